Source: an optimization exercise on an open RTL-to-GDS flow (aim: small area, a short achievable clock period and few clock cycles per item). Production flows keep margins and buffers that such runs may drop. At most, simulation tests tie the RTL to the original design; equivalence was not proved. The runs stand in the order in which they began. Some may have run side by side, so a run need not build on the results above it, and the first need not be the original design. Not every run is shown, and edits may drop behaviour that the tests do not exercise. Only the layout flow was run in runs 3, 4 and 6; the RTL was not checked for function there. Power figures rest on the tool's default switching activity, not on a simulated workload.

`flow/config.mk`:
```
export PLATFORM = sky130hd
export DESIGN_NAME = gen_pair
export DESIGN_NICKNAME = gen_pair
export VERILOG_FILES = /design/flow/design.v
export SDC_FILE = /design/flow/constraint.sdc
export NUM_CORES = 4
export LEC_CHECK = 0
export CAP_MARGIN = 20
export CORE_MARGIN = 2
export CORE_UTILIZATION = 25
export PLACE_DENSITY = 0.35
export SLEW_MARGIN = 20
```
`flow/constraint.sdc`:
```
create_clock -name core_clock -period 30.0 [get_ports {clk}]
set_input_delay 6.0000 -clock core_clock [delete_from_list [all_inputs] [get_ports {clk}]]
set_output_delay 6.0000 -clock core_clock [all_outputs]
set_load 0.01 [all_outputs]
```
`flow/design.v`:
```
module gen_pair (
    input  wire        clk,
    input  wire        rst,           
    input  wire        load,
    input  wire [10:0] cfg_width,     
    input  wire [31:0] cfg_p0,
    input  wire [63:0] cfg_p1,
    input  wire [63:0] cfg_p2,
    output reg  [1:0]  err,           
    input  wire        beat_ready,
    output wire        beat_valid,
    output wire [63:0] beat,
    output wire [31:0] beat_addr,
    output wire [31:0] beat_step
);
    localparam [2:0] LIN_UP = 3'd0, LIN_DOWN = 3'd1, COMPLEMENT = 3'd2, GRAY = 3'd3,
                     ROW_FAST = 3'd4, COL_FAST = 3'd5, GALLOP = 3'd6, BUTTERFLY = 3'd7;
    localparam [3:0] SOLID = 4'd0, CHECKER = 4'd1, ROW_STRIPE = 4'd2, COL_STRIPE = 4'd3,
                     ADDR = 4'd4, PRBS7 = 4'd5, PRBS15 = 4'd6, PRBS23 = 4'd7, PRBS31 = 4'd8;
    wire [3:0]  d_aord     = cfg_p0[6:3];
    wire [3:0]  d_dpat     = cfg_p0[10:7];
    wire [7:0]  d_ratem1   = cfg_p0[18:11];
    wire [4:0]  d_colbits  = cfg_p0[23:19];
    wire [4:0]  d_rowbits  = cfg_p0[28:24];
    wire [2:0]  d_bankbits = cfg_p0[31:29];
    wire [31:0] d_start    = cfg_p1[31:0];
    wire [30:0] d_seed     = cfg_p1[62:32];
    wire [9:0]  d_aoff     = cfg_p2[9:0];
    wire        d_aen      = cfg_p2[10];
    wire [9:0]  d_doff     = cfg_p2[20:11];
    wire [9:0]  d_dwm1     = cfg_p2[30:21];
    wire        d_den      = cfg_p2[31];
    wire [15:0] d_step     = cfg_p2[47:32];
    wire        d_inv      = cfg_p2[48];
    wire [6:0]  d_abfull = {2'b0, d_colbits} + {2'b0, d_rowbits} + {4'b0, d_bankbits};
    wire [5:0]  d_ab     = d_abfull[5:0];
    wire d_ill = (d_aord > 4'd7) || (d_dpat > 4'd8) || (d_abfull > 7'd32) ||
                 ((d_aord == {1'b0, GALLOP} || d_aord == {1'b0, BUTTERFLY}) &&
                  (d_ab == 6'd0 || d_ab > 6'd16)) ||
                 (d_aen && ({1'b0, d_aoff} + {5'd0, d_ab} > {1'b0, cfg_width})) ||
                 (d_den && ({1'b0, d_doff} + {1'b0, d_dwm1} + 11'd1 > {1'b0, cfg_width}));
    wire d_badw  = (cfg_width == 11'd0) || (cfg_width > 11'd1024);
    wire d_unsup = (cfg_width > 11'd64);
    wire [1:0] d_err = d_ill ? 2'd1 : d_badw ? 2'd2 : d_unsup ? 2'd3 : 2'd0;
    reg [33:0] d_period;
    always @(*) begin
        case (d_aord[2:0])
            COMPLEMENT: d_period = 34'd2 << d_ab;
            GALLOP:     d_period = (34'd2 << (2 * d_ab)) - (34'd2 << d_ab);
            BUTTERFLY:  d_period = {28'd0, d_ab} << (d_ab + 6'd1);
            default:    d_period = 34'd1 << d_ab;
        endcase
    end
    wire [16:0] d_stepmag = d_step[15] ? (17'd0 - {d_step[15], d_step}) : {1'b0, d_step};
    wire        d_pbig    = d_period > {17'd0, d_stepmag};
    wire [33:0] d_stepdir = d_step[15] ? d_period - {17'd0, d_stepmag} : {17'd0, d_stepmag};
    wire        d_divaddr = (d_aord[2:0] == GALLOP) || (d_aord[2:0] == BUTTERFLY);
    reg [30:0] d_prbs;
    always @(*) begin
        case (d_dpat)
            PRBS7:   d_prbs = (d_seed[6:0]  == 0) ? 31'h7f       : {24'd0, d_seed[6:0]};
            PRBS15:  d_prbs = (d_seed[14:0] == 0) ? 31'h7fff     : {16'd0, d_seed[14:0]};
            PRBS23:  d_prbs = (d_seed[22:0] == 0) ? 31'h7fffff   : {8'd0,  d_seed[22:0]};
            PRBS31:  d_prbs = (d_seed[30:0] == 0) ? 31'h7fffffff : d_seed;
            default: d_prbs = 31'd0;
        endcase
    end
    reg [6:0]  width;
    reg [2:0]  aord;
    reg [3:0]  dpat;
    reg [7:0]  ratem1;
    reg [4:0]  colbits;
    reg [4:0]  rowbits;
    reg [5:0]  ab;
    reg [31:0] start;
    reg        aen;
    reg [6:0]  aoff;
    reg        den;
    reg [6:0]  doff;
    reg [5:0]  dwm1;
    reg        inv;
    reg [33:0] period;
    reg [33:0] stepmod;
    reg [47:0] n;         
    reg [30:0] prbs;      
    reg [7:0]  rep;       
    reg [31:0] steps;     
    reg        step_neg;
    reg [15:0] stepmag;   
    localparam [1:0] S_READY = 2'd0, S_MOD = 2'd1, S_ADDR = 2'd2;
    reg [1:0]  phase;
    reg [4:0]  dcnt;      
    reg [16:0] drem;      
    reg [31:0] dquo;      
    assign beat_valid = (phase == S_READY);
    wire xfer = beat_valid && beat_ready && !load;
    wire [32:0] nmask = (33'd1 << ab) - 33'd1;
    wire [31:0] amask = nmask[31:0];
    wire        divaddr = (aord == GALLOP) || (aord == BUTTERFLY);
    wire [31:0] q_half  = n[32:1];
    wire [15:0] divisor = (phase == S_MOD) ? period[15:0] :
                          (aord == GALLOP) ? amask[15:0] : {10'd0, ab};
    wire        dbit    = (phase == S_MOD) ? ((dcnt < 5'd16) ? stepmag[dcnt[3:0]] : 1'b0)
                                           : q_half[dcnt];
    wire [16:0] dtry    = {drem[15:0], dbit};
    wire        dfit    = dtry >= {1'b0, divisor};
    wire [16:0] drem_nx = dfit ? dtry - {1'b0, divisor} : dtry;
    wire [33:0] stepmod_div = (step_neg && drem_nx != 17'd0) ?
                              period - {17'd0, drem_nx} : {17'd0, drem_nx};
    wire [31:0] dq      = dquo;
    wire [15:0] dr      = drem[15:0];
    wire [31:0] x_up   = (start + n[31:0]) & amask;
    wire [31:0] x_down = (start - n[31:0]) & amask;
    wire [31:0] y_comp = (start + n[32:1]) & amask;
    wire [31:0] rmask = (32'd1 << rowbits) - 32'd1;
    wire [31:0] cmask = (32'd1 << colbits) - 32'd1;
    wire [31:0] rf_r  = x_up & rmask;
    wire [31:0] rf_c  = (x_up >> rowbits) & cmask;
    wire [5:0]  rcbits = {1'b0, rowbits} + {1'b0, colbits};
    wire [31:0] rf_b  = x_up >> rcbits;
    wire [31:0] g_j   = ({16'd0, dr} >= dq) ? {16'd0, dr} + 32'd1 : {16'd0, dr};
    wire [31:0] bf_base = (start + dq) & amask;
    reg [31:0] a;
    always @(*) begin
        case (aord)
            LIN_UP:     a = x_up;
            LIN_DOWN:   a = x_down;
            COMPLEMENT: a = n[0] ? (y_comp ^ amask) : y_comp;
            GRAY:       a = x_up ^ (x_up >> 1);
            ROW_FAST:   a = (rf_b << rcbits) | (rf_r << colbits) | rf_c;
            COL_FAST:   a = x_up;
            GALLOP:     a = (start + (n[0] ? g_j : dq)) & amask;
            default:    a = n[0] ? bf_base : (bf_base ^ (32'd1 << dr[4:0]));
        endcase
    end
    wire c0 = (colbits != 5'd0) ? a[0] : 1'b0;
    wire r0 = (rowbits != 5'd0) ? a[colbits] : 1'b0;
    wire [63:0] dmask = {64{1'b1}} >> (6'd63 - dwm1);
    reg [63:0] addr_bits;
    reg [5:0]  aidx;
    integer j;
    always @(*) begin
        for (j = 0; j < 64; j = j + 1) begin
            aidx = (ab == 6'd0) ? 6'd0 : (j[5:0] % ab);
            addr_bits[j] = a[aidx[4:0]];
        end
    end
    reg [63:0] prbs_bits;
    reg [30:0] prbs_state [0:63];    
    reg [30:0] ps;
    reg        fb;
    integer k;
    always @(*) begin
        ps = prbs;
        for (k = 0; k < 64; k = k + 1) begin
            case (dpat)
                PRBS7:   fb = ps[6]  ^ ps[5];
                PRBS15:  fb = ps[14] ^ ps[13];
                PRBS23:  fb = ps[22] ^ ps[17];
                default: fb = ps[30] ^ ps[27];
            endcase
            prbs_bits[k] = fb;
            ps = {ps[29:0], fb};
            prbs_state[k] = ps;
        end
    end
    wire [30:0] prbs_next = prbs_state[dwm1];
    reg [63:0] pattern;
    always @(*) begin
        case (dpat)
            CHECKER:    pattern = {32{2'b10}} ^ {64{r0 ^ c0}};
            ROW_STRIPE: pattern = {64{r0}};
            COL_STRIPE: pattern = {64{c0}};
            ADDR:       pattern = addr_bits;
            PRBS7, PRBS15, PRBS23, PRBS31: pattern = prbs_bits;
            default:    pattern = 64'd0;
        endcase
    end
    wire [63:0] data = (pattern & dmask) ^ (inv ? dmask : 64'd0);
    wire [63:0] wmask   = {64{1'b1}} >> (7'd64 - width);
    wire [63:0] a_field = aen ? ({32'd0, a} << aoff) : 64'd0;
    wire [63:0] d_field = den ? (data << doff) : 64'd0;
    assign beat      = (a_field ^ d_field) & wmask;
    assign beat_addr = a;
    assign beat_step = steps;
    wire [34:0] nsum   = {1'b0, n[33:0]} + {1'b0, stepmod};
    wire [47:0] n_next = (nsum >= {1'b0, period}) ? {13'd0, nsum - {1'b0, period}} : {13'd0, nsum};
    always @(posedge clk) begin
        if (rst) begin
            err     <= 2'd0;
            width   <= 7'd1;
            aord    <= LIN_UP;
            dpat    <= SOLID;
            ratem1  <= 8'd0;
            colbits <= 5'd0;
            rowbits <= 5'd0;
            ab      <= 6'd0;
            start   <= 32'd0;
            aen     <= 1'b0;
            aoff    <= 7'd0;
            den     <= 1'b0;
            doff    <= 7'd0;
            dwm1    <= 6'd0;
            inv     <= 1'b0;
            period  <= 34'd1;
            stepmod <= 34'd0;
            n       <= 48'd0;
            prbs    <= 31'd0;
            rep     <= 8'd0;
            steps   <= 32'd0;
            step_neg <= 1'b0;
            stepmag <= 16'd0;
            phase   <= S_READY;
            dcnt    <= 5'd0;
            drem    <= 17'd0;
            dquo    <= 32'd0;
        end else if (load) begin
            err <= d_err;
            if (d_err == 2'd0) begin
                width   <= cfg_width[6:0];
                aord    <= d_aord[2:0];
                dpat    <= d_dpat;
                ratem1  <= d_ratem1;
                colbits <= d_colbits;
                rowbits <= d_rowbits;
                ab      <= d_ab;
                start   <= d_start;
                aen     <= d_aen;
                aoff    <= d_aen ? d_aoff[6:0] : 7'd0;
                den     <= d_den;
                doff    <= d_den ? d_doff[6:0] : 7'd0;
                dwm1    <= d_den ? d_dwm1[5:0] : 6'd0;
                inv     <= d_inv;
                period  <= d_period;
                stepmod <= d_pbig ? d_stepdir : 34'd0;
                step_neg <= d_step[15];
                stepmag <= d_stepmag[15:0];
                n       <= 48'd0;
                prbs    <= d_prbs;
                rep     <= 8'd0;
                steps   <= 32'd0;
                phase   <= !d_pbig ? S_MOD : d_divaddr ? S_ADDR : S_READY;
                dcnt    <= 5'd31;
                drem    <= 17'd0;
                dquo    <= 32'd0;
            end else if (phase != S_READY) begin
                div_iterate();
            end
        end else if (xfer) begin
            if (rep == ratem1) begin
                rep   <= 8'd0;
                n     <= n_next;
                prbs  <= prbs_next;
                steps <= steps + 32'd1;
                if (divaddr) begin
                    phase <= S_ADDR;
                    dcnt  <= 5'd31;
                    drem  <= 17'd0;
                    dquo  <= 32'd0;
                end
            end else begin
                rep <= rep + 8'd1;
            end
        end else if (phase != S_READY) begin
            div_iterate();
        end
    end
    task div_iterate;
        begin
            drem <= drem_nx;
            dquo[dcnt] <= dfit;
            dcnt <= dcnt - 5'd1;
            if (dcnt == 5'd0) begin
                if (phase == S_MOD) begin
                    stepmod <= stepmod_div;
                    drem    <= 17'd0;
                    dquo    <= 32'd0;
                    dcnt    <= 5'd31;
                    phase   <= divaddr ? S_ADDR : S_READY;
                end else begin
                    phase <= S_READY;
                end
            end
        end
    endtask
endmodule
```
`flow/run.sh`:
```
#!/bin/bash
# synth_recipe.tcl (not shown) runs the flow's synth.tcl, then flattens the netlist and writes it again
# the make line also repeats each setting of config.mk as NAME=value (left out here)
make -C /OpenROAD-flow-scripts/flow DESIGN_CONFIG=/design/flow/config.mk WORK_HOME=/design/flow/orfs CLKGATE_MAP_FILE= SYNTH_SCRIPT=/design/flow/synth_recipe.tcl finish
```
==> results_dict.tcl, run 1 <==
set metrics [dict create \
    placement.cell_area_um2 139300 \
    post-route-period-util_pct 82.02 \
    worst_ir_drop_vdd_mv 0.08471 \
    timing_max_transition_violations_final 0 \
    synthesis.instances 18850 \
    critical_path_start_type "register" \
    setup_slack_ns 5.393 \
    finish.utilization_pct 27.90 \
    core_ar_um2 505500 \
    layout_commonest_cell "sky130_fd_sc_hd__nand2_1" \
    clock_latency_on_the_worst_skew_pair_ns 0.71 \
    layout_common_cells "sky130_fd_sc_hd__nand2_1 (1981), sky130_fd_sc_hd__nor2_1 (1901), sky130_fd_sc_hd__a21oi_1 (1545)" \
    cts-root-buf "sky130_fd_sc_hd__clkbuf_16" \
    cellPowerDensity_nw_per_um2 25.78 \
    via_count_of_the_first_global_routing_pass 148300 \
    dominantRegCellSynth "sky130_fd_sc_hd__dfxtp_1" \
    synthesized_flop_and_latch_total 340 \
    design.die.area_um2 513800 \
    report.final.setup_viol 0 \
    edff_count_synth 0 \
    antenna_violations_before_repair 83 \
    proportion_of_synthesized_chip_area_in_sequential_cells_pct 5.358 \
    core.rowCount 261 \
    die_span_y_um 716.8 \
    routed-via-count 160700 \
    hold_path_depth 2 \
    detailedPlace.worstSlack_ns 6.464 \
    reg2reg_depth 54 \
    cts_hold_buf 0 \
    cts_sinks 340 \
    critical_path_arrival_ns 18.61 \
    cpMaxStageDelayCell "sky130_fd_sc_hd__mux2i_1" \
    gr-usage-met1_pct 44.44 \
    ys_types 142 \
    number_of_buffers_created_by_cts 46 \
    grt_pass1_wl_um 1231000 \
    async_set_or_reset_flop_fraction_in_the_synthesized_netlist_pct 0 \
    io_pins 306 \
    rsz0062_at_grt "no" \
    dp.final_hpwl_um 662900 \
    setup.worst_path.class "register to output port" \
    starting_density_of_the_core_pct 25.13 \
    worst_setup_path_end_kind "output port" \
    htreeDepth 2 \
    transition_time_at_the_pin_with_the_least_slew_margin_ns 1.271 \
    layout-drive-gt1-share_pct 10.03 \
    pin_count_of_the_biggest_net_entering_global_routing 100 \
    grt_use_met2_pct 50.30 \
    track_usage_pct 33.18 \
    timing.max_cap.violations 0 \
    routed_wire_length_per_instance_um 35.70 \
    crit_path_max_fanout 16 \
    timing.final.crit_period_ns 24.61 \
    achievable-frequency_mhz 40.64 \
    layout.filler_cells 56480 \
    holdWs_ns 0.4545 \
    outcome "timing/DRC/antenna clean" \
    crit_required_ns 24.00 \
    drt-total-wl_um 897700 \
    skew_ns 0.06514 \
    crit_path_max_incr_delay_ns 0.90 \
    num-nets-final 19570 \
    syn_nets 20040 \
    drt-pass1-iter-count 8 \
    avgViaCountPerCell 6.392 \
    hold_viol_final 0 \
    post_route_design_area_um2 141000 \
    drt_first_iter_violations 22380 \
    synth_area_per_cell_um2 6.739 \
    ant_nets 0 \
    cts.repair_timing.setup_buffer_count 0 \
    bufs_on_longest_clock_path 3 \
    tns_ns 0 \
    detail_route.drc_violations 0 \
    max_slew_margin_pct 14.74 \
    globalplace.congestion 1.010 \
    cts.clk_slew.worst_paths_ns 0.06 \
    portBuffers 286 \
    cts_resized 0 \
    area_growth_syn_to_layout_pct 11.03 \
    global_route.usage.met3_pct 6.262 \
    die_extent_in_x_um 716.8 \
    grt_remaining_overflow 0 \
    tritoncts "built" \
    syn-cell-area_um2 127000 \
    grt_most_used_layer "met2" \
    min-delay-path-class "register to register" \
    ys_warn_count 2 \
    total_leakage_power_nw 49.43 \
]
## registers in the layout, summed over array words and instances (netlist names), 8 cells and up
signal / count
drem: 16
rep: 8
prbs: 31
stepmod: 34
period: 34
start: 32
steps: 32
dquo: 32
stepmag: 16
n: 34
ratem1: 8
## power breakdown
group          total, mW  internal, mW  switching (mW)
registers          0.506         0.472          0.0337
logic               2.50         0.930            1.57
clock network      0.629         0.365           0.264
## worst max-delay path, delay by kind of cell, from the launching register on
kind / cells / cell delay, ns
compound gates: 18 / 5.99
simple gates: 18 / 4.46
mux: 4 / 2.69
fa+ha+maj: 6 / 2.17
buf+inv: 7 / 2.14
flops: 1 / 0.40
## layer usage
metal	share of wire (%)	vias to the layer above
li1	-	70550
met1	42	79330
met2	42	8971
met3	8.9	1829
met4	6.4	30
met5	0.023	-
## synth_stat cells (all sizes together) (165+ instances only)
cell | count | area [µm²]
a211oi | 346 | 2660
nor3 | 594 | 2999
ha | 1002 | 12540
mux2 | 196 | 2207
xnor2 | 721 | 6330
nand2b | 222 | 1389
mux4 | 292 | 6576
nand4 | 165 | 1032
a31oi | 218 | 1379
mux2i | 514 | 5152
o21ai | 1256 | 6305
inv | 572 | 2150
nand3 | 484 | 2432
a21oi | 1572 | 7920
o211ai | 430 | 3238
o22ai | 474 | 2984
a221oi | 202 | 1794
clkbuf | 1304 | 4900
dfxtp | 340 | 6807
nand2 | 1990 | 7477
nor2 | 1933 | 7268
buf | 296 | 1297
xor2 | 302 | 2645
a22oi | 252 | 1911
o21a | 229 | 1720
a21o | 341 | 2561
o221ai | 277 | 2432
## through the flow
| step | instances | total power, mW |
|---|---|---|
| after floorplan | 18850 | 2.202 |
| after global placement | 25030 | 2.980 |
| after detailed placement | 25030 | 2.971 |
| after CTS | 25120 | 3.617 |
| after global routing | 25120 | 3.885 |
| final | 25140 | 3.636 |
## final timing paths
check                           from                       end  slack [ns]
max reg2reg       ab[0]$_SDFFE_PP0P_  stepmod[22]$_SDFFE_PP0P_       16.48
max               ab[5]$_SDFFE_PP0P_                  beat[63]        5.39
min          period[26]$_SDFFE_PP0P_   period[26]$_SDFFE_PP0P_        0.45
min reg2reg  period[26]$_SDFFE_PP0P_   period[26]$_SDFFE_PP0P_        0.45
## area by class of cell
class	instances	area, µm²	share of cell area [%]
Tap cell	6706	8391	5.949
Antenna cell	24	60.06	0.04258
Multi-Input combinational cell	16320	112900	80.06
Inverter	590	2265	1.606
Clock buffer	66	1348	0.9554
Clock inverter	18	300.3	0.2129
Timing Repair Buffer	1077	8914	6.320
Sequential cell	340	6847	4.854
## kinds of logic after synthesis
family | Yosys count | share of synthesized area, %
and+or+nand+nor | 6346 | 22.92
other | 1 | 0.002952
buffers and inverters | 2190 | 6.624
DFF | 340 | 5.358
adders and majority gates | 1018 | 10.12
AOI/OAI and AO/OA | 6931 | 36.94
muxes | 1002 | 10.97
xor gates and xnor gates | 1023 | 7.065
Testbench counts, summed over its fixed seeds: cycles 412,531, beats 48,947.
==> run 2: changes to the inputs <==
==> flow/design.v (replaced) <==
module gen_pair (
    input  wire        clk,
    input  wire        rst,           
    input  wire        load,
    input  wire [10:0] cfg_width,     
    input  wire [31:0] cfg_p0,
    input  wire [63:0] cfg_p1,
    input  wire [63:0] cfg_p2,
    output reg  [1:0]  err,           
    input  wire        beat_ready,
    output wire        beat_valid,
    output wire [63:0] beat,
    output wire [31:0] beat_addr,
    output wire [31:0] beat_step
);
    localparam [2:0] LIN_UP = 3'd0, LIN_DOWN = 3'd1, COMPLEMENT = 3'd2, GRAY = 3'd3,
                     ROW_FAST = 3'd4, COL_FAST = 3'd5, GALLOP = 3'd6, BUTTERFLY = 3'd7;
    localparam [3:0] SOLID = 4'd0, CHECKER = 4'd1, ROW_STRIPE = 4'd2, COL_STRIPE = 4'd3,
                     ADDR = 4'd4, PRBS7 = 4'd5, PRBS15 = 4'd6, PRBS23 = 4'd7, PRBS31 = 4'd8;
    wire [3:0]  d_aord     = cfg_p0[6:3];
    wire [3:0]  d_dpat     = cfg_p0[10:7];
    wire [7:0]  d_ratem1   = cfg_p0[18:11];
    wire [4:0]  d_colbits  = cfg_p0[23:19];
    wire [4:0]  d_rowbits  = cfg_p0[28:24];
    wire [2:0]  d_bankbits = cfg_p0[31:29];
    wire [31:0] d_start    = cfg_p1[31:0];
    wire [30:0] d_seed     = cfg_p1[62:32];
    wire [9:0]  d_aoff     = cfg_p2[9:0];
    wire        d_aen      = cfg_p2[10];
    wire [9:0]  d_doff     = cfg_p2[20:11];
    wire [9:0]  d_dwm1     = cfg_p2[30:21];
    wire        d_den      = cfg_p2[31];
    wire [15:0] d_step     = cfg_p2[47:32];
    wire        d_inv      = cfg_p2[48];
    wire [6:0]  d_abfull = {2'b0, d_colbits} + {2'b0, d_rowbits} + {4'b0, d_bankbits};
    wire [5:0]  d_ab     = d_abfull[5:0];
    wire d_ill = (d_aord > 4'd7) || (d_dpat > 4'd8) || (d_abfull > 7'd32) ||
                 ((d_aord == {1'b0, GALLOP} || d_aord == {1'b0, BUTTERFLY}) &&
                  (d_ab == 6'd0 || d_ab > 6'd16)) ||
                 (d_aen && ({1'b0, d_aoff} + {5'd0, d_ab} > {1'b0, cfg_width})) ||
                 (d_den && ({1'b0, d_doff} + {1'b0, d_dwm1} + 11'd1 > {1'b0, cfg_width}));
    wire d_badw  = (cfg_width == 11'd0) || (cfg_width > 11'd1024);
    wire d_unsup = (cfg_width > 11'd64);
    wire [1:0] d_err = d_ill ? 2'd1 : d_badw ? 2'd2 : d_unsup ? 2'd3 : 2'd0;
    wire       d_ok  = (d_err == 2'd0);
    wire d_divord = (d_aord[2:0] == GALLOP) || (d_aord[2:0] == BUTTERFLY);
    reg [30:0] d_prbs;
    always @(*) begin
        case (d_dpat)
            PRBS7:   d_prbs = (d_seed[6:0]  == 0) ? 31'h7f       : {24'd0, d_seed[6:0]};
            PRBS15:  d_prbs = (d_seed[14:0] == 0) ? 31'h7fff     : {16'd0, d_seed[14:0]};
            PRBS23:  d_prbs = (d_seed[22:0] == 0) ? 31'h7fffff   : {8'd0,  d_seed[22:0]};
            default: d_prbs = (d_seed[30:0] == 0) ? 31'h7fffffff : d_seed;
        endcase
    end
    reg [2:0]  aord;
    reg [3:0]  dpat;
    reg [7:0]  ratem1;
    reg [4:0]  colbits;
    reg [4:0]  rowbits;
    reg [5:0]  ab;
    reg [15:0] start;     
    reg        aen;
    reg [5:0]  aoff;
    reg        den;
    reg [5:0]  doff;
    reg [5:0]  dwm1;
    reg        inv;
    reg        sp;
    reg [15:0] sj;
    reg [15:0] sh;
    reg        shs;
    reg        sneg;      
    reg [31:0] x;
    reg [15:0] gj;
    reg        p;
    reg [30:0] hist;      
    reg        ovalid;
    reg [63:0] obeat;
    reg [31:0] oaddr;
    reg [31:0] ostep;
    reg [7:0]  rep;
    localparam [2:0] P_RUN = 3'd0, P_PRIME = 3'd1, P_ABS = 3'd2, P_DIV = 3'd3, P_NEG = 3'd4;
    reg [2:0]  phase;
    reg [3:0]  cnt;
    assign beat_valid = ovalid;
    assign beat       = obeat;
    assign beat_addr  = oaddr;
    assign beat_step  = ostep;
    wire xfer    = ovalid && beat_ready && !load;
    wire advance = (xfer && rep == ratem1) || (phase == P_PRIME);
    wire [32:0] nmask = (33'd1 << ab) - 33'd1;
    wire [31:0] mask  = nmask[31:0];
    wire is_gal = (aord == GALLOP);
    wire is_bf  = (aord == BUTTERFLY);
    wire [15:0] M = is_gal ? mask[15:0] : is_bf ? {10'd0, ab} : 16'd1;
    wire        c0    = p & sp;
    wire [16:0] m2    = {1'b0, gj} + {1'b0, sj} + {16'd0, c0};
    wire [16:0] cs_in = (phase == P_DIV) ? {sj, sh[15]} : m2;
    wire [17:0] cs_d  = {1'b0, cs_in} - {2'b0, M};
    wire        cs_ge = !cs_d[17];
    wire [16:0] cs_out = cs_ge ? cs_d[16:0] : cs_in;
    wire [31:0] x_next  = (x + {{16{shs}}, sh} + {31'd0, cs_ge}) & mask;
    wire [15:0] gj_next = cs_out[15:0];
    wire        p_next  = p ^ sp;
    wire [16:0] nt   = {1'b0, sj} + {16'd0, sp};
    wire        b1   = (phase == P_NEG) && (is_gal || is_bf) && (nt != 17'd0);
    wire [15:0] sh_neg = ~sh + {15'd0, !b1};
    wire [16:0] sj_neg = {1'b0, M} - nt;
    wire [31:0] xm = x & mask;
    wire [5:0]  rcw   = {1'b0, rowbits} + {1'b0, colbits};
    wire [32:0] wmsk  = (33'd1 << rcw) - 33'd1;
    wire [31:0] cmask = (32'd1 << colbits) - 32'd1;
    wire [31:0] a_rf  = (xm & ~wmsk[31:0]) | ((xm >> rowbits) & cmask) |
                        ((xm << colbits) & wmsk[31:0] & ~cmask);
    wire [15:0] gi    = x[15:0];
    wire [15:0] jj    = (gj >= gi) ? gj + 16'd1 : gj;
    wire [15:0] a_gal = (start + (p ? jj : gi)) & mask[15:0];
    reg [31:0] a;
    always @(*) begin
        case (aord)
            COMPLEMENT: a = p ? (xm ^ mask) : xm;
            GRAY:       a = xm ^ (xm >> 1);
            ROW_FAST:   a = a_rf;
            GALLOP:     a = {16'd0, a_gal};
            BUTTERFLY:  a = p ? xm : (xm ^ (32'd1 << gj[4:0]));
            default:    a = xm;
        endcase
    end
    wire c0b = (colbits != 5'd0) ? a[0] : 1'b0;
    wire r0b = (rowbits != 5'd0) ? a[colbits] : 1'b0;
    wire [63:0] r_a0 = {32'd0, a};
    wire [63:0] r_a1 = r_a0 | (r_a0 << ab);
    wire [63:0] r_a2 = r_a1 | (r_a1 << {ab, 1'b0});
    wire [63:0] r_a3 = r_a2 | (r_a2 << {ab, 2'b0});
    wire [63:0] r_a4 = r_a3 | (r_a3 << {ab, 3'b0});
    wire [63:0] r_a5 = r_a4 | (r_a4 << {ab, 4'b0});
    wire [63:0] addr_bits = r_a5 | (r_a5 << {ab, 5'b0});
    wire [94:0] e7, e15, e23, e31;
    genvar g;
    generate
        for (g = 0; g < 31; g = g + 1) begin : g_hist
            assign e7[30 - g]  = hist[g];
            assign e15[30 - g] = hist[g];
            assign e23[30 - g] = hist[g];
            assign e31[30 - g] = hist[g];
        end
        for (g = 31; g < 95; g = g + 1) begin : g_prbs
            assign e7[g]  = e7[g - 7]   ^ e7[g - 6];
            assign e15[g] = e15[g - 15] ^ e15[g - 14];
            assign e23[g] = e23[g - 23] ^ e23[g - 18];
            assign e31[g] = e31[g - 31] ^ e31[g - 28];
        end
    endgenerate
    reg [94:0] ext;
    always @(*) begin
        case (dpat)
            PRBS7:   ext = e7;
            PRBS15:  ext = e15;
            PRBS23:  ext = e23;
            default: ext = e31;
        endcase
    end
    wire [63:0] prbs_bits = ext[94:31];
    wire [94:0] ext_sh = ext >> dwm1;
    wire [30:0] hist_next;
    generate
        for (g = 0; g < 31; g = g + 1) begin : g_hn
            assign hist_next[g] = ext_sh[31 - g];
        end
    endgenerate
    reg [63:0] pattern;
    always @(*) begin
        case (dpat)
            CHECKER:    pattern = {32{2'b10}} ^ {64{r0b ^ c0b}};
            ROW_STRIPE: pattern = {64{r0b}};
            COL_STRIPE: pattern = {64{c0b}};
            ADDR:       pattern = addr_bits;
            PRBS7, PRBS15, PRBS23, PRBS31: pattern = prbs_bits;
            default:    pattern = 64'd0;
        endcase
    end
    wire [63:0] dmask   = {64{1'b1}} >> (6'd63 - dwm1);
    wire [63:0] data    = (pattern ^ {64{inv}}) & dmask & {64{den}};
    wire [63:0] a_field = aen ? ({32'd0, a} << aoff) : 64'd0;
    wire [63:0] d_field = data << doff;
    wire [63:0] beat_nx = a_field ^ d_field;
    always @(posedge clk) begin
        if (rst) begin
            err     <= 2'd0;
            aord    <= LIN_UP;
            dpat    <= SOLID;
            ratem1  <= 8'd0;
            colbits <= 5'd0;
            rowbits <= 5'd0;
            ab      <= 6'd0;
            start   <= 16'd0;
            aen     <= 1'b0;
            aoff    <= 6'd0;
            den     <= 1'b0;
            doff    <= 6'd0;
            dwm1    <= 6'd0;
            inv     <= 1'b0;
            sp      <= 1'b0;
            sj      <= 16'd0;
            sh      <= 16'd0;
            shs     <= 1'b0;
            sneg    <= 1'b0;
            x       <= 32'd0;
            gj      <= 16'd0;
            p       <= 1'b0;
            hist    <= 31'd0;
            ovalid  <= 1'b1;
            obeat   <= 64'd0;
            oaddr   <= 32'd0;
            ostep   <= 32'd0;
            rep     <= 8'd0;
            phase   <= P_RUN;
            cnt     <= 4'd0;
        end else if (load && d_ok) begin
            err     <= d_err;
            aord    <= d_aord[2:0];
            dpat    <= d_dpat;
            ratem1  <= d_ratem1;
            colbits <= d_colbits;
            rowbits <= d_rowbits;
            ab      <= d_ab;
            start   <= d_start[15:0];
            aen     <= d_aen;
            aoff    <= d_aoff[5:0];
            den     <= d_den;
            doff    <= d_doff[5:0];
            dwm1    <= d_dwm1[5:0];
            inv     <= d_inv;
            sneg    <= d_step[15];
            sj      <= 16'd0;
            if (d_divord) begin
                sp  <= d_step[0];
                sh  <= d_step;
                shs <= 1'b0;
            end else if (d_aord[2:0] == COMPLEMENT) begin
                sp  <= d_step[0];
                sh  <= {d_step[15], d_step[15:1]};
                shs <= d_step[15];
            end else begin
                sp  <= 1'b0;
                sh  <= d_step;
                shs <= d_step[15];
            end
            x       <= (d_aord[2:0] == GALLOP) ? 32'd0 : d_start;
            gj      <= 16'd0;
            p       <= 1'b0;
            hist    <= d_prbs;
            ovalid  <= 1'b0;
            ostep   <= 32'd0;
            rep     <= 8'd0;
            cnt     <= 4'd0;
            phase   <= d_divord ? (d_step[15] ? P_ABS : P_DIV) :
                       (d_aord[2:0] == LIN_DOWN) ? P_NEG : P_PRIME;
        end else begin
            if (load)
                err <= d_err;
            case (phase)
                P_ABS: begin
                    sh    <= sh_neg;
                    phase <= P_DIV;
                end
                P_DIV: begin
                    sj    <= cs_out[15:0];
                    sh    <= {(cnt == 4'd14) ? 1'b0 : sh[14], sh[13:0], cs_ge};
                    cnt   <= cnt + 4'd1;
                    if (cnt == 4'd14)
                        phase <= sneg ? P_NEG : P_PRIME;
                end
                P_NEG: begin
                    sh    <= sh_neg;
                    if (is_gal || is_bf)
                        sj <= b1 ? sj_neg[15:0] : 16'd0;
                    else
                        shs <= !shs && (sh != 16'd0);
                    phase <= P_PRIME;
                end
                P_PRIME: begin
                    ovalid <= 1'b1;
                    phase  <= P_RUN;
                end
                default: ;
            endcase
            if (advance) begin
                x      <= x_next;
                gj     <= gj_next;
                p      <= p_next;
                hist   <= hist_next;
                obeat  <= beat_nx;
                oaddr  <= a;
                if (phase != P_PRIME)
                    ostep <= ostep + 32'd1;
            end
            if (xfer)
                rep <= (rep == ratem1) ? 8'd0 : rep + 8'd1;
        end
    end
endmodule
==> run 2 against run 1 <==
Compared with the run above:
- register-to-register slack got worse by 2.5 ns
- routed wire length decreased by 29%
- hold slack improved by 0.0044 ns
- critical path type is now register to register
- highest routed layer unchanged
==> results_dict.tcl, run 2 <==
set metrics [dict create \
    synth.most_common_cell "sky130_fd_sc_hd__nand2_1" \
    setup.worst_path.class "register to register" \
    synth_commonest_cells "sky130_fd_sc_hd__nand2_1 (1244), sky130_fd_sc_hd__nor2_1 (1213), sky130_fd_sc_hd__a21oi_1 (893)" \
    layout.filler_cells 30540 \
    antenna_violations_before_repair 58 \
    crit_path_max_incr_delay_ns 1.05 \
    area_growth_syn_to_layout_pct 14.86 \
    total_leakage_power_nw 27.22 \
    timing.max_cap.violations 0 \
    layout_commonest_cell "sky130_fd_sc_hd__nand2_1" \
    avgViaCountPerCell 6.911 \
    routed_wire_length_per_instance_um 44.85 \
    async_set_or_reset_flop_fraction_in_the_synthesized_netlist_pct 0 \
    outcome "timing/DRC/antenna clean" \
    hold_path_depth 2 \
    detailedPlace.worstSlack_ns 14.82 \
    ant_nets 0 \
    track_usage_pct 43.23 \
    synth_area_per_cell_um2 6.544 \
    dp.final_hpwl_um 487900 \
    yosys-top-cells-area "sky130_fd_sc_hd__dfxtp_1 (9.6%), sky130_fd_sc_hd__nand2_1 (6.8%), sky130_fd_sc_hd__nor2_1 (6.6%)" \
    cellPowerDensity_nw_per_um2 19.32 \
    bufs_on_longest_clock_path 3 \
    power_switching_uw 571.8 \
    io_pins 306 \
    cts.repair_timing.setup_buffer_count 0 \
    top_signal_layer_used "met5" \
    tns_ns 0 \
    clock_latency_on_the_worst_skew_pair_ns 0.68 \
    critical_path_arrival_ns 16.57 \
    synthesized_flop_and_latch_total 329 \
    globalplace.congestion 1.083 \
    drt-total-wl_um 634500 \
    synthesis.instances 10520 \
    cts_sinks 329 \
    dominantRegCellSynth "sky130_fd_sc_hd__dfxtp_1" \
    syn_nets 10880 \
    pin_count_of_the_biggest_net_entering_global_routing 111 \
    max_ffs_per_register 64 \
    achievable-frequency_mhz 62.25 \
    crit_path_max_fanout 9 \
    hold_viol_final 0 \
    core_ar_um2 273600 \
    swShare_pct 37.44 \
    ys_warn_count 1 \
    power.combinational.fraction_pct 31.9 \
    cts.clk_slew.worst_paths_ns 0.06 \
    critical_path_start_type "register" \
    timing.final.crit_period_ns 16.07 \
    fraction_of_synthesized_cell_area_taken_by_the_top_area_cell_type_pct 9.570 \
    skew_ns 0.06382 \
    num-nets-final 10840 \
    post-route-period-util_pct 53.55 \
    cts-root-buf "sky130_fd_sc_hd__clkbuf_16" \
    grt_pass1_wl_um 836100 \
    die_extent_in_x_um 528.7 \
    detail_route.drc_violations 0 \
    detailroute.wirelength.met3_um 64880 \
    transition_time_at_the_pin_with_the_least_slew_margin_ns 1.394 \
    multi_input_gate_area_um2 58280 \
    register_area_um2 6658 \
    fin_total_pwr_mw 1.527 \
    number_of_buffers_created_by_cts 43 \
    reg2reg_depth 38 \
    tritoncts "built" \
    cts_hold_buf 0 \
    report.final.setup_viol 0 \
    design.die.area_um2 279500 \
    cpMaxStageDelayCell "sky130_fd_sc_hd__o32ai_1" \
    die_span_y_um 528.7 \
    edff_count_synth 0 \
    worst_setup_path_end_kind "register" \
    max_flop_register "obeat" \
    dr_wl_met2_um 264500 \
    rsz0062_at_grt "no" \
    max_slew_margin_pct 7.085 \
    route.layer.met1.wl_um 254400 \
    cts_resized 0 \
    synth_area_leader_cell "sky130_fd_sc_hd__dfxtp_1" \
    routed-via-count 97770 \
    timing_max_transition_violations_final 0 \
    setup_slack_ns 13.93 \
    crit_required_ns 30.50 \
    htreeDepth 2 \
    min-delay-path-class "register to register" \
    layout_common_cells "sky130_fd_sc_hd__nand2_1 (1236), sky130_fd_sc_hd__nor2_1 (1178), sky130_fd_sc_hd__a21oi_1 (890)" \
    drt_first_iter_violations 14930 \
    p_int_uw 955.2 \
    grt_remaining_overflow 0 \
    via_count_of_the_first_global_routing_pass 89680 \
    layout-drive-gt1-share_pct 10.84 \
    proportion_of_synthesized_chip_area_in_sequential_cells_pct 9.570 \
    worst_ir_drop_vdd_mv 0.03503 \
    drt-pass1-iter-count 7 \
    starting_density_of_the_core_pct 25.15 \
    clock_power_share_pct 37.9 \
    syn-cell-area_um2 68820 \
    core.rowCount 192 \
    portBuffers 286 \
    seq_power_share_pct 30.2 \
    ys_types 136 \
]
[run 2: layer usage]
metal	global-route usage [%]	vias up
met5	0	-
met3	12.18	1816
met4	28.81	14
met1	54.40	48920
met2	63.79	7070
li1	-	39950
[run 2: power groups by stage]
stage	registers, mW	logic (mW)	clock network, mW
4_1_cts	0.461	0.478	0.599
3_5_place_dp	0.470	0.476	0
5_1_grt	0.462	0.516	0.608
3_3_place_gp	0.470	0.475	0
2_1_floorplan	0.468	0.272	0
6_report	0.461	0.487	0.579
[run 2: cell type report]
cell class              count  area share (%)
inverters                 208          0.9924
repair buffers            856           9.106
well taps                3589           5.681
multi-input cells        9041           73.73
diodes                     49          0.1551
flip-flops and latches    329           8.422
clock inverters            11          0.2738
clock buffers              64           1.640
[run 2: logic make-up after synthesis]
family / share of synthesized area (%)
fa+ha+maj: 3.570
compound gates: 40.38
xor+xnor: 6.274
buf+inv: 6.497
mux: 7.306
flops: 9.570
simple gates: 26.40
[run 2: path summary, 6_finish.rpt]
path / from / end / slack (ns)
worst max-delay path: x[4]$_SDFFE_PP0P_ / obeat[63]$_SDFFE_PP0P_ / 13.93
worst min-delay path: obeat[35]$_SDFFE_PP0P_ / obeat[35]$_SDFFE_PP0P_ / 0.46
worst max register to register: x[4]$_SDFFE_PP0P_ / obeat[63]$_SDFFE_PP0P_ / 13.93
worst min register to register: obeat[35]$_SDFFE_PP0P_ / obeat[35]$_SDFFE_PP0P_ / 0.46
[run 2: through the flow]
stage / cells / hold WS (ns) / cell area, µm² / util, %
3_3_place_gp: 14020 / 0.4457 / 77310 / 28.25
3_5_place_dp: 14020 / 0.4515 / 77320 / 28.26
4_1_cts: 14090 / 0.4639 / 78830 / 28.81
5_1_grt: 14100 / 0.4773 / 78940 / 28.85
2_1_floorplan: 10520 / 0.4406 / 68820 / -
6_report: 14150 / 0.4589 / 79050 / 28.89
[run 2: worst max-delay path, delay by kind of cell (launching register included)]
kind / cells / cell delay (ns)
buffers and inverters: 2 / 0.67
xor gates and xnor gates: 2 / 0.52
and+or+nand+nor: 11 / 4.80
DFF: 1 / 0.88
adders and majority gates: 2 / 0.75
muxes: 3 / 1.03
AOI/OAI and AO/OA: 18 / 7.24
Testbench counts for the RTL of run 2, summed over its fixed seeds: cycles 51,040, beats 48,947.
==> run 3: changes to the inputs <==
--- a/flow/design.v
+++ b/flow/design.v
@@ -35,4 +35,16 @@
     wire [6:0]  d_abfull = {2'b0, d_colbits} + {2'b0, d_rowbits} + {4'b0, d_bankbits};
     wire [5:0]  d_ab     = d_abfull[5:0];
+    wire [6:0]  d_w7   = cfg_width[6:0];
+    wire        d_w64  = (cfg_width[10:7] == 4'd0) && (d_w7 != 7'd0) &&
+                         !(d_w7[6] && d_w7[5:0] != 6'd0);            
+    wire [7:0]  d_aend = {1'b0, d_aoff[6:0]} + {1'b0, d_abfull};
+    wire [7:0]  d_dend = {1'b0, d_doff[6:0]} + {1'b0, d_dwm1[6:0]} + 8'd1;
+    wire        d_afit = !d_aen || (d_aoff[9:7] == 3'd0 && d_aend <= {1'b0, d_w7});
+    wire        d_dfit = !d_den || (d_doff[9:7] == 3'd0 && d_dwm1[9:7] == 3'd0 &&
+                                    d_dend <= {1'b0, d_w7});
+    wire        d_abok = (d_abfull <= 7'd32) &&
+                         !((d_aord == {1'b0, GALLOP} || d_aord == {1'b0, BUTTERFLY}) &&
+                           (d_abfull == 7'd0 || d_abfull > 7'd16));
+    wire        d_ok   = !d_aord[3] && (d_dpat <= 4'd8) && d_abok && d_w64 && d_afit && d_dfit;
     wire d_ill = (d_aord > 4'd7) || (d_dpat > 4'd8) || (d_abfull > 7'd32) ||
                  ((d_aord == {1'b0, GALLOP} || d_aord == {1'b0, BUTTERFLY}) &&
@@ -41,7 +53,6 @@
                  (d_den && ({1'b0, d_doff} + {1'b0, d_dwm1} + 11'd1 > {1'b0, cfg_width}));
     wire d_badw  = (cfg_width == 11'd0) || (cfg_width > 11'd1024);
-    wire d_unsup = (cfg_width > 11'd64);
-    wire [1:0] d_err = d_ill ? 2'd1 : d_badw ? 2'd2 : d_unsup ? 2'd3 : 2'd0;
-    wire       d_ok  = (d_err == 2'd0);
+    wire [1:0] d_err = d_ill ? 2'd1 : d_badw ? 2'd2 : d_ok ? 2'd0 : 2'd3;
+    wire       d_new = load && d_ok;
     wire d_divord = (d_aord[2:0] == GALLOP) || (d_aord[2:0] == BUTTERFLY);
     reg [30:0] d_prbs;
@@ -75,5 +86,7 @@
     reg [15:0] gj;
     reg        p;
-    reg [30:0] hist;      
+    reg [31:0] an;
+    reg [31:0] lo;
+    reg [30:0] hist;
     reg        ovalid;
     reg [63:0] obeat;
@@ -81,5 +94,7 @@
     reg [31:0] ostep;
     reg [7:0]  rep;
-    localparam [2:0] P_RUN = 3'd0, P_PRIME = 3'd1, P_ABS = 3'd2, P_DIV = 3'd3, P_NEG = 3'd4;
+    reg        last;      
+    localparam [2:0] P_RUN = 3'd0, P_PRIME1 = 3'd1, P_PRIME2 = 3'd2, P_PRIME3 = 3'd3,
+                     P_ABS = 3'd4, P_DIV = 3'd5, P_NEG = 3'd6;
     reg [2:0]  phase;
     reg [3:0]  cnt;
@@ -89,7 +104,7 @@
     assign beat_step  = ostep;
     wire xfer    = ovalid && beat_ready && !load;
-    wire advance = (xfer && rep == ratem1) || (phase == P_PRIME);
-    wire [32:0] nmask = (33'd1 << ab) - 33'd1;
-    wire [31:0] mask  = nmask[31:0];
+    wire adv_b   = (xfer && last) || (phase == P_PRIME3);    
+    wire adv_a   = adv_b || (phase == P_PRIME1) || (phase == P_PRIME2);   
+    wire [31:0] mask  = ~({32{1'b1}} << ab);
     wire is_gal = (aord == GALLOP);
     wire is_bf  = (aord == BUTTERFLY);
@@ -101,5 +116,7 @@
     wire        cs_ge = !cs_d[17];
     wire [16:0] cs_out = cs_ge ? cs_d[16:0] : cs_in;
-    wire [31:0] x_next  = (x + {{16{shs}}, sh} + {31'd0, cs_ge}) & mask;
+    wire [31:0] xs0     = x + {{16{shs}}, sh};
+    wire [31:0] xs1     = x + {{16{shs}}, sh} + 32'd1;
+    wire [31:0] x_next  = (cs_ge ? xs1 : xs0) & mask;
     wire [15:0] gj_next = cs_out[15:0];
     wire        p_next  = p ^ sp;
@@ -128,13 +145,16 @@
         endcase
     end
-    wire c0b = (colbits != 5'd0) ? a[0] : 1'b0;
-    wire r0b = (rowbits != 5'd0) ? a[colbits] : 1'b0;
-    wire [63:0] r_a0 = {32'd0, a};
-    wire [63:0] r_a1 = r_a0 | (r_a0 << ab);
-    wire [63:0] r_a2 = r_a1 | (r_a1 << {ab, 1'b0});
-    wire [63:0] r_a3 = r_a2 | (r_a2 << {ab, 2'b0});
-    wire [63:0] r_a4 = r_a3 | (r_a3 << {ab, 3'b0});
-    wire [63:0] r_a5 = r_a4 | (r_a4 << {ab, 4'b0});
-    wire [63:0] addr_bits = r_a5 | (r_a5 << {ab, 5'b0});
+    wire c0b = (colbits != 5'd0) ? lo[0] : 1'b0;
+    wire r0b = (rowbits != 5'd0) ? lo[colbits] : 1'b0;
+    wire [31:0] r1 = an | (an << ab);       
+    wire [31:0] r2 = r1 | (r1 << {ab, 1'b0});
+    wire [31:0] r3 = r2 | (r2 << {ab, 2'b0});
+    wire [31:0] r4 = r3 | (r3 << {ab, 3'b0});
+    wire [31:0] rlo = r4 | (r4 << {ab, 4'b0});
+    reg  [5:0]  s32;      
+    reg  [5:0]  s32c;
+    wire [31:0] rm  = {32{1'b1}} >> s32;    
+    wire [31:0] rhi = ((lo >> s32) & rm) | ((lo << s32c) & ~rm);
+    wire [63:0] addr_bits = {rhi, lo};
     wire [94:0] e7, e15, e23, e31;
     genvar g;
@@ -183,8 +203,46 @@
     wire [63:0] dmask   = {64{1'b1}} >> (6'd63 - dwm1);
     wire [63:0] data    = (pattern ^ {64{inv}}) & dmask & {64{den}};
-    wire [63:0] a_field = aen ? ({32'd0, a} << aoff) : 64'd0;
+    wire [31:0] ao      = lo & mask;
+    wire [63:0] a_field = aen ? ({32'd0, ao} << aoff) : 64'd0;
     wire [63:0] d_field = data << doff;
     wire [63:0] beat_nx = a_field ^ d_field;
     always @(posedge clk) begin
+        case (ab)
+            6'd1: begin s32 <= 6'd0; s32c <= 6'd1; end
+            6'd2: begin s32 <= 6'd0; s32c <= 6'd2; end
+            6'd3: begin s32 <= 6'd2; s32c <= 6'd1; end
+            6'd4: begin s32 <= 6'd0; s32c <= 6'd4; end
+            6'd5: begin s32 <= 6'd2; s32c <= 6'd3; end
+            6'd6: begin s32 <= 6'd2; s32c <= 6'd4; end
+            6'd7: begin s32 <= 6'd4; s32c <= 6'd3; end
+            6'd8: begin s32 <= 6'd0; s32c <= 6'd8; end
+            6'd9: begin s32 <= 6'd5; s32c <= 6'd4; end
+            6'd10: begin s32 <= 6'd2; s32c <= 6'd8; end
+            6'd11: begin s32 <= 6'd10; s32c <= 6'd1; end
+            6'd12: begin s32 <= 6'd8; s32c <= 6'd4; end
+            6'd13: begin s32 <= 6'd6; s32c <= 6'd7; end
+            6'd14: begin s32 <= 6'd4; s32c <= 6'd10; end
+            6'd15: begin s32 <= 6'd2; s32c <= 6'd13; end
+            6'd16: begin s32 <= 6'd0; s32c <= 6'd16; end
+            6'd17: begin s32 <= 6'd15; s32c <= 6'd2; end
+            6'd18: begin s32 <= 6'd14; s32c <= 6'd4; end
+            6'd19: begin s32 <= 6'd13; s32c <= 6'd6; end
+            6'd20: begin s32 <= 6'd12; s32c <= 6'd8; end
+            6'd21: begin s32 <= 6'd11; s32c <= 6'd10; end
+            6'd22: begin s32 <= 6'd10; s32c <= 6'd12; end
+            6'd23: begin s32 <= 6'd9; s32c <= 6'd14; end
+            6'd24: begin s32 <= 6'd8; s32c <= 6'd16; end
+            6'd25: begin s32 <= 6'd7; s32c <= 6'd18; end
+            6'd26: begin s32 <= 6'd6; s32c <= 6'd20; end
+            6'd27: begin s32 <= 6'd5; s32c <= 6'd22; end
+            6'd28: begin s32 <= 6'd4; s32c <= 6'd24; end
+            6'd29: begin s32 <= 6'd3; s32c <= 6'd26; end
+            6'd30: begin s32 <= 6'd2; s32c <= 6'd28; end
+            6'd31: begin s32 <= 6'd1; s32c <= 6'd30; end
+            6'd32: begin s32 <= 6'd0; s32c <= 6'd32; end
+            default: begin s32 <= 6'd0; s32c <= 6'd0; end
+        endcase
+    end
+    always @(posedge clk) begin
         if (rst) begin
             err     <= 2'd0;
@@ -210,4 +268,6 @@
             gj      <= 16'd0;
             p       <= 1'b0;
+            an      <= 32'd0;
+            lo      <= 32'd0;
             hist    <= 31'd0;
             ovalid  <= 1'b1;
@@ -216,8 +276,9 @@
             ostep   <= 32'd0;
             rep     <= 8'd0;
+            last    <= 1'b1;
             phase   <= P_RUN;
             cnt     <= 4'd0;
-        end else if (load && d_ok) begin
-            err     <= d_err;
+        end else if (d_new) begin
+            err     <= 2'd0;
             aord    <= d_aord[2:0];
             dpat    <= d_dpat;
@@ -255,7 +316,8 @@
             ostep   <= 32'd0;
             rep     <= 8'd0;
+            last    <= (d_ratem1 == 8'd0);
             cnt     <= 4'd0;
             phase   <= d_divord ? (d_step[15] ? P_ABS : P_DIV) :
-                       (d_aord[2:0] == LIN_DOWN) ? P_NEG : P_PRIME;
+                       (d_aord[2:0] == LIN_DOWN) ? P_NEG : P_PRIME1;
         end else begin
             if (load)
@@ -271,5 +333,5 @@
                     cnt   <= cnt + 4'd1;
                     if (cnt == 4'd14)
-                        phase <= sneg ? P_NEG : P_PRIME;
+                        phase <= sneg ? P_NEG : P_PRIME1;
                 end
                 P_NEG: begin
@@ -279,7 +341,9 @@
                     else
                         shs <= !shs && (sh != 16'd0);
-                    phase <= P_PRIME;
+                    phase <= P_PRIME1;
                 end
-                P_PRIME: begin
+                P_PRIME1: phase <= P_PRIME2;
+                P_PRIME2: phase <= P_PRIME3;
+                P_PRIME3: begin
                     ovalid <= 1'b1;
                     phase  <= P_RUN;
@@ -287,16 +351,22 @@
                 default: ;
             endcase
-            if (advance) begin
+            if (adv_a) begin
                 x      <= x_next;
                 gj     <= gj_next;
                 p      <= p_next;
+                an     <= a;
+                lo     <= rlo;
+            end
+            if (adv_b) begin
                 hist   <= hist_next;
                 obeat  <= beat_nx;
-                oaddr  <= a;
-                if (phase != P_PRIME)
+                oaddr  <= ao;
+                if (phase != P_PRIME3)
                     ostep <= ostep + 32'd1;
             end
-            if (xfer)
-                rep <= (rep == ratem1) ? 8'd0 : rep + 8'd1;
+            if (xfer) begin
+                rep  <= last ? 8'd0 : rep + 8'd1;
+                last <= last ? (ratem1 == 8'd0) : (rep + 8'd1 == ratem1);
+            end
         end
     end
--- a/flow/config.mk
+++ b/flow/config.mk
@@ -6,7 +6,8 @@
 export NUM_CORES = 4
 export LEC_CHECK = 0
-export CAP_MARGIN = 20
+export ABC_AREA = 1
+export CAP_MARGIN = 60
 export CORE_MARGIN = 2
-export CORE_UTILIZATION = 25
-export PLACE_DENSITY = 0.35
-export SLEW_MARGIN = 20
+export CORE_UTILIZATION = 55
+export PLACE_DENSITY = 0.7
+export SLEW_MARGIN = 60
==> run 3 against run 2 <==
Compared with the run above:
- flip-flop and latch count is 75 higher
- sequential share of layout area is 3.9 points higher
- via count is 16% lower
- worst setup slack better by 3.6 ns
- global-route usage is 9.9 points higher
- core utilization is 32 points higher
- sequential power is 57% higher
- count of clock-buffer cells in the layout stayed put
- critical path type is now input port to register
==> results_dict.tcl, run 3 <==
set metrics [dict create \
    outcome "timing/DRC/antenna clean" \
    globalplace.congestion 1.159 \
    post_route_design_area_um2 65910 \
    synth_compound_area_share_pct 23.84 \
    crit_path_max_fanout 107 \
    total_leakage_power_nw 29.01 \
    multiplexer_fraction_of_the_synthesized_cell_area_pct 1.617 \
    proportion_of_synthesized_chip_area_in_sequential_cells_pct 13.47 \
    min-delay-path-class "register to register" \
    cellPowerDensity_nw_per_um2 42.73 \
    setup_slack_ns 17.58 \
    synthesized_flop_and_latch_total 404 \
    achievable-frequency_mhz 80.54 \
    tns_ns 0 \
    main_combinational_cell_family_by_area_after_synthesis "simple AND/OR/NAND/NOR gates" \
    timing.final.crit_period_ns 12.42 \
    layout.filler_cells 10870 \
    syn-cell-area_um2 60050 \
    max_slew_margin_pct 52.96 \
    ys_warn_count 1 \
    rsz0062_at_grt "no" \
    syn_nets 11440 \
    timing.max_cap.violations 0 \
    antenna_violations_before_repair 21 \
    dominantRegCellSynth "sky130_fd_sc_hd__dfxtp_1" \
    max_ffs_per_register 64 \
    tritoncts "built" \
    track_usage_pct 53.10 \
    clock_latency_on_the_worst_skew_pair_ns 0.76 \
    finish.utilization_pct 60.71 \
    detail_route.drc_violations 0 \
    drt-total-wl_um 310700 \
    critical_path_arrival_ns 13.06 \
    cts.clk_slew.worst_paths_ns 0.06 \
    fraction_of_synthesized_cell_area_taken_by_the_top_area_cell_type_pct 19.28 \
    area_growth_syn_to_layout_pct 9.751 \
    grt_pass1_wl_um 456600 \
    drt-pass1-iter-count 12 \
    layout-drive-gt1-share_pct 5.624 \
    register_area_um2 8150 \
    crit_path_max_incr_delay_ns 0.52 \
    core_ar_um2 108600 \
    avgViaCountPerCell 6.689 \
    num-nets-final 11250 \
    cts.repair_timing.setup_buffer_count 0 \
    hold_viol_final 0 \
    die_span_y_um 334.4 \
    number_of_buffers_created_by_cts 52 \
    finalNonFillerCells 12340 \
    transition_time_at_the_pin_with_the_least_slew_margin_ns 0.7057 \
    bufs_on_longest_clock_path 3 \
    via_count_of_the_first_global_routing_pass 74380 \
    timing_max_transition_violations_final 0 \
    ys_types 79 \
    synth_simple_gate_area_share_pct 41.25 \
    routed-via-count 82540 \
    cpMaxStageDelayCell "sky130_fd_sc_hd__fa_1" \
    design.die.area_um2 111800 \
    starting_density_of_the_core_pct 55.32 \
    die_extent_in_x_um 334.4 \
    critical_path_start_type "input port" \
    multi_input_gate_area_um2 45800 \
    synth_commonest_cells "sky130_fd_sc_hd__nand2_1 (3084), sky130_fd_sc_hd__nand3_1 (1236), sky130_fd_sc_hd__o21ai_0 (1204)" \
    grt_remaining_overflow 0 \
    crit_required_ns 30.64 \
    cts_sinks 404 \
    synthesis.instances 11070 \
    cts_hold_buf 0 \
    htreeDepth 2 \
    dp.final_hpwl_um 231400 \
    report.final.setup_viol 0 \
    post-route-period-util_pct 41.39 \
    synth_area_per_cell_um2 5.426 \
    ant_nets 0 \
    synth.most_common_cell "sky130_fd_sc_hd__nand2_1" \
    routed_wire_length_per_instance_um 25.18 \
    post_synth_fa_ha_maj_area_fraction_pct 4.288 \
    fin_total_pwr_mw 2.816 \
    setup.worst_path.class "input port to register" \
    worst_ir_drop_vdd_mv 0.2303 \
    critPathTopFamily "buffers and inverters" \
    critical-path-top-cell-by-count "sky130_fd_sc_hd__inv_1" \
    synth_area_leader_cell "sky130_fd_sc_hd__nand2_1" \
    cts_resized 0 \
    io_pins 306 \
    core.rowCount 121 \
    edff_count_synth 0 \
    skew_ns 0.09445 \
    holdWs_ns 0.4682 \
    yosys-top-cells-area "sky130_fd_sc_hd__nand2_1 (19%), sky130_fd_sc_hd__dfxtp_1 (13%), sky130_fd_sc_hd__nand3_1 (10%)" \
    placement.cell_area_um2 63560 \
    portBuffers 286 \
    worst_setup_path_end_kind "register" \
    layout_common_cells "sky130_fd_sc_hd__nand2_1 (3075), sky130_fd_sc_hd__nand3_1 (1235), sky130_fd_sc_hd__o21ai_0 (1159)" \
    drt_first_iter_violations 14480 \
    pin_count_of_the_biggest_net_entering_global_routing 108 \
    layout_commonest_cell "sky130_fd_sc_hd__nand2_1" \
    detailedPlace.worstSlack_ns 16.93 \
    cells_after_dpl 12230 \
    max_flop_register "obeat" \
    async_set_or_reset_flop_fraction_in_the_synthesized_netlist_pct 0 \
    xor_xnor_portion_of_the_synthesized_cell_area_pct 4.238 \
    worst-path-buf-inv 12 \
    cts-root-buf "sky130_fd_sc_hd__clkbuf_16" \
]
## run 3: layer usage
layer	share of wire (%)	GRT usage, %	up-vias
met5	0.044	0.04342	-
met3	15	20.42	1977
li1	-	-	36840
met4	11	44.15	24
met2	40	76.71	6807
met1	34	61.88	36880
## run 3: cell type report
class                           count  share of cell area, %
Tap cell                         1414                  2.684
Inverter                         1067                  6.147
Multi-Input combinational cell   8917                  69.50
Antenna cell                        7                0.02658
Timing Repair Buffer              434                  6.407
Sequential cell                   404                  12.37
Clock buffer                       64                  2.149
Clock inverter                     32                 0.7233
## run 3: logic make-up (layout without fill, tap and decap cells)
kind of cell               count (synthesis)  after routing
AOI/OAI and AO/OA                       2564           2564
adders and majority gates                198            198
and+or+nand+nor                         5786           5786
buffers and inverters                   1747           1597
other                                      0              7
xor gates and xnor gates                 272            272
DFF                                      404            404
muxes                                     97             97
## run 3: final timing paths
kind	from	to	slack, ns	cells after the start
max	cfg_p0[20]	obeat[11]$_SDFFE_PP0P_	17.58	30
min	start[8]$_SDFFE_PP0P_	start[8]$_SDFFE_PP0P_	0.47	2
max reg2reg	gj[1]$_SDFFE_PP0P_	x[14]$_SDFFE_PP0P_	23.26	34
min reg2reg	start[8]$_SDFFE_PP0P_	start[8]$_SDFFE_PP0P_	0.47	2
## run 3: tightest hold or removal path: stages, from the launching register on
cell and delay [ns]:
sky130_fd_sc_hd__dfxtp_1 0.33, sky130_fd_sc_hd__nand2_1 0.05, sky130_fd_sc_hd__o31ai_1 0.05
## run 3: power by group
part	switching (mW)	leakage (nW)	total (mW)	internal, mW
combinational	0.914	24.8	1.37	0.458
clock	0.312	0.920	0.722	0.410
sequential	0.127	3.31	0.722	0.595
total	1.35	29.0	2.82	1.46
==> run 4: changes to the inputs <==
--- a/flow/design.v
+++ b/flow/design.v
@@ -35,32 +35,41 @@
     wire [6:0]  d_abfull = {2'b0, d_colbits} + {2'b0, d_rowbits} + {4'b0, d_bankbits};
     wire [5:0]  d_ab     = d_abfull[5:0];
-    wire [6:0]  d_w7   = cfg_width[6:0];
-    wire        d_w64  = (cfg_width[10:7] == 4'd0) && (d_w7 != 7'd0) &&
-                         !(d_w7[6] && d_w7[5:0] != 6'd0);            
-    wire [7:0]  d_aend = {1'b0, d_aoff[6:0]} + {1'b0, d_abfull};
-    wire [7:0]  d_dend = {1'b0, d_doff[6:0]} + {1'b0, d_dwm1[6:0]} + 8'd1;
-    wire        d_afit = !d_aen || (d_aoff[9:7] == 3'd0 && d_aend <= {1'b0, d_w7});
-    wire        d_dfit = !d_den || (d_doff[9:7] == 3'd0 && d_dwm1[9:7] == 3'd0 &&
-                                    d_dend <= {1'b0, d_w7});
-    wire        d_abok = (d_abfull <= 7'd32) &&
-                         !((d_aord == {1'b0, GALLOP} || d_aord == {1'b0, BUTTERFLY}) &&
-                           (d_abfull == 7'd0 || d_abfull > 7'd16));
-    wire        d_ok   = !d_aord[3] && (d_dpat <= 4'd8) && d_abok && d_w64 && d_afit && d_dfit;
-    wire d_ill = (d_aord > 4'd7) || (d_dpat > 4'd8) || (d_abfull > 7'd32) ||
-                 ((d_aord == {1'b0, GALLOP} || d_aord == {1'b0, BUTTERFLY}) &&
-                  (d_ab == 6'd0 || d_ab > 6'd16)) ||
-                 (d_aen && ({1'b0, d_aoff} + {5'd0, d_ab} > {1'b0, cfg_width})) ||
-                 (d_den && ({1'b0, d_doff} + {1'b0, d_dwm1} + 11'd1 > {1'b0, cfg_width}));
+    wire [6:0]  d_ab7 = {2'b0, d_colbits} + {2'b0, d_rowbits} + {4'b0, d_bankbits};
+    wire [11:0] d_wa  = {1'b0, cfg_width} - {2'b0, d_aoff};
+    wire [11:0] d_wd  = {1'b0, cfg_width} + {2'b11, ~d_doff} + {2'b11, ~d_dwm1} + 12'd1;
+    wire        d_ca  = d_aen && (d_wa[11] || (d_wa[10:7] == 4'd0 && d_wa[6:0] < d_ab7));
+    wire        d_cd  = d_den && d_wd[11];
+    wire        d_gb  = (d_aord == {1'b0, GALLOP}) || (d_aord == {1'b0, BUTTERFLY});
+    wire d_ill   = d_aord[3] || (d_dpat > 4'd8) || (d_ab7 > 7'd32) ||
+                   (d_gb && (d_ab7 == 7'd0 || d_ab7 > 7'd16)) || d_ca || d_cd;
     wire d_badw  = (cfg_width == 11'd0) || (cfg_width > 11'd1024);
-    wire [1:0] d_err = d_ill ? 2'd1 : d_badw ? 2'd2 : d_ok ? 2'd0 : 2'd3;
-    wire       d_new = load && d_ok;
-    wire d_divord = (d_aord[2:0] == GALLOP) || (d_aord[2:0] == BUTTERFLY);
-    reg [30:0] d_prbs;
+    wire d_unsup = (cfg_width > 11'd64);
+    wire [1:0] d_err = d_ill ? 2'd1 : d_badw ? 2'd2 : d_unsup ? 2'd3 : 2'd0;
+    reg        pend;
+    reg [2:0]  w_aord;
+    reg [3:0]  w_dpat;
+    reg [7:0]  w_ratem1;
+    reg [4:0]  w_colbits;
+    reg [4:0]  w_rowbits;
+    reg [2:0]  w_bankbits;
+    reg [31:0] w_start;
+    reg [30:0] w_seed;
+    reg        w_aen;
+    reg [5:0]  w_aoff;
+    reg        w_den;
+    reg [5:0]  w_doff;
+    reg [5:0]  w_dwm1;
+    reg [15:0] w_step;
+    reg        w_inv;
+    wire commit = pend && (err == 2'd0);
+    wire w_divord = (w_aord == GALLOP) || (w_aord == BUTTERFLY);
+    wire [15:0] w_abs = w_step[15] ? 16'd0 - w_step : w_step;
+    reg [30:0] w_prbs;
     always @(*) begin
-        case (d_dpat)
-            PRBS7:   d_prbs = (d_seed[6:0]  == 0) ? 31'h7f       : {24'd0, d_seed[6:0]};
-            PRBS15:  d_prbs = (d_seed[14:0] == 0) ? 31'h7fff     : {16'd0, d_seed[14:0]};
-            PRBS23:  d_prbs = (d_seed[22:0] == 0) ? 31'h7fffff   : {8'd0,  d_seed[22:0]};
-            default: d_prbs = (d_seed[30:0] == 0) ? 31'h7fffffff : d_seed;
+        case (w_dpat)
+            PRBS7:   w_prbs = (w_seed[6:0]  == 0) ? 31'h7f       : {24'd0, w_seed[6:0]};
+            PRBS15:  w_prbs = (w_seed[14:0] == 0) ? 31'h7fff     : {16'd0, w_seed[14:0]};
+            PRBS23:  w_prbs = (w_seed[22:0] == 0) ? 31'h7fffff   : {8'd0,  w_seed[22:0]};
+            default: w_prbs = (w_seed[30:0] == 0) ? 31'h7fffffff : w_seed;
         endcase
     end
@@ -96,12 +105,12 @@
     reg        last;      
     localparam [2:0] P_RUN = 3'd0, P_PRIME1 = 3'd1, P_PRIME2 = 3'd2, P_PRIME3 = 3'd3,
-                     P_ABS = 3'd4, P_DIV = 3'd5, P_NEG = 3'd6;
+                     P_DIV = 3'd5, P_NEG = 3'd6;
     reg [2:0]  phase;
     reg [3:0]  cnt;
-    assign beat_valid = ovalid;
+    assign beat_valid = ovalid && !pend;
     assign beat       = obeat;
     assign beat_addr  = oaddr;
     assign beat_step  = ostep;
-    wire xfer    = ovalid && beat_ready && !load;
+    wire xfer    = ovalid && !pend && beat_ready && !load;
     wire adv_b   = (xfer && last) || (phase == P_PRIME3);    
     wire adv_a   = adv_b || (phase == P_PRIME1) || (phase == P_PRIME2);   
@@ -122,5 +131,5 @@
     wire        p_next  = p ^ sp;
     wire [16:0] nt   = {1'b0, sj} + {16'd0, sp};
-    wire        b1   = (phase == P_NEG) && (is_gal || is_bf) && (nt != 17'd0);
+    wire        b1   = (nt != 17'd0);
     wire [15:0] sh_neg = ~sh + {15'd0, !b1};
     wire [16:0] sj_neg = {1'b0, M} - nt;
@@ -245,6 +254,26 @@
     end
     always @(posedge clk) begin
+        if (load) begin
+            w_aord     <= d_aord[2:0];
+            w_dpat     <= d_dpat;
+            w_ratem1   <= d_ratem1;
+            w_colbits  <= d_colbits;
+            w_rowbits  <= d_rowbits;
+            w_bankbits <= d_bankbits;
+            w_start    <= d_start;
+            w_seed     <= d_seed;
+            w_aen      <= d_aen;
+            w_aoff     <= d_aoff[5:0];
+            w_den      <= d_den;
+            w_doff     <= d_doff[5:0];
+            w_dwm1     <= d_dwm1[5:0];
+            w_step     <= d_step;
+            w_inv      <= d_inv;
+        end
+    end
+    always @(posedge clk) begin
         if (rst) begin
             err     <= 2'd0;
+            pend    <= 1'b0;
             aord    <= LIN_UP;
             dpat    <= SOLID;
@@ -279,53 +308,58 @@
             phase   <= P_RUN;
             cnt     <= 4'd0;
-        end else if (d_new) begin
-            err     <= 2'd0;
-            aord    <= d_aord[2:0];
-            dpat    <= d_dpat;
-            ratem1  <= d_ratem1;
-            colbits <= d_colbits;
-            rowbits <= d_rowbits;
-            ab      <= d_ab;
-            start   <= d_start[15:0];
-            aen     <= d_aen;
-            aoff    <= d_aoff[5:0];
-            den     <= d_den;
-            doff    <= d_doff[5:0];
-            dwm1    <= d_dwm1[5:0];
-            inv     <= d_inv;
-            sneg    <= d_step[15];
+        end else if (commit) begin
+            pend    <= load;
+            err     <= load ? d_err : 2'd0;
+            aord    <= w_aord;
+            dpat    <= w_dpat;
+            ratem1  <= w_ratem1;
+            colbits <= w_colbits;
+            rowbits <= w_rowbits;
+            ab      <= {1'b0, w_colbits} + {1'b0, w_rowbits} + {3'b0, w_bankbits};
+            start   <= w_start[15:0];
+            aen     <= w_aen;
+            aoff    <= w_aoff;
+            den     <= w_den;
+            doff    <= w_doff;
+            dwm1    <= w_dwm1;
+            inv     <= w_inv;
+            sneg    <= w_step[15];
             sj      <= 16'd0;
-            if (d_divord) begin
-                sp  <= d_step[0];
-                sh  <= d_step;
+            cnt     <= 4'd0;
+            if (w_divord) begin
+                sp  <= w_step[0];
                 shs <= 1'b0;
-            end else if (d_aord[2:0] == COMPLEMENT) begin
-                sp  <= d_step[0];
-                sh  <= {d_step[15], d_step[15:1]};
-                shs <= d_step[15];
+                if (w_abs[15:5] == 11'd0) begin
+                    sh  <= {w_abs[4:0], 11'd0};
+                    cnt <= 4'd11;
+                end else
+                    sh  <= w_abs;
+            end else if (w_aord == COMPLEMENT) begin
+                sp  <= w_step[0];
+                sh  <= {w_step[15], w_step[15:1]};
+                shs <= w_step[15];
+            end else if (w_aord == LIN_DOWN) begin
+                sp  <= 1'b0;
+                sh  <= 16'd0 - w_step;
+                shs <= !w_step[15] && (w_step != 16'd0);
             end else begin
                 sp  <= 1'b0;
-                sh  <= d_step;
-                shs <= d_step[15];
+                sh  <= w_step;
+                shs <= w_step[15];
             end
-            x       <= (d_aord[2:0] == GALLOP) ? 32'd0 : d_start;
+            x       <= (w_aord == GALLOP) ? 32'd0 : w_start;
             gj      <= 16'd0;
             p       <= 1'b0;
-            hist    <= d_prbs;
+            hist    <= w_prbs;
             ovalid  <= 1'b0;
             ostep   <= 32'd0;
             rep     <= 8'd0;
-            last    <= (d_ratem1 == 8'd0);
-            cnt     <= 4'd0;
-            phase   <= d_divord ? (d_step[15] ? P_ABS : P_DIV) :
-                       (d_aord[2:0] == LIN_DOWN) ? P_NEG : P_PRIME1;
+            last    <= (w_ratem1 == 8'd0);
+            phase   <= w_divord ? P_DIV : P_PRIME1;
         end else begin
+            pend <= load;
             if (load)
                 err <= d_err;
             case (phase)
-                P_ABS: begin
-                    sh    <= sh_neg;
-                    phase <= P_DIV;
-                end
                 P_DIV: begin
                     sj    <= cs_out[15:0];
@@ -337,8 +371,5 @@
                 P_NEG: begin
                     sh    <= sh_neg;
-                    if (is_gal || is_bf)
-                        sj <= b1 ? sj_neg[15:0] : 16'd0;
-                    else
-                        shs <= !shs && (sh != 16'd0);
+                    sj    <= b1 ? sj_neg[15:0] : 16'd0;
                     phase <= P_PRIME1;
                 end
==> run 4 against run 3 <==
Compared with the run above:
- critical endpoint is now ostep[30]$_SDFFE_PP0P_
- critical path depth shrank 7
- sequential power grew 48%
- final area grew 4.4%
- clock power grew 11%
==> results_dict.tcl, run 4 <==
set metrics [dict create \
    holdCritStartpoint "start[8]$_SDFFE_PP0P_" \
    track_usage_pct 52.51 \
    path_cells "clkdlybuf4s50_1, nand3_2, inv_1, nand2_1, nor2_2, inv_2, nor3_1, inv_1, nor3_1, nand2_1, nor3_1, nand3_1, nor3_2, nand3_1, nor4_2, nand3_1, nor2_1, nand2_1, nor2_1, inv_1, nor2_1, a21oi_1, o21a_1" \
    cts-root-buf "sky130_fd_sc_hd__clkbuf_16" \
    worst_ir_drop_vdd_mv 0.08711 \
    worstReg2RegStart "ab[2]$_SDFFE_PP0P_" \
    ys_warn_count 1 \
    regToRegSetupSlack_ns 22.77 \
    dominantRegCellSynth "sky130_fd_sc_hd__dfxtp_1" \
    bufs_on_longest_clock_path 3 \
    cts.repair_timing.setup_buffer_count 0 \
    cellPowerDensity_nw_per_um2 67.95 \
    die_extent_in_x_um 340.1 \
    grt_pass1_wl_um 463600 \
    layout_common_cells "sky130_fd_sc_hd__nand2_1 (2853), sky130_fd_sc_hd__o21ai_0 (1401), sky130_fd_sc_hd__nor2_1 (952)" \
    synthesized_flop_and_latch_total 533 \
    max_ffs_per_register 64 \
    routed_wire_length_per_instance_um 26.21 \
    starting_density_of_the_core_pct 55.31 \
    die_span_y_um 340.1 \
    via_count_of_the_first_global_routing_pass 73380 \
    synth_area_per_cell_um2 5.778 \
    htreeDepth 2 \
    pin_count_of_the_biggest_net_entering_global_routing 85 \
    gr-usage-met1_pct 65.63 \
    drt_first_iter_violations 15290 \
    outcome "timing/DRC/antenna clean" \
    drt-total-wl_um 319400 \
    report.final.setup_viol 0 \
    timing.max_cap.violations 0 \
    crit_required_ns 30.60 \
    edff_count_synth 128 \
    portBuffers 286 \
    area_growth_syn_to_layout_pct 10.75 \
    hold_viol_final 0 \
    total_leakage_power_nw 29.30 \
    min-delay-path-class "register to register" \
    core.rowCount 123 \
    cts.clk_slew.worst_paths_ns 0.06 \
    reg2reg_depth 29 \
    cts_resized 0 \
    post-route-period-util_pct 32.77 \
    critical_path_arrival_ns 10.43 \
    finish.utilization_pct 61.26 \
    synth_commonest_cells "sky130_fd_sc_hd__nand2_1 (2860), sky130_fd_sc_hd__o21ai_0 (1464), sky130_fd_sc_hd__nor2_1 (980)" \
    dp.final_hpwl_um 237800 \
    avgViaCountPerCell 6.712 \
    async_set_or_reset_flop_fraction_in_the_synthesized_netlist_pct 0 \
    synth.most_common_cell "sky130_fd_sc_hd__nand2_1" \
    syn_nets 11130 \
    proportion_of_synthesized_chip_area_in_sequential_cells_pct 19.23 \
    grt_most_used_layer "met2" \
    critical_path.reg2reg.endpoint "x[30]$_SDFFE_PP0P_" \
    routed-via-count 81780 \
    grt_remaining_overflow 0 \
    tritoncts "built" \
    design.die.area_um2 115700 \
    drt-pass1-iter-count 15 \
    global_route.usage.met3_pct 20.73 \
    worst_setup_path_end_kind "register" \
    achievable-frequency_mhz 101.7 \
    number_of_buffers_created_by_cts 61 \
    synthesis.instances 10750 \
    detailedPlace.worstSlack_ns 19.97 \
    cts_hold_buf 0 \
    max_flop_register "obeat" \
    ys_types 81 \
    crit_path_max_fanout 11 \
    detail_route.drc_violations 0 \
    synth_area_leader_cell "sky130_fd_sc_hd__nand2_1" \
    finalNonFillerCells 12180 \
    cells_after_dpl 12040 \
    crit_start "beat_ready" \
    fraction_of_synthesized_cell_area_taken_by_the_top_area_cell_type_pct 17.28 \
    antenna_violations_before_repair 23 \
    yosys-top-cells-area "sky130_fd_sc_hd__nand2_1 (17%), sky130_fd_sc_hd__dfxtp_1 (13%), sky130_fd_sc_hd__o21ai_0 (12%)" \
    setup_slack_ns 20.17 \
    critPathCapture "ostep[30]$_SDFFE_PP0P_" \
    setup.worst_path.class "input port to register" \
    layout.filler_cells 10750 \
    layout_commonest_cell "sky130_fd_sc_hd__nand2_1" \
    globalplace.congestion 1.152 \
    ant_nets 0 \
    core_ar_um2 112300 \
    critical_path_start_type "input port" \
    cpMaxStageDelayCell "sky130_fd_sc_hd__clkdlybuf4s50_1" \
    grt_use_met2_pct 73.46 \
    transition_time_at_the_pin_with_the_least_slew_margin_ns 0.7044 \
    tns_ns 0 \
    layout-drive-gt1-share_pct 5.877 \
    fin_total_pwr_mw 4.676 \
    clock_latency_on_the_worst_skew_pair_ns 0.73 \
    num-nets-final 10990 \
    timing_max_transition_violations_final 0 \
    io_pins 306 \
    cts_sinks 533 \
    skew_ns 0.03774 \
    max_slew_margin_pct 52.52 \
    crit_path_max_incr_delay_ns 0.48 \
    syn-cell-area_um2 62140 \
    timing.final.crit_period_ns 9.832 \
    rsz0062_at_grt "no" \
]
[run 4: cell types whose count changed after synthesis, moves of 68 or more]
cell	change
sky130_fd_sc_hd__edfxtp_1	+128
sky130_fd_sc_hd__nand4_1	-85
sky130_fd_sc_hd__nand2_1	-224
sky130_fd_sc_hd__inv_1	-68
sky130_fd_sc_hd__nor2_1	+80
sky130_fd_sc_hd__o21ai_0	+260
sky130_fd_sc_hd__nand3_1	-391
[run 4: cells by family after synthesis]
| kind of cell | after synthesis | synth area share (%) |
|---|---|---|
| compound gates | 2826 | 25.67 |
| xor+xnor | 300 | 4.277 |
| fa+ha+maj | 203 | 4.390 |
| buf+inv | 1658 | 10.25 |
| flops | 533 | 19.23 |
| mux | 104 | 1.675 |
| simple gates | 5130 | 34.51 |
[run 4: cell type report]
class	count	area [µm²]	share of cell area, %
multi-input cells	8563	44550	64.74
flip-flops and latches	533	12010	17.45
repair buffers	469	4498	6.536
inverters	987	3752	5.452
well taps	1500	1877	2.727
clock buffers	86	1757	2.553
clock inverters	30	337.8	0.4909
diodes	16	40.04	0.05818
[run 4: layer usage]
layer | vias to the layer above | part of all wire [%]
li1 | 36080 | -
met1 | 36800 | 35
met2 | 7078 | 39
met3 | 1807 | 17
met4 | 20 | 9.1
met5 | - | 0.091
[run 4: worst min path at each step]
stage                                        to  cells past startpoint
after global placement    start[8]$_SDFFE_PP0P_                      2
after floorplan           start[0]$_SDFFE_PP0P_                      2
after CTS                 start[8]$_SDFFE_PP0P_                      2
after detailed placement  start[8]$_SDFFE_PP0P_                      2
final                     start[8]$_SDFFE_PP0P_                      2
after global routing      start[8]$_SDFFE_PP0P_                      2
[run 4: critical path: cells and delay by family]
| kind | cells | cell delay, ns |
|---|---|---|
| buffers and inverters | 5 | 0.99 |
| AOI/OAI and AO/OA | 2 | 0.20 |
| and+or+nand+nor | 16 | 3.19 |
[run 4: power by group]
| part | internal [mW] | switching, mW |
|---|---|---|
| combinational | 0.823 | 1.98 |
| clock | 0.447 | 0.358 |
| sequential | 0.845 | 0.221 |
[run 4: metrics by stage]
step	area [µm²]	hold slack (ns)
floorplan	62140	0.4253
detailed placement	66310	0.4412
global route	68790	0.4783
finish	68820	0.4586
CTS	68400	0.4571
global placement	65480	0.4362
==> run 5: changes to the inputs <==
--- a/flow/design.v
+++ b/flow/design.v
@@ -65,13 +65,24 @@
     wire w_divord = (w_aord == GALLOP) || (w_aord == BUTTERFLY);
     wire [15:0] w_abs = w_step[15] ? 16'd0 - w_step : w_step;
-    reg [30:0] w_prbs;
-    always @(*) begin
-        case (w_dpat)
-            PRBS7:   w_prbs = (w_seed[6:0]  == 0) ? 31'h7f       : {24'd0, w_seed[6:0]};
-            PRBS15:  w_prbs = (w_seed[14:0] == 0) ? 31'h7fff     : {16'd0, w_seed[14:0]};
-            PRBS23:  w_prbs = (w_seed[22:0] == 0) ? 31'h7fffff   : {8'd0,  w_seed[22:0]};
-            default: w_prbs = (w_seed[30:0] == 0) ? 31'h7fffffff : w_seed;
-        endcase
-    end
+    wire [30:0] w_s7, w_s15, w_s23, w_s31;
+    assign w_s7[6:0]   = (w_seed[6:0]  == 7'd0)  ? 7'h7f       : w_seed[6:0];
+    assign w_s15[14:0] = (w_seed[14:0] == 15'd0) ? 15'h7fff    : w_seed[14:0];
+    assign w_s23[22:0] = (w_seed[22:0] == 23'd0) ? 23'h7fffff  : w_seed[22:0];
+    assign w_s31       = (w_seed[30:0] == 31'd0) ? 31'h7fffffff : w_seed;
+    genvar g;
+    generate
+        for (g = 7; g < 31; g = g + 1) begin : g_s7
+            assign w_s7[g] = w_s7[g - 7] ^ w_s7[g - 1];
+        end
+        for (g = 15; g < 31; g = g + 1) begin : g_s15
+            assign w_s15[g] = w_s15[g - 15] ^ w_s15[g - 1];
+        end
+        for (g = 23; g < 31; g = g + 1) begin : g_s23
+            assign w_s23[g] = w_s23[g - 23] ^ w_s23[g - 5];
+        end
+    endgenerate
+    wire [30:0] w_prbs = (w_dpat == PRBS7)  ? w_s7  :
+                         (w_dpat == PRBS15) ? w_s15 :
+                         (w_dpat == PRBS23) ? w_s23 : w_s31;
     reg [2:0]  aord;
     reg [3:0]  dpat;
@@ -166,35 +177,150 @@
     wire [31:0] rhi = ((lo >> s32) & rm) | ((lo << s32c) & ~rm);
     wire [63:0] addr_bits = {rhi, lo};
-    wire [94:0] e7, e15, e23, e31;
-    genvar g;
+    wire [94:0] ext;
     generate
         for (g = 0; g < 31; g = g + 1) begin : g_hist
-            assign e7[30 - g]  = hist[g];
-            assign e15[30 - g] = hist[g];
-            assign e23[30 - g] = hist[g];
-            assign e31[30 - g] = hist[g];
-        end
-        for (g = 31; g < 95; g = g + 1) begin : g_prbs
-            assign e7[g]  = e7[g - 7]   ^ e7[g - 6];
-            assign e15[g] = e15[g - 15] ^ e15[g - 14];
-            assign e23[g] = e23[g - 23] ^ e23[g - 18];
-            assign e31[g] = e31[g - 31] ^ e31[g - 28];
+            assign ext[30 - g] = hist[g];
         end
     endgenerate
-    reg [94:0] ext;
-    always @(*) begin
-        case (dpat)
-            PRBS7:   ext = e7;
-            PRBS15:  ext = e15;
-            PRBS23:  ext = e23;
-            default: ext = e31;
-        endcase
-    end
+    wire p7 = (dpat == PRBS7), p15 = (dpat == PRBS15), p23 = (dpat == PRBS23);
+    assign ext[31] = (p7 ? ext[3] : p15 ? ext[1] : p23 ? ext[8] : ext[0]) ^
+                      (p7 ? ext[7] : p15 ? ext[3] : p23 ? ext[13] : ext[3]);
+    assign ext[32] = (p7 ? ext[4] : p15 ? ext[2] : p23 ? ext[9] : ext[1]) ^
+                      (p7 ? ext[8] : p15 ? ext[4] : p23 ? ext[14] : ext[4]);
+    assign ext[33] = (p7 ? ext[5] : p15 ? ext[3] : p23 ? ext[10] : ext[2]) ^
+                      (p7 ? ext[9] : p15 ? ext[5] : p23 ? ext[15] : ext[5]);
+    assign ext[34] = (p7 ? ext[6] : p15 ? ext[4] : p23 ? ext[11] : ext[3]) ^
+                      (p7 ? ext[10] : p15 ? ext[6] : p23 ? ext[16] : ext[6]);
+    assign ext[35] = (p7 ? ext[7] : p15 ? ext[5] : p23 ? ext[12] : ext[4]) ^
+                      (p7 ? ext[11] : p15 ? ext[7] : p23 ? ext[17] : ext[7]);
+    assign ext[36] = (p7 ? ext[8] : p15 ? ext[6] : p23 ? ext[13] : ext[5]) ^
+                      (p7 ? ext[12] : p15 ? ext[8] : p23 ? ext[18] : ext[8]);
+    assign ext[37] = (p7 ? ext[9] : p15 ? ext[7] : p23 ? ext[14] : ext[6]) ^
+                      (p7 ? ext[13] : p15 ? ext[9] : p23 ? ext[19] : ext[9]);
+    assign ext[38] = (p7 ? ext[10] : p15 ? ext[8] : p23 ? ext[15] : ext[7]) ^
+                      (p7 ? ext[14] : p15 ? ext[10] : p23 ? ext[20] : ext[10]);
+    assign ext[39] = (p7 ? ext[11] : p15 ? ext[9] : p23 ? ext[16] : ext[8]) ^
+                      (p7 ? ext[15] : p15 ? ext[11] : p23 ? ext[21] : ext[11]);
+    assign ext[40] = (p7 ? ext[12] : p15 ? ext[10] : p23 ? ext[17] : ext[9]) ^
+                      (p7 ? ext[16] : p15 ? ext[12] : p23 ? ext[22] : ext[12]);
+    assign ext[41] = (p7 ? ext[13] : p15 ? ext[11] : p23 ? ext[18] : ext[10]) ^
+                      (p7 ? ext[17] : p15 ? ext[13] : p23 ? ext[23] : ext[13]);
+    assign ext[42] = (p7 ? ext[14] : p15 ? ext[12] : p23 ? ext[19] : ext[11]) ^
+                      (p7 ? ext[18] : p15 ? ext[14] : p23 ? ext[24] : ext[14]);
+    assign ext[43] = (p7 ? ext[15] : p15 ? ext[13] : p23 ? ext[20] : ext[12]) ^
+                      (p7 ? ext[19] : p15 ? ext[15] : p23 ? ext[25] : ext[15]);
+    assign ext[44] = (p7 ? ext[16] : p15 ? ext[14] : p23 ? ext[21] : ext[13]) ^
+                      (p7 ? ext[20] : p15 ? ext[16] : p23 ? ext[26] : ext[16]);
+    assign ext[45] = (p7 ? ext[17] : p15 ? ext[15] : p23 ? ext[22] : ext[14]) ^
+                      (p7 ? ext[21] : p15 ? ext[17] : p23 ? ext[27] : ext[17]);
+    assign ext[46] = (p7 ? ext[18] : p15 ? ext[16] : p23 ? ext[0] : ext[15]) ^
+                      (p7 ? ext[22] : p15 ? ext[18] : p23 ? ext[10] : ext[18]);
+    assign ext[47] = (p7 ? ext[19] : p15 ? ext[17] : p23 ? ext[1] : ext[16]) ^
+                      (p7 ? ext[23] : p15 ? ext[19] : p23 ? ext[11] : ext[19]);
+    assign ext[48] = (p7 ? ext[20] : p15 ? ext[18] : p23 ? ext[2] : ext[17]) ^
+                      (p7 ? ext[24] : p15 ? ext[20] : p23 ? ext[12] : ext[20]);
+    assign ext[49] = (p7 ? ext[21] : p15 ? ext[19] : p23 ? ext[3] : ext[18]) ^
+                      (p7 ? ext[25] : p15 ? ext[21] : p23 ? ext[13] : ext[21]);
+    assign ext[50] = (p7 ? ext[22] : p15 ? ext[20] : p23 ? ext[4] : ext[19]) ^
+                      (p7 ? ext[26] : p15 ? ext[22] : p23 ? ext[14] : ext[22]);
+    assign ext[51] = (p7 ? ext[23] : p15 ? ext[21] : p23 ? ext[5] : ext[20]) ^
+                      (p7 ? ext[27] : p15 ? ext[23] : p23 ? ext[15] : ext[23]);
+    assign ext[52] = (p7 ? ext[24] : p15 ? ext[22] : p23 ? ext[6] : ext[21]) ^
+                      (p7 ? ext[28] : p15 ? ext[24] : p23 ? ext[16] : ext[24]);
+    assign ext[53] = (p7 ? ext[25] : p15 ? ext[23] : p23 ? ext[7] : ext[22]) ^
+                      (p7 ? ext[29] : p15 ? ext[25] : p23 ? ext[17] : ext[25]);
+    assign ext[54] = (p7 ? ext[26] : p15 ? ext[24] : p23 ? ext[8] : ext[23]) ^
+                      (p7 ? ext[30] : p15 ? ext[26] : p23 ? ext[18] : ext[26]);
+    assign ext[55] = (p7 ? ext[27] : p15 ? ext[25] : p23 ? ext[9] : ext[24]) ^
+                      (p7 ? ext[31] : p15 ? ext[27] : p23 ? ext[19] : ext[27]);
+    assign ext[56] = (p7 ? ext[0] : p15 ? ext[26] : p23 ? ext[10] : ext[25]) ^
+                      (p7 ? ext[8] : p15 ? ext[28] : p23 ? ext[20] : ext[28]);
+    assign ext[57] = (p7 ? ext[1] : p15 ? ext[27] : p23 ? ext[11] : ext[26]) ^
+                      (p7 ? ext[9] : p15 ? ext[29] : p23 ? ext[21] : ext[29]);
+    assign ext[58] = (p7 ? ext[2] : p15 ? ext[28] : p23 ? ext[12] : ext[27]) ^
+                      (p7 ? ext[10] : p15 ? ext[30] : p23 ? ext[22] : ext[30]);
+    assign ext[59] = (p7 ? ext[3] : p15 ? ext[29] : p23 ? ext[13] : ext[28]) ^
+                      (p7 ? ext[11] : p15 ? ext[31] : p23 ? ext[23] : ext[31]);
+    assign ext[60] = (p7 ? ext[4] : p15 ? ext[0] : p23 ? ext[14] : ext[29]) ^
+                      (p7 ? ext[12] : p15 ? ext[4] : p23 ? ext[24] : ext[32]);
+    assign ext[61] = (p7 ? ext[5] : p15 ? ext[1] : p23 ? ext[15] : ext[30]) ^
+                      (p7 ? ext[13] : p15 ? ext[5] : p23 ? ext[25] : ext[33]);
+    assign ext[62] = (p7 ? ext[6] : p15 ? ext[2] : p23 ? ext[16] : ext[0]) ^
+                      (p7 ? ext[14] : p15 ? ext[6] : p23 ? ext[26] : ext[6]);
+    assign ext[63] = (p7 ? ext[7] : p15 ? ext[3] : p23 ? ext[17] : ext[1]) ^
+                      (p7 ? ext[15] : p15 ? ext[7] : p23 ? ext[27] : ext[7]);
+    assign ext[64] = (p7 ? ext[8] : p15 ? ext[4] : p23 ? ext[18] : ext[2]) ^
+                      (p7 ? ext[16] : p15 ? ext[8] : p23 ? ext[28] : ext[8]);
+    assign ext[65] = (p7 ? ext[9] : p15 ? ext[5] : p23 ? ext[19] : ext[3]) ^
+                      (p7 ? ext[17] : p15 ? ext[9] : p23 ? ext[29] : ext[9]);
+    assign ext[66] = (p7 ? ext[10] : p15 ? ext[6] : p23 ? ext[20] : ext[4]) ^
+                      (p7 ? ext[18] : p15 ? ext[10] : p23 ? ext[30] : ext[10]);
+    assign ext[67] = (p7 ? ext[11] : p15 ? ext[7] : p23 ? ext[21] : ext[5]) ^
+                      (p7 ? ext[19] : p15 ? ext[11] : p23 ? ext[31] : ext[11]);
+    assign ext[68] = (p7 ? ext[12] : p15 ? ext[8] : p23 ? ext[22] : ext[6]) ^
+                      (p7 ? ext[20] : p15 ? ext[12] : p23 ? ext[32] : ext[12]);
+    assign ext[69] = (p7 ? ext[13] : p15 ? ext[9] : p23 ? ext[23] : ext[7]) ^
+                      (p7 ? ext[21] : p15 ? ext[13] : p23 ? ext[33] : ext[13]);
+    assign ext[70] = (p7 ? ext[14] : p15 ? ext[10] : p23 ? ext[24] : ext[8]) ^
+                      (p7 ? ext[22] : p15 ? ext[14] : p23 ? ext[34] : ext[14]);
+    assign ext[71] = (p7 ? ext[15] : p15 ? ext[11] : p23 ? ext[25] : ext[9]) ^
+                      (p7 ? ext[23] : p15 ? ext[15] : p23 ? ext[35] : ext[15]);
+    assign ext[72] = (p7 ? ext[16] : p15 ? ext[12] : p23 ? ext[26] : ext[10]) ^
+                      (p7 ? ext[24] : p15 ? ext[16] : p23 ? ext[36] : ext[16]);
+    assign ext[73] = (p7 ? ext[17] : p15 ? ext[13] : p23 ? ext[27] : ext[11]) ^
+                      (p7 ? ext[25] : p15 ? ext[17] : p23 ? ext[37] : ext[17]);
+    assign ext[74] = (p7 ? ext[18] : p15 ? ext[14] : p23 ? ext[28] : ext[12]) ^
+                      (p7 ? ext[26] : p15 ? ext[18] : p23 ? ext[38] : ext[18]);
+    assign ext[75] = (p7 ? ext[19] : p15 ? ext[15] : p23 ? ext[29] : ext[13]) ^
+                      (p7 ? ext[27] : p15 ? ext[19] : p23 ? ext[39] : ext[19]);
+    assign ext[76] = (p7 ? ext[20] : p15 ? ext[16] : p23 ? ext[30] : ext[14]) ^
+                      (p7 ? ext[28] : p15 ? ext[20] : p23 ? ext[40] : ext[20]);
+    assign ext[77] = (p7 ? ext[21] : p15 ? ext[17] : p23 ? ext[31] : ext[15]) ^
+                      (p7 ? ext[29] : p15 ? ext[21] : p23 ? ext[41] : ext[21]);
+    assign ext[78] = (p7 ? ext[22] : p15 ? ext[18] : p23 ? ext[32] : ext[16]) ^
+                      (p7 ? ext[30] : p15 ? ext[22] : p23 ? ext[42] : ext[22]);
+    assign ext[79] = (p7 ? ext[23] : p15 ? ext[19] : p23 ? ext[33] : ext[17]) ^
+                      (p7 ? ext[31] : p15 ? ext[23] : p23 ? ext[43] : ext[23]);
+    assign ext[80] = (p7 ? ext[24] : p15 ? ext[20] : p23 ? ext[34] : ext[18]) ^
+                      (p7 ? ext[32] : p15 ? ext[24] : p23 ? ext[44] : ext[24]);
+    assign ext[81] = (p7 ? ext[25] : p15 ? ext[21] : p23 ? ext[35] : ext[19]) ^
+                      (p7 ? ext[33] : p15 ? ext[25] : p23 ? ext[45] : ext[25]);
+    assign ext[82] = (p7 ? ext[26] : p15 ? ext[22] : p23 ? ext[36] : ext[20]) ^
+                      (p7 ? ext[34] : p15 ? ext[26] : p23 ? ext[46] : ext[26]);
+    assign ext[83] = (p7 ? ext[27] : p15 ? ext[23] : p23 ? ext[37] : ext[21]) ^
+                      (p7 ? ext[35] : p15 ? ext[27] : p23 ? ext[47] : ext[27]);
+    assign ext[84] = (p7 ? ext[28] : p15 ? ext[24] : p23 ? ext[38] : ext[22]) ^
+                      (p7 ? ext[36] : p15 ? ext[28] : p23 ? ext[48] : ext[28]);
+    assign ext[85] = (p7 ? ext[29] : p15 ? ext[25] : p23 ? ext[39] : ext[23]) ^
+                      (p7 ? ext[37] : p15 ? ext[29] : p23 ? ext[49] : ext[29]);
+    assign ext[86] = (p7 ? ext[30] : p15 ? ext[26] : p23 ? ext[40] : ext[24]) ^
+                      (p7 ? ext[38] : p15 ? ext[30] : p23 ? ext[50] : ext[30]);
+    assign ext[87] = (p7 ? ext[31] : p15 ? ext[27] : p23 ? ext[41] : ext[25]) ^
+                      (p7 ? ext[39] : p15 ? ext[31] : p23 ? ext[51] : ext[31]);
+    assign ext[88] = (p7 ? ext[32] : p15 ? ext[28] : p23 ? ext[42] : ext[26]) ^
+                      (p7 ? ext[40] : p15 ? ext[32] : p23 ? ext[52] : ext[32]);
+    assign ext[89] = (p7 ? ext[33] : p15 ? ext[29] : p23 ? ext[43] : ext[27]) ^
+                      (p7 ? ext[41] : p15 ? ext[33] : p23 ? ext[53] : ext[33]);
+    assign ext[90] = (p7 ? ext[34] : p15 ? ext[30] : p23 ? ext[44] : ext[28]) ^
+                      (p7 ? ext[42] : p15 ? ext[34] : p23 ? ext[54] : ext[34]);
+    assign ext[91] = (p7 ? ext[35] : p15 ? ext[31] : p23 ? ext[45] : ext[29]) ^
+                      (p7 ? ext[43] : p15 ? ext[35] : p23 ? ext[55] : ext[35]);
+    assign ext[92] = (p7 ? ext[36] : p15 ? ext[32] : p23 ? ext[0] : ext[30]) ^
+                      (p7 ? ext[44] : p15 ? ext[36] : p23 ? ext[20] : ext[36]);
+    assign ext[93] = (p7 ? ext[37] : p15 ? ext[33] : p23 ? ext[1] : ext[31]) ^
+                      (p7 ? ext[45] : p15 ? ext[37] : p23 ? ext[21] : ext[37]);
+    assign ext[94] = (p7 ? ext[38] : p15 ? ext[34] : p23 ? ext[2] : ext[32]) ^
+                      (p7 ? ext[46] : p15 ? ext[38] : p23 ? ext[22] : ext[38]);
     wire [63:0] prbs_bits = ext[94:31];
-    wire [94:0] ext_sh = ext >> dwm1;
+    wire [61:0] hs5 = dwm1[5] ? ext[94:33] : ext[62:1];
+    wire [45:0] hs4 = dwm1[4] ? hs5[61:16] : hs5[45:0];
+    wire [37:0] hs3 = dwm1[3] ? hs4[45:8]  : hs4[37:0];
+    wire [33:0] hs2 = dwm1[2] ? hs3[37:4]  : hs3[33:0];
+    wire [31:0] hs1 = dwm1[1] ? hs2[33:2]  : hs2[31:0];
+    wire [30:0] hs0 = dwm1[0] ? hs1[31:1]  : hs1[30:0];
     wire [30:0] hist_next;
     generate
         for (g = 0; g < 31; g = g + 1) begin : g_hn
-            assign hist_next[g] = ext_sh[31 - g];
+            assign hist_next[g] = hs0[30 - g];
         end
     endgenerate
@@ -272,4 +398,6 @@
         end
     end
+    wire clr = rst || commit;            
+    wire adv_run = xfer && last;         
     always @(posedge clk) begin
         if (rst) begin
@@ -289,22 +417,6 @@
             dwm1    <= 6'd0;
             inv     <= 1'b0;
-            sp      <= 1'b0;
-            sj      <= 16'd0;
-            sh      <= 16'd0;
-            shs     <= 1'b0;
-            sneg    <= 1'b0;
-            x       <= 32'd0;
-            gj      <= 16'd0;
-            p       <= 1'b0;
-            an      <= 32'd0;
-            lo      <= 32'd0;
-            hist    <= 31'd0;
-            ovalid  <= 1'b1;
-            obeat   <= 64'd0;
-            oaddr   <= 32'd0;
-            ostep   <= 32'd0;
-            rep     <= 8'd0;
-            last    <= 1'b1;
-            phase   <= P_RUN;
+            ovalid  <= 1'b0;
+            phase   <= P_PRIME1;       
             cnt     <= 4'd0;
         end else if (commit) begin
@@ -324,36 +436,6 @@
             dwm1    <= w_dwm1;
             inv     <= w_inv;
-            sneg    <= w_step[15];
-            sj      <= 16'd0;
-            cnt     <= 4'd0;
-            if (w_divord) begin
-                sp  <= w_step[0];
-                shs <= 1'b0;
-                if (w_abs[15:5] == 11'd0) begin
-                    sh  <= {w_abs[4:0], 11'd0};
-                    cnt <= 4'd11;
-                end else
-                    sh  <= w_abs;
-            end else if (w_aord == COMPLEMENT) begin
-                sp  <= w_step[0];
-                sh  <= {w_step[15], w_step[15:1]};
-                shs <= w_step[15];
-            end else if (w_aord == LIN_DOWN) begin
-                sp  <= 1'b0;
-                sh  <= 16'd0 - w_step;
-                shs <= !w_step[15] && (w_step != 16'd0);
-            end else begin
-                sp  <= 1'b0;
-                sh  <= w_step;
-                shs <= w_step[15];
-            end
-            x       <= (w_aord == GALLOP) ? 32'd0 : w_start;
-            gj      <= 16'd0;
-            p       <= 1'b0;
-            hist    <= w_prbs;
             ovalid  <= 1'b0;
-            ostep   <= 32'd0;
-            rep     <= 8'd0;
-            last    <= (w_ratem1 == 8'd0);
+            cnt     <= (w_divord && w_abs[15:5] == 11'd0) ? 4'd11 : 4'd0;
             phase   <= w_divord ? P_DIV : P_PRIME1;
         end else begin
@@ -363,15 +445,9 @@
             case (phase)
                 P_DIV: begin
-                    sj    <= cs_out[15:0];
-                    sh    <= {(cnt == 4'd14) ? 1'b0 : sh[14], sh[13:0], cs_ge};
                     cnt   <= cnt + 4'd1;
                     if (cnt == 4'd14)
                         phase <= sneg ? P_NEG : P_PRIME1;
                 end
-                P_NEG: begin
-                    sh    <= sh_neg;
-                    sj    <= b1 ? sj_neg[15:0] : 16'd0;
-                    phase <= P_PRIME1;
-                end
+                P_NEG:    phase <= P_PRIME1;
                 P_PRIME1: phase <= P_PRIME2;
                 P_PRIME2: phase <= P_PRIME3;
@@ -382,22 +458,69 @@
                 default: ;
             endcase
-            if (adv_a) begin
-                x      <= x_next;
-                gj     <= gj_next;
-                p      <= p_next;
-                an     <= a;
-                lo     <= rlo;
-            end
-            if (adv_b) begin
-                hist   <= hist_next;
-                obeat  <= beat_nx;
-                oaddr  <= ao;
-                if (phase != P_PRIME3)
-                    ostep <= ostep + 32'd1;
-            end
-            if (xfer) begin
-                rep  <= last ? 8'd0 : rep + 8'd1;
-                last <= last ? (ratem1 == 8'd0) : (rep + 8'd1 == ratem1);
+        end
+    end
+    always @(posedge clk) begin
+        if (commit) begin
+            sneg    <= w_step[15];
+            sj      <= 16'd0;
+            if (w_divord) begin
+                sp  <= w_step[0];
+                shs <= 1'b0;
+                sh  <= (w_abs[15:5] == 11'd0) ? {w_abs[4:0], 11'd0} : w_abs;
+            end else if (w_aord == COMPLEMENT) begin
+                sp  <= w_step[0];
+                sh  <= {w_step[15], w_step[15:1]};
+                shs <= w_step[15];
+            end else if (w_aord == LIN_DOWN) begin
+                sp  <= 1'b0;
+                sh  <= 16'd0 - w_step;
+                shs <= !w_step[15] && (w_step != 16'd0);
+            end else begin
+                sp  <= 1'b0;
+                sh  <= w_step;
+                shs <= w_step[15];
             end
+        end else if (phase == P_DIV) begin
+            sj    <= cs_out[15:0];
+            sh    <= {(cnt == 4'd14) ? 1'b0 : sh[14], sh[13:0], cs_ge};
+        end else if (phase == P_NEG) begin
+            sh    <= sh_neg;
+            sj    <= b1 ? sj_neg[15:0] : 16'd0;
+        end
+    end
+    always @(posedge clk) begin
+        if (commit || adv_a) begin
+            x  <= commit ? ((w_aord == GALLOP) ? 32'd0 : w_start) : x_next;
+            gj <= commit ? 16'd0 : gj_next;
+            p  <= commit ? 1'b0 : p_next;
+        end
+    end
+    always @(posedge clk) begin
+        if (adv_a) begin
+            an <= a;
+            lo <= rlo;
+        end
+    end
+    always @(posedge clk) begin
+        if (commit)
+            hist <= w_prbs;
+        else if (adv_b)
+            hist <= hist_next;
+    end
+    always @(posedge clk) begin
+        if (adv_b) begin
+            obeat <= beat_nx;
+            oaddr <= ao;
+        end
+    end
+    always @(posedge clk) begin
+        if (clr || adv_run)
+            ostep <= (ostep + 32'd1) & {32{!clr}};
+    end
+    always @(posedge clk) begin
+        if (clr || xfer) begin
+            rep  <= (last || clr) ? 8'd0 : rep + 8'd1;
+            last <= rst ? 1'b1 : commit ? (w_ratem1 == 8'd0) :
+                    last ? (ratem1 == 8'd0) : (rep + 8'd1 == ratem1);
         end
     end
--- a/flow/config.mk
+++ b/flow/config.mk
@@ -9,5 +9,5 @@
 export CAP_MARGIN = 60
 export CORE_MARGIN = 2
-export CORE_UTILIZATION = 55
-export PLACE_DENSITY = 0.7
+export CORE_UTILIZATION = 45
+export PLACE_DENSITY = 0.6
 export SLEW_MARGIN = 60
==> run 5 against run 4 <==
Compared with the run above:
- core utilization shrank 10 points
- highest routed layer unchanged
- critical path type unchanged
- sequential power grew 22%
- largest power group unchanged
- clock power grew 4.1%
==> results_dict.tcl, run 5 <==
set metrics [dict create \
    fin_total_pwr_mw 5.648 \
    power.combinational.fraction_pct 62.0 \
    hold_path_depth 0 \
    ys_types 82 \
    num-nets-final 9994 \
    synth_area_leader_cell "sky130_fd_sc_hd__edfxtp_1" \
    reg2reg_depth 39 \
    seq_power_share_pct 23.2 \
    total_leakage_power_nw 29.34 \
    portBuffers 286 \
    layout_commonest_cell "sky130_fd_sc_hd__nand2_1" \
    track_usage_pct 42.04 \
    p_int_mw 2.605 \
    regToRegSetupSlack_ns 22.63 \
    ys_warn_count 1 \
    avgViaCountPerCell 6.247 \
    htreeDepth 3 \
    cellPowerDensity_nw_per_um2 84.18 \
    clock_power_share_pct 14.8 \
    core_ar_um2 131800 \
    io_pins 306 \
    outcome "timing/DRC/antenna clean" \
    grt_pass1_wl_um 426500 \
    crit_path_max_fanout 4 \
    bufs_on_longest_clock_path 3 \
    cts_resized 0 \
    dominantRegCellSynth "sky130_fd_sc_hd__edfxtp_1" \
    detail_route.drc_violations 0 \
    holdWs_ns 0.4577 \
    layout.filler_cells 13620 \
    layout-drive-gt1-share_pct 6.215 \
    post_route_design_area_um2 67090 \
    design.die.area_um2 135900 \
    post-route-period-util_pct 31.18 \
    grt_remaining_overflow 0 \
    drt-pass1-iter-count 9 \
    starting_density_of_the_core_pct 45.40 \
    min-delay-path-class "register to register" \
    max_flop_register "obeat" \
    skew_ns 0.08043 \
    tritoncts "built" \
    fraction_of_synthesized_cell_area_taken_by_the_top_area_cell_type_pct 21.48 \
    synth_area_per_cell_um2 6.203 \
    power_switching_mw 3.043 \
    worst_ir_drop_vdd_mv 0.1013 \
    achievable-frequency_mhz 106.9 \
    tns_ns 0 \
    timing.final.crit_period_ns 9.353 \
    cts.repair_timing.setup_buffer_count 0 \
    number_of_buffers_created_by_cts 66 \
    die_extent_in_x_um 368.6 \
    proportion_of_synthesized_chip_area_in_sequential_cells_pct 24.99 \
    via_count_of_the_first_global_routing_pass 64140 \
    timing_max_transition_violations_final 0 \
    synth.most_common_cell "sky130_fd_sc_hd__nand2_1" \
    clock_latency_on_the_worst_skew_pair_ns 0.73 \
    crit_required_ns 30.57 \
    dp.final_hpwl_um 232700 \
    transition_time_at_the_pin_with_the_least_slew_margin_ns 0.6919 \
    core.rowCount 133 \
    cts-root-buf "sky130_fd_sc_hd__clkbuf_16" \
    antenna_violations_before_repair 17 \
    swShare_pct 53.88 \
    critical_path_start_type "input port" \
    cts.clk_slew.worst_paths_ns 0.06 \
    critical_path_arrival_ns 9.92 \
    ant_nets 0 \
    layout_common_cells "sky130_fd_sc_hd__nand2_1 (2600), sky130_fd_sc_hd__o21ai_0 (1019), sky130_fd_sc_hd__inv_1 (916)" \
    rsz0062_at_grt "no" \
    area_growth_syn_to_layout_pct 12.14 \
    async_set_or_reset_flop_fraction_in_the_synthesized_netlist_pct 0 \
    max_slew_margin_pct 53.70 \
    synth_commonest_cells "sky130_fd_sc_hd__nand2_1 (2613), sky130_fd_sc_hd__o21ai_0 (1079), sky130_fd_sc_hd__inv_1 (941)" \
    die_span_y_um 368.6 \
    syn_nets 10020 \
    syn-cell-area_um2 59830 \
    pin_count_of_the_biggest_net_entering_global_routing 82 \
    globalplace.congestion 1.078 \
    synthesized_flop_and_latch_total 533 \
    yosys-top-cells-area "sky130_fd_sc_hd__edfxtp_1 (21%), sky130_fd_sc_hd__nand2_1 (16%), sky130_fd_sc_hd__o21ai_0 (9.0%)" \
    edff_count_synth 428 \
    cts_sinks 533 \
    placement.cell_area_um2 64540 \
    cts_hold_buf 0 \
    drt-total-wl_um 297500 \
    worst_setup_path_end_kind "register" \
    report.final.setup_viol 0 \
    max_ffs_per_register 64 \
    hold_viol_final 0 \
    setup.worst_path.class "input port to register" \
    timing.max_cap.violations 0 \
    synthesis.instances 9646 \
    routed-via-count 71410 \
    drt_first_iter_violations 11140 \
    routed_wire_length_per_instance_um 26.03 \
]
[run 5: stage by stage]
stage | std cells | util (%) | setup WS [ns]
floorplan | 9646 | - | 19.61
global placement | 11280 | 48.43 | 19.99
detailed placement | 11300 | 48.97 | 20.06
CTS | 11420 | 50.66 | 20.80
global route | 11430 | 50.90 | 20.42
finish | 11430 | 50.91 | 20.65
[run 5: cells by family after synthesis]
| kind of cell | Yosys count | synth area share, % |
|---|---|---|
| AOI/OAI and AO/OA | 2253 | 21.42 |
| xor gates and xnor gates | 269 | 3.998 |
| adders and majority gates | 202 | 4.538 |
| buffers and inverters | 1526 | 9.825 |
| DFF | 533 | 24.99 |
| muxes | 95 | 1.589 |
| and+or+nand+nor | 4768 | 33.63 |
[run 5: power groups by stage]
| stage | registers, mW | logic [mW] | clock network [mW] |
|---|---|---|---|
| final | 1.31 | 3.50 | 0.838 |
| after global routing | 1.31 | 3.78 | 0.867 |
| after CTS | 1.30 | 3.35 | 0.843 |
| after detailed placement | 1.31 | 3.33 | 0 |
| after global placement | 1.31 | 3.24 | 0 |
| after floorplan | 1.21 | 2.22 | 0 |
[run 5: area by class of cell]
type                            count  area (µm²)  share of cell area (%)
Timing Repair Buffer              442        4207                   6.270
Sequential cell                   533       14990                   22.35
Inverter                          987        3734                   5.565
Tap cell                         1755        2196                   3.273
Antenna cell                        5       12.51                 0.01865
Clock buffer                       85        1867                   2.782
Multi-Input combinational cell   7587       39710                   59.19
Clock inverter                     36       369.1                  0.5501
[run 5: final timing paths]
kind | from | to
min reg2reg | an[0]$_DFFE_PP_ | lo[0]$_DFFE_PP_
max reg2reg | ab[5]$_SDFFE_PP0P_ | x[28]$_DFFE_PP_
min | an[0]$_DFFE_PP_ | lo[0]$_DFFE_PP_
max | cfg_p0[21] | err[1]$_SDFFE_PP0P_
[run 5: worst max-delay path, cell delays in order]
cell and delay [ns]:
sky130_fd_sc_hd__clkdlybuf4s50_1 0.53, sky130_fd_sc_hd__fa_1 0.49, sky130_fd_sc_hd__ha_1 0.36, sky130_fd_sc_hd__nand2_1 0.07, sky130_fd_sc_hd__nor2_1 0.04, sky130_fd_sc_hd__a211oi_1 0.36
sky130_fd_sc_hd__xor2_1 0.32, sky130_fd_sc_hd__ha_1 0.31, sky130_fd_sc_hd__nand2_1 0.07, sky130_fd_sc_hd__nor2_1 0.05, sky130_fd_sc_hd__a211o_1 0.23, sky130_fd_sc_hd__a21oi_1 0.19
sky130_fd_sc_hd__o22ai_1 0.10, sky130_fd_sc_hd__a211oi_1 0.18, sky130_fd_sc_hd__o221ai_1 0.14, sky130_fd_sc_hd__o32ai_1 0.13, sky130_fd_sc_hd__a211o_1 0.19, sky130_fd_sc_hd__a21oi_1 0.05
sky130_fd_sc_hd__nand2_1 0.06, sky130_fd_sc_hd__a21oi_1 0.05
[run 5: layer usage]
layer  routed length, µm  share of wire [%]  global-route usage [%]
met5                  97              0.033                       0
met4               16950                5.7                   20.16
met3               38680                 13                   11.84
met2              122700                 41                   61.25
met1              119100                 40                   56.99
Testbench counts for the RTL of run 5, summed over its fixed seeds: cycles 51,358, beats 48,947.
==> run 6: changes to the inputs <==
--- a/flow/design.v
+++ b/flow/design.v
@@ -7,5 +7,5 @@
     input  wire [63:0] cfg_p1,
     input  wire [63:0] cfg_p2,
-    output reg  [1:0]  err,           
+    output wire [1:0]  err,           
     input  wire        beat_ready,
     output wire        beat_valid,
@@ -45,5 +45,7 @@
     wire d_badw  = (cfg_width == 11'd0) || (cfg_width > 11'd1024);
     wire d_unsup = (cfg_width > 11'd64);
-    wire [1:0] d_err = d_ill ? 2'd1 : d_badw ? 2'd2 : d_unsup ? 2'd3 : 2'd0;
+    reg  e_ill, e_badw, e_unsup;
+    assign err = {!e_ill && (e_badw || e_unsup), e_ill || (!e_badw && e_unsup)};
+    wire e_ok = !e_ill && !e_badw && !e_unsup;
     reg        pend;
     reg [2:0]  w_aord;
@@ -62,5 +64,5 @@
     reg [15:0] w_step;
     reg        w_inv;
-    wire commit = pend && (err == 2'd0);
+    wire commit = pend && e_ok;
     wire w_divord = (w_aord == GALLOP) || (w_aord == BUTTERFLY);
     wire [15:0] w_abs = w_step[15] ? 16'd0 - w_step : w_step;
@@ -398,9 +400,15 @@
         end
     end
+    always @(posedge clk) begin
+        if (load || rst) begin
+            e_ill   <= d_ill && !rst;
+            e_badw  <= d_badw && !rst;
+            e_unsup <= d_unsup && !rst;
+        end
+    end
     wire clr = rst || commit;            
     wire adv_run = xfer && last;         
     always @(posedge clk) begin
         if (rst) begin
-            err     <= 2'd0;
             pend    <= 1'b0;
             aord    <= LIN_UP;
@@ -422,5 +430,4 @@
         end else if (commit) begin
             pend    <= load;
-            err     <= load ? d_err : 2'd0;
             aord    <= w_aord;
             dpat    <= w_dpat;
@@ -441,6 +448,4 @@
         end else begin
             pend <= load;
-            if (load)
-                err <= d_err;
             case (phase)
                 P_DIV: begin
==> flow/flow/run.sh (new file) <==
#!/bin/bash
# Layout flow: the standard flow (standard.sh) unchanged except for two
# optimisation settings. The clock, its period and the I/O constraints are
# the design's; every port still gets a buffer.
#  - the timing repair keeps a larger setup margin, so that it sizes and
#    buffers the longest paths instead of stopping once the 30 ns clock is met;
#  - the port buffers are buf_4 cells instead of the delay cells picked by
#    default.
export SETUP_SLACK_MARGIN=22.5
export BUFFER_PORTS_ARGS="-buffer_cell sky130_fd_sc_hd__buf_4"
bash standard.sh > standard.log 2>&1
==> flow/standard.sh (new file) <==
#!/bin/bash
# synth_recipe.tcl (not shown) runs the flow's synth.tcl, then flattens the netlist and writes it again
# the make line also repeats each setting of config.mk as NAME=value (left out here)
make -C /OpenROAD-flow-scripts/flow DESIGN_CONFIG=/design/flow/config.mk WORK_HOME=/design/flow/orfs CLKGATE_MAP_FILE= SYNTH_SCRIPT=/design/flow/synth_recipe.tcl "${@:-finish}"
removed: flow/run.sh
==> run 6 against run 5 <==
Compared with the run above:
- synthesized cell count down 0.24%
- critical path depth fell by 3
- global-route usage decreased by 1.5 points
- hold slack better by 0.010 ns
==> results_dict.tcl, run 6 <==
set metrics [dict create \
    tns_ns 0 \
    synthesis.instances 9623 \
    edff_count_synth 431 \
    hold_viol_final 0 \
    io_pins 306 \
    power_switching_mw 2.771 \
    tritoncts "built" \
    grt_remaining_overflow 0 \
    swShare_pct 52.18 \
    portBuffers 286 \
    clock_latency_on_the_worst_skew_pair_ns 0.71 \
    max_flop_register "obeat" \
    fin_total_pwr_mw 5.311 \
    antenna_violations_before_repair 13 \
    post_route_design_area_um2 66650 \
    dp.final_hpwl_um 219500 \
    post-route-period-util_pct 28.22 \
    htreeDepth 3 \
    globalplace.congestion 1.076 \
    cellPowerDensity_nw_per_um2 79.69 \
    ant_nets 0 \
    clock_power_share_pct 15.5 \
    cts.clk_slew.worst_paths_ns 0.06 \
    min-delay-path-class "register to register" \
    avgViaCountPerCell 6.155 \
    proportion_of_synthesized_chip_area_in_sequential_cells_pct 25.02 \
    routed-via-count 70210 \
    ys_warn_count 1 \
    timing.final.crit_period_ns 8.466 \
    drt-pass1-iter-count 9 \
    bufs_on_longest_clock_path 3 \
    timing.max_cap.violations 0 \
    dominantRegCellSynth "sky130_fd_sc_hd__edfxtp_1" \
    crit_path_max_fanout 3 \
    synth.most_common_cell "sky130_fd_sc_hd__nand2_1" \
    grt_pass1_wl_um 417500 \
    placement.cell_area_um2 64000 \
    design.die.area_um2 136200 \
    synth_area_per_cell_um2 6.232 \
    number_of_buffers_created_by_cts 68 \
    holdWs_ns 0.4682 \
    track_usage_pct 40.53 \
    syn-cell-area_um2 59970 \
    seq_power_share_pct 24.0 \
    async_set_or_reset_flop_fraction_in_the_synthesized_netlist_pct 0 \
    outcome "timing/DRC/antenna clean" \
    fraction_of_synthesized_cell_area_taken_by_the_top_area_cell_type_pct 21.58 \
    achievable-frequency_mhz 118.1 \
    p_int_mw 2.540 \
    layout_common_cells "sky130_fd_sc_hd__nand2_1 (2538), sky130_fd_sc_hd__o21ai_0 (1081), sky130_fd_sc_hd__inv_1 (871)" \
    core_ar_um2 131800 \
    worst_setup_path_end_kind "register" \
    power.combinational.fraction_pct 60.5 \
    critical_path_arrival_ns 8.98 \
    finalNonFillerCells 11410 \
    cts_hold_buf 0 \
    via_count_of_the_first_global_routing_pass 64220 \
    pin_count_of_the_biggest_net_entering_global_routing 75 \
    synth_commonest_cells "sky130_fd_sc_hd__nand2_1 (2549), sky130_fd_sc_hd__o21ai_0 (1112), sky130_fd_sc_hd__inv_1 (899)" \
    routed_wire_length_per_instance_um 25.09 \
    critical_path_start_type "input port" \
    max_slew_margin_pct 50.97 \
    crit_required_ns 30.51 \
    total_leakage_power_nw 29.41 \
    area_growth_syn_to_layout_pct 11.13 \
    report.final.setup_viol 0 \
    drt_first_iter_violations 10460 \
    skew_ns 0.04703 \
    drt-total-wl_um 286300 \
    num-nets-final 9974 \
    detail_route.drc_violations 0 \
    worst_ir_drop_vdd_mv 0.08486 \
    synth_area_leader_cell "sky130_fd_sc_hd__edfxtp_1" \
    layout-drive-gt1-share_pct 9.318 \
    transition_time_at_the_pin_with_the_least_slew_margin_ns 0.7346 \
    core.rowCount 133 \
    die_span_y_um 369.1 \
    cells_after_dpl 11250 \
    ys_types 83 \
    cts_sinks 534 \
    setup.worst_path.class "input port to register" \
    yosys-top-cells-area "sky130_fd_sc_hd__edfxtp_1 (22%), sky130_fd_sc_hd__nand2_1 (16%), sky130_fd_sc_hd__o21ai_0 (9.3%)" \
    cts-root-buf "sky130_fd_sc_hd__clkbuf_16" \
    syn_nets 10000 \
    rsz0062_at_grt "yes" \
    layout_commonest_cell "sky130_fd_sc_hd__nand2_1" \
    die_extent_in_x_um 369.1 \
    synthesized_flop_and_latch_total 534 \
    layout.filler_cells 13670 \
    max_ffs_per_register 64 \
    starting_density_of_the_core_pct 45.50 \
    timing_max_transition_violations_final 0 \
]
[run 6: worst paths after layout]
kind | from | to | slack, ns | cells past startpoint
worst max register to register | ab[4]$_SDFFE_PP0P_ | x[28]$_DFFE_PP_ | 22.95 | 32
worst min register to register | ovalid$_SDFFE_PN0P_ | ovalid$_SDFFE_PN0P_ | 0.47 | 2
worst max-delay path | cfg_p0[20] | e_ill$_DFFE_PP_ | 21.53 | 17
worst min-delay path | ovalid$_SDFFE_PN0P_ | ovalid$_SDFFE_PN0P_ | 0.47 | 2
[run 6: cells by family (layout without fill, tap and decap cells)]
group / after synthesis / in the layout / share of synthesized area, %
AND/OR/NAND/NOR: 4713 / 4715 / 33.27
AO/OA/AOI/OAI: 2303 / 2303 / 21.80
buffers and inverters: 1504 / 1527 / 9.720
flip-flops: 534 / 534 / 25.02
XOR/XNOR: 275 / 275 / 4.137
adder cells (fa/ha/maj): 202 / 202 / 4.527
multiplexers: 92 / 92 / 1.535
other: 0 / 4 / 0
[run 6: cell type report]
type                    count  area [µm²]  share of cell area, %
multi-input cells        7587       39940                  59.93
flip-flops and latches    534       15040                  22.57
repair buffers            453        3671                  5.508
inverters                 953        3631                  5.448
well taps                1755        2196                  3.295
clock buffers              89        1874                  2.812
clock inverters            32       281.5                 0.4224
diodes                      4       10.01                0.01502
[run 6: per-layer routing]
layer / track usage, % / vias to the layer above / part of all wire (%)
met3: 5.549 / 853 / 8.9
met5: 0 / - / 0.0080
met4: 25.33 / 4 / 7.5
met1: 52.28 / 32690 / 39
met2: 64.03 / 3982 / 44
li1: - / 32680 / -
[run 6: through the flow]
stage | setup slack [ns] | utilization [%]
global placement | 20.69 | 47.94
floorplan | 21.23 | -
finish | 21.53 | 50.57
detailed placement | 20.64 | 48.56
CTS | 21.55 | 50.24
global route | 21.36 | 50.56
[run 6: what timing repair did]
action                     CTS  global route
cloned                       1             1
setup buffers                4            12
pin swaps                   14             4
setup endpoints to repair  107            88
gates resized for setup      7             3
[run 6: power groups by stage]
| stage | clock network (mW) | registers [mW] | logic, mW |
|---|---|---|---|
| 3_3_place_gp | 0 | 1.28 | 2.97 |
| 5_1_grt | 0.859 | 1.28 | 3.50 |
| 4_1_cts | 0.834 | 1.27 | 3.09 |
| 2_1_floorplan | 0 | 1.20 | 2.08 |
| 6_report | 0.821 | 1.28 | 3.21 |
| 3_5_place_dp | 0 | 1.28 | 3.06 |
[run 6: worst max-delay path, cell delays in order]
cell                        delay [ns]
sky130_fd_sc_hd__buf_4            0.13
sky130_fd_sc_hd__fa_1             0.53
sky130_fd_sc_hd__ha_1             0.15
sky130_fd_sc_hd__inv_1            0.06
sky130_fd_sc_hd__fa_2             0.36
sky130_fd_sc_hd__o21ai_2          0.14
sky130_fd_sc_hd__xnor2_1          0.20
sky130_fd_sc_hd__ha_1             0.30
sky130_fd_sc_hd__nand2_1          0.07
sky130_fd_sc_hd__nor2_1           0.05
sky130_fd_sc_hd__a2111oi_2        0.31
sky130_fd_sc_hd__o2111ai_1        0.16
sky130_fd_sc_hd__a21oi_1          0.12
sky130_fd_sc_hd__o21ai_1          0.07
sky130_fd_sc_hd__o31ai_1          0.06
sky130_fd_sc_hd__nand2_1          0.10
sky130_fd_sc_hd__a21oi_2          0.17
==> run 7: changes to the inputs <==
--- a/flow/design.v
+++ b/flow/design.v
@@ -33,6 +33,4 @@
     wire [15:0] d_step     = cfg_p2[47:32];
     wire        d_inv      = cfg_p2[48];
-    wire [6:0]  d_abfull = {2'b0, d_colbits} + {2'b0, d_rowbits} + {4'b0, d_bankbits};
-    wire [5:0]  d_ab     = d_abfull[5:0];
     wire [6:0]  d_ab7 = {2'b0, d_colbits} + {2'b0, d_rowbits} + {4'b0, d_bankbits};
     wire [11:0] d_wa  = {1'b0, cfg_width} - {2'b0, d_aoff};
@@ -109,5 +107,4 @@
     reg        p;
     reg [31:0] an;
-    reg [31:0] lo;
     reg [30:0] hist;
     reg        ovalid;
@@ -117,5 +114,5 @@
     reg [7:0]  rep;
     reg        last;      
-    localparam [2:0] P_RUN = 3'd0, P_PRIME1 = 3'd1, P_PRIME2 = 3'd2, P_PRIME3 = 3'd3,
+    localparam [2:0] P_RUN = 3'd0, P_PRIME1 = 3'd1, P_PRIME2 = 3'd2,
                      P_DIV = 3'd5, P_NEG = 3'd6;
     reg [2:0]  phase;
@@ -126,6 +123,6 @@
     assign beat_step  = ostep;
     wire xfer    = ovalid && !pend && beat_ready && !load;
-    wire adv_b   = (xfer && last) || (phase == P_PRIME3);    
-    wire adv_a   = adv_b || (phase == P_PRIME1) || (phase == P_PRIME2);   
+    wire adv_b   = (xfer && last) || (phase == P_PRIME2);    
+    wire adv_a   = adv_b || (phase == P_PRIME1);             
     wire [31:0] mask  = ~({32{1'b1}} << ab);
     wire is_gal = (aord == GALLOP);
@@ -169,12 +166,12 @@
     wire c0b = (colbits != 5'd0) ? lo[0] : 1'b0;
     wire r0b = (rowbits != 5'd0) ? lo[colbits] : 1'b0;
-    wire [31:0] r1 = an | (an << ab);       
+    wire [31:0] r1 = an | (an << ab);
     wire [31:0] r2 = r1 | (r1 << {ab, 1'b0});
     wire [31:0] r3 = r2 | (r2 << {ab, 2'b0});
     wire [31:0] r4 = r3 | (r3 << {ab, 3'b0});
-    wire [31:0] rlo = r4 | (r4 << {ab, 4'b0});
+    wire [31:0] lo  = r4 | (r4 << {ab, 4'b0});
     reg  [5:0]  s32;      
     reg  [5:0]  s32c;
-    wire [31:0] rm  = {32{1'b1}} >> s32;    
+    wire [31:0] rm  = {32{1'b1}} >> s32;
     wire [31:0] rhi = ((lo >> s32) & rm) | ((lo << s32c) & ~rm);
     wire [63:0] addr_bits = {rhi, lo};
@@ -456,6 +453,5 @@
                 P_NEG:    phase <= P_PRIME1;
                 P_PRIME1: phase <= P_PRIME2;
-                P_PRIME2: phase <= P_PRIME3;
-                P_PRIME3: begin
+                P_PRIME2: begin
                     ovalid <= 1'b1;
                     phase  <= P_RUN;
@@ -502,8 +498,6 @@
     end
     always @(posedge clk) begin
-        if (adv_a) begin
+        if (adv_a)
             an <= a;
-            lo <= rlo;
-        end
     end
     always @(posedge clk) begin
==> flow/run.sh (new file) <==
#!/bin/bash
# synth_recipe.tcl (not shown) runs the flow's synth.tcl, then flattens the netlist and writes it again
# the make line also repeats each setting of config.mk as NAME=value (left out here)
make -C /OpenROAD-flow-scripts/flow DESIGN_CONFIG=/design/flow/config.mk WORK_HOME=/design/flow/orfs CLKGATE_MAP_FILE= SYNTH_SCRIPT=/design/flow/synth_recipe.tcl finish
removed: flow/flow/run.sh
removed: flow/standard.sh
==> run 7 against run 6 <==
Compared with the run above:
- non-clock buffer count up 17
- sequential power down 11%
- fmax down 5.9%
- routed wire length up 6.7%
- core utilization up 0.16 points
- area after synthesis up 0.24%
- count of clock-buffer cells in the layout down 17
- global-route usage up 2.3 points
- combinational power down 9.7%
- hold slack better by 0.0044 ns
- via count up 5.7%
==> results_dict.tcl, run 7 <==
set metrics [dict create \
    outcome "timing/DRC/antenna clean" \
    drt_first_iter_violations 12140 \
    finalNonFillerCells 11720 \
    fin_total_pwr_mw 4.788 \
    layout.filler_cells 13800 \
    critical_path_arrival_ns 9.55 \
    synth_area_per_cell_um2 6.055 \
    timing.max_cap.violations 0 \
    core.rowCount 134 \
    area_growth_syn_to_layout_pct 12.20 \
    pin_count_of_the_biggest_net_entering_global_routing 86 \
    routed_wire_length_per_instance_um 26.08 \
    timing.final.crit_period_ns 8.999 \
    layout_commonest_cell "sky130_fd_sc_hd__nand2_1" \
    globalplace.congestion 1.078 \
    design.die.area_um2 136500 \
    cts.repair_timing.setup_buffer_count 0 \
    tritoncts "built" \
    proportion_of_synthesized_chip_area_in_sequential_cells_pct 23.36 \
    number_of_buffers_created_by_cts 58 \
    clock_latency_on_the_worst_skew_pair_ns 0.72 \
    max_ffs_per_register 64 \
    edff_count_synth 399 \
    critical_path_start_type "input port" \
    antenna_violations_before_repair 31 \
    core_ar_um2 133000 \
    drt-pass1-iter-count 8 \
    crit_required_ns 30.55 \
    ant_nets 0 \
    max_flop_register "obeat" \
    starting_density_of_the_core_pct 45.21 \
    cts.clk_slew.worst_paths_ns 0.06 \
    ys_warn_count 1 \
    grt_pass1_wl_um 439100 \
    cts-root-buf "sky130_fd_sc_hd__clkbuf_16" \
    die_extent_in_x_um 369.5 \
    cellPowerDensity_nw_per_um2 70.99 \
    drt-total-wl_um 305500 \
    worst_setup_path_end_kind "register" \
    dp.final_hpwl_um 235100 \
    achievable-frequency_mhz 111.1 \
    yosys-top-cells-area "sky130_fd_sc_hd__edfxtp_1 (20%), sky130_fd_sc_hd__nand2_1 (16%), sky130_fd_sc_hd__nand3_1 (12%)" \
    htreeDepth 2 \
    max_slew_margin_pct 51.29 \
    hold_viol_final 0 \
    track_usage_pct 42.86 \
    synth_commonest_cells "sky130_fd_sc_hd__nand2_1 (2555), sky130_fd_sc_hd__nand3_1 (1495), sky130_fd_sc_hd__inv_1 (925)" \
    syn_nets 10310 \
    total_leakage_power_nw 29.87 \
    synthesized_flop_and_latch_total 502 \
    layout-drive-gt1-share_pct 5.740 \
    cts_hold_buf 0 \
    fraction_of_synthesized_cell_area_taken_by_the_top_area_cell_type_pct 19.93 \
    timing_max_transition_violations_final 0 \
    dominantRegCellSynth "sky130_fd_sc_hd__edfxtp_1" \
    cpMaxStageDelayCell "sky130_fd_sc_hd__clkdlybuf4s50_1" \
    routed-via-count 74230 \
    crit_path_max_incr_delay_ns 0.60 \
    synth.most_common_cell "sky130_fd_sc_hd__nand2_1" \
    cells_after_dpl 11580 \
    die_span_y_um 369.5 \
    min-delay-path-class "register to register" \
    async_set_or_reset_flop_fraction_in_the_synthesized_netlist_pct 0 \
    avgViaCountPerCell 6.336 \
    synthesis.instances 9928 \
    report.final.setup_viol 0 \
    via_count_of_the_first_global_routing_pass 66200 \
    tns_ns 0 \
    layout_common_cells "sky130_fd_sc_hd__nand2_1 (2546), sky130_fd_sc_hd__nand3_1 (1490), sky130_fd_sc_hd__inv_1 (897)" \
    cts_sinks 502 \
    worst_ir_drop_vdd_mv 0.1359 \
    setup.worst_path.class "input port to register" \
    bufs_on_longest_clock_path 3 \
    skew_ns 0.06126 \
    post-route-period-util_pct 30.00 \
    crit_path_max_fanout 2 \
    ys_types 73 \
    num-nets-final 10260 \
    portBuffers 286 \
    syn-cell-area_um2 60120 \
    rsz0062_at_grt "no" \
    io_pins 306 \
    synth_area_leader_cell "sky130_fd_sc_hd__edfxtp_1" \
    detail_route.drc_violations 0 \
    cts_resized 0 \
    path_cells "clkdlybuf4s50_1, fa_1, ha_1, nand2_1, nor2_1, a211oi_1, xor2_1, ha_1, nand2_1, a211o_1, o2111ai_1, o41ai_1, nand3_1, a31oi_1" \
    grt_remaining_overflow 0 \
    transition_time_at_the_pin_with_the_least_slew_margin_ns 0.7307 \
]
[run 7: final timing paths]
kind | depth (start not counted) | slack (ns) | start | endpoint
hold / removal | 2 | 0.47 | ovalid$_SDFFE_PN0P_ | ovalid$_SDFFE_PN0P_
setup reg to reg | 39 | 21.10 | ab[0]$_SDFFE_PP0P_ | obeat[4]$_DFFE_PP_
hold reg to reg | 2 | 0.47 | ovalid$_SDFFE_PN0P_ | ovalid$_SDFFE_PN0P_
setup / recovery | 14 | 21.00 | cfg_p0[26] | e_ill$_DFFE_PP_
[run 7: cells by family (layout without fill, tap and decap cells)]
family	Yosys count	count (layout)	share of synthesized area, %
fa+ha+maj	202	202	4.516
xor+xnor	297	297	4.415
other cells	0	17	0
compound gates	1961	1961	18.74
buf+inv	1560	1562	9.845
flops	502	502	23.36
mux	54	54	0.8991
simple gates	5352	5352	38.23
[run 7: power breakdown]
part	switching (mW)	internal (mW)
Combinational	1.98	0.919
Clock	0.335	0.417
Sequential	0.172	0.964
Total	2.49	2.30
[run 7: layout make-up]
type                            count  area, µm²  area share (%)
Inverter                          982       3721           5.517
Clock buffer                       72       1554           2.304
Sequential cell                   502      14060           20.84
Multi-Input combinational cell   7866      40990           60.78
Clock inverter                     38      446.7          0.6623
Tap cell                         1768       2212           3.280
Timing Repair Buffer              470       4422           6.556
Antenna cell                       17      42.54         0.06307
[run 7: worst max-delay path: cells and delay by family]
| family | cells | cell delay (ns) |
|---|---|---|
| buffers and inverters | 1 | 0.60 |
| XOR/XNOR | 1 | 0.50 |
| adder cells (fa/ha/maj) | 3 | 1.16 |
| AND/OR/NAND/NOR | 4 | 0.29 |
| AO/OA/AOI/OAI | 5 | 1.00 |
[run 7: stage by stage]
| step | utilization [%] | hold slack [ns] | cell area (µm²) | setup slack [ns] |
|---|---|---|---|---|
| 2_1_floorplan | - | 0.4324 | 60120 | 19.80 |
| 3_3_place_gp | 48.39 | 0.4491 | 64340 | 20.13 |
| 3_5_place_dp | 49.03 | 0.4606 | 65180 | 20.25 |
| 4_1_cts | 50.53 | 0.4693 | 67180 | 21.00 |
| 5_1_grt | 50.70 | 0.4904 | 67410 | 20.69 |
| 6_report | 50.73 | 0.4726 | 67450 | 21.00 |
[run 7: metal layers]
metal | track usage [%] | vias up | wire, µm
met4 | 19.29 | 30 | 16640
met1 | 58.70 | 34580 | 123100
met5 | 0 | - | 352
li1 | - | 33740 | -
met2 | 61.35 | 5010 | 123800
met3 | 13.15 | 875 | 41500
Testbench counts for the RTL of run 7, summed over its fixed seeds: cycles 51,038, beats 48,947.
==> run 8: changes to the inputs <==
--- a/flow/design.v
+++ b/flow/design.v
@@ -341,39 +341,39 @@
     wire [63:0] d_field = data << doff;
     wire [63:0] beat_nx = a_field ^ d_field;
-    always @(posedge clk) begin
+    always @(*) begin
         case (ab)
-            6'd1: begin s32 <= 6'd0; s32c <= 6'd1; end
-            6'd2: begin s32 <= 6'd0; s32c <= 6'd2; end
-            6'd3: begin s32 <= 6'd2; s32c <= 6'd1; end
-            6'd4: begin s32 <= 6'd0; s32c <= 6'd4; end
-            6'd5: begin s32 <= 6'd2; s32c <= 6'd3; end
-            6'd6: begin s32 <= 6'd2; s32c <= 6'd4; end
-            6'd7: begin s32 <= 6'd4; s32c <= 6'd3; end
-            6'd8: begin s32 <= 6'd0; s32c <= 6'd8; end
-            6'd9: begin s32 <= 6'd5; s32c <= 6'd4; end
-            6'd10: begin s32 <= 6'd2; s32c <= 6'd8; end
-            6'd11: begin s32 <= 6'd10; s32c <= 6'd1; end
-            6'd12: begin s32 <= 6'd8; s32c <= 6'd4; end
-            6'd13: begin s32 <= 6'd6; s32c <= 6'd7; end
-            6'd14: begin s32 <= 6'd4; s32c <= 6'd10; end
-            6'd15: begin s32 <= 6'd2; s32c <= 6'd13; end
-            6'd16: begin s32 <= 6'd0; s32c <= 6'd16; end
-            6'd17: begin s32 <= 6'd15; s32c <= 6'd2; end
-            6'd18: begin s32 <= 6'd14; s32c <= 6'd4; end
-            6'd19: begin s32 <= 6'd13; s32c <= 6'd6; end
-            6'd20: begin s32 <= 6'd12; s32c <= 6'd8; end
-            6'd21: begin s32 <= 6'd11; s32c <= 6'd10; end
-            6'd22: begin s32 <= 6'd10; s32c <= 6'd12; end
-            6'd23: begin s32 <= 6'd9; s32c <= 6'd14; end
-            6'd24: begin s32 <= 6'd8; s32c <= 6'd16; end
-            6'd25: begin s32 <= 6'd7; s32c <= 6'd18; end
-            6'd26: begin s32 <= 6'd6; s32c <= 6'd20; end
-            6'd27: begin s32 <= 6'd5; s32c <= 6'd22; end
-            6'd28: begin s32 <= 6'd4; s32c <= 6'd24; end
-            6'd29: begin s32 <= 6'd3; s32c <= 6'd26; end
-            6'd30: begin s32 <= 6'd2; s32c <= 6'd28; end
-            6'd31: begin s32 <= 6'd1; s32c <= 6'd30; end
-            6'd32: begin s32 <= 6'd0; s32c <= 6'd32; end
-            default: begin s32 <= 6'd0; s32c <= 6'd0; end
+            6'd1: begin s32 = 6'd0; s32c = 6'd1; end
+            6'd2: begin s32 = 6'd0; s32c = 6'd2; end
+            6'd3: begin s32 = 6'd2; s32c = 6'd1; end
+            6'd4: begin s32 = 6'd0; s32c = 6'd4; end
+            6'd5: begin s32 = 6'd2; s32c = 6'd3; end
+            6'd6: begin s32 = 6'd2; s32c = 6'd4; end
+            6'd7: begin s32 = 6'd4; s32c = 6'd3; end
+            6'd8: begin s32 = 6'd0; s32c = 6'd8; end
+            6'd9: begin s32 = 6'd5; s32c = 6'd4; end
+            6'd10: begin s32 = 6'd2; s32c = 6'd8; end
+            6'd11: begin s32 = 6'd10; s32c = 6'd1; end
+            6'd12: begin s32 = 6'd8; s32c = 6'd4; end
+            6'd13: begin s32 = 6'd6; s32c = 6'd7; end
+            6'd14: begin s32 = 6'd4; s32c = 6'd10; end
+            6'd15: begin s32 = 6'd2; s32c = 6'd13; end
+            6'd16: begin s32 = 6'd0; s32c = 6'd16; end
+            6'd17: begin s32 = 6'd15; s32c = 6'd2; end
+            6'd18: begin s32 = 6'd14; s32c = 6'd4; end
+            6'd19: begin s32 = 6'd13; s32c = 6'd6; end
+            6'd20: begin s32 = 6'd12; s32c = 6'd8; end
+            6'd21: begin s32 = 6'd11; s32c = 6'd10; end
+            6'd22: begin s32 = 6'd10; s32c = 6'd12; end
+            6'd23: begin s32 = 6'd9; s32c = 6'd14; end
+            6'd24: begin s32 = 6'd8; s32c = 6'd16; end
+            6'd25: begin s32 = 6'd7; s32c = 6'd18; end
+            6'd26: begin s32 = 6'd6; s32c = 6'd20; end
+            6'd27: begin s32 = 6'd5; s32c = 6'd22; end
+            6'd28: begin s32 = 6'd4; s32c = 6'd24; end
+            6'd29: begin s32 = 6'd3; s32c = 6'd26; end
+            6'd30: begin s32 = 6'd2; s32c = 6'd28; end
+            6'd31: begin s32 = 6'd1; s32c = 6'd30; end
+            6'd32: begin s32 = 6'd0; s32c = 6'd32; end
+            default: begin s32 = 6'd0; s32c = 6'd0; end
         endcase
     end
==> flow/flow/run.sh (new file) <==
#!/bin/bash
# Layout flow: the standard flow (standard.sh) unchanged except for two
# optimisation settings. The clock, its period and the I/O constraints are
# the design's; every port still gets a buffer.
#  - the timing repair keeps a larger setup margin, so that it sizes and
#    buffers the longest paths instead of stopping once the 30 ns clock is met;
#  - the port buffers are buf_4 cells instead of the delay cells picked by
#    default.
export SETUP_SLACK_MARGIN=22.5
export BUFFER_PORTS_ARGS="-buffer_cell sky130_fd_sc_hd__buf_4"
bash standard.sh > standard.log 2>&1
==> flow/standard.sh (new file) <==
#!/bin/bash
# synth_recipe.tcl (not shown) runs the flow's synth.tcl, then flattens the netlist and writes it again
# the make line also repeats each setting of config.mk as NAME=value (left out here)
make -C /OpenROAD-flow-scripts/flow DESIGN_CONFIG=/design/flow/config.mk WORK_HOME=/design/flow/orfs CLKGATE_MAP_FILE= SYNTH_SCRIPT=/design/flow/synth_recipe.tcl "${@:-finish}"
removed: flow/run.sh
==> run 8 against run 7 <==
Compared with the run above:
- highest routed layer unchanged
- still clean
- sequential share of layout area about the same
- clock skew rose by 0.0085 ns
- core utilization is essentially flat
- register-to-register slack better by 1.6 ns
- clock power rose by 5.2%
- largest power group unchanged
- via count decreased by 1.3%
==> results_dict.tcl, run 8 <==
set metrics [dict create \
    outcome "timing/DRC/antenna clean" \
    min-delay-path-class "register to register" \
    bufs_on_longest_clock_path 3 \
    tritoncts "built" \
    grt_remaining_overflow 0 \
    htreeDepth 2 \
    critical_path_arrival_ns 9.14 \
    grt_pass1_wl_um 425400 \
    setup.worst_path.class "input port to register" \
    layout_common_cells "sky130_fd_sc_hd__nand2_1 (2460), sky130_fd_sc_hd__nand3_1 (1499), sky130_fd_sc_hd__inv_1 (911), sky130_fd_sc_hd__o21ai_0 (911), sky130_fd_sc_hd__nor2_1 (770)" \
    layout_commonest_cell "sky130_fd_sc_hd__nand2_1" \
    portBuffers 286 \
    routed_wire_length_per_instance_um 25.24 \
    hold_viol_final 0 \
    core.rowCount 134 \
    cts_hold_buf 0 \
    crit_required_ns 30.56 \
    cts.clk_slew.worst_paths_ns 0.06 \
    power_switching_mw 2.545 \
    syn-cell-area_um2 60380 \
    globalplace.congestion 1.092 \
    detail_route.drc_violations 0 \
    worstReg2RegStart "ab[1]$_SDFFE_PP0P_" \
    proportion_of_synthesized_chip_area_in_sequential_cells_pct 23.26 \
    fin_total_pwr_mw 4.944 \
    synthesis.instances 9886 \
    hold_path_depth 2 \
    layout-drive-gt1-share_pct 9.140 \
    design.die.area_um2 137100 \
    ys_warn_count 1 \
    number_of_buffers_created_by_cts 59 \
    critical_path.reg2reg.endpoint "obeat[45]$_DFFE_PP_" \
    avgViaCountPerCell 6.277 \
    max_slew_margin_pct 52.00 \
    die_extent_in_x_um 370.3 \
    cts-root-buf "sky130_fd_sc_hd__clkbuf_16" \
    via_count_of_the_first_global_routing_pass 65250 \
    swShare_pct 51.49 \
    report.final.setup_viol 0 \
    io_pins 306 \
    cts_sinks 502 \
    skew_ns 0.06978 \
    achievable-frequency_mhz 116.5 \
    pin_count_of_the_biggest_net_entering_global_routing 106 \
    async_set_or_reset_flop_fraction_in_the_synthesized_netlist_pct 0 \
    crit_path_max_fanout 2 \
    num-nets-final 10230 \
    seq_power_share_pct 23.0 \
    synth.most_common_cell "sky130_fd_sc_hd__nand2_1" \
    drt_first_iter_violations 11070 \
    ys_types 85 \
    power.combinational.fraction_pct 61.0 \
    routed-via-count 73290 \
    dp.final_hpwl_um 227300 \
    dominantRegCellSynth "sky130_fd_sc_hd__edfxtp_1" \
    yosys-top-cells-area "sky130_fd_sc_hd__edfxtp_1 (20%), sky130_fd_sc_hd__nand2_1 (15%), sky130_fd_sc_hd__nand3_1 (12%)" \
    critical_path_start_type "input port" \
    edff_count_synth 399 \
    post-route-period-util_pct 28.60 \
    regToRegSetupSlack_ns 22.69 \
    die_span_y_um 370.3 \
    synth_area_per_cell_um2 6.108 \
    antenna_violations_before_repair 15 \
    timing.max_cap.violations 0 \
    total_leakage_power_nw 30.46 \
    track_usage_pct 41.16 \
    transition_time_at_the_pin_with_the_least_slew_margin_ns 0.7173 \
    syn_nets 10260 \
    p_int_mw 2.398 \
    timing.final.crit_period_ns 8.580 \
    tns_ns 0 \
    clock_power_share_pct 16.0 \
    core_ar_um2 133300 \
    reg2reg_depth 44 \
    worst_ir_drop_vdd_mv 0.1000 \
    crit_start "cfg_p0[26]" \
    max_ffs_per_register 64 \
    rsz0062_at_grt "yes" \
    drt-total-wl_um 294700 \
    worst_setup_path_end_kind "register" \
    cellPowerDensity_nw_per_um2 73.16 \
    drt-pass1-iter-count 7 \
    area_growth_syn_to_layout_pct 11.91 \
    timing_max_transition_violations_final 0 \
    synthesized_flop_and_latch_total 502 \
    synth_area_leader_cell "sky130_fd_sc_hd__edfxtp_1" \
    clock_latency_on_the_worst_skew_pair_ns 0.71 \
    critPathCapture "e_ill$_DFFE_PP_" \
    starting_density_of_the_core_pct 45.30 \
    fraction_of_synthesized_cell_area_taken_by_the_top_area_cell_type_pct 19.84 \
    synth_commonest_cells "sky130_fd_sc_hd__nand2_1 (2472), sky130_fd_sc_hd__nand3_1 (1506), sky130_fd_sc_hd__o21ai_0 (970)" \
    max_flop_register "obeat" \
    ant_nets 0 \
]
run 8: power by group through the flow:
| stage | registers, mW | logic (mW) | clock network [mW] |
|---|---|---|---|
| global route | 1.14 | 3.29 | 0.826 |
| finish | 1.14 | 3.01 | 0.791 |
| global placement | 1.15 | 2.72 | 0 |
| CTS | 1.13 | 2.84 | 0.800 |
| detailed placement | 1.14 | 2.82 | 0 |
| floorplan | 1.07 | 1.94 | 0 |
run 8: kinds of logic after synthesis:
family                     after synthesis  synth area share, %
and+or+nand+nor                       5236                37.50
buffers and inverters                 1570                9.979
AOI/OAI and AO/OA                     2025                19.32
adders and majority gates              203                4.517
muxes                                   61                1.011
xor gates and xnor gates               289                4.422
DFF                                    502                23.26
run 8: timing repair:
| item | 4_1_cts | 5_1_grt |
|---|---|---|
| setup buffers | 1 | 8 |
| pin swaps | 13 | 14 |
| setup endpoints to repair | 32 | 96 |
| gates resized for setup | 26 | 49 |
| endpoints found under the hold margin | 0 | 0 |
| cloned | 0 | 1 |
run 8: worst min-delay path by stage:
| stage | from | to | slack (ns) |
|---|---|---|---|
| floorplan | ovalid$_SDFFE_PN0P_ | ovalid$_SDFFE_PN0P_ | 0.43 |
| global placement | ovalid$_SDFFE_PN0P_ | ovalid$_SDFFE_PN0P_ | 0.45 |
| detailed placement | start[2]$_SDFFE_PP0P_ | start[2]$_SDFFE_PP0P_ | 0.47 |
| CTS | start[5]$_SDFFE_PP0P_ | start[5]$_SDFFE_PP0P_ | 0.48 |
| global route | start[2]$_SDFFE_PP0P_ | start[2]$_SDFFE_PP0P_ | 0.51 |
| finish | ovalid$_SDFFE_PN0P_ | ovalid$_SDFFE_PN0P_ | 0.47 |
run 8: critical path, stage by stage:
cell	delay [ns]
sky130_fd_sc_hd__buf_6	0.11
sky130_fd_sc_hd__fa_1	0.51
sky130_fd_sc_hd__ha_1	0.32
sky130_fd_sc_hd__nand2_1	0.07
sky130_fd_sc_hd__nor2_1	0.05
sky130_fd_sc_hd__a211oi_2	0.19
sky130_fd_sc_hd__buf_4	0.18
sky130_fd_sc_hd__xor2_4	0.23
sky130_fd_sc_hd__ha_4	0.25
sky130_fd_sc_hd__a21oi_2	0.11
sky130_fd_sc_hd__nor2_1	0.06
sky130_fd_sc_hd__a2111oi_2	0.40
sky130_fd_sc_hd__o2111ai_1	0.16
sky130_fd_sc_hd__a21oi_1	0.13
sky130_fd_sc_hd__o21ai_1	0.07
sky130_fd_sc_hd__o31ai_1	0.07
sky130_fd_sc_hd__nand2_1	0.10
sky130_fd_sc_hd__a21oi_2	0.12
run 8: cell type report:
class                           count  area, µm²
Clock inverter                     39      531.8
Inverter                          992       3844
Fill cell                       13830      65720
Tap cell                         1768       2212
Antenna cell                        7      17.52
Multi-Input combinational cell   7814      41270
Sequential cell                   502      14070
Timing Repair Buffer              481       4036
Clock buffer                       73       1589
run 8: metal layers:
| layer | wire length [µm] | track usage (%) | part of all wire [%] |
|---|---|---|---|
| met5 | 95 | 0 | 0.032 |
| met2 | 118800 | 58.56 | 40 |
| met4 | 15060 | 17.70 | 5.1 |
| met3 | 39150 | 12.94 | 13 |
| met1 | 121700 | 56.81 | 41 |
run 8: through the flow:
stage / area (µm²) / cells / util [%] / hold WS (ns) / worst slack [ns]
after floorplan: 60460 / 9886 / - / 0.4324 / 21.23
after global placement: 63830 / 11520 / 47.89 / 0.4492 / 20.30
after detailed placement: 64830 / 11540 / 48.64 / 0.4675 / 20.33
after CTS: 67050 / 11650 / 50.31 / 0.4771 / 21.40
after global routing: 67560 / 11670 / 50.68 / 0.5112 / 21.32
final: 67570 / 11680 / 50.70 / 0.4739 / 21.42
Testbench counts for the RTL of run 8, summed over its fixed seeds: cycles 51,038, beats 48,947.
==> run 9: changes to the inputs <==
--- a/flow/config.mk
+++ b/flow/config.mk
@@ -7,7 +7,7 @@
 export LEC_CHECK = 0
 export ABC_AREA = 1
-export CAP_MARGIN = 60
+export CAP_MARGIN = 20
 export CORE_MARGIN = 2
 export CORE_UTILIZATION = 45
 export PLACE_DENSITY = 0.6
-export SLEW_MARGIN = 60
+export SLEW_MARGIN = 20
==> run 9 against run 8 <==
Compared with the run above:
- still clean
- first-iteration DRC count is 8.5% higher
- clock power is 4.0% lower
- routed wire length is 0.92% higher
- sequential share of layout area is 0.25 points higher
- worst setup slack better by 0.030 ns
- global-route usage is 0.34 points higher
- area after synthesis stayed put
- via count is 0.52% higher
- critical endpoint unchanged
- largest power group unchanged
==> results_dict.tcl, run 9 <==
set metrics [dict create \
    edff_count_synth 399 \
    worst_ir_drop_vdd_mv 0.09725 \
    ant_nets 0 \
    timing_max_transition_violations_final 0 \
    critical_path_arrival_ns 9.12 \
    max_flop_register "obeat" \
    min-delay-path-class "register to register" \
    track_usage_pct 41.51 \
    area_growth_syn_to_layout_pct 10.48 \
    routed-via-count 73670 \
    fraction_of_synthesized_cell_area_taken_by_the_top_area_cell_type_pct 19.84 \
    die_extent_in_x_um 370.3 \
    number_of_buffers_created_by_cts 60 \
    bufs_on_longest_clock_path 3 \
    timing.max_cap.violations 0 \
    proportion_of_synthesized_chip_area_in_sequential_cells_pct 23.26 \
    core_ar_um2 133300 \
    skew_ns 0.07961 \
    synth_commonest_cells "sky130_fd_sc_hd__nand2_1 (2472), sky130_fd_sc_hd__nand3_1 (1506), sky130_fd_sc_hd__o21ai_0 (970)" \
    transition_time_at_the_pin_with_the_least_slew_margin_ns 1.272 \
    cpMaxStageDelayCell "sky130_fd_sc_hd__fa_1" \
    total_leakage_power_nw 30.12 \
    dp.final_hpwl_um 225500 \
    htreeDepth 2 \
    globalplace.congestion 1.092 \
    synth_area_per_cell_um2 6.108 \
    tns_ns 0 \
    syn-cell-area_um2 60380 \
    layout_common_cells "sky130_fd_sc_hd__nand2_1 (2464), sky130_fd_sc_hd__nand3_1 (1501), sky130_fd_sc_hd__o21ai_0 (961)" \
    drt-total-wl_um 297500 \
    synthesized_flop_and_latch_total 502 \
    clock_latency_on_the_worst_skew_pair_ns 0.72 \
    portBuffers 286 \
    yosys-top-cells-area "sky130_fd_sc_hd__edfxtp_1 (20%), sky130_fd_sc_hd__nand2_1 (15%), sky130_fd_sc_hd__nand3_1 (12%)" \
    max_ffs_per_register 64 \
    pin_count_of_the_biggest_net_entering_global_routing 107 \
    hold_viol_final 0 \
    layout_commonest_cell "sky130_fd_sc_hd__nand2_1" \
    core.rowCount 134 \
    max_slew_margin_pct 14.88 \
    async_set_or_reset_flop_fraction_in_the_synthesized_netlist_pct 0 \
    io_pins 306 \
    path_cells "buf_6, fa_1, ha_1, nand2_1, nor2_1, a211oi_2, buf_4, xor2_4, ha_4, a21oi_2, nor2_1, a2111oi_2, o2111ai_1, a21oi_1, o21ai_1, o31ai_1, nand2_1, a21oi_2" \
    synth.most_common_cell "sky130_fd_sc_hd__nand2_1" \
    dominantRegCellSynth "sky130_fd_sc_hd__edfxtp_1" \
    ys_types 85 \
    design.die.area_um2 137100 \
    antenna_violations_before_repair 23 \
    outcome "timing/DRC/antenna clean" \
    finish.utilization_pct 50.05 \
    via_count_of_the_first_global_routing_pass 65630 \
    die_span_y_um 370.3 \
    critPathTopFamily "compound AO/OA/AOI/OAI gates" \
    syn_nets 10260 \
    worst_setup_path_end_kind "register" \
    report.final.setup_viol 0 \
    worst-path-buf-inv 2 \
    synth_area_leader_cell "sky130_fd_sc_hd__edfxtp_1" \
    crit_path_max_incr_delay_ns 0.51 \
    avgViaCountPerCell 6.306 \
    timing.final.crit_period_ns 8.551 \
    grt_remaining_overflow 0 \
    cts-root-buf "sky130_fd_sc_hd__clkbuf_16" \
    cts_sinks 502 \
    cellPowerDensity_nw_per_um2 72.83 \
    detail_route.drc_violations 0 \
    achievable-frequency_mhz 117.0 \
    ys_warn_count 1 \
    drt-pass1-iter-count 10 \
    synthesis.instances 9886 \
    crit_required_ns 30.57 \
    routed_wire_length_per_instance_um 25.46 \
    crit_path_max_fanout 2 \
    starting_density_of_the_core_pct 45.30 \
    cts.clk_slew.worst_paths_ns 0.06 \
    rsz0062_at_grt "yes" \
    grt_pass1_wl_um 428700 \
    setup.worst_path.class "input port to register" \
    num-nets-final 10230 \
    layout-drive-gt1-share_pct 7.895 \
    critical_path_start_type "input port" \
    tritoncts "built" \
    drt_first_iter_violations 12010 \
    post-route-period-util_pct 28.50 \
]
## run 9: logic make-up after synthesis
kind of cell	count (synthesis)	synth area share, %
AOI/OAI and AO/OA	2025	19.32
muxes	61	1.011
adders and majority gates	203	4.517
DFF	502	23.26
and+or+nand+nor	5236	37.50
buffers and inverters	1570	9.979
xor gates and xnor gates	289	4.422
## run 9: what timing repair did
item	CTS	global route
pin swaps	17	14
gates resized for setup	50	61
hold buffers	0	0
setup buffers	10	18
setup endpoints to repair	166	104
gates cloned	6	4
endpoints found under the hold margin	0	0
## run 9: path summary, 6_finish.rpt
| check | to | cells past startpoint | slack [ns] | start |
|---|---|---|---|---|
| setup / recovery | e_ill$_DFFE_PP_ | 18 | 21.45 | cfg_p0[26] |
| hold / removal | ovalid$_SDFFE_PN0P_ | 2 | 0.47 | ovalid$_SDFFE_PN0P_ |
| setup reg to reg | obeat[39]$_DFFE_PP_ | 46 | 22.65 | ab[1]$_SDFFE_PP0P_ |
| hold reg to reg | ovalid$_SDFFE_PN0P_ | 2 | 0.47 | ovalid$_SDFFE_PN0P_ |
## run 9: layout make-up
cell class	count	area, µm²
clock inverter	28	361.6
inverter	992	3824
antenna	10	25.02
tap	1768	2212
fill	13930	66580
multi-input combinational	7823	40830
sequential	502	14060
clock buffer	86	1649
timing repair buffer	474	3750
## run 9: stage by stage
stage	instances	cell area (µm²)	hold slack (ns)	total power [mW]	setup slack, ns
floorplan	9886	60460	0.4324	3.010	21.23
global placement	11520	63830	0.4492	3.867	20.30
detailed placement	11520	63830	0.4646	3.917	20.19
CTS	11650	66150	0.4722	4.711	21.41
global route	11670	66680	0.5134	5.168	21.24
finish	11680	66710	0.4671	4.858	21.45
## run 9: per-layer routing
metal	global-route usage, %	part of all wire [%]	vias up
li1	-	-	33760
met1	56.86	41	34260
met2	58.92	40	4815
met3	13.73	14	819
met4	18.07	5.3	18
met5	0	0.040	-
## run 9: tightest hold or removal path: cells and delay by family, from the launching register on
kind                   cells  cell delay (ns)
buffers and inverters      1             0.07
AO/OA/AOI/OAI              1             0.06
flip-flops                 1             0.30
## run 9: power breakdown
| part | switching, mW | internal, mW |
|---|---|---|
| clock network | 0.323 | 0.435 |
| logic | 2.03 | 0.929 |
| registers | 0.172 | 0.967 |
==> run 10: changes to the inputs <==
==> flow/flow/run.sh (replaced) <==
#!/bin/bash
# Layout flow: the standard flow (standard.sh) unchanged except for two
# optimisation settings. The clock, its period and the I/O constraints are
# the design's; every port still gets a buffer.
#  - the timing repair keeps a larger setup margin, so that it sizes and
#    buffers the longest paths instead of stopping once the 30 ns clock is met;
#  - the port buffers start as buf_1 cells instead of the delay cells picked
#    by default (the timing repair upsizes those on long paths).
# standard.sh writes each tool's log under orfs/logs; its own output goes to
# standard.log.
export SETUP_SLACK_MARGIN=21.6
export BUFFER_PORTS_ARGS="-buffer_cell sky130_fd_sc_hd__buf_1"
bash standard.sh > standard.log 2>&1
==> run 10 against run 9 <==
Compared with the run above:
- the layout now fails its checks (capacitance limit, slew limit)
- via count grew 0.15%
- sequential power is essentially flat
- count of clock-buffer cells in the layout shrank 10
- combinational power shrank 2%
- die area is the same
- global-route usage grew 1.2 points
- sequential share of layout area grew 0.50 points
- first-iteration DRC count shrank 2.9%
- final area shrank 2.3%
- routed wire length grew 2.8%
- critical path type unchanged
- highest routed layer unchanged
==> results_dict.tcl, run 10 <==
set metrics [dict create \
    outcome "complete, but fails checks" \
    checkFailReasons "capacitance limit, slew limit" \
    die_span_y_um 370.3 \
    dp.final_hpwl_um 235100 \
    critical-path-top-cell-by-count "sky130_fd_sc_hd__a21oi_1" \
    post_synth_fa_ha_maj_area_fraction_pct 4.517 \
    synth_commonest_cells "sky130_fd_sc_hd__nand2_1 (2472), sky130_fd_sc_hd__nand3_1 (1506), sky130_fd_sc_hd__o21ai_0 (970)" \
    layout-drive-gt1-share_pct 4.810 \
    via_count_of_the_first_global_routing_pass 65500 \
    path_cells "buf_6, fa_1, ha_2, inv_2, fa_2, o21ai_4, xnor2_4, ha_4, nand2_2, nor2_2, a2111oi_4, o2111ai_1, a21oi_1, o21ai_1, o31ai_1, nand2_1, a21oi_1" \
    bufs_on_longest_clock_path 3 \
    cts-root-buf "sky130_fd_sc_hd__clkbuf_16" \
    post-route-period-util_pct 28.03 \
    synth_simple_gate_area_share_pct 37.50 \
    async_set_or_reset_flop_fraction_in_the_synthesized_netlist_pct 0 \
    critical_path_arrival_ns 8.94 \
    holdCritStartpoint "start[5]$_SDFFE_PP0P_" \
    timing.final.crit_period_ns 8.409 \
    worst-path-buf-inv 2 \
    syn-cell-area_um2 60380 \
    ys_warn_count 1 \
    pin_count_of_the_biggest_net_entering_global_routing 88 \
    core.rowCount 134 \
    finish.utilization_pct 48.88 \
    report.final.setup_viol 0 \
    cts.clk_slew.worst_paths_ns 0.06 \
    main_combinational_cell_family_by_area_after_synthesis "simple AND/OR/NAND/NOR gates" \
    number_of_buffers_created_by_cts 57 \
    drt-pass1-iter-count 10 \
    syn_nets 10260 \
    transition_time_at_the_pin_with_the_least_slew_margin_ns 2.443 \
    die_extent_in_x_um 370.3 \
    synth_compound_area_share_pct 19.32 \
    ys_types 85 \
    synth_area_per_cell_um2 6.108 \
    worst_ir_drop_vdd_mv 0.09639 \
    synthesis.instances 9886 \
    area_growth_syn_to_layout_pct 7.899 \
    min-delay-path-class "register to register" \
    crit_start "cfg_p0[30]" \
    crit_path_max_incr_delay_ns 0.54 \
    clock_latency_on_the_worst_skew_pair_ns 0.69 \
    critical_path_start_type "input port" \
    critical_path_cell_count 17 \
    hold_viol_final 0 \
    synth.most_common_cell "sky130_fd_sc_hd__nand2_1" \
    multiplexer_fraction_of_the_synthesized_cell_area_pct 1.011 \
    routed_wire_length_per_instance_um 26.20 \
    layout_common_cells "sky130_fd_sc_hd__nand2_1 (2469), sky130_fd_sc_hd__nand3_1 (1504), sky130_fd_sc_hd__o21ai_0 (966)" \
    edff_count_synth 399 \
    layout_commonest_cell "sky130_fd_sc_hd__nand2_1" \
    timing_max_transition_violations_final 6 \
    cts_sinks 502 \
    synth_area_leader_cell "sky130_fd_sc_hd__edfxtp_1" \
    rsz0062_at_grt "yes" \
    reg2reg_depth 36 \
    crit_required_ns 30.53 \
    worstReg2RegStart "ab[2]$_SDFFE_PP0P_" \
    max_flop_register "obeat" \
    cpMaxStageDelayCell "sky130_fd_sc_hd__fa_1" \
    drt-total-wl_um 305700 \
    timing.max_cap.violations 1 \
    grt_remaining_overflow 0 \
    detail_route.drc_violations 0 \
    tritoncts "built" \
    tns_ns 0 \
    globalplace.congestion 1.101 \
    track_usage_pct 42.70 \
    crit_path_max_fanout 2 \
    yosys-top-cells-area "sky130_fd_sc_hd__edfxtp_1 (20%), sky130_fd_sc_hd__nand2_1 (15%), sky130_fd_sc_hd__nand3_1 (12%)" \
    hold_path_depth 2 \
    design.die.area_um2 137100 \
    cellPowerDensity_nw_per_um2 73.13 \
    proportion_of_synthesized_chip_area_in_sequential_cells_pct 23.26 \
    total_leakage_power_nw 28.94 \
    cts_hold_buf 0 \
    num-nets-final 10230 \
    critPathTopFamily "adder cells" \
    max_slew_margin_pct -64.13 \
    dominantRegCellSynth "sky130_fd_sc_hd__edfxtp_1" \
    ant_nets 0 \
    starting_density_of_the_core_pct 45.30 \
    skew_ns 0.01901 \
    grt_pass1_wl_um 438000 \
    drt_first_iter_violations 11660 \
    worst_setup_path_end_kind "register" \
    xor_xnor_portion_of_the_synthesized_cell_area_pct 4.422 \
    core_ar_um2 133300 \
    synthesized_flop_and_latch_total 502 \
    setup.worst_path.class "input port to register" \
    achievable-frequency_mhz 118.9 \
    fraction_of_synthesized_cell_area_taken_by_the_top_area_cell_type_pct 19.84 \
    avgViaCountPerCell 6.323 \
    htreeDepth 2 \
    io_pins 306 \
    layout.filler_cells 14120 \
    max_ffs_per_register 64 \
    antenna_violations_before_repair 33 \
    portBuffers 286 \
    routed-via-count 73780 \
]
run 10: changes by cell type in the layout (fill, tap and decap cells not counted), sizes merged:
| cell | previous run | this run |
|---|---|---|
| clkinv | 38 | 43 |
| nand3 | 1517 | 1513 |
| diode | 10 | 5 |
| inv | 967 | 969 |
| bufinv | 9 | 6 |
| clkbuf | 87 | 78 |
run 10: timing repair:
| action | 4_1_cts | 5_1_grt |
|---|---|---|
| setup buffers | 6 | 9 |
| hold endpoints to repair | 0 | 0 |
| pin swaps | 22 | 11 |
| endpoints found under the setup margin | 65 | 69 |
| gates resized for setup | 38 | 22 |
| gates cloned | 2 | 3 |
run 10: layer usage:
metal  vias up  global-route usage, %  part of all wire (%)
met3       760                  12.97                    14
met5         -                      0                 0.073
li1      33740                      -                     -
met2      4989                  60.98                    40
met4        24                  16.61                   4.8
met1     34260                  59.69                    41
run 10: worst register-to-register path, delay by kind of cell (launching register included):
family | cells | cell delay [ns]
flops | 1 | 0.31
compound gates | 5 | 1.14
simple gates | 24 | 4.49
buf+inv | 7 | 1.97
run 10: logic make-up (layout without fill, tap and decap cells):
family / after synthesis / in the layout
AOI/OAI and AO/OA: 2025 / 2025
xor gates and xnor gates: 289 / 289
muxes: 61 / 61
DFF: 502 / 502
buffers and inverters: 1570 / 1575
other: 0 / 5
adders and majority gates: 203 / 203
and+or+nand+nor: 5236 / 5241
run 10: where the power goes:
part           internal (mW)  leakage [nW]  total (mW)  switching [mW]
sequential             0.967          4.73        1.15           0.178
combinational          0.888          23.3        2.90            2.01
clock                  0.401         0.921       0.720           0.319
run 10: layout make-up:
class | count | area (µm²) | area share, %
Tap cell | 1768 | 2212 | 3.395
Inverter | 992 | 3781 | 5.804
Clock buffer | 76 | 1588 | 2.437
Sequential cell | 502 | 14060 | 21.58
Multi-Input combinational cell | 7819 | 40610 | 62.33
Timing Repair Buffer | 475 | 2577 | 3.956
Clock inverter | 32 | 307.8 | 0.4724
Antenna cell | 5 | 12.51 | 0.01920
run 10: path summary, 6_finish.rpt:
kind	endpoint	slack, ns
min reg2reg	start[5]$_SDFFE_PP0P_	0.48
max	e_ill$_DFFE_PP_	21.59
min	start[5]$_SDFFE_PP0P_	0.48
max reg2reg	obeat[39]$_DFFE_PP_	21.83
run 10: metrics by stage:
step | total power, mW | worst slack (ns) | hold slack (ns) | cell area [µm²] | std cells
floorplan | 3.009 | 21.22 | 0.4324 | 60410 | 9886
global placement | 3.849 | 20.18 | 0.4480 | 62830 | 11530
detailed placement | 3.908 | 20.16 | 0.4655 | 62830 | 11530
CTS | 4.649 | 21.56 | 0.4776 | 64940 | 11650
global route | 5.071 | 21.48 | 0.4951 | 65140 | 11670
finish | 4.765 | 21.59 | 0.4769 | 65150 | 11670
==> run 11: changes to the inputs <==
--- a/flow/design.v
+++ b/flow/design.v
@@ -34,8 +34,32 @@
     wire        d_inv      = cfg_p2[48];
     wire [6:0]  d_ab7 = {2'b0, d_colbits} + {2'b0, d_rowbits} + {4'b0, d_bankbits};
-    wire [11:0] d_wa  = {1'b0, cfg_width} - {2'b0, d_aoff};
-    wire [11:0] d_wd  = {1'b0, cfg_width} + {2'b11, ~d_doff} + {2'b11, ~d_dwm1} + 12'd1;
-    wire        d_ca  = d_aen && (d_wa[11] || (d_wa[10:7] == 4'd0 && d_wa[6:0] < d_ab7));
-    wire        d_cd  = d_den && d_wd[11];
+    function cout12;
+        input [11:0] x, y;
+        input        ci;
+        reg   [11:0] g, p;
+        integer      i, d;
+        begin
+            g = x & y;
+            p = x | y;
+            g[0] = g[0] | (p[0] & ci);
+            for (d = 1; d < 12; d = d * 2)
+                for (i = 11; i >= d; i = i - 1) begin
+                    g[i] = g[i] | (p[i] & g[i - d]);
+                    p[i] = p[i] & p[i - d];
+                end
+            cout12 = g[11];
+        end
+    endfunction
+    function [23:0] csa;
+        input [11:0] a, b, c;
+        csa = {(a & b | a & c | b & c) << 1, a ^ b ^ c};
+    endfunction
+    wire [11:0] d_nw = ~{1'b0, cfg_width};
+    wire [23:0] d_k1 = csa({2'b0, d_aoff}, {7'b0, d_colbits}, {7'b0, d_rowbits});
+    wire [23:0] d_k2 = csa(d_k1[11:0], d_k1[23:12], {9'b0, d_bankbits});
+    wire [23:0] d_k3 = csa(d_k2[11:0], d_k2[23:12], d_nw);
+    wire        d_ca = d_aen && cout12(d_k3[11:0], d_k3[23:12], 1'b0);
+    wire [23:0] d_k4 = csa({2'b0, d_doff}, {2'b0, d_dwm1}, d_nw);
+    wire        d_cd = d_den && cout12(d_k4[11:0], d_k4[23:12], 1'b1);
     wire        d_gb  = (d_aord == {1'b0, GALLOP}) || (d_aord == {1'b0, BUTTERFLY});
     wire d_ill   = d_aord[3] || (d_dpat > 4'd8) || (d_ab7 > 7'd32) ||
==> flow/flow/run.sh (replaced) <==
#!/bin/bash
# Layout flow: the standard flow (standard.sh) unchanged except for two
# optimisation settings. The clock, its period and the I/O constraints are
# the design's; every port still gets a buffer.
#  - the timing repair keeps a larger setup margin, so that it sizes and
#    buffers the longest paths instead of stopping once the 30 ns clock is met;
#  - the port buffers are buf_4 cells instead of the delay cells picked by
#    default.
export SETUP_SLACK_MARGIN=22.5
export BUFFER_PORTS_ARGS="-buffer_cell sky130_fd_sc_hd__buf_4"
bash standard.sh > standard.log 2>&1
--- a/flow/config.mk
+++ b/flow/config.mk
@@ -7,7 +7,7 @@
 export LEC_CHECK = 0
 export ABC_AREA = 1
-export CAP_MARGIN = 20
+export CAP_MARGIN = 60
 export CORE_MARGIN = 2
 export CORE_UTILIZATION = 45
 export PLACE_DENSITY = 0.6
-export SLEW_MARGIN = 20
+export SLEW_MARGIN = 60
==> run 11 against run 10 <==
Compared with the run above:
- the run now finishes clean
- synthesized cell count down 1.2%
- cell count down 1.0%
- count of clock-buffer cells in the layout down 10
- fmax up 3.6%
- sequential share of layout area down 0.41 points
- power up 0.11%
- first-iteration DRC count down 1.3%
- critical endpoint unchanged
- register-to-register slack better by 0.75 ns
- routed wire length down 4.5%
- critical path type unchanged
==> results_dict.tcl, run 11 <==
set metrics [dict create \
    die_span_y_um 367.8 \
    xor_xnor_portion_of_the_synthesized_cell_area_pct 4.304 \
    layout-drive-gt1-share_pct 9.582 \
    syn_nets 10140 \
    cellPowerDensity_nw_per_um2 71.77 \
    globalplace.congestion 1.092 \
    die_extent_in_x_um 367.8 \
    ys_types 88 \
    max_ffs_per_register 64 \
    critical_path_start_type "input port" \
    cts.clk_slew.worst_paths_ns 0.06 \
    ys_warn_count 1 \
    worst_ir_drop_vdd_mv 0.1247 \
    register_area_um2 14070 \
    setup.worst_path.class "input port to register" \
    detailedPlace.worstSlack_ns 21.09 \
    tns_ns 0 \
    grt_remaining_overflow 0 \
    routed-via-count 71930 \
    timing.final.crit_period_ns 8.119 \
    synthesis.instances 9771 \
    synth_compound_area_share_pct 19.39 \
    cts-root-buf "sky130_fd_sc_hd__clkbuf_16" \
    async_set_or_reset_flop_fraction_in_the_synthesized_netlist_pct 0 \
    yosys-top-cells-area "sky130_fd_sc_hd__edfxtp_1 (20%), sky130_fd_sc_hd__nand2_1 (17%), sky130_fd_sc_hd__nand3_1 (11%)" \
    setup_slack_ns 21.88 \
    drt-total-wl_um 291800 \
    number_of_buffers_created_by_cts 60 \
    post_synth_fa_ha_maj_area_fraction_pct 4.596 \
    transition_time_at_the_pin_with_the_least_slew_margin_ns 0.7335 \
    main_combinational_cell_family_by_area_after_synthesis "simple AND/OR/NAND/NOR gates" \
    synth_simple_gate_area_share_pct 37.41 \
    max_slew_margin_pct 50.65 \
    drt-pass1-iter-count 14 \
    dp.final_hpwl_um 224800 \
    bufs_on_longest_clock_path 3 \
    synthesized_flop_and_latch_total 502 \
    edff_count_synth 399 \
    multi_input_gate_area_um2 40510 \
    crit_path_max_fanout 2 \
    track_usage_pct 41.18 \
    critical_path_arrival_ns 8.65 \
    p_int_mw 2.325 \
    post-route-period-util_pct 27.06 \
    post_route_design_area_um2 66460 \
    antenna_violations_before_repair 27 \
    dominantRegCellSynth "sky130_fd_sc_hd__edfxtp_1" \
    outcome "timing/DRC/antenna clean" \
    detail_route.drc_violations 0 \
    multiplexer_fraction_of_the_synthesized_cell_area_pct 0.8739 \
    layout_commonest_cell "sky130_fd_sc_hd__nand2_1" \
    avgViaCountPerCell 6.229 \
    min-delay-path-class "register to register" \
    clock_power_share_pct 16.7 \
    layout_common_cells "sky130_fd_sc_hd__nand2_1 (2644), sky130_fd_sc_hd__nand3_1 (1332), sky130_fd_sc_hd__o21ai_0 (851)" \
    core_ar_um2 131500 \
    power.combinational.fraction_pct 59.8 \
    synth_area_leader_cell "sky130_fd_sc_hd__edfxtp_1" \
    placement.cell_area_um2 63660 \
    layout.filler_cells 13750 \
    design.die.area_um2 135300 \
    worst_setup_path_end_kind "register" \
    clock_latency_on_the_worst_skew_pair_ns 0.74 \
    synth_area_per_cell_um2 6.096 \
    swShare_pct 51.26 \
    ant_nets 0 \
    routed_wire_length_per_instance_um 25.27 \
    seq_power_share_pct 23.6 \
    io_pins 306 \
    synth_commonest_cells "sky130_fd_sc_hd__nand2_1 (2655), sky130_fd_sc_hd__nand3_1 (1338), sky130_fd_sc_hd__o21ai_0 (911)" \
    proportion_of_synthesized_chip_area_in_sequential_cells_pct 23.58 \
    htreeDepth 2 \
    total_leakage_power_nw 30.15 \
    finish.utilization_pct 50.56 \
    skew_ns 0.07491 \
    num-nets-final 10110 \
    power_switching_mw 2.445 \
    core.rowCount 133 \
    cts_sinks 502 \
    hold_viol_final 0 \
    fraction_of_synthesized_cell_area_taken_by_the_top_area_cell_type_pct 20.12 \
    report.final.setup_viol 0 \
    portBuffers 286 \
    crit_required_ns 30.53 \
    max_flop_register "obeat" \
    achievable-frequency_mhz 123.2 \
    starting_density_of_the_core_pct 45.31 \
    area_growth_syn_to_layout_pct 11.59 \
    syn-cell-area_um2 59560 \
    synth.most_common_cell "sky130_fd_sc_hd__nand2_1" \
    grt_pass1_wl_um 422100 \
    rsz0062_at_grt "yes" \
    tritoncts "built" \
    timing_max_transition_violations_final 0 \
    timing.max_cap.violations 0 \
    via_count_of_the_first_global_routing_pass 64610 \
    drt_first_iter_violations 11510 \
    pin_count_of_the_biggest_net_entering_global_routing 84 \
]
-- run 11: final timing paths --
kind / startpoint / endpoint / slack (ns) / cells past startpoint
worst min-delay path: start[14]$_SDFFE_PP0P_ / start[14]$_SDFFE_PP0P_ / 0.48 / 2
worst max-delay path: cfg_p2[1] / e_ill$_DFFE_PP_ / 21.88 / 11
worst min register to register: start[14]$_SDFFE_PP0P_ / start[14]$_SDFFE_PP0P_ / 0.48 / 2
worst max register to register: ab[2]$_SDFFE_PP0P_ / obeat[28]$_DFFE_PP_ / 22.58 / 43
-- run 11: stage by stage --
stage,total power [mW],hold WS [ns],cells
after floorplan,2.966,0.4324,9771
after global placement,3.758,0.4484,11390
after detailed placement,3.848,0.4557,11410
after CTS,4.660,0.4735,11530
after global routing,5.097,0.4855,11540
final,4.770,0.4755,11550
-- run 11: power groups by stage --
stage	sequential, mW	clock (mW)	combinational (mW)
detailed placement	1.13	0	2.72
finish	1.12	0.795	2.85
floorplan	1.06	0	1.91
global route	1.13	0.828	3.14
global placement	1.13	0	2.62
CTS	1.12	0.804	2.74
-- run 11: layout make-up --
| cell class | count | area share (%) |
|---|---|---|
| Timing Repair Buffer | 468 | 5.798 |
| Sequential cell | 502 | 21.17 |
| Multi-Input combinational cell | 7744 | 60.95 |
| Tap cell | 1755 | 3.304 |
| Clock inverter | 48 | 0.8622 |
| Inverter | 961 | 5.555 |
| Antenna cell | 3 | 0.01130 |
| Clock buffer | 66 | 2.340 |
-- run 11: worst max-delay path, cell delays in order --
cell and delay [ns]:
sky130_fd_sc_hd__buf_4 0.14, sky130_fd_sc_hd__fa_2 0.53, sky130_fd_sc_hd__fa_1 0.43, sky130_fd_sc_hd__fa_1 0.50, sky130_fd_sc_hd__a32oi_1 0.09, sky130_fd_sc_hd__o21ai_1 0.15, sky130_fd_sc_hd__o21a_1 0.16, sky130_fd_sc_hd__o221ai_2 0.08
sky130_fd_sc_hd__a311oi_1 0.28, sky130_fd_sc_hd__o221ai_1 0.14, sky130_fd_sc_hd__a31oi_1 0.16
-- run 11: logic make-up after synthesis --
family                   Yosys count
AO/OA/AOI/OAI                   1998
XOR/XNOR                         282
adder cells (fa/ha/maj)          196
buffers and inverters           1526
flip-flops                       502
multiplexers                      52
AND/OR/NAND/NOR                 5215
-- run 11: what timing repair did --
action                                  4_1_cts  5_1_grt
endpoints found under the setup margin       79       79
cloned                                        0        2
setup buffers                                 6        7
hold buffers                                  0        0
pin swaps                                    13       11
gates resized for setup                      39       48
-- run 11: metal layers --
layer	GRT usage, %	vias up	share of wire [%]
met1	56.61	33480	41
met4	18.95	30	5.4
met2	60.17	4544	41
li1	-	33110	-
met5	0	-	0.10
met3	10.55	766	12
Testbench counts for the RTL of run 11, summed over its fixed seeds: cycles 51,038, beats 48,947.
==> run 12: changes to the inputs <==
--- a/flow/config.mk
+++ b/flow/config.mk
@@ -9,5 +9,5 @@
 export CAP_MARGIN = 60
 export CORE_MARGIN = 2
-export CORE_UTILIZATION = 45
-export PLACE_DENSITY = 0.6
+export CORE_UTILIZATION = 50
+export PLACE_DENSITY = 0.65
 export SLEW_MARGIN = 60
==> run 12 against run 11 <==
Compared with the run above:
- still clean
- clock power hardly changed
- synthesized cell count unchanged
- cell count fell by 1.9%
- global-route usage increased by 3.8 points
- critical path depth unchanged
- worst setup slack lost 0.035 ns
- clock skew down 0.023 ns
- non-clock buffer count fell by 7
- count of clock-buffer cells in the layout grew 10
- power is 1.6% higher
- largest cell class unchanged
==> results_dict.tcl, run 12 <==
set metrics [dict create \
    synth_simple_gate_area_share_pct 37.41 \
    max_flop_register "obeat" \
    total_leakage_power_nw 30.20 \
    fin_total_pwr_mw 4.845 \
    via_count_of_the_first_global_routing_pass 65170 \
    starting_density_of_the_core_pct 50.44 \
    clock_latency_on_the_worst_skew_pair_ns 0.72 \
    htreeDepth 2 \
    max_slew_margin_pct 54.20 \
    avgViaCountPerCell 6.464 \
    xor_xnor_portion_of_the_synthesized_cell_area_pct 4.304 \
    critical_path_arrival_ns 8.71 \
    ys_warn_count 1 \
    drt-total-wl_um 286300 \
    finalNonFillerCells 11330 \
    dp.final_hpwl_um 217700 \
    crit_path_max_fanout 2 \
    die_span_y_um 349.1 \
    tns_ns 0 \
    number_of_buffers_created_by_cts 61 \
    gr-usage-met1_pct 60.71 \
    synth_area_leader_cell "sky130_fd_sc_hd__edfxtp_1" \
    cells_after_dpl 11190 \
    grt_most_used_layer "met2" \
    design.die.area_um2 121900 \
    core.rowCount 126 \
    syn_nets 10140 \
    cts_sinks 502 \
    timing.final.crit_period_ns 8.154 \
    synth_compound_area_share_pct 19.39 \
    post-route-period-util_pct 27.18 \
    skew_ns 0.05200 \
    area_growth_syn_to_layout_pct 11.26 \
    cellPowerDensity_nw_per_um2 73.12 \
    ys_types 88 \
    transition_time_at_the_pin_with_the_least_slew_margin_ns 0.6870 \
    dominantRegCellSynth "sky130_fd_sc_hd__edfxtp_1" \
    pin_count_of_the_biggest_net_entering_global_routing 79 \
    timing_max_transition_violations_final 0 \
    max_ffs_per_register 64 \
    holdWs_ns 0.4735 \
    global_route.usage.met3_pct 12.65 \
    post_synth_fa_ha_maj_area_fraction_pct 4.596 \
    async_set_or_reset_flop_fraction_in_the_synthesized_netlist_pct 0 \
    io_pins 306 \
    report.final.setup_viol 0 \
    grt_pass1_wl_um 415300 \
    antenna_violations_before_repair 18 \
    grt_use_met2_pct 64.64 \
    routed-via-count 73210 \
    globalplace.congestion 1.126 \
    yosys-top-cells-area "sky130_fd_sc_hd__edfxtp_1 (20%), sky130_fd_sc_hd__nand2_1 (17%), sky130_fd_sc_hd__nand3_1 (11%)" \
    worst_setup_path_end_kind "register" \
    critical_path_start_type "input port" \
    worst_ir_drop_vdd_mv 0.1537 \
    min-delay-path-class "register to register" \
    edff_count_synth 399 \
    cts.clk_slew.worst_paths_ns 0.06 \
    layout-drive-gt1-share_pct 9.587 \
    syn-cell-area_um2 59560 \
    setup_slack_ns 21.85 \
    portBuffers 286 \
    placement.cell_area_um2 63320 \
    fraction_of_synthesized_cell_area_taken_by_the_top_area_cell_type_pct 20.12 \
    die_extent_in_x_um 349.1 \
    post_route_design_area_um2 66270 \
    tritoncts "built" \
    synth_commonest_cells "sky130_fd_sc_hd__nand2_1 (2655), sky130_fd_sc_hd__nand3_1 (1338), sky130_fd_sc_hd__o21ai_0 (911)" \
    layout_commonest_cell "sky130_fd_sc_hd__nand2_1" \
    achievable-frequency_mhz 122.6 \
    multiplexer_fraction_of_the_synthesized_cell_area_pct 0.8739 \
    timing.max_cap.violations 0 \
    grt_remaining_overflow 0 \
    cts-root-buf "sky130_fd_sc_hd__clkbuf_16" \
    cts_hold_buf 0 \
    synthesis.instances 9771 \
    detailedPlace.worstSlack_ns 21.05 \
    main_combinational_cell_family_by_area_after_synthesis "simple AND/OR/NAND/NOR gates" \
    proportion_of_synthesized_chip_area_in_sequential_cells_pct 23.58 \
    bufs_on_longest_clock_path 3 \
    detail_route.drc_violations 0 \
    finish.utilization_pct 56.12 \
    drt-pass1-iter-count 10 \
    core_ar_um2 118100 \
    hold_viol_final 0 \
    rsz0062_at_grt "yes" \
    layout_common_cells "sky130_fd_sc_hd__nand2_1 (2641), sky130_fd_sc_hd__nand3_1 (1333), sky130_fd_sc_hd__o21ai_0 (854)" \
    drt_first_iter_violations 12690 \
    routed_wire_length_per_instance_um 25.28 \
    track_usage_pct 44.95 \
    synth_area_per_cell_um2 6.096 \
    crit_required_ns 30.55 \
    outcome "timing/DRC/antenna clean" \
    ant_nets 0 \
    num-nets-final 10100 \
    layout.filler_cells 11700 \
    setup.worst_path.class "input port to register" \
    synth.most_common_cell "sky130_fd_sc_hd__nand2_1" \
    synthesized_flop_and_latch_total 502 \
]
-- run 12: changes by cell type in the layout (fill, tap and decap cells not counted), moves of 5 or more --
cell | previous run | this run
sky130_fd_sc_hd__a2111oi_0 | 7 | 12
sky130_fd_sc_hd__a2111oi_1 | 6 | 1
sky130_fd_sc_hd__buf_2 | 9 | 14
sky130_fd_sc_hd__buf_4 | 407 | 387
sky130_fd_sc_hd__clkbuf_16 | 62 | 67
sky130_fd_sc_hd__clkinv_2 | 16 | 22
sky130_fd_sc_hd__clkinv_4 | 8 | 2
sky130_fd_sc_hd__nor3_1 | 120 | 115
sky130_fd_sc_hd__nor3_2 | 9 | 15
sky130_fd_sc_hd__o21ai_1 | 106 | 101
-- run 12: report_power, final --
part	internal (mW)	switching (mW)	total, mW	leakage [nW]
clock network	0.446	0.349	0.795	1.03
logic	0.954	1.97	2.92	24.4
registers	0.957	0.171	1.13	4.73
-- run 12: final timing paths --
path | startpoint | endpoint | slack [ns] | cells after the start
max | cfg_p2[2] | e_ill$_DFFE_PP_ | 21.85 | 11
min | start[13]$_SDFFE_PP0P_ | start[13]$_SDFFE_PP0P_ | 0.47 | 2
max reg2reg | ab[2]$_SDFFE_PP0P_ | obeat[4]$_DFFE_PP_ | 22.71 | 39
min reg2reg | start[13]$_SDFFE_PP0P_ | start[13]$_SDFFE_PP0P_ | 0.47 | 2
-- run 12: logic make-up (layout without fill, tap and decap cells) --
family	after synthesis	count (layout)
buffers and inverters	1526	1538
other	0	5
adder cells (fa/ha/maj)	196	196
AND/OR/NAND/NOR	5215	5216
XOR/XNOR	282	282
AO/OA/AOI/OAI	1998	1998
multiplexers	52	52
flip-flops	502	502
-- run 12: area by class of cell --
class                      count  area, µm²  area share, %
inverter                     961       3710          5.598
multi-input combinational   7744      40520          61.15
clock inverter                40      426.7         0.6438
tap                         1536       1922          2.900
sequential                   502      14070          21.23
clock buffer                  76       1707          2.575
timing repair buffer         461       3899          5.883
antenna                        5      12.51        0.01888
-- run 12: timing repair --
| item | in CTS | in global routing |
|---|---|---|
| setup endpoints to repair | 252 | 80 |
| pin swaps | 14 | 8 |
| gates cloned | 1 | 3 |
| resized for setup | 45 | 59 |
| setup buffers | 6 | 4 |
-- run 12: layer usage --
metal  wire length (µm)  part of all wire (%)
met1             111000                    39
met2             115900                    40
met3              40350                    14
met4              18870                   6.6
met5                188                 0.066
-- run 12: worst max-delay path: stages --
cell and delay (ns):
sky130_fd_sc_hd__buf_6 0.11, sky130_fd_sc_hd__fa_1 0.57, sky130_fd_sc_hd__fa_2 0.43, sky130_fd_sc_hd__fa_1 0.52, sky130_fd_sc_hd__o22ai_1 0.08, sky130_fd_sc_hd__o21ai_1 0.16, sky130_fd_sc_hd__o21a_1 0.15, sky130_fd_sc_hd__o221ai_2 0.09
sky130_fd_sc_hd__a311oi_1 0.29, sky130_fd_sc_hd__o221ai_1 0.15, sky130_fd_sc_hd__a31oi_1 0.15

==> static timing again, ports no longer ideal <==
The flow's constraints put no driver on any port. The routed layouts listed below were extracted and timed again, unchanged, in two steps. Step 1: set_driving_cell puts a clkbuf_16 on clk and a buf_2 on each other input, an assumption about the parent block. Step 2 adds t to the input delays and takes it off the output delays; t is the mean of the earliest and latest rising clock arrival at the registers after step 1. Input paths then give back, and output paths get back, about the clock's delay inside the block. Three values: ideal ports, drivers, drivers and shift; two values: the first two.
run	t (ns)	setup slack, ns	pins driven straight from the clock port
run 1	0.786	5.393 / 5.288 / 6.074	1
run 2	0.738	13.935 / 13.935 / 13.935	1
run 3	0.791	17.583 / 17.636 / 16.844	1
run 4	0.795	20.168 / 20.229 / 19.434	1
run 5	0.772	20.647 / 20.707 / 19.935	1
run 6	0.768	21.534 / 21.591 / 20.823	1
run 7	0.781	21.001 / 21.067 / 20.286	1
run 8	0.764	21.420 / 21.471 / 20.707	1
run 9	0.772	21.450 / 21.504 / 20.733	1
run 10	0.774	21.591 / 21.649 / 20.876	1
run 11	0.790	21.881 / 21.918 / 21.127	1
run 12	0.784	21.846 / 21.887 / 21.102	1
For run 11, which loses most, drivers alone change the setup slack by +0.037 ns; drivers and shift together by -0.754 ns.
